Context: an optimization exercise on an open-source flow, tuned for small area and a short achievable clock period. The choices shown serve that exercise and are no tape-out recipe. At most, simulation tests tie the RTL to the original design; equivalence was not proved. The runs stand in the order in which they began. Some may have run side by side, so a run need not build on the results above it, and the first need not be the original design. Some runs may be left out. An edit can pass the tests and still lose a function that they never use. Only the layout flow was run in runs 6 and 8 to 12; the RTL was not checked for function there.

### design/flow/design.v
module rse_compose (
    input  wire        clk,
    input  wire        rst,
    input  wire        in_valid,
    input  wire [11:0] bg_y,
    input  wire [11:0] bg_cb,
    input  wire [11:0] bg_cr,
    input  wire        l0_cover,
    input  wire [7:0]  l0_alpha,
    input  wire [1:0]  l0_depth,
    input  wire [15:0] l0_y,
    input  wire [15:0] l0_cb,
    input  wire [15:0] l0_cr,
    input  wire        l1_cover,
    input  wire [7:0]  l1_alpha,
    input  wire [1:0]  l1_depth,
    input  wire [15:0] l1_y,
    input  wire [15:0] l1_cb,
    input  wire [15:0] l1_cr,
    input  wire        l2_cover,
    input  wire [7:0]  l2_alpha,
    input  wire [1:0]  l2_depth,
    input  wire [15:0] l2_y,
    input  wire [15:0] l2_cb,
    input  wire [15:0] l2_cr,
    input  wire        l3_cover,
    input  wire [7:0]  l3_alpha,
    input  wire [1:0]  l3_depth,
    input  wire [15:0] l3_y,
    input  wire [15:0] l3_cb,
    input  wire [15:0] l3_cr,
    output reg         out_valid,
    output reg  [11:0] out_y,
    output reg  [11:0] out_cb,
    output reg  [11:0] out_cr
);
    reg        v0;
    reg [11:0] c0_y, c0_cb, c0_cr;           
    reg [3:0]  cov0;
    reg [7:0]  a0 [0:3];
    reg [11:0] sy0 [0:3];
    reg [11:0] scb0 [0:3];
    reg [11:0] scr0 [0:3];
    wire [1:0]  dep [0:3];
    wire [15:0] ry  [0:3];
    wire [15:0] rcb [0:3];
    wire [15:0] rcr [0:3];
    assign dep[0] = l0_depth; assign ry[0] = l0_y; assign rcb[0] = l0_cb; assign rcr[0] = l0_cr;
    assign dep[1] = l1_depth; assign ry[1] = l1_y; assign rcb[1] = l1_cb; assign rcr[1] = l1_cr;
    assign dep[2] = l2_depth; assign ry[2] = l2_y; assign rcb[2] = l2_cb; assign rcr[2] = l2_cr;
    assign dep[3] = l3_depth; assign ry[3] = l3_y; assign rcb[3] = l3_cb; assign rcr[3] = l3_cr;
    integer l;
    always @(posedge clk) begin
        if (rst) begin
            v0 <= 1'b0;
        end else begin
            v0 <= in_valid;
        end
        if (in_valid) begin
            c0_y  <= bg_y;
            c0_cb <= bg_cb;
            c0_cr <= bg_cr;
            cov0  <= {l3_cover, l2_cover, l1_cover, l0_cover};
            a0[0] <= l0_alpha;
            a0[1] <= l1_alpha;
            a0[2] <= l2_alpha;
            a0[3] <= l3_alpha;
            for (l = 0; l < 4; l = l + 1) begin
                case (dep[l])
                    2'd1: begin
                        sy0[l]  <= {ry[l][9:0],  2'b00};
                        scb0[l] <= {rcb[l][9:0], 2'b00};
                        scr0[l] <= {rcr[l][9:0], 2'b00};
                    end
                    2'd2: begin
                        sy0[l]  <= ry[l][11:0];
                        scb0[l] <= rcb[l][11:0];
                        scr0[l] <= rcr[l][11:0];
                    end
                    default: begin
                        sy0[l]  <= {ry[l][7:0],  4'b0000};
                        scb0[l] <= {rcb[l][7:0], 4'b0000};
                        scr0[l] <= {rcr[l][7:0], 4'b0000};
                    end
                endcase
            end
        end
    end
    reg        v   [1:4];
    reg [11:0] cy  [1:4];
    reg [11:0] ccb [1:4];
    reg [11:0] ccr [1:4];
    reg [3:0]  cov [1:4];
    reg [7:0]  a   [1:4][0:3];
    reg [11:0] sy  [1:4][0:3];
    reg [11:0] scb [1:4][0:3];
    reg [11:0] scr [1:4][0:3];
    wire        st_v   [1:4];
    wire [11:0] st_y   [1:4];
    wire [11:0] st_cb  [1:4];
    wire [11:0] st_cr  [1:4];
    wire [3:0]  st_cov [1:4];
    wire [7:0]  st_a   [1:4];
    wire [11:0] st_ly  [1:4];
    wire [11:0] st_lcb [1:4];
    wire [11:0] st_lcr [1:4];
    assign st_v[1]   = v0;
    assign st_y[1]   = c0_y;
    assign st_cb[1]  = c0_cb;
    assign st_cr[1]  = c0_cr;
    assign st_cov[1] = cov0;
    assign st_a[1]   = a0[0];
    assign st_ly[1]  = sy0[0];
    assign st_lcb[1] = scb0[0];
    assign st_lcr[1] = scr0[0];
    genvar k;
    generate
        for (k = 2; k <= 4; k = k + 1) begin : g_in
            assign st_v[k]   = v[k-1];
            assign st_y[k]   = cy[k-1];
            assign st_cb[k]  = ccb[k-1];
            assign st_cr[k]  = ccr[k-1];
            assign st_cov[k] = cov[k-1];
            assign st_a[k]   = a[k-1][k-1];
            assign st_ly[k]  = sy[k-1][k-1];
            assign st_lcb[k] = scb[k-1][k-1];
            assign st_lcr[k] = scr[k-1][k-1];
        end
        for (k = 1; k <= 4; k = k + 1) begin : g_stage
            wire [7:0]  alpha = st_a[k];
            wire [7:0]  beta  = 8'd255 - alpha;
            wire [19:0] num_y  = alpha * st_ly[k]  + beta * st_y[k]  + 20'd127;
            wire [19:0] num_cb = alpha * st_lcb[k] + beta * st_cb[k] + 20'd127;
            wire [19:0] num_cr = alpha * st_lcr[k] + beta * st_cr[k] + 20'd127;
            wire [19:0] q_y  = num_y  / 20'd255;
            wire [19:0] q_cb = num_cb / 20'd255;
            wire [19:0] q_cr = num_cr / 20'd255;
            wire        use_layer = st_cov[k][k-1];
            integer m;
            always @(posedge clk) begin
                if (rst)
                    v[k] <= 1'b0;
                else
                    v[k] <= st_v[k];
                if (st_v[k]) begin
                    cy[k]  <= use_layer ? q_y[11:0]  : st_y[k];
                    ccb[k] <= use_layer ? q_cb[11:0] : st_cb[k];
                    ccr[k] <= use_layer ? q_cr[11:0] : st_cr[k];
                    cov[k] <= st_cov[k];
                    for (m = k; m < 4; m = m + 1) begin
                        if (k == 1) begin
                            a[k][m]   <= a0[m];
                            sy[k][m]  <= sy0[m];
                            scb[k][m] <= scb0[m];
                            scr[k][m] <= scr0[m];
                        end else begin
                            a[k][m]   <= a[k-1][m];
                            sy[k][m]  <= sy[k-1][m];
                            scb[k][m] <= scb[k-1][m];
                            scr[k][m] <= scr[k-1][m];
                        end
                    end
                end
            end
        end
    endgenerate
    always @(posedge clk) begin
        if (rst) begin
            out_valid <= 1'b0;
            out_y     <= 12'd0;
            out_cb    <= 12'd0;
            out_cr    <= 12'd0;
        end else begin
            out_valid <= v[4];
            if (v[4]) begin
                out_y  <= cy[4];
                out_cb <= ccb[4];
                out_cr <= ccr[4];
            end
        end
    end
endmodule
### design/flow/run.sh
#!/bin/bash
# synth_recipe.tcl (not shown) runs the flow's synth.tcl, then flattens the netlist and writes it again
# the make line also repeats each setting of config.mk as NAME=value (left out here)
make -C /OpenROAD-flow-scripts/flow DESIGN_CONFIG=/design/flow/config.mk WORK_HOME=/design/flow/orfs CLKGATE_MAP_FILE= SYNTH_SCRIPT=/design/flow/synth_recipe.tcl finish
### design/flow/config.mk
export PLATFORM = sky130hd
export DESIGN_NAME = rse_compose
export DESIGN_NICKNAME = rse_compose
export VERILOG_FILES = /design/flow/design.v
export SDC_FILE = /design/flow/constraint.sdc
export NUM_CORES = 4
export LEC_CHECK = 0
export CAP_MARGIN = 20
export CORE_MARGIN = 2
export CORE_UTILIZATION = 40
export SLEW_MARGIN = 20
### design/flow/constraint.sdc
create_clock -name core_clock -period 20.0 [get_ports {clk}]
set_input_delay 4.0000 -clock core_clock [delete_from_list [all_inputs] [get_ports {clk}]]
set_output_delay 4.0000 -clock core_clock [all_outputs]
set_load 0.01 [all_outputs]
==> results of run 1 <==
stage by stage:
step / setup WS [ns] / utilization / std cells / instance area [µm²]
after floorplan: 5.97 / - / 16000 / 139000
after global placement: 3.17 / 0.422 / 20400 / 146000
after detailed placement: 3.00 / 0.422 / 20400 / 146000
after CTS: 2.89 / 0.431 / 20500 / 150000
after global routing: 1.64 / 0.431 / 20500 / 150000
final: 2.75 / 0.431 / 20500 / 150000
final cells by class:
| cell class | instances | share of cell area |
|---|---|---|
| inverter | 2451 | 0.0615 |
| clock buffer | 104 | 0.0161 |
| sequential | 672 | 0.132 |
| clock inverter | 63 | 0.00495 |
| antenna | 3 | 0.0000502 |
| tap | 4578 | 0.0383 |
| timing repair buffer | 358 | 0.0225 |
| multi-input combinational | 12300 | 0.724 |
worst max path at each step:
stage | startpoint | cells past startpoint | endpoint | slack, ns
after floorplan | a[1][0] | 47 | cy[2][0] | 5.97
after global placement | a0[0][5] | 49 | cy[1][0] | 3.17
after detailed placement | a[11][5] | 47 | ccr[4][0] | 3.00
after CTS | a[11][5] | 47 | ccr[4][0] | 2.89
after global routing | a[11][5] | 46 | ccb[4][0] | 1.64
final | a[11][5] | 50 | cy[4][0] | 2.75
worst max-delay path: cells and delay by family (launching register included):
kind / cells / cell delay, ns
DFF: 1 / 0.81
and+or+nand+nor: 12 / 2.97
muxes: 4 / 2.00
buffers and inverters: 6 / 1.01
adders and majority gates: 8 / 3.85
AOI/OAI and AO/OA: 19 / 5.61
xor gates and xnor gates: 1 / 0.67
metal layers:
metal  GRT usage  vias to the layer above
met3      0.0183                      438
li1            -                    54000
met1       0.285                    57200
met4      0.0554                       10
met5           0                        -
met2       0.377                     2537
cells in the mapped netlist, types with 131 or more instances:
master                        n
sky130_fd_sc_hd__a211oi_1   131
sky130_fd_sc_hd__a21o_1     152
sky130_fd_sc_hd__a21oi_1    548
sky130_fd_sc_hd__a22oi_1    147
sky130_fd_sc_hd__a31oi_1    171
sky130_fd_sc_hd__and2_1     632
sky130_fd_sc_hd__clkbuf_1   448
sky130_fd_sc_hd__edfxtp_1   630
sky130_fd_sc_hd__fa_1      1908
sky130_fd_sc_hd__ha_1       788
sky130_fd_sc_hd__inv_1     2451
sky130_fd_sc_hd__nand2_1   1379
sky130_fd_sc_hd__nand2b_1   692
sky130_fd_sc_hd__nand3_1    340
sky130_fd_sc_hd__nor2_1     867
sky130_fd_sc_hd__nor2b_1    583
sky130_fd_sc_hd__nor3_1     311
sky130_fd_sc_hd__o211ai_1   152
sky130_fd_sc_hd__o21a_1     135
sky130_fd_sc_hd__o21ai_0    502
sky130_fd_sc_hd__xnor2_1    340
sky130_fd_sc_hd__xor2_1     169
placed cells by master, fill, tap and decap left out, drive strengths merged, types with 164 or more instances in the layout:
master,Yosys,layout
o211ai,164,164
nand3,345,345
fa,1908,1908
and2,642,642
edfxtp,630,630
clkdlybuf4s50,0,261
nor2,874,874
a31oi,177,177
a21oi,560,560
nand2,1383,1383
nand2b,693,693
nor3,328,328
o21ai,589,589
nor2b,583,583
ha,788,788
xor2,172,172
inv,2451,2466
xnor2,352,352
logic make-up after synthesis:
logic type,after synthesis,share of synthesized area
AOI/OAI and AO/OA,3187,0.167
xor gates and xnor gates,529,0.0346
adders and majority gates,2706,0.345
buffers and inverters,2999,0.0819
DFF,672,0.142
muxes,174,0.0131
and+or+nand+nor,5701,0.216
==> results.py, run 1 <==
metrics = {
    "route": {
        "number_of_drc_markers_in_iteration_0": 7436,
        "wl_met2_um": 186000,
        "post_drt_wl_per_cell_um": 18.6,
        "drc_violations_left": 0,
        "vias_per_cell": 5.56,
        "top_layer": "met5",
        "dr_total_vias": 114000,
        "drt.antenna.violating_nets": 0,
        "routedLengthMet1_um": 169000,
        "wl_um": 381000,
        "detail_route.first_pass.iterations": 6,
        "wl_met3_um": 15300,
    },
    "critical_path": {
        "r2r.worst_path.cells": 50,
        "timing.setup.critical_path_class": "flop to flop",
        "startpoint_type": "flop",
        "crit_path_max_fanout": 57,
        "r2r-start": "a[11][5]",
        "timing.critical_path.to_type": "flop",
        "setup.reg_to_reg.worst_slack_ns": 2.75,
        "cp_data_required_time_ns": 20.55,
        "worst_path_max_delay_cell": "sky130_fd_sc_hd__mux2i_1",
        "worstReg2RegEnd": "cy[4][0]",
        "critical-path-top-cell-by-count": "sky130_fd_sc_hd__fa_1",
        "crit_path_max_incr_delay_ns": 0.83,
        "timing.critical_path.arrival_ns": 17.80,
    },
    "placement": {
        "hpwl_after_detailed_placement_um": 301000,
        "gp_congestion": 0.909,
        "port_buffers": 263,
    },
    "yosys": {
        "post_synth_inst_count": 16000,
        "synth_nets": 18900,
        "ys.flop_type": "sky130_fd_sc_hd__edfxtp_1",
        "syn-cell-area_um2": 139000,
        "synth_area_per_cell_um2": 8.73,
        "netlist.area_leader.share": 0.274,
        "synth_top_area_cell": "sky130_fd_sc_hd__fa_1",
        "synth.top_cells.by_area": "sky130_fd_sc_hd__fa_1 (27%), sky130_fd_sc_hd__edfxtp_1 (14%), sky130_fd_sc_hd__ha_1 (7.1%), sky130_fd_sc_hd__inv_1 (6.6%), sky130_fd_sc_hd__nand2_1 (3.7%)",
        "distinct_cells_synth": 163,
        "synth.yosys.warnings": 14,
        "synthArstFlopShare": 0,
        "synth-seq-area-share": 0.142,
        "number_of_enable_type_register_cells_in_the_synthesized_netlist": 630,
        "synth_seq_cells": 672,
    },
    "timing": {
        "fin_worst_skew_ns": 0.0627,
        "hold_violations": 0,
        "setup_viol_count_final": 0,
        "setup_repair_after_global_routing_missed_its_margin": "false",
        "worst_pin_slew_ns": 1.15,
        "fin_hold_ws_ns": 0.389,
        "fin_crit_ns": 17.25,
        "clock.fmax_mhz": 58.0,
        "fin_setup_tns_ns": 0,
        "slew_headroom": 0.224,
        "final-max-slew-violation-count": 0,
        "final_worst_path_cycle_share": 0.862,
    },
    "layout": {
        "nFillCells": 34500,
        "final_net_count": 18800,
        "post_route_cells_drive_above_1_share": 0.0465,
        "area.growth.synth_to_final_pct": 7.20,
        "layout_top_registers": "scb (72), scr (72), sy (72)",
        "area_of_combinational_cells_with_multiple_inputs_um2": 108000,
        "seqCellArea_um2": 19800,
    },
    "min_path": {
        "hold_depth": 0,
        "hold_path_startpoint": "scb0[1][1]",
        "min_path_type": "flop to flop",
        "whs_endpoint": "scb[1][1]",
    },
    "clocking": {
        "cts.repair_timing.setup_buffer_count": 0,
        "sink_count": 672,
        "htree_num_levels": 3,
        "clock_tree.buffer_depth": 4,
        "clockRootBuffer": "sky130_fd_sc_hd__clkbuf_16",
        "path_clk_slew_ns": 0.06,
        "holdBufCountCts": 0,
        "tritoncts": "done",
        "numCtsBuffers": 93,
        "worst_skew_pair.late_latency_ns": 0.86,
        "cts-resized-gates": 0,
    },
    "floorplan": {
        "die_w_um": 594,
        "top_level_pins": 312,
        "fp-row-count": 216,
        "design.die.area_um2": 353000,
        "placeableCoreArea_um2": 347000,
        "die_y_um": 594,
        "starting_utilization_of_the_core_area": 0.402,
    },
    "global_routing": {
        "initial_antenna_violation_count": 15,
        "grt_first_pass_wirelength_um": 624000,
        "first_global_vias": 115000,
        "grt_remaining_overflow": 0,
        "global_route.usage.total": 0.215,
        "maximum_number_of_pins_on_one_net_before_global_route_repair": 73,
    },
    "status": {
        "run_status": "no timing/DRC/antenna violations",
    },
    "flow_run": {
        "maxCapViolations": 0,
    },
}
Power of run 1 is not shown: default switching activity piles up to over one toggle a cycle in this logic, so the estimate is an artifact.
==> inputs of run 2 (changes only) <==
==> design/flow/design.v (replaced) <==
module rse_compose (
    input  wire        clk,
    input  wire        rst,
    input  wire        in_valid,
    input  wire [11:0] bg_y,
    input  wire [11:0] bg_cb,
    input  wire [11:0] bg_cr,
    input  wire        l0_cover,
    input  wire [7:0]  l0_alpha,
    input  wire [1:0]  l0_depth,
    input  wire [15:0] l0_y,
    input  wire [15:0] l0_cb,
    input  wire [15:0] l0_cr,
    input  wire        l1_cover,
    input  wire [7:0]  l1_alpha,
    input  wire [1:0]  l1_depth,
    input  wire [15:0] l1_y,
    input  wire [15:0] l1_cb,
    input  wire [15:0] l1_cr,
    input  wire        l2_cover,
    input  wire [7:0]  l2_alpha,
    input  wire [1:0]  l2_depth,
    input  wire [15:0] l2_y,
    input  wire [15:0] l2_cb,
    input  wire [15:0] l2_cr,
    input  wire        l3_cover,
    input  wire [7:0]  l3_alpha,
    input  wire [1:0]  l3_depth,
    input  wire [15:0] l3_y,
    input  wire [15:0] l3_cb,
    input  wire [15:0] l3_cr,
    output reg         out_valid,
    output reg  [11:0] out_y,
    output reg  [11:0] out_cb,
    output reg  [11:0] out_cr
);
    function [11:0] widen(input [1:0] depth, input [15:0] raw);
        case (depth)
            2'd1:    widen = {raw[9:0], 2'b00};
            2'd2:    widen = raw[11:0];
            default: widen = {raw[7:0], 4'b0000};
        endcase
    endfunction
    function [19:0] numer(input [7:0] alpha, input [11:0] s, input [11:0] o);
        integer i;
        begin
            numer = 20'd128;
            for (i = 0; i < 8; i = i + 1)
                numer = numer + ((alpha[i] ? {8'd0, s} : {8'd0, o}) << i);
        end
    endfunction
    function [11:0] div255(input [19:0] z);
        reg [27:0] x;
        begin
            x = {z, 8'd0} + {8'd0, z} + {16'd0, z[19:8]};
            div255 = x[27:16];
        end
    endfunction
    reg        v0;
    reg [35:0] c0;
    reg [43:0] l0 [0:3];       
    always @(posedge clk) begin
        v0 <= in_valid & ~rst;
        c0 <= {bg_y, bg_cb, bg_cr};
        l0[0] <= {l0_cover ? l0_alpha : 8'd0,
                  widen(l0_depth, l0_y), widen(l0_depth, l0_cb), widen(l0_depth, l0_cr)};
        l0[1] <= {l1_cover ? l1_alpha : 8'd0,
                  widen(l1_depth, l1_y), widen(l1_depth, l1_cb), widen(l1_depth, l1_cr)};
        l0[2] <= {l2_cover ? l2_alpha : 8'd0,
                  widen(l2_depth, l2_y), widen(l2_depth, l2_cb), widen(l2_depth, l2_cr)};
        l0[3] <= {l3_cover ? l3_alpha : 8'd0,
                  widen(l3_depth, l3_y), widen(l3_depth, l3_cb), widen(l3_depth, l3_cr)};
    end
    reg        vn [0:3];
    reg [59:0] zn [0:3];
    reg        vd [0:3];
    reg [35:0] od [0:3];
    reg [175:0] ln [0:3];
    reg [175:0] ld [0:3];
    wire        vi [0:3];
    wire [35:0] oi [0:3];
    wire [175:0] li [0:3];
    assign vi[0] = v0;
    assign oi[0] = c0;
    assign li[0] = {l0[3], l0[2], l0[1], l0[0]};
    genvar k;
    generate
        for (k = 0; k < 4; k = k + 1) begin : g_layer
            if (k > 0) begin : g_in
                assign vi[k] = vd[k-1];
                assign oi[k] = od[k-1];
                assign li[k] = ld[k-1];
            end
            wire [7:0]  alpha = li[k][44*k+43:44*k+36];
            wire [35:0] smp   = li[k][44*k+35:44*k];
            always @(posedge clk) begin
                vn[k] <= vi[k] & ~rst;
                zn[k] <= {numer(alpha, smp[35:24], oi[k][35:24]),
                          numer(alpha, smp[23:12], oi[k][23:12]),
                          numer(alpha, smp[11:0],  oi[k][11:0])};
                ln[k] <= li[k];
                vd[k] <= vn[k] & ~rst;
                od[k] <= {div255(zn[k][59:40]), div255(zn[k][39:20]), div255(zn[k][19:0])};
                ld[k] <= ln[k];
            end
        end
    endgenerate
    always @(*) begin
        out_valid = vd[3];
        {out_y, out_cb, out_cr} = od[3];
    end
endmodule
==> run 2 against run 1 <==
Core utilization up 2.2 points. Still clean on timing, DRC and antenna. Largest cell class unchanged. Synthesized area is 45% lower. Via count down 57%. First-iteration DRC count decreased by 76%. Global-route usage shrank 4.3 points.
==> results.py, run 2 <==
metrics = {
    "placement": {
        "gp_congestion": 0.844,
        "port_buffers": 263,
        "hpwl_after_detailed_placement_um": 129000,
    },
    "min_path": {
        "hold_depth": 0,
        "whs_endpoint": "ld[0][69]",
        "hold_path_startpoint": "ln[0][69]",
        "min_path_type": "flop to flop",
    },
    "yosys": {
        "synthArstFlopShare": 0,
        "synth_nets": 8838,
        "ys.flop_type": "sky130_fd_sc_hd__dfxtp_1",
        "synth.top_cells.by_area": "sky130_fd_sc_hd__dfxtp_1 (30%), sky130_fd_sc_hd__fa_1 (21%), sky130_fd_sc_hd__ha_1 (13%), sky130_fd_sc_hd__mux2i_1 (9.3%), sky130_fd_sc_hd__mux2_2 (6.4%)",
        "distinct_cells_synth": 76,
        "number_of_enable_type_register_cells_in_the_synthesized_netlist": 0,
        "post-synth-top-count-cell": "sky130_fd_sc_hd__dfxtp_1",
        "netlist.area_leader.share": 0.295,
        "synth_top_area_cell": "sky130_fd_sc_hd__dfxtp_1",
        "synth-seq-area-share": 0.295,
        "synth_area_per_cell_um2": 11.1,
        "synth.yosys.warnings": 8,
        "syn-cell-area_um2": 76800,
        "post_synth_inst_count": 6947,
        "synth.top_cells.by_count": "sky130_fd_sc_hd__dfxtp_1 (1,133), sky130_fd_sc_hd__inv_1 (1,026), sky130_fd_sc_hd__ha_1 (824)",
        "synth_seq_cells": 1133,
    },
    "clocking": {
        "numCtsBuffers": 120,
        "cts-resized-gates": 0,
        "htree_num_levels": 3,
        "clockRootBuffer": "sky130_fd_sc_hd__clkbuf_16",
        "path_clk_slew_ns": 0.06,
        "holdBufCountCts": 0,
        "clock_tree.buffer_depth": 3,
        "tritoncts": "done",
        "cts.repair_timing.setup_buffer_count": 0,
        "sink_count": 1133,
        "worst_skew_pair.late_latency_ns": 0.78,
    },
    "critical_path": {
        "r2r.worst_path.cells": 18,
        "path_delay_family": "buffers and inverters",
        "crit_path_max_fanout": 1,
        "worst_path_max_delay_cell": "sky130_fd_sc_hd__clkdlybuf4s50_1",
        "startpoint_type": "flop",
        "cp_data_required_time_ns": 16.00,
        "buffers_inverters_on_critical_path": 1,
        "setup.reg_to_reg.worst_slack_ns": 14.44,
        "worstReg2RegEnd": "zn[3][19]",
        "r2r-start": "ld[2][174]",
        "worstSetupStartpoint": "od[3][24]",
        "timing.critical_path.to_type": "primary output",
        "crit_path_max_incr_delay_ns": 0.56,
        "critical_path.cell_chain": "clkdlybuf4s50_1",
        "timing.setup.critical_path_class": "flop to primary output",
        "timing.critical_path.arrival_ns": 1.72,
    },
    "timing": {
        "worst_pin_slew_ns": 1.06,
        "setup_repair_after_global_routing_missed_its_margin": "false",
        "fin_setup_tns_ns": 0,
        "clock.fmax_mhz": 175,
        "slew_headroom": 0.294,
        "hold_violations": 0,
        "final_worst_path_cycle_share": 0.286,
        "final-max-slew-violation-count": 0,
        "fin_crit_ns": 5.72,
        "setup_viol_count_final": 0,
        "fin_worst_skew_ns": 0.0376,
    },
    "global_routing": {
        "first_global_vias": 52600,
        "busiest_layer": "met2",
        "maximum_number_of_pins_on_one_net_before_global_route_repair": 55,
        "grt_remaining_overflow": 0,
        "use_met2": 0.302,
        "global_route.usage.met1": 0.217,
        "global_route.usage.total": 0.172,
        "grt_first_pass_wirelength_um": 276000,
        "met3_usage": 0.0221,
        "initial_antenna_violation_count": 6,
    },
    "route": {
        "post_drt_wl_per_cell_um": 17.0,
        "detail_route.first_pass.iterations": 5,
        "number_of_drc_markers_in_iteration_0": 1786,
        "dr_total_vias": 48700,
        "wl_um": 166000,
        "drt.antenna.violating_nets": 0,
        "vias_per_cell": 4.98,
        "drc_violations_left": 0,
    },
    "floorplan": {
        "design.die.area_um2": 196000,
        "fp-row-count": 160,
        "placeableCoreArea_um2": 190000,
        "die_w_um": 442,
        "starting_utilization_of_the_core_area": 0.403,
        "die_y_um": 442,
        "top_level_pins": 312,
    },
    "layout": {
        "area.growth.synth_to_final_pct": 12.4,
        "most_frequent_cells_in_the_layout": "sky130_fd_sc_hd__dfxtp_1 (1,101), sky130_fd_sc_hd__inv_1 (1,026), sky130_fd_sc_hd__ha_1 (820)",
        "most_common_cell_after_layout_fill_and_taps_aside": "sky130_fd_sc_hd__dfxtp_1",
        "post_route_cells_drive_above_1_share": 0.104,
        "layout_top_registers": "ld (264), ln (264), zn (240)",
        "nFillCells": 17600,
        "final_net_count": 9067,
    },
    "flow_run": {
        "maxCapViolations": 0,
    },
    "status": {
        "run_status": "no timing/DRC/antenna violations",
    },
}
run 2: kinds of logic (layout without fill, tap and decap cells):
family | Yosys count | in the layout | share of synthesized area
flip-flops | 1133 | 1133 | 0.295
multiplexers | 1152 | 1152 | 0.157
buffers and inverters | 1219 | 1547 | 0.0596
AND/OR/NAND/NOR | 742 | 742 | 0.0462
XOR/XNOR | 286 | 286 | 0.0326
adder cells (fa/ha/maj) | 1616 | 1616 | 0.341
other | 0 | 1 | 0
AO/OA/AOI/OAI | 799 | 799 | 0.0683
run 2: how the worst max path moves through the flow:
| stage | to | slack [ns] | cells past startpoint |
|---|---|---|---|
| 2_1_floorplan | zn[1][15] | 14.77 | 19 |
| 3_3_place_gp | l0[1][8] | 13.77 | 5 |
| 3_5_place_dp | l0[1][9] | 13.72 | 5 |
| 4_1_cts | out_y[0] | 14.17 | 1 |
| 5_1_grt | zn[3][19] | 14.01 | 18 |
| 6_report | out_y[0] | 14.28 | 1 |
run 2: worst reg2reg max path, cell delays in order, from the launching register on:
cell and delay [ns]:
sky130_fd_sc_hd__dfxtp_2 0.76, sky130_fd_sc_hd__buf_4 0.52, sky130_fd_sc_hd__mux2i_1 0.30, sky130_fd_sc_hd__fa_1 0.45, sky130_fd_sc_hd__inv_1 0.08, sky130_fd_sc_hd__fa_1 0.42
sky130_fd_sc_hd__fa_1 0.49, sky130_fd_sc_hd__inv_1 0.05, sky130_fd_sc_hd__fa_1 0.48, sky130_fd_sc_hd__inv_1 0.04, sky130_fd_sc_hd__ha_1 0.30, sky130_fd_sc_hd__inv_1 0.06
sky130_fd_sc_hd__o21bai_1 0.22, sky130_fd_sc_hd__a21oi_1 0.12, sky130_fd_sc_hd__o21ai_0 0.33, sky130_fd_sc_hd__a211oi_1 0.16, sky130_fd_sc_hd__o41ai_1 0.36, sky130_fd_sc_hd__a21oi_1 0.13
sky130_fd_sc_hd__xnor2_1 0.15
run 2: area by class of cell:
| cell class | count | area [µm²] | area share |
|---|---|---|---|
| Multi-Input combinational cell | 4595 | 49500 | 0.574 |
| Antenna cell | 1 | 2.50 | 0.0000290 |
| Tap cell | 2511 | 3140 | 0.0364 |
| Inverter | 1026 | 3850 | 0.0446 |
| Clock inverter | 77 | 953 | 0.0110 |
| Clock buffer | 144 | 3210 | 0.0372 |
| Sequential cell | 1133 | 22700 | 0.263 |
| Timing Repair Buffer | 300 | 2910 | 0.0337 |
run 2: per-stage QoR:
stage | setup WS [ns] | cell area [µm²] | hold WS, ns | std cells | util
final | 14.28 | 86300 | 0.293 | 9787 | 0.454
after CTS | 14.17 | 86300 | 0.279 | 9786 | 0.453
after global routing | 14.01 | 86300 | 0.307 | 9787 | 0.454
after global placement | 13.77 | 82200 | 0.310 | 9565 | 0.432
after floorplan | 14.77 | 76800 | 0.310 | 6947 | -
after detailed placement | 13.72 | 82200 | 0.312 | 9565 | 0.432
run 2: routing by layer:
metal / share of wire / vias to the layer above
met2: 0.49 / 725
met5: 0 / -
li1: - / 23800
met1: 0.45 / 24000
met3: 0.031 / 250
met4: 0.030 / 0
Power of run 2 is left out for the same reason.
==> inputs of run 3 (changes only) <==
--- a/design/flow/design.v
+++ b/design/flow/design.v
@@ -43,14 +43,83 @@
     endfunction
-    function [19:0] numer(input [7:0] alpha, input [11:0] s, input [11:0] o);
+    function [39:0] numer_cs(input [7:0] alpha, input [11:0] s, input [11:0] o);
+        reg [11:0] p [0:7];
+        reg s1, c2, s3, c4, s5, c6, s7, c8, s9, c10, s11, c12, s13, c14, s15, c16, s17, c18, s19, c20, s21, c22, s23, c24, s25, c26, s27, c28, s29, c30, s31, c32, s33, c34, s35, c36, s37, c38, s39, c40, s41, c42, s43, c44, s45, c46, s47, c48, s49, c50, s51, c52, s53, c54, s55, c56, s57, c58, s59, c60, s61, c62, s63, c64, s65, c66, s67, c68, s69, c70, s71, c72, s73, c74, s75, c76, s77, c78, s79, c80, s81, c82, s83, c84, s85, c86, s87, c88, s89, c90, s91, c92, s93, c94, s95, c96, s97, c98, s99, c100, s101, c102, s103, c104, s105, c106, s107, c108, s109, c110, s111, c112, s113, c114, s115, c116, s117, c118, s119, c120, s121, c122, s123, c124, s125, c126, s127, c128, s129, c130, s131, c132;
         integer i;
         begin
-            numer = 20'd128;
             for (i = 0; i < 8; i = i + 1)
-                numer = numer + ((alpha[i] ? {8'd0, s} : {8'd0, o}) << i);
+                p[i] = alpha[i] ? s : o;
+            s1 = p[0][6] ^ p[1][5]; c2 = p[0][6] & p[1][5];
+            s3 = p[0][7] ^ p[1][6] ^ p[2][5]; c4 = (p[0][7] & p[1][6]) | (p[0][7] & p[2][5]) | (p[1][6] & p[2][5]);
+            s5 = p[3][4] ^ p[4][3] ^ p[5][2]; c6 = (p[3][4] & p[4][3]) | (p[3][4] & p[5][2]) | (p[4][3] & p[5][2]);
+            s7 = p[0][8] ^ p[1][7] ^ p[2][6]; c8 = (p[0][8] & p[1][7]) | (p[0][8] & p[2][6]) | (p[1][7] & p[2][6]);
+            s9 = p[3][5] ^ p[4][4] ^ p[5][3]; c10 = (p[3][5] & p[4][4]) | (p[3][5] & p[5][3]) | (p[4][4] & p[5][3]);
+            s11 = p[0][9] ^ p[1][8] ^ p[2][7]; c12 = (p[0][9] & p[1][8]) | (p[0][9] & p[2][7]) | (p[1][8] & p[2][7]);
+            s13 = p[3][6] ^ p[4][5] ^ p[5][4]; c14 = (p[3][6] & p[4][5]) | (p[3][6] & p[5][4]) | (p[4][5] & p[5][4]);
+            s15 = p[0][10] ^ p[1][9] ^ p[2][8]; c16 = (p[0][10] & p[1][9]) | (p[0][10] & p[2][8]) | (p[1][9] & p[2][8]);
+            s17 = p[3][7] ^ p[4][6] ^ p[5][5]; c18 = (p[3][7] & p[4][6]) | (p[3][7] & p[5][5]) | (p[4][6] & p[5][5]);
+            s19 = p[0][11] ^ p[1][10] ^ p[2][9]; c20 = (p[0][11] & p[1][10]) | (p[0][11] & p[2][9]) | (p[1][10] & p[2][9]);
+            s21 = p[3][8] ^ p[4][7] ^ p[5][6]; c22 = (p[3][8] & p[4][7]) | (p[3][8] & p[5][6]) | (p[4][7] & p[5][6]);
+            s23 = p[1][11] ^ p[2][10] ^ p[3][9]; c24 = (p[1][11] & p[2][10]) | (p[1][11] & p[3][9]) | (p[2][10] & p[3][9]);
+            s25 = p[4][8] ^ p[5][7]; c26 = p[4][8] & p[5][7];
+            s27 = p[2][11] ^ p[3][10] ^ p[4][9]; c28 = (p[2][11] & p[3][10]) | (p[2][11] & p[4][9]) | (p[3][10] & p[4][9]);
+            s29 = p[0][4] ^ p[1][3]; c30 = p[0][4] & p[1][3];
+            s31 = p[0][5] ^ p[1][4] ^ p[2][3]; c32 = (p[0][5] & p[1][4]) | (p[0][5] & p[2][3]) | (p[1][4] & p[2][3]);
+            s33 = p[3][2] ^ p[4][1]; c34 = p[3][2] & p[4][1];
+            s35 = s1 ^ p[2][4] ^ p[3][3]; c36 = (s1 & p[2][4]) | (s1 & p[3][3]) | (p[2][4] & p[3][3]);
+            s37 = p[4][2] ^ p[5][1] ^ p[6][0]; c38 = (p[4][2] & p[5][1]) | (p[4][2] & p[6][0]) | (p[5][1] & p[6][0]);
+            s39 = s3 ^ s5 ^ p[6][1]; c40 = (s3 & s5) | (s3 & p[6][1]) | (s5 & p[6][1]);
+            s41 = p[7][0] ^ 1'b1 ^ c2; c42 = (p[7][0] & 1'b1) | (p[7][0] & c2) | (1'b1 & c2);
+            s43 = s7 ^ s9 ^ p[6][2]; c44 = (s7 & s9) | (s7 & p[6][2]) | (s9 & p[6][2]);
+            s45 = p[7][1] ^ c4 ^ c6; c46 = (p[7][1] & c4) | (p[7][1] & c6) | (c4 & c6);
+            s47 = s11 ^ s13 ^ p[6][3]; c48 = (s11 & s13) | (s11 & p[6][3]) | (s13 & p[6][3]);
+            s49 = p[7][2] ^ c8 ^ c10; c50 = (p[7][2] & c8) | (p[7][2] & c10) | (c8 & c10);
+            s51 = s15 ^ s17 ^ p[6][4]; c52 = (s15 & s17) | (s15 & p[6][4]) | (s17 & p[6][4]);
+            s53 = p[7][3] ^ c12 ^ c14; c54 = (p[7][3] & c12) | (p[7][3] & c14) | (c12 & c14);
+            s55 = s19 ^ s21 ^ p[6][5]; c56 = (s19 & s21) | (s19 & p[6][5]) | (s21 & p[6][5]);
+            s57 = p[7][4] ^ c16 ^ c18; c58 = (p[7][4] & c16) | (p[7][4] & c18) | (c16 & c18);
+            s59 = s23 ^ s25 ^ p[6][6]; c60 = (s23 & s25) | (s23 & p[6][6]) | (s25 & p[6][6]);
+            s61 = p[7][5] ^ c20 ^ c22; c62 = (p[7][5] & c20) | (p[7][5] & c22) | (c20 & c22);
+            s63 = s27 ^ p[5][8] ^ p[6][7]; c64 = (s27 & p[5][8]) | (s27 & p[6][7]) | (p[5][8] & p[6][7]);
+            s65 = p[7][6] ^ c24 ^ c26; c66 = (p[7][6] & c24) | (p[7][6] & c26) | (c24 & c26);
+            s67 = p[3][11] ^ p[4][10] ^ p[5][9]; c68 = (p[3][11] & p[4][10]) | (p[3][11] & p[5][9]) | (p[4][10] & p[5][9]);
+            s69 = p[6][8] ^ p[7][7] ^ c28; c70 = (p[6][8] & p[7][7]) | (p[6][8] & c28) | (p[7][7] & c28);
+            s71 = p[4][11] ^ p[5][10] ^ p[6][9]; c72 = (p[4][11] & p[5][10]) | (p[4][11] & p[6][9]) | (p[5][10] & p[6][9]);
+            s73 = p[0][3] ^ p[1][2]; c74 = p[0][3] & p[1][2];
+            s75 = s29 ^ p[2][2] ^ p[3][1]; c76 = (s29 & p[2][2]) | (s29 & p[3][1]) | (p[2][2] & p[3][1]);
+            s77 = s31 ^ s33 ^ p[5][0]; c78 = (s31 & s33) | (s31 & p[5][0]) | (s33 & p[5][0]);
+            s79 = s35 ^ s37 ^ c32; c80 = (s35 & s37) | (s35 & c32) | (s37 & c32);
+            s81 = s39 ^ s41 ^ c36; c82 = (s39 & s41) | (s39 & c36) | (s41 & c36);
+            s83 = s43 ^ s45 ^ c40; c84 = (s43 & s45) | (s43 & c40) | (s45 & c40);
+            s85 = s47 ^ s49 ^ c44; c86 = (s47 & s49) | (s47 & c44) | (s49 & c44);
+            s87 = s51 ^ s53 ^ c48; c88 = (s51 & s53) | (s51 & c48) | (s53 & c48);
+            s89 = s55 ^ s57 ^ c52; c90 = (s55 & s57) | (s55 & c52) | (s57 & c52);
+            s91 = s59 ^ s61 ^ c56; c92 = (s59 & s61) | (s59 & c56) | (s61 & c56);
+            s93 = s63 ^ s65 ^ c60; c94 = (s63 & s65) | (s63 & c60) | (s65 & c60);
+            s95 = s67 ^ s69 ^ c64; c96 = (s67 & s69) | (s67 & c64) | (s69 & c64);
+            s97 = s71 ^ p[7][8] ^ c68; c98 = (s71 & p[7][8]) | (s71 & c68) | (p[7][8] & c68);
+            s99 = p[5][11] ^ p[6][10] ^ p[7][9]; c100 = (p[5][11] & p[6][10]) | (p[5][11] & p[7][9]) | (p[6][10] & p[7][9]);
+            s101 = p[0][2] ^ p[1][1]; c102 = p[0][2] & p[1][1];
+            s103 = s73 ^ p[2][1] ^ p[3][0]; c104 = (s73 & p[2][1]) | (s73 & p[3][0]) | (p[2][1] & p[3][0]);
+            s105 = s75 ^ p[4][0] ^ c74; c106 = (s75 & p[4][0]) | (s75 & c74) | (p[4][0] & c74);
+            s107 = s77 ^ c30 ^ c76; c108 = (s77 & c30) | (s77 & c76) | (c30 & c76);
+            s109 = s79 ^ c34 ^ c78; c110 = (s79 & c34) | (s79 & c78) | (c34 & c78);
+            s111 = s81 ^ c38 ^ c80; c112 = (s81 & c38) | (s81 & c80) | (c38 & c80);
+            s113 = s83 ^ c42 ^ c82; c114 = (s83 & c42) | (s83 & c82) | (c42 & c82);
+            s115 = s85 ^ c46 ^ c84; c116 = (s85 & c46) | (s85 & c84) | (c46 & c84);
+            s117 = s87 ^ c50 ^ c86; c118 = (s87 & c50) | (s87 & c86) | (c50 & c86);
+            s119 = s89 ^ c54 ^ c88; c120 = (s89 & c54) | (s89 & c88) | (c54 & c88);
+            s121 = s91 ^ c58 ^ c90; c122 = (s91 & c58) | (s91 & c90) | (c58 & c90);
+            s123 = s93 ^ c62 ^ c92; c124 = (s93 & c62) | (s93 & c92) | (c62 & c92);
+            s125 = s95 ^ c66 ^ c94; c126 = (s95 & c66) | (s95 & c94) | (c66 & c94);
+            s127 = s97 ^ c70 ^ c96; c128 = (s97 & c70) | (s97 & c96) | (c70 & c96);
+            s129 = s99 ^ c72 ^ c98; c130 = (s99 & c72) | (s99 & c98) | (c72 & c98);
+            s131 = p[6][11] ^ p[7][10] ^ c100; c132 = (p[6][11] & p[7][10]) | (p[6][11] & c100) | (p[7][10] & c100);
+            numer_cs = {1'b0, p[7][11], s131, s129, s127, s125, s123, s121, s119, s117, s115, s113, s111, s109, s107, s105, s103, s101, p[0][1], p[0][0], 1'b0, c132, c130, c128, c126, c124, c122, c120, c118, c116, c114, c112, c110, c108, c106, c104, c102, p[2][0], p[1][0], 1'b0};
         end
     endfunction
-    function [11:0] div255(input [19:0] z);
+    function [11:0] div255(input [19:0] zs, input [19:0] zc);
         reg [27:0] x;
         begin
-            x = {z, 8'd0} + {8'd0, z} + {16'd0, z[19:8]};
+            x = {zs, 8'd0} + {zc, 8'd0} + {8'd0, zs} + {8'd0, zc}
+              + {16'd0, zs[19:8]} + {16'd0, zc[19:8]};
             div255 = x[27:16];
@@ -60,3 +129,3 @@
     reg [35:0] c0;
-    reg [43:0] l0 [0:3];       
+    reg [45:0] l0 [0:3];       
     always @(posedge clk) begin
@@ -64,13 +133,18 @@
         c0 <= {bg_y, bg_cb, bg_cr};
-        l0[0] <= {l0_cover ? l0_alpha : 8'd0,
-                  widen(l0_depth, l0_y), widen(l0_depth, l0_cb), widen(l0_depth, l0_cr)};
-        l0[1] <= {l1_cover ? l1_alpha : 8'd0,
-                  widen(l1_depth, l1_y), widen(l1_depth, l1_cb), widen(l1_depth, l1_cr)};
-        l0[2] <= {l2_cover ? l2_alpha : 8'd0,
-                  widen(l2_depth, l2_y), widen(l2_depth, l2_cb), widen(l2_depth, l2_cr)};
-        l0[3] <= {l3_cover ? l3_alpha : 8'd0,
-                  widen(l3_depth, l3_y), widen(l3_depth, l3_cb), widen(l3_depth, l3_cr)};
+        l0[0] <= {l0_cover ? l0_alpha : 8'd0, l0_depth, l0_y[11:0], l0_cb[11:0], l0_cr[11:0]};
+        l0[1] <= {l1_cover ? l1_alpha : 8'd0, l1_depth, l1_y[11:0], l1_cb[11:0], l1_cr[11:0]};
+        l0[2] <= {l2_cover ? l2_alpha : 8'd0, l2_depth, l2_y[11:0], l2_cb[11:0], l2_cr[11:0]};
+        l0[3] <= {l3_cover ? l3_alpha : 8'd0, l3_depth, l3_y[11:0], l3_cb[11:0], l3_cr[11:0]};
     end
+    wire [43:0] lw [0:3];
+    genvar j;
+    generate
+        for (j = 0; j < 4; j = j + 1) begin : g_widen
+            assign lw[j] = {l0[j][45:38], widen(l0[j][37:36], {4'd0, l0[j][35:24]}),
+                            widen(l0[j][37:36], {4'd0, l0[j][23:12]}),
+                            widen(l0[j][37:36], {4'd0, l0[j][11:0]})};
+        end
+    endgenerate
     reg        vn [0:3];
-    reg [59:0] zn [0:3];
+    reg [119:0] zn [0:3];     
     reg        vd [0:3];
@@ -84,3 +158,3 @@
     assign oi[0] = c0;
-    assign li[0] = {l0[3], l0[2], l0[1], l0[0]};
+    assign li[0] = {lw[3], lw[2], lw[1], lw[0]};
     genvar k;
@@ -97,8 +171,10 @@
                 vn[k] <= vi[k] & ~rst;
-                zn[k] <= {numer(alpha, smp[35:24], oi[k][35:24]),
-                          numer(alpha, smp[23:12], oi[k][23:12]),
-                          numer(alpha, smp[11:0],  oi[k][11:0])};
+                zn[k] <= {numer_cs(alpha, smp[35:24], oi[k][35:24]),
+                          numer_cs(alpha, smp[23:12], oi[k][23:12]),
+                          numer_cs(alpha, smp[11:0],  oi[k][11:0])};
                 ln[k] <= li[k];
                 vd[k] <= vn[k] & ~rst;
-                od[k] <= {div255(zn[k][59:40]), div255(zn[k][39:20]), div255(zn[k][19:0])};
+                od[k] <= {div255(zn[k][119:100], zn[k][99:80]),
+                          div255(zn[k][79:60],   zn[k][59:40]),
+                          div255(zn[k][39:20],   zn[k][19:0])};
                 ld[k] <= ln[k];
==> run 3 against run 2 <==
Routed wire length up 12%. Core utilization about the same. Synthesized area up 9.8%. Synthesized cell count up 3.7%. Non-clock buffer count unchanged. Still clean. Cell count up 5.8%.
==> results.py, run 3 <==
metrics = {
    "yosys": {
        "synth.mux.area_fraction": 0.144,
        "post-synth-top-count-cell": "sky130_fd_sc_hd__dfxtp_1",
        "synth.top_cells.by_count": "sky130_fd_sc_hd__dfxtp_1 (1,345), sky130_fd_sc_hd__inv_1 (1,265), sky130_fd_sc_hd__fa_1 (1,068)",
        "synth_nets": 9333,
        "xor_xnor_cell_area_share_of_the_yosys_netlist": 0.0157,
        "synth.top_cells.by_area": "sky130_fd_sc_hd__dfxtp_1 (32%), sky130_fd_sc_hd__fa_1 (25%), sky130_fd_sc_hd__ha_1 (12%), sky130_fd_sc_hd__mux2i_1 (8.2%), sky130_fd_sc_hd__mux2_2 (6.2%)",
        "ys.flop_type": "sky130_fd_sc_hd__dfxtp_1",
        "post_synth_inst_count": 7202,
        "synth.yosys.warnings": 20,
        "syn-cell-area_um2": 84300,
        "synth_area_per_cell_um2": 11.7,
        "synth_comb_area_leader": "adder cells",
        "post_synthesis_share_of_cell_area_spent_on_full_adders_half_adders_and_majority_gates": 0.371,
        "netlist.area_leader.share": 0.319,
        "synth-simple-area-share": 0.0307,
        "distinct_cells_synth": 76,
        "synth_compound_gate_area_share": 0.0538,
        "synth_seq_cells": 1345,
        "synth_top_area_cell": "sky130_fd_sc_hd__dfxtp_1",
        "synth-seq-area-share": 0.319,
        "number_of_enable_type_register_cells_in_the_synthesized_netlist": 0,
        "synthArstFlopShare": 0,
    },
    "clocking": {
        "numCtsBuffers": 146,
        "clock_tree.buffer_depth": 3,
        "holdBufCountCts": 0,
        "htree_num_levels": 4,
        "tritoncts": "done",
        "sink_count": 1345,
        "worst_skew_pair.late_latency_ns": 0.82,
        "path_clk_slew_ns": 0.06,
        "clockRootBuffer": "sky130_fd_sc_hd__clkbuf_16",
        "cts.repair_timing.setup_buffer_count": 0,
        "cts-resized-gates": 0,
    },
    "min_path": {
        "min_path_type": "flop to flop",
        "hold_depth": 0,
        "whs_endpoint": "ld[1][160]",
        "hold_path_startpoint": "ln[1][160]",
    },
    "layout": {
        "seqCellArea_um2": 27000,
        "post_route_cells_drive_above_1_share": 0.108,
        "nFillCells": 19200,
        "layout_top_registers": "zn (444), ld (264), ln (264)",
        "area.growth.synth_to_final_pct": 12.9,
        "most_common_cell_after_layout_fill_and_taps_aside": "sky130_fd_sc_hd__dfxtp_1",
        "final_net_count": 9559,
        "finish.cell_count_without_fillers": 10400,
        "largest_reg_flops": 444,
        "n_antenna_cell": 0,
        "max_flop_register": "zn",
        "most_frequent_cells_in_the_layout": "sky130_fd_sc_hd__dfxtp_1 (1,313), sky130_fd_sc_hd__inv_1 (1,265), sky130_fd_sc_hd__fa_1 (1,068)",
        "area_of_combinational_cells_with_multiple_inputs_um2": 51800,
        "final_util": 0.454,
    },
    "floorplan": {
        "placeableCoreArea_um2": 210000,
        "fp-row-count": 168,
        "top_level_pins": 312,
        "design.die.area_um2": 214000,
        "die_w_um": 463,
        "starting_utilization_of_the_core_area": 0.402,
        "die_y_um": 463,
    },
    "placement": {
        "placed_insts": 10100,
        "hpwl_after_detailed_placement_um": 145000,
        "gp_congestion": 0.844,
        "port_buffers": 263,
    },
    "global_routing": {
        "global_route.usage.total": 0.175,
        "first_global_vias": 55500,
        "initial_antenna_violation_count": 3,
        "grt_first_pass_wirelength_um": 301000,
        "maximum_number_of_pins_on_one_net_before_global_route_repair": 55,
        "grt_remaining_overflow": 0,
    },
    "route": {
        "routedLengthMet1_um": 81200,
        "wl_met3_um": 5610,
        "number_of_drc_markers_in_iteration_0": 2140,
        "wl_um": 186000,
        "detail_route.first_pass.iterations": 5,
        "dr_total_vias": 50400,
        "drc_violations_left": 0,
        "post_drt_wl_per_cell_um": 18.0,
        "wl_met2_um": 94500,
        "vias_per_cell": 4.87,
        "drt.antenna.violating_nets": 0,
        "top_layer": "met5",
    },
    "critical_path": {
        "timing.critical_path.to_type": "primary output",
        "worst_path_max_delay_cell": "sky130_fd_sc_hd__clkdlybuf4s50_1",
        "critical_path.cell_chain": "clkdlybuf4s50_1",
        "buffers_inverters_on_critical_path": 1,
        "startpoint_type": "flop",
        "timing.critical_path.arrival_ns": 1.65,
        "timing.setup.critical_path_class": "flop to primary output",
        "path_delay_family": "buffers and inverters",
        "r2r-start": "l0[0][37]",
        "crit_path_max_incr_delay_ns": 0.54,
        "r2r.worst_path.cells": 10,
        "setup.reg_to_reg.worst_slack_ns": 15.51,
        "worstReg2RegEnd": "zn[0][108]",
        "crit_path_max_fanout": 1,
        "cp_data_required_time_ns": 16.00,
    },
    "timing": {
        "setup_repair_after_global_routing_missed_its_margin": "false",
        "setup_viol_count_final": 0,
        "fin_setup_tns_ns": 0,
        "fin_worst_skew_ns": 0.0622,
        "final_worst_path_cycle_share": 0.282,
        "clock.fmax_mhz": 177,
        "fin_crit_ns": 5.65,
        "hold_violations": 0,
        "final-max-slew-violation-count": 0,
        "slew_headroom": 0.231,
        "worst_pin_slew_ns": 1.15,
    },
    "flow_run": {
        "maxCapViolations": 0,
    },
    "status": {
        "run_status": "no timing/DRC/antenna violations",
    },
}
-- run 3: changes by cell type in the layout (fill, tap and decap cells not counted), sizes merged, moves of 29 or more --
cell    before   now
mux2       435   465
nand3       83    43
clkbuf     144   185
fa         792  1068
inv       1046  1286
nand2      226   163
xnor2      205    90
nor2       152   123
mux2i      717   687
dfxtp     1133  1345
a21oi      185   123
ha         824   788
-- run 3: through the flow --
step	hold WS, ns	setup slack, ns	cell area (µm²)
floorplan	0.310	15.67	84300
global placement	0.311	15.16	89900
detailed placement	0.312	15.14	89900
CTS	0.283	14.25	95100
global route	0.284	14.26	95100
finish	0.286	14.35	95100
-- run 3: cells by family (layout without fill, tap and decap cells) --
| logic type | after synthesis | after routing |
|---|---|---|
| xor gates and xnor gates | 151 | 151 |
| buffers and inverters | 1487 | 1833 |
| muxes | 1152 | 1152 |
| DFF | 1345 | 1345 |
| AOI/OAI and AO/OA | 676 | 676 |
| adders and majority gates | 1856 | 1856 |
| and+or+nand+nor | 535 | 535 |
-- run 3: how the worst max path moves through the flow --
stage,startpoint,to,slack [ns],depth (start not counted)
after global routing,od[3][22],out_cb[10],14.26,1
after global placement,l3_cover,l0[3][40],15.16,2
after detailed placement,rst,vn[2],15.14,2
after CTS,od[3][1],out_cr[1],14.25,1
final,od[3][9],out_cr[9],14.35,1
after floorplan,od[3][12],out_cb[0],15.67,0
-- run 3: final cells by class --
cell class	instances	share of cell area
multi-input combinational	4370	0.544
tap	2805	0.0369
inverter	1265	0.0499
clock buffer	185	0.0428
timing repair buffer	300	0.0308
sequential	1345	0.283
clock inverter	83	0.0117
-- run 3: routing by layer --
metal | GRT usage | vias up
met5 | 0 | -
met4 | 0.0533 | 2
met3 | 0.0235 | 281
met2 | 0.315 | 805
met1 | 0.216 | 25400
li1 | - | 24000
-- run 3: worst register-to-register path: stages (launching register included) --
cell and delay [ns]:
sky130_fd_sc_hd__dfxtp_1 0.31, sky130_fd_sc_hd__inv_1 0.05, sky130_fd_sc_hd__ha_1 0.82, sky130_fd_sc_hd__a22oi_1 0.17
sky130_fd_sc_hd__o21ai_1 0.64, sky130_fd_sc_hd__mux2i_1 0.22, sky130_fd_sc_hd__fa_1 0.56, sky130_fd_sc_hd__inv_1 0.06
sky130_fd_sc_hd__fa_1 0.48, sky130_fd_sc_hd__fa_1 0.54, sky130_fd_sc_hd__fa_1 0.45
Power of run 3 is left out for the same reason.
==> inputs of run 4 (changes only) <==
==> design/flow/design.v: back to that of run 2 <==
--- a/design/flow/config.mk
+++ b/design/flow/config.mk
@@ -9,3 +9,6 @@
 export CORE_MARGIN = 2
-export CORE_UTILIZATION = 40
+export CORE_UTILIZATION = 65
+export CTS_BUF_LIST = sky130_fd_sc_hd__clkbuf_8
+export CTS_CLUSTER_SIZE = 30
+export PLACE_DENSITY = 0.75
 export SLEW_MARGIN = 20
==> run 4 against run 3 <==
Sequential share of layout area fell by 1.6 points. Critical path depth did not move. Synthesized cell count fell by 3.5%. Worst setup slack got worse by 0.22 ns. Fmax fell by 3.7%. Clock-buffer cell count rose by 28. Flip-flop and latch count fell by 212. Cell area fell by 11%. Core utilization rose by 27 points. Synthesized area fell by 8.9%. Worst hold slack improved by 0.0016 ns. Critical endpoint is now out_y[0].
==> results.py, run 4 <==
metrics = {
    "critical_path": {
        "timing.setup.critical_path_class": "flop to primary output",
        "crit_path_max_incr_delay_ns": 0.57,
        "path_delay_family": "buffers and inverters",
        "timing.critical_path.to_type": "primary output",
        "crit_path_max_fanout": 1,
        "buffers_inverters_on_critical_path": 1,
        "critical_path.cell_chain": "clkdlybuf4s50_1",
        "worst_path_max_delay_cell": "sky130_fd_sc_hd__clkdlybuf4s50_1",
        "worstReg2RegEnd": "zn[0][59]",
        "r2r.worst_path.cells": 16,
        "worstSetupStartpoint": "od[3][24]",
        "cp_data_required_time_ns": 16.00,
        "setup.reg_to_reg.worst_slack_ns": 14.38,
        "timing.critical_path.arrival_ns": 1.87,
        "startpoint_type": "flop",
        "r2r-start": "l0[0][41]",
    },
    "floorplan": {
        "top_level_pins": 312,
        "fp-row-count": 126,
        "starting_utilization_of_the_core_area": 0.653,
        "die_y_um": 348,
        "die_w_um": 348,
        "design.die.area_um2": 121000,
        "placeableCoreArea_um2": 118000,
    },
    "min_path": {
        "min_path_type": "flop to flop",
        "hold_path_startpoint": "ln[1][163]",
        "whs_endpoint": "ld[1][163]",
        "hold_depth": 0,
    },
    "global_routing": {
        "global_route.usage.total": 0.273,
        "grt_first_pass_wirelength_um": 267000,
        "maximum_number_of_pins_on_one_net_before_global_route_repair": 55,
        "grt_remaining_overflow": 0,
        "first_global_vias": 53300,
        "initial_antenna_violation_count": 7,
    },
    "route": {
        "wl_met2_um": 82600,
        "number_of_drc_markers_in_iteration_0": 2116,
        "detail_route.first_pass.iterations": 6,
        "drc_violations_left": 0,
        "top_layer": "met5",
        "post_drt_wl_per_cell_um": 18.0,
        "drt.antenna.violating_nets": 0,
        "wl_met3_um": 6150,
        "routedLengthMet1_um": 66800,
        "wl_um": 160000,
        "vias_per_cell": 5.60,
        "dr_total_vias": 49800,
    },
    "yosys": {
        "syn-cell-area_um2": 76800,
        "post-synth-top-count-cell": "sky130_fd_sc_hd__dfxtp_1",
        "synth_top_area_cell": "sky130_fd_sc_hd__dfxtp_1",
        "ys.flop_type": "sky130_fd_sc_hd__dfxtp_1",
        "synthArstFlopShare": 0,
        "synth_area_per_cell_um2": 11.1,
        "synth.top_cells.by_count": "sky130_fd_sc_hd__dfxtp_1 (1,133), sky130_fd_sc_hd__inv_1 (1,026), sky130_fd_sc_hd__ha_1 (824)",
        "synth_seq_cells": 1133,
        "synth.yosys.warnings": 8,
        "synth.top_cells.by_area": "sky130_fd_sc_hd__dfxtp_1 (30%), sky130_fd_sc_hd__fa_1 (21%), sky130_fd_sc_hd__ha_1 (13%), sky130_fd_sc_hd__mux2i_1 (9.3%), sky130_fd_sc_hd__mux2_2 (6.4%)",
        "netlist.area_leader.share": 0.295,
        "post_synth_inst_count": 6947,
        "synth-seq-area-share": 0.295,
        "synth_nets": 8838,
        "distinct_cells_synth": 76,
        "number_of_enable_type_register_cells_in_the_synthesized_netlist": 0,
    },
    "placement": {
        "gp_congestion": 0.906,
        "port_buffers": 263,
        "hpwl_after_detailed_placement_um": 123000,
    },
    "clocking": {
        "cts.repair_timing.setup_buffer_count": 0,
        "worst_skew_pair.late_latency_ns": 0.94,
        "cts-resized-gates": 0,
        "htree_num_levels": 4,
        "path_clk_slew_ns": 0.06,
        "sink_count": 1133,
        "clockRootBuffer": "sky130_fd_sc_hd__clkbuf_8",
        "holdBufCountCts": 0,
        "tritoncts": "done",
        "clock_tree.buffer_depth": 3,
        "numCtsBuffers": 177,
    },
    "layout": {
        "layout_top_registers": "ld (264), ln (264), zn (240)",
        "post_route_cells_drive_above_1_share": 0.111,
        "final_net_count": 9122,
        "area.growth.synth_to_final_pct": 10.5,
        "most_common_cell_after_layout_fill_and_taps_aside": "sky130_fd_sc_hd__dfxtp_1",
        "nFillCells": 8518,
        "most_frequent_cells_in_the_layout": "sky130_fd_sc_hd__dfxtp_1 (1,102), sky130_fd_sc_hd__inv_1 (1,065), sky130_fd_sc_hd__ha_1 (820)",
    },
    "timing": {
        "final-max-slew-violation-count": 0,
        "slew_headroom": 0.267,
        "setup_viol_count_final": 0,
        "hold_violations": 0,
        "clock.fmax_mhz": 170,
        "worst_pin_slew_ns": 1.10,
        "fin_crit_ns": 5.87,
        "final_worst_path_cycle_share": 0.293,
        "fin_setup_tns_ns": 0,
        "setup_repair_after_global_routing_missed_its_margin": "false",
        "fin_worst_skew_ns": 0.0550,
    },
    "flow_run": {
        "maxCapViolations": 0,
    },
    "status": {
        "run_status": "no timing/DRC/antenna violations",
    },
}
[run 4: changes by cell type after synthesis, moves of 30 or more]
cell | before | now
sky130_fd_sc_hd__fa_1 | 1068 | 792
sky130_fd_sc_hd__inv_1 | 1265 | 1026
sky130_fd_sc_hd__dfxtp_1 | 1345 | 1133
sky130_fd_sc_hd__xnor2_1 | 90 | 205
sky130_fd_sc_hd__a21oi_1 | 122 | 185
sky130_fd_sc_hd__nand2_1 | 163 | 226
sky130_fd_sc_hd__nand3_1 | 43 | 82
sky130_fd_sc_hd__ha_1 | 788 | 824
sky130_fd_sc_hd__o21ai_0 | 135 | 171
sky130_fd_sc_hd__mux2_2 | 465 | 435
sky130_fd_sc_hd__mux2i_1 | 687 | 717
[run 4: kinds of logic after synthesis]
kind of cell	count (synthesis)	share of synthesized area
adders and majority gates	1616	0.341
and+or+nand+nor	742	0.0462
muxes	1152	0.157
DFF	1133	0.295
buffers and inverters	1219	0.0596
AOI/OAI and AO/OA	799	0.0683
xor gates and xnor gates	286	0.0326
[run 4: through the flow]
stage                     cell area, µm²  setup slack, ns  cells  utilization  hold WS (ns)
after floorplan                    76800            14.77   6947            -         0.310
after global placement             80900            13.97   8588        0.688         0.310
after detailed placement           80900            13.92   8588        0.688         0.312
after CTS                          84800            14.00   8900        0.721         0.282
after global routing               84900            14.03   8901        0.721         0.296
final                              84900            14.13   8901        0.721         0.288
[run 4: final cells by class]
cell class	instances	area, µm²	share of cell area
Multi-Input combinational cell	4595	49500	0.584
Sequential cell	1133	22700	0.268
Inverter	1026	3850	0.0454
Clock buffer	213	2930	0.0345
Timing Repair Buffer	298	2900	0.0341
Tap cell	1536	1920	0.0226
Clock inverter	99	980	0.0115
Antenna cell	1	2.50	0.0000295
[run 4: worst max-delay path by stage]
stage | end | slack, ns | cells after the start
after floorplan | zn[1][15] | 14.77 | 19
after global placement | l0[2][33] | 13.97 | 5
after detailed placement | l0[0][23] | 13.92 | 4
after CTS | out_y[0] | 14.00 | 1
after global routing | out_y[0] | 14.03 | 1
final | out_y[0] | 14.13 | 1
[run 4: metal layers]
metal,GRT usage,vias to the layer above
met1,0.327,24600
met2,0.493,977
met4,0.0969,4
met3,0.0440,302
met5,0,-
li1,-,23900
Power of run 4 is left out for the same reason.
==> inputs of run 5 (changes only) <==
==> design/flow/flow/run.sh (new file) <==
#!/bin/bash
# The standard layout, with plain buffers (not delay cells) on the ports.
set -euo pipefail
export BUFFER_PORTS_ARGS="-buffer_cell sky130_fd_sc_hd__buf_2"
bash standard.sh > make_flow.log 2>&1
==> design/flow/standard.sh (new file) <==
#!/bin/bash
# synth_recipe.tcl (not shown) runs the flow's synth.tcl, then flattens the netlist and writes it again
# the make line also repeats each setting of config.mk as NAME=value (left out here)
make -C /OpenROAD-flow-scripts/flow DESIGN_CONFIG=/design/flow/config.mk WORK_HOME=/design/flow/orfs CLKGATE_MAP_FILE= SYNTH_SCRIPT=/design/flow/synth_recipe.tcl "${@:-finish}"
--- a/design/flow/config.mk
+++ b/design/flow/config.mk
@@ -9,6 +9,3 @@
 export CORE_MARGIN = 2
-export CORE_UTILIZATION = 65
-export CTS_BUF_LIST = sky130_fd_sc_hd__clkbuf_8
-export CTS_CLUSTER_SIZE = 30
-export PLACE_DENSITY = 0.75
+export CORE_UTILIZATION = 40
 export SLEW_MARGIN = 20
removed: design/flow/run.sh
==> run 5 against run 4 <==
Cell area increased by 0.12%. Register-to-register slack improved by 0.05 ns. Non-clock buffer count increased by 2.
==> results.py, run 5 <==
metrics = {
    "yosys": {
        "syn-cell-area_um2": 76800,
        "post_synth_inst_count": 6947,
        "number_of_enable_type_register_cells_in_the_synthesized_netlist": 0,
        "post-synth-top-count-cell": "sky130_fd_sc_hd__dfxtp_1",
        "synth_seq_cells": 1133,
        "synth_nets": 8838,
        "synth_top_area_cell": "sky130_fd_sc_hd__dfxtp_1",
        "synth-seq-area-share": 0.295,
        "synth.top_cells.by_count": "sky130_fd_sc_hd__dfxtp_1 (1,133), sky130_fd_sc_hd__inv_1 (1,026), sky130_fd_sc_hd__ha_1 (824)",
        "synth_area_per_cell_um2": 11.1,
        "ys.flop_type": "sky130_fd_sc_hd__dfxtp_1",
        "distinct_cells_synth": 76,
        "synthArstFlopShare": 0,
        "netlist.area_leader.share": 0.295,
        "synth.top_cells.by_area": "sky130_fd_sc_hd__dfxtp_1 (30%), sky130_fd_sc_hd__fa_1 (21%), sky130_fd_sc_hd__ha_1 (13%), sky130_fd_sc_hd__mux2i_1 (9.3%), sky130_fd_sc_hd__mux2_2 (6.4%)",
        "synth.yosys.warnings": 8,
    },
    "global_routing": {
        "first_global_vias": 52100,
        "global_route.usage.total": 0.170,
        "met3_usage": 0.0198,
        "grt_remaining_overflow": 0,
        "busiest_layer": "met2",
        "maximum_number_of_pins_on_one_net_before_global_route_repair": 55,
        "initial_antenna_violation_count": 7,
        "grt_first_pass_wirelength_um": 272000,
        "global_route.usage.met1": 0.214,
        "use_met2": 0.301,
    },
    "floorplan": {
        "starting_utilization_of_the_core_area": 0.403,
        "placeableCoreArea_um2": 190000,
        "design.die.area_um2": 196000,
        "die_y_um": 442,
        "top_level_pins": 312,
        "fp-row-count": 160,
        "die_w_um": 442,
    },
    "min_path": {
        "min_path_type": "flop to flop",
    },
    "clocking": {
        "htree_num_levels": 3,
        "cts-resized-gates": 0,
        "worst_skew_pair.late_latency_ns": 0.77,
        "path_clk_slew_ns": 0.06,
        "numCtsBuffers": 118,
        "holdBufCountCts": 0,
        "clockRootBuffer": "sky130_fd_sc_hd__clkbuf_16",
        "cts.repair_timing.setup_buffer_count": 0,
        "sink_count": 1133,
        "clock_tree.buffer_depth": 3,
        "tritoncts": "done",
    },
    "critical_path": {
        "startpoint_type": "flop",
        "timing.setup.critical_path_class": "flop to flop",
        "timing.critical_path.arrival_ns": 6.22,
        "timing.critical_path.to_type": "flop",
        "cp_data_required_time_ns": 20.65,
        "crit_path_max_fanout": 22,
    },
    "timing": {
        "slew_headroom": 0.327,
        "final_worst_path_cycle_share": 0.279,
        "fin_setup_tns_ns": 0,
        "worst_pin_slew_ns": 1.01,
        "fin_worst_skew_ns": 0.0518,
        "final-max-slew-violation-count": 0,
        "hold_violations": 0,
        "setup_viol_count_final": 0,
        "clock.fmax_mhz": 179,
        "setup_repair_after_global_routing_missed_its_margin": "false",
        "fin_hold_ws_ns": 0.306,
        "fin_crit_ns": 5.57,
    },
    "placement": {
        "gp_congestion": 0.844,
        "hpwl_after_detailed_placement_um": 129000,
        "port_buffers": 263,
        "placed_insts": 9565,
    },
    "route": {
        "vias_per_cell": 4.99,
        "detail_route.first_pass.iterations": 5,
        "wl_um": 165000,
        "drt.antenna.violating_nets": 0,
        "drc_violations_left": 0,
        "number_of_drc_markers_in_iteration_0": 2119,
        "dr_total_vias": 48800,
        "post_drt_wl_per_cell_um": 16.9,
    },
    "layout": {
        "area.growth.synth_to_final_pct": 10.6,
        "post_route_cells_drive_above_1_share": 0.138,
        "most_frequent_cells_in_the_layout": "sky130_fd_sc_hd__dfxtp_1 (1,101), sky130_fd_sc_hd__inv_1 (1,026), sky130_fd_sc_hd__ha_1 (820)",
        "area_of_combinational_cells_with_multiple_inputs_um2": 49500,
        "seqCellArea_um2": 22700,
        "most_common_cell_after_layout_fill_and_taps_aside": "sky130_fd_sc_hd__dfxtp_1",
        "layout_top_registers": "ld (264), ln (264), zn (240)",
        "final_net_count": 9065,
        "nFillCells": 17800,
        "finish.cell_count_without_fillers": 9782,
    },
    "status": {
        "run_status": "no timing/DRC/antenna violations",
    },
    "flow_run": {
        "maxCapViolations": 0,
    },
}
[run 5: critical path: stages (launching register included)]
cell and delay (ns):
sky130_fd_sc_hd__dfxtp_2 0.74, sky130_fd_sc_hd__buf_4 0.52, sky130_fd_sc_hd__mux2i_1 0.27, sky130_fd_sc_hd__fa_1 0.47
sky130_fd_sc_hd__fa_1 0.47, sky130_fd_sc_hd__fa_1 0.49, sky130_fd_sc_hd__inv_1 0.04, sky130_fd_sc_hd__ha_1 0.27
sky130_fd_sc_hd__ha_1 0.22, sky130_fd_sc_hd__fa_1 0.46, sky130_fd_sc_hd__a21o_1 0.20, sky130_fd_sc_hd__a21oi_1 0.23
sky130_fd_sc_hd__o21ai_1 0.12, sky130_fd_sc_hd__a31o_2 0.28, sky130_fd_sc_hd__a211o_1 0.28, sky130_fd_sc_hd__a31oi_1 0.17
sky130_fd_sc_hd__o21bai_1 0.09, sky130_fd_sc_hd__xnor2_1 0.12
[run 5: path summary, 6_finish.rpt]
kind / start / end / slack [ns] / cells past startpoint
setup / recovery: ld[2][173] / zn[3][59] / 14.43 / 17
hold reg to reg: l0[1][5] / ln[0][49] / 0.31 / 0
setup reg to reg: ld[2][173] / zn[3][59] / 14.43 / 17
hold / removal: l0[1][5] / ln[0][49] / 0.31 / 0
[run 5: layout make-up]
cell class | count | area share
antenna | 3 | 0.0000884
clock buffer | 149 | 0.0380
clock inverter | 65 | 0.0102
inverter | 1026 | 0.0453
multi-input combinational | 4595 | 0.583
sequential | 1133 | 0.267
tap | 2511 | 0.0370
timing repair buffer | 300 | 0.0188
[run 5: logic make-up (layout without fill, tap and decap cells)]
kind of cell / Yosys count / in the layout / synth area share
other: 0 / 3 / 0
muxes: 1152 / 1152 / 0.157
DFF: 1133 / 1133 / 0.295
AOI/OAI and AO/OA: 799 / 799 / 0.0683
xor gates and xnor gates: 286 / 286 / 0.0326
and+or+nand+nor: 742 / 742 / 0.0462
buffers and inverters: 1219 / 1540 / 0.0596
adders and majority gates: 1616 / 1616 / 0.341
[run 5: metrics by stage]
| stage | util | worst slack, ns | cell area (µm²) |
|---|---|---|---|
| global route | 0.446 | 14.08 | 85000 |
| finish | 0.446 | 14.43 | 85000 |
| global placement | 0.425 | 14.11 | 80800 |
| detailed placement | 0.425 | 14.10 | 80800 |
| CTS | 0.446 | 14.38 | 84900 |
| floorplan | - | 14.77 | 76800 |
[run 5: routing by layer]
layer	part of all wire	up-vias
met2	0.49	826
met1	0.44	24000
li1	-	23800
met4	0.028	0
met3	0.034	250
met5	0	-
Power of run 5 is left out for the same reason.
==> inputs of run 6 (changes only) <==
--- a/design/flow/design.v
+++ b/design/flow/design.v
@@ -43,8 +43,83 @@
     endfunction
-    function [19:0] numer(input [7:0] alpha, input [11:0] s, input [11:0] o);
+    function [39:0] numer_cs(input [7:0] alpha, input [11:0] s, input [11:0] o);
+        reg [11:0] p [0:7];
+        reg s1, c2, s3, c4, s5, c6, s7, c8, s9, c10, s11, c12, s13, c14, s15, c16, s17, c18, s19, c20, s21, c22, s23, c24, s25, c26, s27, c28, s29, c30, s31, c32, s33, c34, s35, c36, s37, c38, s39, c40, s41, c42, s43, c44, s45, c46, s47, c48, s49, c50, s51, c52, s53, c54, s55, c56, s57, c58, s59, c60, s61, c62, s63, c64, s65, c66, s67, c68, s69, c70, s71, c72, s73, c74, s75, c76, s77, c78, s79, c80, s81, c82, s83, c84, s85, c86, s87, c88, s89, c90, s91, c92, s93, c94, s95, c96, s97, c98, s99, c100, s101, c102, s103, c104, s105, c106, s107, c108, s109, c110, s111, c112, s113, c114, s115, c116, s117, c118, s119, c120, s121, c122, s123, c124, s125, c126, s127, c128, s129, c130, s131, c132;
         integer i;
         begin
-            numer = 20'd128;
             for (i = 0; i < 8; i = i + 1)
-                numer = numer + ((alpha[i] ? {8'd0, s} : {8'd0, o}) << i);
+                p[i] = alpha[i] ? s : o;
+            s1 = p[0][6] ^ p[1][5]; c2 = p[0][6] & p[1][5];
+            s3 = p[0][7] ^ p[1][6] ^ p[2][5]; c4 = (p[0][7] & p[1][6]) | (p[0][7] & p[2][5]) | (p[1][6] & p[2][5]);
+            s5 = p[3][4] ^ p[4][3] ^ p[5][2]; c6 = (p[3][4] & p[4][3]) | (p[3][4] & p[5][2]) | (p[4][3] & p[5][2]);
+            s7 = p[0][8] ^ p[1][7] ^ p[2][6]; c8 = (p[0][8] & p[1][7]) | (p[0][8] & p[2][6]) | (p[1][7] & p[2][6]);
+            s9 = p[3][5] ^ p[4][4] ^ p[5][3]; c10 = (p[3][5] & p[4][4]) | (p[3][5] & p[5][3]) | (p[4][4] & p[5][3]);
+            s11 = p[0][9] ^ p[1][8] ^ p[2][7]; c12 = (p[0][9] & p[1][8]) | (p[0][9] & p[2][7]) | (p[1][8] & p[2][7]);
+            s13 = p[3][6] ^ p[4][5] ^ p[5][4]; c14 = (p[3][6] & p[4][5]) | (p[3][6] & p[5][4]) | (p[4][5] & p[5][4]);
+            s15 = p[0][10] ^ p[1][9] ^ p[2][8]; c16 = (p[0][10] & p[1][9]) | (p[0][10] & p[2][8]) | (p[1][9] & p[2][8]);
+            s17 = p[3][7] ^ p[4][6] ^ p[5][5]; c18 = (p[3][7] & p[4][6]) | (p[3][7] & p[5][5]) | (p[4][6] & p[5][5]);
+            s19 = p[0][11] ^ p[1][10] ^ p[2][9]; c20 = (p[0][11] & p[1][10]) | (p[0][11] & p[2][9]) | (p[1][10] & p[2][9]);
+            s21 = p[3][8] ^ p[4][7] ^ p[5][6]; c22 = (p[3][8] & p[4][7]) | (p[3][8] & p[5][6]) | (p[4][7] & p[5][6]);
+            s23 = p[1][11] ^ p[2][10] ^ p[3][9]; c24 = (p[1][11] & p[2][10]) | (p[1][11] & p[3][9]) | (p[2][10] & p[3][9]);
+            s25 = p[4][8] ^ p[5][7]; c26 = p[4][8] & p[5][7];
+            s27 = p[2][11] ^ p[3][10] ^ p[4][9]; c28 = (p[2][11] & p[3][10]) | (p[2][11] & p[4][9]) | (p[3][10] & p[4][9]);
+            s29 = p[0][4] ^ p[1][3]; c30 = p[0][4] & p[1][3];
+            s31 = p[0][5] ^ p[1][4] ^ p[2][3]; c32 = (p[0][5] & p[1][4]) | (p[0][5] & p[2][3]) | (p[1][4] & p[2][3]);
+            s33 = p[3][2] ^ p[4][1]; c34 = p[3][2] & p[4][1];
+            s35 = s1 ^ p[2][4] ^ p[3][3]; c36 = (s1 & p[2][4]) | (s1 & p[3][3]) | (p[2][4] & p[3][3]);
+            s37 = p[4][2] ^ p[5][1] ^ p[6][0]; c38 = (p[4][2] & p[5][1]) | (p[4][2] & p[6][0]) | (p[5][1] & p[6][0]);
+            s39 = s3 ^ s5 ^ p[6][1]; c40 = (s3 & s5) | (s3 & p[6][1]) | (s5 & p[6][1]);
+            s41 = p[7][0] ^ 1'b1 ^ c2; c42 = (p[7][0] & 1'b1) | (p[7][0] & c2) | (1'b1 & c2);
+            s43 = s7 ^ s9 ^ p[6][2]; c44 = (s7 & s9) | (s7 & p[6][2]) | (s9 & p[6][2]);
+            s45 = p[7][1] ^ c4 ^ c6; c46 = (p[7][1] & c4) | (p[7][1] & c6) | (c4 & c6);
+            s47 = s11 ^ s13 ^ p[6][3]; c48 = (s11 & s13) | (s11 & p[6][3]) | (s13 & p[6][3]);
+            s49 = p[7][2] ^ c8 ^ c10; c50 = (p[7][2] & c8) | (p[7][2] & c10) | (c8 & c10);
+            s51 = s15 ^ s17 ^ p[6][4]; c52 = (s15 & s17) | (s15 & p[6][4]) | (s17 & p[6][4]);
+            s53 = p[7][3] ^ c12 ^ c14; c54 = (p[7][3] & c12) | (p[7][3] & c14) | (c12 & c14);
+            s55 = s19 ^ s21 ^ p[6][5]; c56 = (s19 & s21) | (s19 & p[6][5]) | (s21 & p[6][5]);
+            s57 = p[7][4] ^ c16 ^ c18; c58 = (p[7][4] & c16) | (p[7][4] & c18) | (c16 & c18);
+            s59 = s23 ^ s25 ^ p[6][6]; c60 = (s23 & s25) | (s23 & p[6][6]) | (s25 & p[6][6]);
+            s61 = p[7][5] ^ c20 ^ c22; c62 = (p[7][5] & c20) | (p[7][5] & c22) | (c20 & c22);
+            s63 = s27 ^ p[5][8] ^ p[6][7]; c64 = (s27 & p[5][8]) | (s27 & p[6][7]) | (p[5][8] & p[6][7]);
+            s65 = p[7][6] ^ c24 ^ c26; c66 = (p[7][6] & c24) | (p[7][6] & c26) | (c24 & c26);
+            s67 = p[3][11] ^ p[4][10] ^ p[5][9]; c68 = (p[3][11] & p[4][10]) | (p[3][11] & p[5][9]) | (p[4][10] & p[5][9]);
+            s69 = p[6][8] ^ p[7][7] ^ c28; c70 = (p[6][8] & p[7][7]) | (p[6][8] & c28) | (p[7][7] & c28);
+            s71 = p[4][11] ^ p[5][10] ^ p[6][9]; c72 = (p[4][11] & p[5][10]) | (p[4][11] & p[6][9]) | (p[5][10] & p[6][9]);
+            s73 = p[0][3] ^ p[1][2]; c74 = p[0][3] & p[1][2];
+            s75 = s29 ^ p[2][2] ^ p[3][1]; c76 = (s29 & p[2][2]) | (s29 & p[3][1]) | (p[2][2] & p[3][1]);
+            s77 = s31 ^ s33 ^ p[5][0]; c78 = (s31 & s33) | (s31 & p[5][0]) | (s33 & p[5][0]);
+            s79 = s35 ^ s37 ^ c32; c80 = (s35 & s37) | (s35 & c32) | (s37 & c32);
+            s81 = s39 ^ s41 ^ c36; c82 = (s39 & s41) | (s39 & c36) | (s41 & c36);
+            s83 = s43 ^ s45 ^ c40; c84 = (s43 & s45) | (s43 & c40) | (s45 & c40);
+            s85 = s47 ^ s49 ^ c44; c86 = (s47 & s49) | (s47 & c44) | (s49 & c44);
+            s87 = s51 ^ s53 ^ c48; c88 = (s51 & s53) | (s51 & c48) | (s53 & c48);
+            s89 = s55 ^ s57 ^ c52; c90 = (s55 & s57) | (s55 & c52) | (s57 & c52);
+            s91 = s59 ^ s61 ^ c56; c92 = (s59 & s61) | (s59 & c56) | (s61 & c56);
+            s93 = s63 ^ s65 ^ c60; c94 = (s63 & s65) | (s63 & c60) | (s65 & c60);
+            s95 = s67 ^ s69 ^ c64; c96 = (s67 & s69) | (s67 & c64) | (s69 & c64);
+            s97 = s71 ^ p[7][8] ^ c68; c98 = (s71 & p[7][8]) | (s71 & c68) | (p[7][8] & c68);
+            s99 = p[5][11] ^ p[6][10] ^ p[7][9]; c100 = (p[5][11] & p[6][10]) | (p[5][11] & p[7][9]) | (p[6][10] & p[7][9]);
+            s101 = p[0][2] ^ p[1][1]; c102 = p[0][2] & p[1][1];
+            s103 = s73 ^ p[2][1] ^ p[3][0]; c104 = (s73 & p[2][1]) | (s73 & p[3][0]) | (p[2][1] & p[3][0]);
+            s105 = s75 ^ p[4][0] ^ c74; c106 = (s75 & p[4][0]) | (s75 & c74) | (p[4][0] & c74);
+            s107 = s77 ^ c30 ^ c76; c108 = (s77 & c30) | (s77 & c76) | (c30 & c76);
+            s109 = s79 ^ c34 ^ c78; c110 = (s79 & c34) | (s79 & c78) | (c34 & c78);
+            s111 = s81 ^ c38 ^ c80; c112 = (s81 & c38) | (s81 & c80) | (c38 & c80);
+            s113 = s83 ^ c42 ^ c82; c114 = (s83 & c42) | (s83 & c82) | (c42 & c82);
+            s115 = s85 ^ c46 ^ c84; c116 = (s85 & c46) | (s85 & c84) | (c46 & c84);
+            s117 = s87 ^ c50 ^ c86; c118 = (s87 & c50) | (s87 & c86) | (c50 & c86);
+            s119 = s89 ^ c54 ^ c88; c120 = (s89 & c54) | (s89 & c88) | (c54 & c88);
+            s121 = s91 ^ c58 ^ c90; c122 = (s91 & c58) | (s91 & c90) | (c58 & c90);
+            s123 = s93 ^ c62 ^ c92; c124 = (s93 & c62) | (s93 & c92) | (c62 & c92);
+            s125 = s95 ^ c66 ^ c94; c126 = (s95 & c66) | (s95 & c94) | (c66 & c94);
+            s127 = s97 ^ c70 ^ c96; c128 = (s97 & c70) | (s97 & c96) | (c70 & c96);
+            s129 = s99 ^ c72 ^ c98; c130 = (s99 & c72) | (s99 & c98) | (c72 & c98);
+            s131 = p[6][11] ^ p[7][10] ^ c100; c132 = (p[6][11] & p[7][10]) | (p[6][11] & c100) | (p[7][10] & c100);
+            numer_cs = {1'b0, p[7][11], s131, s129, s127, s125, s123, s121, s119, s117, s115, s113, s111, s109, s107, s105, s103, s101, p[0][1], p[0][0], 1'b0, c132, c130, c128, c126, c124, c122, c120, c118, c116, c114, c112, c110, c108, c106, c104, c102, p[2][0], p[1][0], 1'b0};
+        end
+    endfunction
+    function [19:0] numer(input [7:0] alpha, input [11:0] s, input [11:0] o);
+        reg [39:0] cs;
+        begin
+            cs = numer_cs(alpha, s, o);
+            numer = cs[39:20] + cs[19:0];
         end
@@ -52,6 +127,8 @@
     function [11:0] div255(input [19:0] z);
-        reg [27:0] x;
+        reg [12:0] t;
+        reg [8:0]  ec;
         begin
-            x = {z, 8'd0} + {8'd0, z} + {16'd0, z[19:8]};
-            div255 = x[27:16];
+            t  = {1'b0, z[19:8]} + {5'd0, z[7:0]};
+            ec = {1'b0, t[7:0]} + {4'd0, t[12:8]};
+            div255 = z[19:8] + {7'd0, t[12:8]} + {11'd0, ec[8]};
         end
@@ -61,2 +138,5 @@
     reg [43:0] l0 [0:3];       
+    reg [7:0]  na0;            
+    reg [7:0]  ra0;            
+    reg        rc0;            
     always @(posedge clk) begin
@@ -64,2 +144,5 @@
         c0 <= {bg_y, bg_cb, bg_cr};
+        na0   <= ~(l0_cover ? l0_alpha : 8'd0);
+        ra0   <= l0_alpha;
+        rc0   <= l0_cover;
         l0[0] <= {l0_cover ? l0_alpha : 8'd0,
@@ -79,2 +162,5 @@
     reg [175:0] ld [0:3];
+    reg [7:0]   xan [0:3];     
+    reg [7:0]   nad [0:3];     
+    reg [7:0]   xad [0:3];     
     wire        vi [0:3];
@@ -94,2 +180,10 @@
             wire [7:0]  alpha = li[k][44*k+43:44*k+36];
+            wire [7:0]  alpha_cb, alpha_cr;
+            if (k == 0) begin : g_a0
+                assign alpha_cb = ~na0;
+                assign alpha_cr = ra0 & {8{rc0}};
+            end else begin : g_a
+                assign alpha_cb = ~nad[k-1];
+                assign alpha_cr = xad[k-1];
+            end
             wire [35:0] smp   = li[k][44*k+35:44*k];
@@ -98,4 +192,4 @@
                 zn[k] <= {numer(alpha, smp[35:24], oi[k][35:24]),
-                          numer(alpha, smp[23:12], oi[k][23:12]),
-                          numer(alpha, smp[11:0],  oi[k][11:0])};
+                          numer(alpha_cb, smp[23:12], oi[k][23:12]),
+                          numer(alpha_cr, smp[11:0],  oi[k][11:0])};
                 ln[k] <= li[k];
@@ -104,2 +198,7 @@
                 ld[k] <= ln[k];
+                if (k < 3) begin
+                    xan[k] <= ~li[k][44*k+87:44*k+80];
+                    nad[k] <= ~ln[k][44*k+87:44*k+80];
+                    xad[k] <= ~xan[k];
+                end
             end
==> run 6 against run 5 <==
Flip-flop and latch count rose by 89. Global-route usage rose by 0.43 points. Cell area fell by 0.38%. Critical path depth fell by 2. Critical endpoint is now zn[1][58]. Synthesized area fell by 0.98%. Cell count barely moved. Critical path type unchanged. Core utilization barely moved. Via count rose by 0.19%. Synthesized cell count fell by 0.42%. Clock-buffer cell count rose by 23. Register-to-register slack got worse by 0.18 ns. Sequential share of layout area rose by 2.2 points.
==> results.py, run 6 <==
metrics = {
    "timing": {
        "setup_viol_count_final": 0,
        "final-max-slew-violation-count": 0,
        "worst_pin_slew_ns": 1.03,
        "clock.fmax_mhz": 174,
        "fin_ws_ns": 14.24,
        "fin_worst_skew_ns": 0.0352,
        "setup_repair_after_global_routing_missed_its_margin": "false",
        "slew_headroom": 0.311,
        "hold_violations": 0,
        "fin_setup_tns_ns": 0,
        "fin_crit_ns": 5.76,
        "final_worst_path_cycle_share": 0.288,
    },
    "critical_path": {
        "startpoint_type": "flop",
        "r2r-start": "ld[0][84]",
        "worst_path_max_delay_cell": "sky130_fd_sc_hd__dfxtp_1",
        "timing.critical_path.to_type": "flop",
        "timing.critical_path.arrival_ns": 6.44,
        "critical_path.cell_chain": "mux2i_1 > fa_1 > fa_1 > fa_1 > fa_1 > inv_1 > ha_1 > a2111oi_0 > o21ai_1 > a221oi_2 > a21oi_2 > or4_1 > a31oi_1 > a21oi_1 > xor2_1",
        "critical-path-top-cell-by-count": "sky130_fd_sc_hd__fa_1",
        "setup.reg_to_reg.worst_slack_ns": 14.24,
        "crit_path_max_fanout": 12,
        "cp_data_required_time_ns": 20.68,
        "crit_path_max_incr_delay_ns": 0.86,
        "timing.setup.critical_path_class": "flop to flop",
        "r2r.worst_path.cells": 15,
        "worstReg2RegEnd": "zn[1][58]",
    },
    "clocking": {
        "worst_skew_pair.late_latency_ns": 0.81,
        "clock_tree.buffer_depth": 3,
        "cts-resized-gates": 0,
        "htree_num_levels": 4,
        "numCtsBuffers": 135,
        "tritoncts": "done",
        "path_clk_slew_ns": 0.06,
        "sink_count": 1222,
        "cts.repair_timing.setup_buffer_count": 0,
        "clockRootBuffer": "sky130_fd_sc_hd__clkbuf_16",
        "holdBufCountCts": 0,
    },
    "floorplan": {
        "starting_utilization_of_the_core_area": 0.401,
        "die_y_um": 440,
        "top_level_pins": 312,
        "placeableCoreArea_um2": 190000,
        "design.die.area_um2": 194000,
        "die_w_um": 440,
        "fp-row-count": 160,
    },
    "status": {
        "run_status": "no timing/DRC/antenna violations",
    },
    "route": {
        "vias_per_cell": 5.00,
        "post_drt_wl_per_cell_um": 17.2,
        "number_of_drc_markers_in_iteration_0": 2035,
        "wl_um": 169000,
        "drt.antenna.violating_nets": 0,
        "detail_route.first_pass.iterations": 5,
        "drc_violations_left": 0,
        "dr_total_vias": 48900,
    },
    "layout": {
        "area.growth.synth_to_final_pct": 11.3,
        "post_route_cells_drive_above_1_share": 0.150,
        "most_common_cell_after_layout_fill_and_taps_aside": "sky130_fd_sc_hd__dfxtp_1",
        "nFillCells": 17600,
        "most_frequent_cells_in_the_layout": "sky130_fd_sc_hd__dfxtp_1 (1,222), sky130_fd_sc_hd__inv_1 (907), sky130_fd_sc_hd__fa_1 (756)",
        "layout_top_registers": "ld (264), ln (264), zn (240)",
        "final_net_count": 8673,
    },
    "yosys": {
        "ys.flop_type": "sky130_fd_sc_hd__dfxtp_1",
        "number_of_enable_type_register_cells_in_the_synthesized_netlist": 0,
        "synth.top_cells.by_area": "sky130_fd_sc_hd__dfxtp_1 (32%), sky130_fd_sc_hd__fa_1 (20%), sky130_fd_sc_hd__mux2_2 (8.4%), sky130_fd_sc_hd__ha_1 (8.2%), sky130_fd_sc_hd__mux2i_1 (7.8%)",
        "netlist.area_leader.share": 0.322,
        "post_synth_inst_count": 6918,
        "distinct_cells_synth": 70,
        "post-synth-top-count-cell": "sky130_fd_sc_hd__dfxtp_1",
        "syn-cell-area_um2": 76000,
        "synth.top_cells.by_count": "sky130_fd_sc_hd__dfxtp_1 (1,222), sky130_fd_sc_hd__inv_1 (907), sky130_fd_sc_hd__fa_1 (756)",
        "synth_top_area_cell": "sky130_fd_sc_hd__dfxtp_1",
        "synth_seq_cells": 1222,
        "synth.yosys.warnings": 23,
        "synth_area_per_cell_um2": 11.0,
        "synthArstFlopShare": 0,
        "synth_nets": 8449,
        "synth-seq-area-share": 0.322,
    },
    "min_path": {
        "min_path_type": "flop to flop",
        "whs_endpoint": "ln[0][90]",
        "hold_depth": 0,
        "hold_path_startpoint": "l0[2][2]",
    },
    "placement": {
        "gp_congestion": 0.874,
        "place_worst_setup_slack_ns": 14.20,
        "hpwl_after_detailed_placement_um": 131000,
        "port_buffers": 263,
    },
    "global_routing": {
        "grt_remaining_overflow": 0,
        "grt_first_pass_wirelength_um": 271000,
        "global_route.usage.total": 0.174,
        "initial_antenna_violation_count": 22,
        "first_global_vias": 51400,
        "maximum_number_of_pins_on_one_net_before_global_route_repair": 55,
    },
    "flow_run": {
        "maxCapViolations": 0,
    },
}
[run 6: changes by cell type in the layout (fill, tap and decap cells not counted), sizes merged, moves of 63 or more]
cell / delta
nor2b: +63
mux2: +135
inv: -123
ha: -324
dfxtp: +89
o21ai: +78
mux2i: -127
[run 6: worst max-delay path by stage]
stage          cells after the start        end   startpoint  slack [ns]
3_5_place_dp                       5  l0[0][21]  l0_depth[0]       14.20
6_report                          15  zn[1][58]    ld[0][84]       14.24
3_3_place_gp                       5  l0[2][10]  l2_depth[0]       14.22
5_1_grt                           17  zn[0][18]          rc0       13.95
2_1_floorplan                     16  zn[1][58]    ld[0][82]       14.80
4_1_cts                           15  zn[1][58]    ld[0][84]       14.24
[run 6: cell families (layout without fill, tap and decap cells)]
| logic type | Yosys count | in the layout | share of synthesized area |
|---|---|---|---|
| AO/OA/AOI/OAI | 945 | 945 | 0.0797 |
| flip-flops | 1222 | 1222 | 0.322 |
| XOR/XNOR | 393 | 393 | 0.0453 |
| AND/OR/NAND/NOR | 853 | 853 | 0.0560 |
| adder cells (fa/ha/maj) | 1256 | 1256 | 0.281 |
| buffers and inverters | 1088 | 1421 | 0.0537 |
| multiplexers | 1161 | 1161 | 0.162 |
| other | 0 | 15 | 0 |
[run 6: layout make-up]
cell class | instances | area [µm²] | share of cell area
antenna | 15 | 37.5 | 0.000444
clock buffer | 172 | 3690 | 0.0436
clock inverter | 74 | 1030 | 0.0122
inverter | 907 | 3400 | 0.0402
multi-input combinational | 4608 | 47500 | 0.561
sequential | 1222 | 24500 | 0.289
tap | 2511 | 3140 | 0.0371
timing repair buffer | 268 | 1360 | 0.0161
[run 6: worst max-delay path: cells and delay by family (launching register included)]
kind,cells,cell delay [ns]
adders and majority gates,5,2.34
DFF,1,0.86
xor gates and xnor gates,1,0.15
and+or+nand+nor,1,0.42
AOI/OAI and AO/OA,6,1.51
muxes,1,0.32
buffers and inverters,1,0.05
[run 6: stage by stage]
stage | instances | utilization | instance area (µm²) | hold slack [ns]
3_5_place_dp | 9515 | 0.421 | 79900 | 0.312
2_1_floorplan | 6918 | - | 76000 | 0.310
5_1_grt | 9772 | 0.446 | 84600 | 0.292
4_1_cts | 9761 | 0.446 | 84600 | 0.290
3_3_place_gp | 9515 | 0.421 | 79900 | 0.310
6_report | 9777 | 0.446 | 84600 | 0.291
[run 6: per-layer routing]
layer,GRT usage,routed length (µm),up-vias
met4,0.0702,6030,20
met5,0,124,-
met1,0.213,73000,24000
li1,-,-,23700
met2,0.304,83200,870
met3,0.0276,6240,296
Power of run 6 is left out for the same reason.
==> inputs of run 7 (changes only) <==
--- a/design/flow/design.v
+++ b/design/flow/design.v
@@ -138,5 +138,2 @@
     reg [43:0] l0 [0:3];       
-    reg [7:0]  na0;            
-    reg [7:0]  ra0;            
-    reg        rc0;            
     always @(posedge clk) begin
@@ -144,5 +141,2 @@
         c0 <= {bg_y, bg_cb, bg_cr};
-        na0   <= ~(l0_cover ? l0_alpha : 8'd0);
-        ra0   <= l0_alpha;
-        rc0   <= l0_cover;
         l0[0] <= {l0_cover ? l0_alpha : 8'd0,
@@ -162,5 +156,2 @@
     reg [175:0] ld [0:3];
-    reg [7:0]   xan [0:3];     
-    reg [7:0]   nad [0:3];     
-    reg [7:0]   xad [0:3];     
     wire        vi [0:3];
@@ -180,10 +171,2 @@
             wire [7:0]  alpha = li[k][44*k+43:44*k+36];
-            wire [7:0]  alpha_cb, alpha_cr;
-            if (k == 0) begin : g_a0
-                assign alpha_cb = ~na0;
-                assign alpha_cr = ra0 & {8{rc0}};
-            end else begin : g_a
-                assign alpha_cb = ~nad[k-1];
-                assign alpha_cr = xad[k-1];
-            end
             wire [35:0] smp   = li[k][44*k+35:44*k];
@@ -192,4 +175,4 @@
                 zn[k] <= {numer(alpha, smp[35:24], oi[k][35:24]),
-                          numer(alpha_cb, smp[23:12], oi[k][23:12]),
-                          numer(alpha_cr, smp[11:0],  oi[k][11:0])};
+                          numer(alpha, smp[23:12], oi[k][23:12]),
+                          numer(alpha, smp[11:0],  oi[k][11:0])};
                 ln[k] <= li[k];
@@ -198,7 +181,2 @@
                 ld[k] <= ln[k];
-                if (k < 3) begin
-                    xan[k] <= ~li[k][44*k+87:44*k+80];
-                    nad[k] <= ~ln[k][44*k+87:44*k+80];
-                    xad[k] <= ~xan[k];
-                end
             end
==> run 7 against run 6 <==
Still clean. Core utilization rose by 0.18 points. Via count decreased by 2.1%. Cell area shrank 2.7%. First-iteration DRC count grew 6.4%. Critical endpoint is now zn[3][39].
==> results.py, run 7 <==
metrics = {
    "clocking": {
        "cts-resized-gates": 0,
        "numCtsBuffers": 118,
        "cts.repair_timing.setup_buffer_count": 0,
        "tritoncts": "done",
        "sink_count": 1133,
        "path_clk_slew_ns": 0.07,
        "holdBufCountCts": 0,
        "clockRootBuffer": "sky130_fd_sc_hd__clkbuf_16",
        "worst_skew_pair.late_latency_ns": 0.79,
        "clock_tree.buffer_depth": 3,
        "htree_num_levels": 3,
    },
    "timing": {
        "worst_pin_slew_ns": 1.08,
        "fin_setup_tns_ns": 0,
        "fin_hold_ws_ns": 0.288,
        "clock.fmax_mhz": 180,
        "setup_repair_after_global_routing_missed_its_margin": "false",
        "fin_crit_ns": 5.54,
        "final-max-slew-violation-count": 0,
        "setup_viol_count_final": 0,
        "slew_headroom": 0.282,
        "hold_violations": 0,
        "final_worst_path_cycle_share": 0.277,
        "fin_worst_skew_ns": 0.0462,
    },
    "critical_path": {
        "r2r-start": "ld[2][173]",
        "timing.setup.critical_path_class": "flop to flop",
        "startpoint_type": "flop",
        "timing.critical_path.to_type": "flop",
        "worstSetupStartpoint": "ld[2][173]",
        "cp_data_required_time_ns": 20.65,
        "timing.critical_path.arrival_ns": 6.20,
        "crit_path_max_fanout": 24,
    },
    "yosys": {
        "synth.top_cells.by_area": "sky130_fd_sc_hd__dfxtp_1 (31%), sky130_fd_sc_hd__fa_1 (20%), sky130_fd_sc_hd__mux2_2 (8.5%), sky130_fd_sc_hd__ha_1 (8.4%), sky130_fd_sc_hd__mux2i_1 (8.2%)",
        "distinct_cells_synth": 76,
        "post_synth_inst_count": 6794,
        "synth.top_cells.by_count": "sky130_fd_sc_hd__dfxtp_1 (1,133), sky130_fd_sc_hd__inv_1 (825), sky130_fd_sc_hd__fa_1 (756)",
        "synth.yosys.warnings": 20,
        "synth_seq_cells": 1133,
        "synth_top_area_cell": "sky130_fd_sc_hd__dfxtp_1",
        "syn-cell-area_um2": 74100,
        "synth_nets": 8325,
        "number_of_enable_type_register_cells_in_the_synthesized_netlist": 0,
        "synth_area_per_cell_um2": 10.9,
        "synthArstFlopShare": 0,
        "netlist.area_leader.share": 0.306,
        "post-synth-top-count-cell": "sky130_fd_sc_hd__dfxtp_1",
        "ys.flop_type": "sky130_fd_sc_hd__dfxtp_1",
        "synth-seq-area-share": 0.306,
    },
    "floorplan": {
        "top_level_pins": 312,
        "starting_utilization_of_the_core_area": 0.403,
        "die_w_um": 434,
        "design.die.area_um2": 189000,
        "die_y_um": 434,
        "fp-row-count": 157,
        "placeableCoreArea_um2": 184000,
    },
    "placement": {
        "hpwl_after_detailed_placement_um": 123000,
        "gp_congestion": 0.868,
        "port_buffers": 263,
    },
    "layout": {
        "post_route_cells_drive_above_1_share": 0.159,
        "area.growth.synth_to_final_pct": 11.1,
        "most_common_cell_after_layout_fill_and_taps_aside": "sky130_fd_sc_hd__dfxtp_1",
        "nFillCells": 17100,
        "final_net_count": 8539,
        "most_frequent_cells_in_the_layout": "sky130_fd_sc_hd__dfxtp_1 (1,101), sky130_fd_sc_hd__inv_1 (825), sky130_fd_sc_hd__fa_1 (756)",
        "layout_top_registers": "ld (264), ln (264), zn (240)",
    },
    "route": {
        "wl_um": 163000,
        "drc_violations_left": 0,
        "detail_route.first_pass.iterations": 5,
        "vias_per_cell": 5.00,
        "drt.antenna.violating_nets": 0,
        "post_drt_wl_per_cell_um": 17.0,
        "number_of_drc_markers_in_iteration_0": 2166,
        "dr_total_vias": 47900,
    },
    "global_routing": {
        "grt_remaining_overflow": 0,
        "grt_first_pass_wirelength_um": 267000,
        "first_global_vias": 51100,
        "maximum_number_of_pins_on_one_net_before_global_route_repair": 55,
        "global_route.usage.total": 0.174,
        "initial_antenna_violation_count": 3,
    },
    "min_path": {
        "hold_path_startpoint": "ln[2][173]",
        "min_path_type": "flop to flop",
    },
    "flow_run": {
        "maxCapViolations": 0,
    },
    "status": {
        "run_status": "no timing/DRC/antenna violations",
    },
}
## run 7: worst max-delay path, stage by stage, from the launching register on
cell and delay (ns):
sky130_fd_sc_hd__dfxtp_2 0.67, sky130_fd_sc_hd__buf_4 0.50, sky130_fd_sc_hd__mux2i_1 0.18, sky130_fd_sc_hd__fa_1 0.56
sky130_fd_sc_hd__inv_1 0.05, sky130_fd_sc_hd__fa_1 0.48, sky130_fd_sc_hd__fa_1 0.49, sky130_fd_sc_hd__inv_1 0.05
sky130_fd_sc_hd__fa_1 0.48, sky130_fd_sc_hd__inv_1 0.05, sky130_fd_sc_hd__ha_1 0.34, sky130_fd_sc_hd__and2_1 0.16
sky130_fd_sc_hd__or4_1 0.42, sky130_fd_sc_hd__o21ai_1 0.19, sky130_fd_sc_hd__a21boi_1 0.14, sky130_fd_sc_hd__a31oi_1 0.23
sky130_fd_sc_hd__o21ai_1 0.12, sky130_fd_sc_hd__a31o_2 0.27
## run 7: area by class of cell
| class | count | area (µm²) | area share |
|---|---|---|---|
| flip-flops and latches | 1133 | 22700 | 0.276 |
| inverters | 825 | 3100 | 0.0376 |
| clock buffers | 151 | 3300 | 0.0400 |
| multi-input cells | 4629 | 47500 | 0.578 |
| well taps | 2464 | 3080 | 0.0374 |
| repair buffers | 301 | 1600 | 0.0195 |
| diodes | 1 | 2.50 | 0.0000304 |
| clock inverters | 72 | 971 | 0.0118 |
## run 7: cell families (layout without fill, tap and decap cells)
family	Yosys count	in the layout	synth area share
AO/OA/AOI/OAI	992	992	0.0859
AND/OR/NAND/NOR	835	835	0.0551
flip-flops	1133	1133	0.306
adder cells (fa/ha/maj)	1256	1256	0.289
other	0	1	0
multiplexers	1169	1169	0.167
XOR/XNOR	377	377	0.0446
buffers and inverters	1032	1349	0.0523
## run 7: final timing paths
| kind | endpoint | slack, ns | depth (start not counted) |
|---|---|---|---|
| worst max register to register | zn[3][39] | 14.46 | 17 |
| worst min-delay path | ld[2][173] | 0.29 | 0 |
| worst max-delay path | zn[3][39] | 14.46 | 17 |
| worst min register to register | ld[2][173] | 0.29 | 0 |
## run 7: routing by layer
metal / vias to the layer above / track usage / part of all wire
li1: 23300 / - / -
met1: 23400 / 0.218 / 0.44
met2: 835 / 0.306 / 0.49
met3: 271 / 0.0227 / 0.035
met4: 2 / 0.0633 / 0.034
met5: - / 0 / 0.000080
## run 7: per-stage QoR
step | instance area (µm²) | setup slack (ns) | std cells | utilization
2_1_floorplan | 74100 | 14.73 | 6794 | -
3_3_place_gp | 78000 | 14.11 | 9352 | 0.425
3_5_place_dp | 78000 | 14.07 | 9352 | 0.425
4_1_cts | 82300 | 14.47 | 9575 | 0.448
5_1_grt | 82300 | 14.05 | 9575 | 0.448
6_report | 82300 | 14.46 | 9576 | 0.448
Power of run 7 is left out for the same reason.
==> inputs of run 8 (changes only) <==
--- a/design/flow/design.v
+++ b/design/flow/design.v
@@ -138,2 +138,5 @@
     reg [43:0] l0 [0:3];       
+    reg [7:0]  na0;            
+    reg [7:0]  ra0;            
+    reg        rc0;            
     always @(posedge clk) begin
@@ -141,2 +144,5 @@
         c0 <= {bg_y, bg_cb, bg_cr};
+        na0   <= ~(l0_cover ? l0_alpha : 8'd0);
+        ra0   <= l0_alpha;
+        rc0   <= l0_cover;
         l0[0] <= {l0_cover ? l0_alpha : 8'd0,
@@ -156,2 +162,5 @@
     reg [175:0] ld [0:3];
+    reg [7:0]   xan [0:3];     
+    reg [7:0]   nad [0:3];     
+    reg [7:0]   xad [0:3];     
     wire        vi [0:3];
@@ -171,2 +180,10 @@
             wire [7:0]  alpha = li[k][44*k+43:44*k+36];
+            wire [7:0]  alpha_cb, alpha_cr;
+            if (k == 0) begin : g_a0
+                assign alpha_cb = ~na0;
+                assign alpha_cr = ra0 & {8{rc0}};
+            end else begin : g_a
+                assign alpha_cb = ~nad[k-1];
+                assign alpha_cr = xad[k-1];
+            end
             wire [35:0] smp   = li[k][44*k+35:44*k];
@@ -175,4 +192,4 @@
                 zn[k] <= {numer(alpha, smp[35:24], oi[k][35:24]),
-                          numer(alpha, smp[23:12], oi[k][23:12]),
-                          numer(alpha, smp[11:0],  oi[k][11:0])};
+                          numer(alpha_cb, smp[23:12], oi[k][23:12]),
+                          numer(alpha_cr, smp[11:0],  oi[k][11:0])};
                 ln[k] <= li[k];
@@ -181,2 +198,7 @@
                 ld[k] <= ln[k];
+                if (k < 3) begin
+                    xan[k] <= ~li[k][44*k+87:44*k+80];
+                    nad[k] <= ~ln[k][44*k+87:44*k+80];
+                    xad[k] <= ~xan[k];
+                end
             end
==> design/flow/flow/run.sh (replaced) <==
#!/bin/bash
# The standard layout, with plain buffers (not delay cells) on the ports,
# and timing repair aimed at a 5.2 ns cycle (slack 14.8 ns at the 20 ns clock).
set -euo pipefail
export BUFFER_PORTS_ARGS="-buffer_cell sky130_fd_sc_hd__buf_2"
export SETUP_SLACK_MARGIN=14.8
bash standard.sh > make_flow.log 2>&1
==> run 8 against run 7 <==
Register-to-register slack improved by 0.55 ns. Non-clock buffer count rose by 24. Fmax rose by 6.4%.
==> results.py, run 8 <==
metrics = {
    "status": {
        "run_status": "no timing/DRC/antenna violations",
    },
    "clocking": {
        "sink_count": 1222,
        "tritoncts": "done",
        "clock_tree.buffer_depth": 3,
        "worst_skew_pair.late_latency_ns": 0.79,
        "holdBufCountCts": 0,
        "clockRootBuffer": "sky130_fd_sc_hd__clkbuf_16",
        "numCtsBuffers": 132,
        "htree_num_levels": 4,
        "path_clk_slew_ns": 0.06,
    },
    "yosys": {
        "synth_area_per_cell_um2": 11.0,
        "synth_nets": 8449,
        "syn-cell-area_um2": 76000,
        "synth.top_cells.by_count": "sky130_fd_sc_hd__dfxtp_1 (1,222), sky130_fd_sc_hd__inv_1 (907), sky130_fd_sc_hd__fa_1 (756)",
        "netlist.area_leader.share": 0.322,
        "number_of_enable_type_register_cells_in_the_synthesized_netlist": 0,
        "ys.flop_type": "sky130_fd_sc_hd__dfxtp_1",
        "post_synth_inst_count": 6918,
        "synth.yosys.warnings": 23,
        "synth.top_cells.by_area": "sky130_fd_sc_hd__dfxtp_1 (32%), sky130_fd_sc_hd__fa_1 (20%), sky130_fd_sc_hd__mux2_2 (8.4%), sky130_fd_sc_hd__ha_1 (8.2%), sky130_fd_sc_hd__mux2i_1 (7.8%)",
        "post-synth-top-count-cell": "sky130_fd_sc_hd__dfxtp_1",
        "synthArstFlopShare": 0,
        "synth_top_area_cell": "sky130_fd_sc_hd__dfxtp_1",
        "synth-seq-area-share": 0.322,
        "synth_seq_cells": 1222,
        "distinct_cells_synth": 70,
    },
    "timing": {
        "clock.fmax_mhz": 192,
        "slew_headroom": 0.328,
        "worst_pin_slew_ns": 1.01,
        "setup_repair_after_global_routing_missed_its_margin": "true",
        "fin_setup_tns_ns": 0,
        "setup_viol_count_final": 0,
        "hold_violations": 0,
        "fin_worst_skew_ns": 0.0261,
        "final-max-slew-violation-count": 0,
        "final_worst_path_cycle_share": 0.261,
        "fin_crit_ns": 5.21,
    },
    "min_path": {
        "min_path_type": "flop to flop",
        "hold_path_startpoint": "l0[1][23]",
    },
    "floorplan": {
        "die_y_um": 440,
        "fp-row-count": 160,
        "placeableCoreArea_um2": 190000,
        "starting_utilization_of_the_core_area": 0.401,
        "top_level_pins": 312,
        "design.die.area_um2": 194000,
        "die_w_um": 440,
    },
    "layout": {
        "nFillCells": 17600,
        "area.growth.synth_to_final_pct": 12.6,
        "layout_top_registers": "ld (264), ln (264), zn (240)",
        "most_frequent_cells_in_the_layout": "sky130_fd_sc_hd__dfxtp_1 (1,126), sky130_fd_sc_hd__inv_1 (907), sky130_fd_sc_hd__fa_1 (753)",
        "post_route_cells_drive_above_1_share": 0.177,
        "final_util": 0.452,
        "final_net_count": 8727,
        "most_common_cell_after_layout_fill_and_taps_aside": "sky130_fd_sc_hd__dfxtp_1",
    },
    "critical_path": {
        "worstSetupStartpoint": "od[3][5]",
        "buffers_inverters_on_critical_path": 1,
        "setup.reg_to_reg.worst_slack_ns": 15.01,
        "worst_path_max_delay_cell": "sky130_fd_sc_hd__dfxtp_2",
        "cp_data_required_time_ns": 16.00,
        "path_delay_family": "flip-flops",
        "critical_path.cell_chain": "buf_6",
        "crit_path_max_incr_delay_ns": 0.32,
        "timing.critical_path.to_type": "primary output",
        "timing.critical_path.arrival_ns": 1.21,
        "startpoint_type": "flop",
        "r2r-start": "ld[0][82]",
        "timing.setup.critical_path_class": "flop to primary output",
        "crit_path_max_fanout": 1,
    },
    "global_routing": {
        "initial_antenna_violation_count": 26,
        "global_route.usage.total": 0.174,
        "first_global_vias": 51500,
        "grt_remaining_overflow": 0,
        "grt_first_pass_wirelength_um": 272000,
        "maximum_number_of_pins_on_one_net_before_global_route_repair": 55,
    },
    "route": {
        "drc_violations_left": 0,
        "number_of_drc_markers_in_iteration_0": 2011,
        "dr_total_vias": 48900,
        "drt.antenna.violating_nets": 0,
        "wl_um": 169000,
        "post_drt_wl_per_cell_um": 17.2,
        "vias_per_cell": 4.98,
        "detail_route.first_pass.iterations": 5,
    },
    "placement": {
        "port_buffers": 263,
        "gp_congestion": 0.860,
        "hpwl_after_detailed_placement_um": 131000,
    },
    "flow_run": {
        "maxCapViolations": 0,
    },
}
## run 8: cell types whose count changed after synthesis, moves of 23 or more
cell	before	now
sky130_fd_sc_hd__xor2_1	111	134
sky130_fd_sc_hd__clkbuf_1	189	79
sky130_fd_sc_hd__o21ai_0	280	257
sky130_fd_sc_hd__dfxtp_1	1133	1222
sky130_fd_sc_hd__inv_1	825	907
sky130_fd_sc_hd__buf_1	17	102
## run 8: layout make-up
cell class,count,area [µm²],share of cell area
inverter,907,3400,0.0398
clock buffer,165,3660,0.0428
timing repair buffer,325,1880,0.0219
tap,2511,3140,0.0367
antenna,7,17.5,0.000205
multi-input combinational,4608,47800,0.559
clock inverter,74,1050,0.0123
sequential,1222,24600,0.288
## run 8: layer usage
layer  vias to the layer above  global-route usage  wire length [µm]
met5                         -                   0               144
li1                      23800                   -                 -
met2                       788               0.305             84000
met1                     24000               0.213             72900
met3                       290              0.0286              5820
met4                        22              0.0673              6110
## run 8: per-stage QoR
stage,hold slack [ns],cells,setup WS (ns),instance area [µm²]
floorplan,0.310,6918,14.81,76000
global placement,0.310,9517,14.21,79900
detailed placement,0.312,9517,14.17,79900
CTS,0.310,9758,14.71,84700
global route,0.320,9818,14.72,85600
finish,0.316,9819,14.79,85600
## run 8: kinds of logic (layout without fill, tap and decap cells)
logic type               Yosys count  in the layout  share of synthesized area
adder cells (fa/ha/maj)         1256           1256                      0.281
flip-flops                      1222           1222                      0.322
multiplexers                    1161           1161                      0.162
buffers and inverters           1088           1471                     0.0537
AO/OA/AOI/OAI                    945            945                     0.0797
AND/OR/NAND/NOR                  853            853                     0.0560
XOR/XNOR                         393            393                     0.0453
other                              0              7                          0
## run 8: final timing paths
check             cells past startpoint         to
setup / recovery                      1  out_cr[5]
hold / removal                        0  ln[0][67]
setup reg to reg                     17  zn[1][58]
hold reg to reg                       0  ln[0][67]
## run 8: what timing repair did
| action | CTS | global route |
|---|---|---|
| pin swaps | 1 | 12 |
| setup buffers | 2 | 54 |
| setup endpoints to repair | 63 | 104 |
| resized for setup | 58 | 147 |
Power of run 8 is left out for the same reason.
==> inputs of run 9 (changes only) <==
--- a/design/flow/design.v
+++ b/design/flow/design.v
@@ -137,6 +137,3 @@
     reg [35:0] c0;
-    reg [43:0] l0 [0:3];       
-    reg [7:0]  na0;            
-    reg [7:0]  ra0;            
-    reg        rc0;            
+    reg [45:0] l0 [0:3];       
     always @(posedge clk) begin
@@ -144,14 +141,16 @@
         c0 <= {bg_y, bg_cb, bg_cr};
-        na0   <= ~(l0_cover ? l0_alpha : 8'd0);
-        ra0   <= l0_alpha;
-        rc0   <= l0_cover;
-        l0[0] <= {l0_cover ? l0_alpha : 8'd0,
-                  widen(l0_depth, l0_y), widen(l0_depth, l0_cb), widen(l0_depth, l0_cr)};
-        l0[1] <= {l1_cover ? l1_alpha : 8'd0,
-                  widen(l1_depth, l1_y), widen(l1_depth, l1_cb), widen(l1_depth, l1_cr)};
-        l0[2] <= {l2_cover ? l2_alpha : 8'd0,
-                  widen(l2_depth, l2_y), widen(l2_depth, l2_cb), widen(l2_depth, l2_cr)};
-        l0[3] <= {l3_cover ? l3_alpha : 8'd0,
-                  widen(l3_depth, l3_y), widen(l3_depth, l3_cb), widen(l3_depth, l3_cr)};
+        l0[0] <= {l0_cover ? l0_alpha : 8'd0, l0_depth, l0_y[11:0], l0_cb[11:0], l0_cr[11:0]};
+        l0[1] <= {l1_cover ? l1_alpha : 8'd0, l1_depth, l1_y[11:0], l1_cb[11:0], l1_cr[11:0]};
+        l0[2] <= {l2_cover ? l2_alpha : 8'd0, l2_depth, l2_y[11:0], l2_cb[11:0], l2_cr[11:0]};
+        l0[3] <= {l3_cover ? l3_alpha : 8'd0, l3_depth, l3_y[11:0], l3_cb[11:0], l3_cr[11:0]};
     end
+    wire [43:0] lw [0:3];
+    genvar j;
+    generate
+        for (j = 0; j < 4; j = j + 1) begin : g_widen
+            assign lw[j] = {l0[j][45:38], widen(l0[j][37:36], {4'd0, l0[j][35:24]}),
+                            widen(l0[j][37:36], {4'd0, l0[j][23:12]}),
+                            widen(l0[j][37:36], {4'd0, l0[j][11:0]})};
+        end
+    endgenerate
     reg        vn [0:3];
@@ -162,5 +161,2 @@
     reg [175:0] ld [0:3];
-    reg [7:0]   xan [0:3];     
-    reg [7:0]   nad [0:3];     
-    reg [7:0]   xad [0:3];     
     wire        vi [0:3];
@@ -170,3 +166,3 @@
     assign oi[0] = c0;
-    assign li[0] = {l0[3], l0[2], l0[1], l0[0]};
+    assign li[0] = {lw[3], lw[2], lw[1], lw[0]};
     genvar k;
@@ -180,10 +176,2 @@
             wire [7:0]  alpha = li[k][44*k+43:44*k+36];
-            wire [7:0]  alpha_cb, alpha_cr;
-            if (k == 0) begin : g_a0
-                assign alpha_cb = ~na0;
-                assign alpha_cr = ra0 & {8{rc0}};
-            end else begin : g_a
-                assign alpha_cb = ~nad[k-1];
-                assign alpha_cr = xad[k-1];
-            end
             wire [35:0] smp   = li[k][44*k+35:44*k];
@@ -192,4 +180,4 @@
                 zn[k] <= {numer(alpha, smp[35:24], oi[k][35:24]),
-                          numer(alpha_cb, smp[23:12], oi[k][23:12]),
-                          numer(alpha_cr, smp[11:0],  oi[k][11:0])};
+                          numer(alpha, smp[23:12], oi[k][23:12]),
+                          numer(alpha, smp[11:0],  oi[k][11:0])};
                 ln[k] <= li[k];
@@ -198,7 +186,2 @@
                 ld[k] <= ln[k];
-                if (k < 3) begin
-                    xan[k] <= ~li[k][44*k+87:44*k+80];
-                    nad[k] <= ~ln[k][44*k+87:44*k+80];
-                    xad[k] <= ~xan[k];
-                end
             end
==> design/flow/flow/run.sh (replaced) <==
#!/bin/bash
# The standard layout, with plain buffers (not delay cells) on the ports,
# and timing repair aimed at a 5.2 ns cycle (slack 14.9 ns at the 20 ns clock).
set -euo pipefail
export BUFFER_PORTS_ARGS="-buffer_cell sky130_fd_sc_hd__buf_2"
export SETUP_SLACK_MARGIN=14.9
bash standard.sh > make_flow.log 2>&1
--- a/design/flow/config.mk
+++ b/design/flow/config.mk
@@ -9,3 +9,4 @@
 export CORE_MARGIN = 2
-export CORE_UTILIZATION = 40
+export CORE_UTILIZATION = 60
+export PLACE_DENSITY = 0.7
 export SLEW_MARGIN = 20
==> run 9 against run 8 <==
Sequential share of layout area is 2.0 points lower. Cell area is 0.20% higher. Register-to-register slack worse by 0.26 ns. Critical path depth is 19 higher. Largest cell class unchanged. Highest routed layer is now met4. Synthesized area is 1.3% lower. Clock-buffer cell count is 19 lower. Core utilization is 24 points higher.
==> results.py, run 9 <==
metrics = {
    "critical_path": {
        "path_delay_family": "adder cells",
        "worstReg2RegEnd": "zn[0][58]",
        "crit_path_max_fanout": 7,
        "startpoint_type": "flop",
        "critical-path-top-cell-by-count": "sky130_fd_sc_hd__fa_1",
        "setup.reg_to_reg.worst_slack_ns": 14.75,
        "timing.critical_path.to_type": "flop",
        "worst_path_max_delay_cell": "sky130_fd_sc_hd__fa_2",
        "r2r-start": "l0[0][36]",
        "crit_path_max_incr_delay_ns": 0.58,
        "timing.critical_path.arrival_ns": 5.87,
        "r2r.worst_path.cells": 20,
        "critical_path.cell_chain": "buf_6 > ha_4 > clkbuf_16 > a22oi_2 > o21ai_4 > mux2_2 > fa_2 > fa_1 > inv_2 > fa_1 > fa_1 > inv_1 > ha_4 > a21oi_2 > o21ai_2 > a221o_1 > a31o_4 > a41oi_2 > o21bai_1 > xor2_1",
        "cp_data_required_time_ns": 20.62,
        "buffers_inverters_on_critical_path": 4,
        "timing.setup.critical_path_class": "flop to flop",
    },
    "route": {
        "number_of_drc_markers_in_iteration_0": 3094,
        "drt.antenna.violating_nets": 0,
        "drc_violations_left": 0,
        "detail_route.first_pass.iterations": 8,
        "dr_total_vias": 50800,
        "vias_per_cell": 5.64,
        "wl_um": 172000,
        "post_drt_wl_per_cell_um": 19.1,
    },
    "timing": {
        "clock.fmax_mhz": 191,
        "fin_crit_ns": 5.25,
        "setup_repair_after_global_routing_missed_its_margin": "true",
        "fin_setup_tns_ns": 0,
        "setup_viol_count_final": 0,
        "hold_violations": 0,
        "fin_worst_skew_ns": 0.0244,
        "slew_headroom": 0.313,
        "final-max-slew-violation-count": 0,
        "worst_pin_slew_ns": 1.03,
        "final_worst_path_cycle_share": 0.262,
        "fin_ws_ns": 14.75,
    },
    "status": {
        "run_status": "no timing/DRC/antenna violations",
    },
    "floorplan": {
        "die_w_um": 358,
        "starting_utilization_of_the_core_area": 0.605,
        "top_level_pins": 312,
        "design.die.area_um2": 128000,
        "placeableCoreArea_um2": 124000,
        "die_y_um": 358,
        "fp-row-count": 129,
    },
    "yosys": {
        "ys.flop_type": "sky130_fd_sc_hd__dfxtp_1",
        "netlist.area_leader.share": 0.304,
        "synth_area_per_cell_um2": 10.9,
        "synth.top_cells.by_count": "sky130_fd_sc_hd__dfxtp_1 (1,141), sky130_fd_sc_hd__inv_1 (843), sky130_fd_sc_hd__fa_1 (756)",
        "distinct_cells_synth": 83,
        "synthArstFlopShare": 0,
        "post_synth_inst_count": 6900,
        "synth_seq_cells": 1141,
        "post-synth-top-count-cell": "sky130_fd_sc_hd__dfxtp_1",
        "synth_top_area_cell": "sky130_fd_sc_hd__dfxtp_1",
        "synth.yosys.warnings": 20,
        "synth.top_cells.by_area": "sky130_fd_sc_hd__dfxtp_1 (30%), sky130_fd_sc_hd__fa_1 (20%), sky130_fd_sc_hd__mux2_2 (11%), sky130_fd_sc_hd__ha_1 (8.3%), sky130_fd_sc_hd__mux2i_1 (5.8%)",
        "number_of_enable_type_register_cells_in_the_synthesized_netlist": 0,
        "synth_nets": 8431,
        "synth-seq-area-share": 0.304,
        "syn-cell-area_um2": 75000,
    },
    "global_routing": {
        "grt_remaining_overflow": 0,
        "initial_antenna_violation_count": 5,
        "global_route.usage.total": 0.264,
        "maximum_number_of_pins_on_one_net_before_global_route_repair": 55,
        "first_global_vias": 52800,
        "grt_first_pass_wirelength_um": 273000,
    },
    "clocking": {
        "numCtsBuffers": 116,
        "clockRootBuffer": "sky130_fd_sc_hd__clkbuf_16",
        "worst_skew_pair.late_latency_ns": 0.74,
        "htree_num_levels": 3,
        "path_clk_slew_ns": 0.07,
        "tritoncts": "done",
        "sink_count": 1141,
        "clock_tree.buffer_depth": 3,
    },
    "layout": {
        "final_net_count": 8797,
        "area.growth.synth_to_final_pct": 14.3,
        "layout_top_registers": "ld (264), ln (264), zn (240)",
        "final_util": 0.692,
        "post_route_cells_drive_above_1_share": 0.231,
        "most_frequent_cells_in_the_layout": "sky130_fd_sc_hd__dfxtp_1 (1,082), sky130_fd_sc_hd__inv_1 (828), sky130_fd_sc_hd__fa_1 (731)",
        "most_common_cell_after_layout_fill_and_taps_aside": "sky130_fd_sc_hd__dfxtp_1",
    },
    "placement": {
        "hpwl_after_detailed_placement_um": 122000,
        "port_buffers": 263,
        "gp_congestion": 0.873,
        "place_worst_setup_slack_ns": 13.72,
    },
    "flow_run": {
        "maxCapViolations": 0,
    },
    "min_path": {
        "hold_path_startpoint": "ln[0][57]",
        "whs_endpoint": "ld[0][57]",
        "min_path_type": "flop to flop",
        "hold_depth": 0,
    },
}
run 9: cell count changes in the layout (fill, tap and decap cells not counted), sizes merged, moves of 26 or more:
cell | previous run | this run
mux2i | 590 | 437
mux2 | 570 | 729
buf | 325 | 451
nor2 | 187 | 222
nor2b | 96 | 70
dfxtp | 1222 | 1141
inv | 921 | 859
run 9: how the worst max path moves through the flow:
| stage | depth (start not counted) | startpoint | slack (ns) | to |
|---|---|---|---|---|
| 3_3_place_gp | 17 | l0[0][36] | 13.78 | zn[0][36] |
| 4_1_cts | 1 | od[3][10] | 14.72 | out_cr[10] |
| 3_5_place_dp | 17 | l0[0][36] | 13.72 | zn[0][36] |
| 5_1_grt | 20 | l0[0][36] | 14.60 | zn[0][58] |
| 6_report | 20 | l0[0][36] | 14.75 | zn[0][58] |
| 2_1_floorplan | 17 | ld[0][82] | 14.90 | zn[1][19] |
run 9: logic make-up after synthesis:
group                    count (synthesis)  share of synthesized area
multiplexers                          1166                      0.168
AND/OR/NAND/NOR                        875                     0.0568
flip-flops                            1141                      0.304
XOR/XNOR                               384                     0.0448
buffers and inverters                 1063                     0.0532
adder cells (fa/ha/maj)               1256                      0.285
AO/OA/AOI/OAI                         1015                     0.0880
run 9: routing by layer:
layer	part of all wire	GRT usage	vias to the layer above
met4	0.033	0.0903	0
met3	0.043	0.0310	296
li1	-	-	24100
met5	0	0	-
met1	0.43	0.342	25100
met2	0.50	0.458	1304
run 9: per-stage QoR:
step	instance area (µm²)	cells	hold WS [ns]
floorplan	75300	6900	0.310
global placement	78100	8619	0.310
detailed placement	78100	8619	0.312
CTS	83900	8904	0.312
global route	85800	9002	0.319
finish	85800	9003	0.314
run 9: what timing repair did:
action,CTS,global route
hold buffers,0,0
setup buffers,60,88
gates cloned,8,10
gates resized for setup,190,234
setup endpoints to repair,95,138
pin swaps,72,139
run 9: area by class of cell:
class | instances | area (µm²)
clock buffers | 146 | 3210
multi-input cells | 4696 | 49700
clock inverters | 71 | 932
fillers | 9229 | 38200
repair buffers | 466 | 3760
inverters | 845 | 3170
flip-flops and latches | 1141 | 22900
well taps | 1637 | 2050
diodes | 1 | 2.50
Power of run 9 is left out for the same reason.
==> inputs of run 10 (changes only) <==
--- a/design/flow/config.mk
+++ b/design/flow/config.mk
@@ -9,4 +9,3 @@
 export CORE_MARGIN = 2
-export CORE_UTILIZATION = 60
-export PLACE_DENSITY = 0.7
+export CORE_UTILIZATION = 40
 export SLEW_MARGIN = 20
==> run 10 against run 9 <==
First-iteration DRC count decreased by 28%. Global-route usage decreased by 8.4 points. Highest routed layer unchanged. Clock-buffer cell count increased by 1. Via count decreased by 1.6%. Critical endpoint is now out_cr[1]. Register-to-register slack improved by 0.06 ns. Cell count increased by 9.7%. Synthesized cell count unchanged. Still clean on timing, DRC and antenna.
==> results.py, run 10 <==
metrics = {
    "status": {
        "run_status": "no timing/DRC/antenna violations",
    },
    "layout": {
        "nFillCells": 17100,
        "most_frequent_cells_in_the_layout": "sky130_fd_sc_hd__dfxtp_1 (1,085), sky130_fd_sc_hd__inv_1 (836), sky130_fd_sc_hd__fa_1 (739)",
        "most_common_cell_after_layout_fill_and_taps_aside": "sky130_fd_sc_hd__dfxtp_1",
        "post_route_cells_drive_above_1_share": 0.231,
        "final_net_count": 8822,
        "area.growth.synth_to_final_pct": 15.9,
        "layout_top_registers": "ld (264), ln (264), zn (240)",
    },
    "flow_run": {
        "maxCapViolations": 0,
    },
    "yosys": {
        "number_of_enable_type_register_cells_in_the_synthesized_netlist": 0,
        "synth_seq_cells": 1141,
        "synth.top_cells.by_count": "sky130_fd_sc_hd__dfxtp_1 (1,141), sky130_fd_sc_hd__inv_1 (843), sky130_fd_sc_hd__fa_1 (756)",
        "synth.top_cells.by_area": "sky130_fd_sc_hd__dfxtp_1 (30%), sky130_fd_sc_hd__fa_1 (20%), sky130_fd_sc_hd__mux2_2 (11%), sky130_fd_sc_hd__ha_1 (8.3%), sky130_fd_sc_hd__mux2i_1 (5.8%)",
        "post_synth_inst_count": 6900,
        "synthArstFlopShare": 0,
        "post-synth-top-count-cell": "sky130_fd_sc_hd__dfxtp_1",
        "synth_area_per_cell_um2": 10.9,
        "netlist.area_leader.share": 0.304,
        "ys.flop_type": "sky130_fd_sc_hd__dfxtp_1",
        "synth.yosys.warnings": 20,
        "synth-seq-area-share": 0.304,
        "synth_top_area_cell": "sky130_fd_sc_hd__dfxtp_1",
        "distinct_cells_synth": 83,
        "syn-cell-area_um2": 75000,
        "synth_nets": 8431,
    },
    "floorplan": {
        "placeableCoreArea_um2": 186000,
        "starting_utilization_of_the_core_area": 0.404,
        "design.die.area_um2": 191000,
        "die_y_um": 437,
        "die_w_um": 437,
        "top_level_pins": 312,
        "fp-row-count": 158,
    },
    "placement": {
        "place_worst_setup_slack_ns": 13.64,
        "gp_congestion": 0.849,
        "port_buffers": 263,
        "hpwl_after_detailed_placement_um": 127000,
    },
    "timing": {
        "hold_violations": 0,
        "fin_ws_ns": 14.80,
        "fin_crit_ns": 5.20,
        "setup_viol_count_final": 0,
        "fin_setup_tns_ns": 0,
        "final-max-slew-violation-count": 0,
        "slew_headroom": 0.290,
        "final_worst_path_cycle_share": 0.260,
        "clock.fmax_mhz": 192,
        "setup_repair_after_global_routing_missed_its_margin": "true",
        "fin_worst_skew_ns": 0.0343,
        "worst_pin_slew_ns": 1.07,
    },
    "critical_path": {
        "cp_data_required_time_ns": 16.00,
        "timing.critical_path.to_type": "primary output",
        "worstReg2RegEnd": "zn[0][17]",
        "timing.setup.critical_path_class": "flop to primary output",
        "startpoint_type": "flop",
        "crit_path_max_incr_delay_ns": 0.33,
        "critical_path.cell_chain": "buf_6",
        "buffers_inverters_on_critical_path": 1,
        "worst_path_max_delay_cell": "sky130_fd_sc_hd__dfxtp_2",
        "timing.critical_path.arrival_ns": 1.20,
        "crit_path_max_fanout": 1,
        "path_delay_family": "flip-flops",
        "r2r.worst_path.cells": 21,
        "setup.reg_to_reg.worst_slack_ns": 14.81,
        "r2r-start": "l0[0][36]",
    },
    "clocking": {
        "htree_num_levels": 3,
        "path_clk_slew_ns": 0.06,
        "sink_count": 1141,
        "clock_tree.buffer_depth": 3,
        "numCtsBuffers": 119,
        "worst_skew_pair.late_latency_ns": 0.77,
        "tritoncts": "done",
        "clockRootBuffer": "sky130_fd_sc_hd__clkbuf_16",
        "holdBufCountCts": 0,
    },
    "route": {
        "dr_total_vias": 50000,
        "vias_per_cell": 5.06,
        "drt.antenna.violating_nets": 0,
        "detail_route.first_pass.iterations": 5,
        "wl_um": 178000,
        "post_drt_wl_per_cell_um": 18.0,
        "number_of_drc_markers_in_iteration_0": 2224,
        "drc_violations_left": 0,
    },
    "min_path": {
        "hold_path_startpoint": "ld[1][146]",
        "hold_depth": 0,
        "min_path_type": "flop to flop",
        "whs_endpoint": "ln[2][146]",
    },
    "global_routing": {
        "first_global_vias": 53000,
        "maximum_number_of_pins_on_one_net_before_global_route_repair": 55,
        "grt_remaining_overflow": 0,
        "grt_first_pass_wirelength_um": 279000,
        "global_route.usage.total": 0.179,
        "initial_antenna_violation_count": 4,
    },
}
[run 10: worst reg2reg max path: cells and delay by family (launching register included)]
| kind | cells | cell delay [ns] |
|---|---|---|
| AOI/OAI and AO/OA | 5 | 0.94 |
| xor gates and xnor gates | 1 | 0.10 |
| adders and majority gates | 6 | 2.47 |
| buffers and inverters | 5 | 0.55 |
| DFF | 1 | 0.33 |
| muxes | 1 | 0.29 |
| and+or+nand+nor | 3 | 0.37 |
[run 10: per-stage QoR]
stage	util	cell area (µm²)	hold slack, ns	std cells
after floorplan	-	75300	0.310	6900
after detailed placement	0.426	79100	0.312	9462
after CTS	0.457	84900	0.309	9751
after global routing	0.468	87000	0.323	9874
final	0.468	87000	0.309	9874
after global placement	0.426	79100	0.310	9462
[run 10: layer usage]
layer	vias to the layer above	wire (µm)	global-route usage
met1	24800	76100	0.219
met3	276	5350	0.0203
met2	809	89400	0.320
met4	0	6900	0.0744
met5	-	0	0
li1	24100	-	-
[run 10: worst max-delay path by stage]
| stage | startpoint | end | slack (ns) | cells past startpoint |
|---|---|---|---|---|
| after global placement | l0[0][36] | zn[0][36] | 13.73 | 17 |
| after global routing | l0[0][36] | zn[0][17] | 14.63 | 21 |
| final | od[3][1] | out_cr[1] | 14.80 | 1 |
| after detailed placement | l0[0][36] | zn[0][38] | 13.64 | 17 |
| after floorplan | ld[0][82] | zn[1][19] | 14.90 | 17 |
| after CTS | od[3][25] | out_y[1] | 14.70 | 1 |
[run 10: final cells by class]
type / count / area, µm² / area share
diodes: 3 / 7.51 / 0.0000863
clock buffers: 147 / 3170 / 0.0365
clock inverters: 74 / 1050 / 0.0121
inverters: 845 / 3170 / 0.0365
multi-input cells: 4696 / 49700 / 0.571
flip-flops and latches: 1141 / 22900 / 0.264
well taps: 2480 / 3100 / 0.0357
repair buffers: 488 / 3860 / 0.0444
[run 10: what timing repair did]
action                     in CTS  in global routing
gates cloned                    5                 11
pin swaps                      62                120
setup endpoints to repair     101                139
setup buffers                  63                109
gates resized for setup       177                201
[run 10: cells by family (layout without fill, tap and decap cells)]
family / after synthesis / in the layout / synth area share
multiplexers: 1166 / 1166 / 0.168
adder cells (fa/ha/maj): 1256 / 1256 / 0.285
flip-flops: 1141 / 1141 / 0.304
XOR/XNOR: 384 / 384 / 0.0448
AND/OR/NAND/NOR: 875 / 875 / 0.0568
AO/OA/AOI/OAI: 1015 / 1015 / 0.0880
buffers and inverters: 1063 / 1554 / 0.0532
other: 0 / 3 / 0
Power of run 10 is left out for the same reason.
==> inputs of run 11 (changes only) <==
==> design/flow/flow/run.sh (replaced) <==
#!/bin/bash
# The standard layout, with plain buffers (not delay cells) on the ports,
# and timing repair aimed at a 5.2 ns cycle (slack 14.8 ns at the 20 ns clock).
set -euo pipefail
export BUFFER_PORTS_ARGS="-buffer_cell sky130_fd_sc_hd__buf_2"
export SETUP_SLACK_MARGIN=14.8
bash standard.sh > make_flow.log 2>&1
--- a/design/flow/config.mk
+++ b/design/flow/config.mk
@@ -10,2 +10,4 @@
 export CORE_UTILIZATION = 40
+export CTS_CLUSTER_DIAMETER = 50
+export CTS_CLUSTER_SIZE = 20
 export SLEW_MARGIN = 20
==> run 11 against run 10 <==
Die area unchanged. First-iteration DRC count grew 11%. Register-to-register slack worse by 0.04 ns. Via count increased by 0.47%. Clock-buffer cell count fell by 2. Global-route usage increased by 0.43 points. Fmax down 1.1%.
==> results.py, run 11 <==
metrics = {
    "status": {
        "run_status": "no timing/DRC/antenna violations",
    },
    "yosys": {
        "ys.flop_type": "sky130_fd_sc_hd__dfxtp_1",
        "synth.yosys.warnings": 20,
        "synth_top_area_cell": "sky130_fd_sc_hd__dfxtp_1",
        "netlist.area_leader.share": 0.304,
        "synthArstFlopShare": 0,
        "synth-seq-area-share": 0.304,
        "synth_area_per_cell_um2": 10.9,
        "synth_seq_cells": 1141,
        "post_synth_inst_count": 6900,
        "synth_nets": 8431,
        "distinct_cells_synth": 83,
        "number_of_enable_type_register_cells_in_the_synthesized_netlist": 0,
        "syn-cell-area_um2": 75000,
        "synth.top_cells.by_area": "sky130_fd_sc_hd__dfxtp_1 (30%), sky130_fd_sc_hd__fa_1 (20%), sky130_fd_sc_hd__mux2_2 (11%), sky130_fd_sc_hd__ha_1 (8.3%), sky130_fd_sc_hd__mux2i_1 (5.8%)",
        "post-synth-top-count-cell": "sky130_fd_sc_hd__dfxtp_1",
        "synth.top_cells.by_count": "sky130_fd_sc_hd__dfxtp_1 (1,141), sky130_fd_sc_hd__inv_1 (843), sky130_fd_sc_hd__fa_1 (756)",
    },
    "critical_path": {
        "crit_path_max_incr_delay_ns": 0.32,
        "timing.critical_path.arrival_ns": 1.26,
        "path_delay_family": "flip-flops",
        "worst_path_max_delay_cell": "sky130_fd_sc_hd__dfxtp_1",
        "r2r.worst_path.cells": 23,
        "buffers_inverters_on_critical_path": 1,
        "worstReg2RegEnd": "zn[0][56]",
        "setup.reg_to_reg.worst_slack_ns": 14.77,
        "timing.setup.critical_path_class": "flop to primary output",
        "r2r-start": "l0[0][36]",
        "startpoint_type": "flop",
        "cp_data_required_time_ns": 16.00,
        "crit_path_max_fanout": 1,
        "timing.critical_path.to_type": "primary output",
        "critical_path.cell_chain": "buf_2",
    },
    "floorplan": {
        "fp-row-count": 158,
        "top_level_pins": 312,
        "starting_utilization_of_the_core_area": 0.404,
        "placeableCoreArea_um2": 186000,
        "design.die.area_um2": 191000,
        "die_w_um": 437,
        "die_y_um": 437,
    },
    "global_routing": {
        "initial_antenna_violation_count": 4,
        "global_route.usage.total": 0.184,
        "grt_first_pass_wirelength_um": 284000,
        "grt_remaining_overflow": 0,
        "first_global_vias": 53400,
        "maximum_number_of_pins_on_one_net_before_global_route_repair": 55,
    },
    "timing": {
        "fin_ws_ns": 14.74,
        "hold_violations": 0,
        "setup_repair_after_global_routing_missed_its_margin": "true",
        "fin_setup_tns_ns": 0,
        "worst_pin_slew_ns": 1.05,
        "setup_viol_count_final": 0,
        "clock.fmax_mhz": 190,
        "final-max-slew-violation-count": 0,
        "final_worst_path_cycle_share": 0.263,
        "fin_crit_ns": 5.26,
        "fin_worst_skew_ns": 0.0357,
        "slew_headroom": 0.297,
    },
    "min_path": {
        "min_path_type": "flop to flop",
        "hold_path_startpoint": "ln[2][168]",
        "whs_endpoint": "ld[2][168]",
        "hold_depth": 0,
    },
    "clocking": {
        "worst_skew_pair.late_latency_ns": 0.81,
        "path_clk_slew_ns": 0.08,
        "holdBufCountCts": 0,
        "clockRootBuffer": "sky130_fd_sc_hd__clkbuf_16",
        "sink_count": 1141,
        "numCtsBuffers": 133,
        "tritoncts": "done",
        "clock_tree.buffer_depth": 3,
        "htree_num_levels": 4,
    },
    "placement": {
        "port_buffers": 263,
        "placed_cell_area_um2": 79000,
        "placed_insts": 9466,
        "place_worst_setup_slack_ns": 13.85,
        "hpwl_after_detailed_placement_um": 131000,
        "gp_congestion": 0.848,
    },
    "layout": {
        "nFillCells": 17100,
        "final_net_count": 8763,
        "area.growth.synth_to_final_pct": 15.5,
        "layout_top_registers": "ld (264), ln (264), zn (240)",
        "most_frequent_cells_in_the_layout": "sky130_fd_sc_hd__dfxtp_1 (1,085), sky130_fd_sc_hd__inv_1 (834), sky130_fd_sc_hd__fa_1 (742)",
        "finish.instance_area_um2": 86700,
        "post_route_cells_drive_above_1_share": 0.225,
        "most_common_cell_after_layout_fill_and_taps_aside": "sky130_fd_sc_hd__dfxtp_1",
        "finish.cell_count_without_fillers": 9824,
    },
    "route": {
        "drc_violations_left": 0,
        "detail_route.first_pass.iterations": 7,
        "dr_total_vias": 50200,
        "wl_um": 179000,
        "number_of_drc_markers_in_iteration_0": 2461,
        "vias_per_cell": 5.11,
        "drt.antenna.violating_nets": 0,
        "post_drt_wl_per_cell_um": 18.3,
    },
    "flow_run": {
        "maxCapViolations": 0,
    },
}
[run 11: cell counts after synthesis]
Identical to the previous run, type by type.
[run 11: through the flow]
stage / hold WS, ns / util
5_1_grt: 0.310 / 0.467
3_3_place_gp: 0.311 / 0.425
2_1_floorplan: 0.310 / -
3_5_place_dp: 0.312 / 0.425
4_1_cts: 0.303 / 0.457
6_report: 0.308 / 0.467
[run 11: layout make-up]
class / instances / area (µm²) / share of cell area
diodes: 3 / 7.51 / 0.0000866
clock buffers: 145 / 3490 / 0.0402
clock inverters: 99 / 1330 / 0.0154
inverters: 845 / 3170 / 0.0366
multi-input cells: 4696 / 49400 / 0.570
flip-flops and latches: 1141 / 22900 / 0.265
well taps: 2480 / 3100 / 0.0358
repair buffers: 415 / 3230 / 0.0373
[run 11: worst max-delay path by stage]
stage / startpoint / to / slack [ns] / cells after the start
after floorplan: l0[0][36] / zn[0][58] / 14.79 / 22
after global placement: l0[0][37] / zn[0][19] / 13.83 / 20
after detailed placement: l0[0][37] / zn[0][38] / 13.85 / 19
after CTS: od[3][3] / out_cr[3] / 14.66 / 1
after global routing: l0[0][36] / zn[0][19] / 14.57 / 20
final: od[3][9] / out_cr[9] / 14.74 / 1
[run 11: cells by family (layout without fill, tap and decap cells)]
family | count (synthesis) | count (layout) | synth area share
flops | 1141 | 1141 | 0.304
fa+ha+maj | 1256 | 1256 | 0.285
buf+inv | 1063 | 1504 | 0.0532
simple gates | 875 | 875 | 0.0568
xor+xnor | 384 | 384 | 0.0448
compound gates | 1015 | 1015 | 0.0880
mux | 1166 | 1166 | 0.168
other cells | 0 | 3 | 0
[run 11: routing by layer]
layer  track usage  share of wire  up-vias
li1              -              -    24000
met1         0.224           0.43    24900
met2         0.330           0.51      983
met3        0.0259          0.036      279
met4        0.0631          0.030        2
met5             0       0.000039        -
[run 11: worst reg2reg max path, delay by kind of cell (launching register included)]
kind                     cells  cell delay (ns)
adder cells (fa/ha/maj)      6             2.51
AO/OA/AOI/OAI                5             0.99
buffers and inverters        8             0.78
flip-flops                   1             0.34
multiplexers                 1             0.26
AND/OR/NAND/NOR              2             0.18
XOR/XNOR                     1             0.12
[run 11: what timing repair did]
action | in CTS | in global routing
gates cloned | 2 | 14
endpoints found under the setup margin | 96 | 114
resized for setup | 172 | 207
hold endpoints to repair | 0 | 0
setup buffers | 35 | 60
pin swaps | 46 | 89
Power of run 11 is left out for the same reason.
==> inputs of run 12 (changes only) <==
--- a/design/flow/config.mk
+++ b/design/flow/config.mk
@@ -10,4 +10,4 @@
 export CORE_UTILIZATION = 40
-export CTS_CLUSTER_DIAMETER = 50
-export CTS_CLUSTER_SIZE = 20
+export CTS_CLUSTER_DIAMETER = 100
+export CTS_CLUSTER_SIZE = 28
 export SLEW_MARGIN = 20
==> run 12 against run 11 <==
Largest cell class unchanged. Core utilization shrank 1.6 points. Fmax up 0.47%. Clock skew increased by 0.022 ns. First-iteration DRC count is 4.0% lower. Still clean on timing, DRC and antenna. Non-clock buffer count grew 7. Critical path depth grew 18. Cell area down 3.4%. Worst hold slack is essentially flat. Synthesized cell count unchanged. Routed wire length shrank 1.2%. Cell count down 1.5%. Die area unchanged.
==> results.py, run 12 <==
metrics = {
    "status": {
        "run_status": "no timing/DRC/antenna violations",
    },
    "clocking": {
        "clock_tree.buffer_depth": 3,
        "htree_num_levels": 2,
        "worst_skew_pair.late_latency_ns": 0.74,
        "numCtsBuffers": 60,
        "clockRootBuffer": "sky130_fd_sc_hd__clkbuf_16",
        "sink_count": 1141,
        "holdBufCountCts": 0,
        "tritoncts": "done",
        "path_clk_slew_ns": 0.10,
    },
    "global_routing": {
        "global_route.usage.total": 0.180,
        "grt_first_pass_wirelength_um": 280000,
        "first_global_vias": 52600,
        "maximum_number_of_pins_on_one_net_before_global_route_repair": 55,
        "grt_remaining_overflow": 0,
        "initial_antenna_violation_count": 3,
    },
    "floorplan": {
        "top_level_pins": 312,
        "design.die.area_um2": 191000,
        "placeableCoreArea_um2": 186000,
        "fp-row-count": 158,
        "die_w_um": 437,
        "starting_utilization_of_the_core_area": 0.404,
        "die_y_um": 437,
    },
    "yosys": {
        "synth_area_per_cell_um2": 10.9,
        "synth_seq_cells": 1141,
        "syn-cell-area_um2": 75000,
        "number_of_enable_type_register_cells_in_the_synthesized_netlist": 0,
        "synth.yosys.warnings": 20,
        "ys.flop_type": "sky130_fd_sc_hd__dfxtp_1",
        "post_synth_inst_count": 6900,
        "synth-seq-area-share": 0.304,
        "distinct_cells_synth": 83,
        "synth_nets": 8431,
        "netlist.area_leader.share": 0.304,
        "synth_top_area_cell": "sky130_fd_sc_hd__dfxtp_1",
        "synthArstFlopShare": 0,
        "synth.top_cells.by_area": "sky130_fd_sc_hd__dfxtp_1 (30%), sky130_fd_sc_hd__fa_1 (20%), sky130_fd_sc_hd__mux2_2 (11%), sky130_fd_sc_hd__ha_1 (8.3%), sky130_fd_sc_hd__mux2i_1 (5.8%)",
        "post-synth-top-count-cell": "sky130_fd_sc_hd__dfxtp_1",
        "synth.top_cells.by_count": "sky130_fd_sc_hd__dfxtp_1 (1,141), sky130_fd_sc_hd__inv_1 (843), sky130_fd_sc_hd__fa_1 (756)",
    },
    "layout": {
        "finish.cell_count_without_fillers": 9680,
        "final_net_count": 8697,
        "layout_top_registers": "ld (264), ln (264), zn (240)",
        "most_common_cell_after_layout_fill_and_taps_aside": "sky130_fd_sc_hd__dfxtp_1",
        "area.growth.synth_to_final_pct": 11.7,
        "finish.instance_area_um2": 83800,
        "post_route_cells_drive_above_1_share": 0.205,
        "most_frequent_cells_in_the_layout": "sky130_fd_sc_hd__dfxtp_1 (1,081), sky130_fd_sc_hd__inv_1 (837), sky130_fd_sc_hd__fa_1 (744)",
        "nFillCells": 17400,
    },
    "route": {
        "dr_total_vias": 49400,
        "drt.antenna.violating_nets": 0,
        "vias_per_cell": 5.11,
        "wl_um": 177000,
        "post_drt_wl_per_cell_um": 18.3,
        "number_of_drc_markers_in_iteration_0": 2362,
        "detail_route.first_pass.iterations": 5,
        "drc_violations_left": 0,
    },
    "critical_path": {
        "timing.setup.critical_path_class": "flop to flop",
        "crit_path_max_fanout": 8,
        "timing.critical_path.arrival_ns": 5.86,
        "startpoint_type": "flop",
        "cp_data_required_time_ns": 20.62,
        "timing.critical_path.to_type": "flop",
    },
    "timing": {
        "hold_violations": 0,
        "clock.fmax_mhz": 191,
        "fin_worst_skew_ns": 0.0576,
        "final_worst_path_cycle_share": 0.262,
        "fin_crit_ns": 5.24,
        "fin_setup_tns_ns": 0,
        "worst_pin_slew_ns": 1.07,
        "setup_repair_after_global_routing_missed_its_margin": "true",
        "slew_headroom": 0.285,
        "final-max-slew-violation-count": 0,
        "setup_viol_count_final": 0,
    },
    "placement": {
        "placed_cell_area_um2": 79000,
        "hpwl_after_detailed_placement_um": 131000,
        "gp_congestion": 0.848,
        "port_buffers": 263,
        "placed_insts": 9466,
    },
    "flow_run": {
        "maxCapViolations": 0,
    },
    "min_path": {
        "min_path_type": "flop to flop",
    },
}
run 12: cell counts after synthesis:
Identical to the previous run, type by type.
run 12: cells by family after synthesis:
family,Yosys count,synth area share
DFF,1141,0.304
muxes,1166,0.168
AOI/OAI and AO/OA,1015,0.0880
buffers and inverters,1063,0.0532
xor gates and xnor gates,384,0.0448
adders and majority gates,1256,0.285
and+or+nand+nor,875,0.0568
run 12: path summary, 6_finish.rpt:
check | endpoint | cells after the start | start | slack [ns]
worst max-delay path | zn[0][37] | 19 | l0[0][36] | 14.76
worst min-delay path | ld[1][138] | 0 | ln[1][138] | 0.31
worst max register to register | zn[0][37] | 19 | l0[0][36] | 14.76
worst min register to register | ld[1][138] | 0 | ln[1][138] | 0.31
run 12: area by class of cell:
| class | count | area, µm² | area share |
|---|---|---|---|
| Antenna cell | 2 | 5.00 | 0.0000597 |
| Clock buffer | 64 | 1540 | 0.0184 |
| Clock inverter | 30 | 606 | 0.00723 |
| Inverter | 845 | 3170 | 0.0379 |
| Multi-Input combinational cell | 4696 | 49100 | 0.587 |
| Sequential cell | 1141 | 22900 | 0.274 |
| Tap cell | 2480 | 3100 | 0.0370 |
| Timing Repair Buffer | 422 | 3270 | 0.0390 |
run 12: metal layers:
metal,vias to the layer above,share of wire,global-route usage
li1,23800,-,-
met1,24600,0.43,0.224
met2,833,0.51,0.327
met3,230,0.032,0.0188
met4,0,0.029,0.0518
met5,-,0,0
run 12: what timing repair did:
item | CTS | global route
pin swaps | 36 | 77
resized for setup | 158 | 173
setup endpoints to repair | 93 | 118
setup buffers | 36 | 65
gates cloned | 3 | 14
run 12: critical path: stages, from the launching register on:
cell and delay (ns):
sky130_fd_sc_hd__dfxtp_2 0.34, sky130_fd_sc_hd__buf_6 0.12, sky130_fd_sc_hd__ha_4 0.19, sky130_fd_sc_hd__clkbuf_16 0.16, sky130_fd_sc_hd__a22oi_1 0.23, sky130_fd_sc_hd__o21ai_2 0.17
sky130_fd_sc_hd__mux2_2 0.32, sky130_fd_sc_hd__fa_1 0.49, sky130_fd_sc_hd__fa_1 0.54, sky130_fd_sc_hd__inv_1 0.05, sky130_fd_sc_hd__fa_1 0.53, sky130_fd_sc_hd__inv_1 0.05
sky130_fd_sc_hd__fa_1 0.47, sky130_fd_sc_hd__ha_1 0.35, sky130_fd_sc_hd__o21ai_0 0.13, sky130_fd_sc_hd__nor2b_4 0.17, sky130_fd_sc_hd__a2111oi_2 0.35, sky130_fd_sc_hd__nor3_2 0.11
sky130_fd_sc_hd__o21a_1 0.23, sky130_fd_sc_hd__xnor2_1 0.13
run 12: stage by stage:
| step | hold WS [ns] | util | worst slack (ns) |
|---|---|---|---|
| 2_1_floorplan | 0.310 | - | 14.79 |
| 3_3_place_gp | 0.311 | 0.425 | 13.83 |
| 3_5_place_dp | 0.312 | 0.425 | 13.85 |
| 4_1_cts | 0.312 | 0.442 | 14.71 |
| 5_1_grt | 0.314 | 0.451 | 14.57 |
| 6_report | 0.308 | 0.451 | 14.76 |
Power of run 12 is left out for the same reason.
==> inputs of run 13 (changes only) <==
--- a/design/flow/design.v
+++ b/design/flow/design.v
@@ -137,3 +137,3 @@
     reg [35:0] c0;
-    reg [45:0] l0 [0:3];       
+    reg [43:0] l0 [0:3];       
     always @(posedge clk) begin
@@ -141,16 +141,11 @@
         c0 <= {bg_y, bg_cb, bg_cr};
-        l0[0] <= {l0_cover ? l0_alpha : 8'd0, l0_depth, l0_y[11:0], l0_cb[11:0], l0_cr[11:0]};
-        l0[1] <= {l1_cover ? l1_alpha : 8'd0, l1_depth, l1_y[11:0], l1_cb[11:0], l1_cr[11:0]};
-        l0[2] <= {l2_cover ? l2_alpha : 8'd0, l2_depth, l2_y[11:0], l2_cb[11:0], l2_cr[11:0]};
-        l0[3] <= {l3_cover ? l3_alpha : 8'd0, l3_depth, l3_y[11:0], l3_cb[11:0], l3_cr[11:0]};
+        l0[0] <= {l0_cover ? l0_alpha : 8'd0,
+                  widen(l0_depth, l0_y), widen(l0_depth, l0_cb), widen(l0_depth, l0_cr)};
+        l0[1] <= {l1_cover ? l1_alpha : 8'd0,
+                  widen(l1_depth, l1_y), widen(l1_depth, l1_cb), widen(l1_depth, l1_cr)};
+        l0[2] <= {l2_cover ? l2_alpha : 8'd0,
+                  widen(l2_depth, l2_y), widen(l2_depth, l2_cb), widen(l2_depth, l2_cr)};
+        l0[3] <= {l3_cover ? l3_alpha : 8'd0,
+                  widen(l3_depth, l3_y), widen(l3_depth, l3_cb), widen(l3_depth, l3_cr)};
     end
-    wire [43:0] lw [0:3];
-    genvar j;
-    generate
-        for (j = 0; j < 4; j = j + 1) begin : g_widen
-            assign lw[j] = {l0[j][45:38], widen(l0[j][37:36], {4'd0, l0[j][35:24]}),
-                            widen(l0[j][37:36], {4'd0, l0[j][23:12]}),
-                            widen(l0[j][37:36], {4'd0, l0[j][11:0]})};
-        end
-    endgenerate
     reg        vn [0:3];
@@ -166,3 +161,3 @@
     assign oi[0] = c0;
-    assign li[0] = {lw[3], lw[2], lw[1], lw[0]};
+    assign li[0] = {l0[3], l0[2], l0[1], l0[0]};
     genvar k;
--- a/design/flow/config.mk
+++ b/design/flow/config.mk
@@ -10,4 +10,2 @@
 export CORE_UTILIZATION = 40
-export CTS_CLUSTER_DIAMETER = 100
-export CTS_CLUSTER_SIZE = 28
 export SLEW_MARGIN = 20
==> run 13 against run 12 <==
Die area down 1.2%. First-iteration DRC count fell by 13%. Clock-buffer cell count rose by 81. Cell count up 0.12%. Core utilization increased by 0.74 points. Flip-flop and latch count decreased by 8. Cell area rose by 0.46%. Synthesized cell count is 1.5% lower. Worst setup slack got worse by 0.0032 ns. Register-to-register slack gained 0.20 ns.
==> results.py, run 13 <==
metrics = {
    "status": {
        "run_status": "no timing/DRC/antenna violations",
    },
    "global_routing": {
        "first_global_vias": 51600,
        "busiest_layer": "met2",
        "global_route.usage.total": 0.175,
        "maximum_number_of_pins_on_one_net_before_global_route_repair": 55,
        "use_met2": 0.308,
        "global_route.usage.met1": 0.219,
        "grt_first_pass_wirelength_um": 270000,
        "met3_usage": 0.0234,
        "grt_remaining_overflow": 0,
        "initial_antenna_violation_count": 2,
    },
    "clocking": {
        "sink_count": 1133,
        "tritoncts": "done",
        "numCtsBuffers": 120,
        "clockRootBuffer": "sky130_fd_sc_hd__clkbuf_16",
        "clock_tree.buffer_depth": 3,
        "path_clk_slew_ns": 0.07,
        "holdBufCountCts": 0,
        "htree_num_levels": 3,
        "worst_skew_pair.late_latency_ns": 0.80,
    },
    "layout": {
        "final_util": 0.458,
        "post_route_cells_drive_above_1_share": 0.182,
        "nFillCells": 17000,
        "area.growth.synth_to_final_pct": 13.6,
        "most_common_cell_after_layout_fill_and_taps_aside": "sky130_fd_sc_hd__dfxtp_1",
        "final_net_count": 8656,
        "finish.instance_area_um2": 84200,
        "layout_top_registers": "ld (264), ln (264), zn (240)",
        "most_frequent_cells_in_the_layout": "sky130_fd_sc_hd__dfxtp_1 (1,083), sky130_fd_sc_hd__inv_1 (825), sky130_fd_sc_hd__fa_1 (755)",
    },
    "yosys": {
        "synth-seq-area-share": 0.306,
        "synth.top_cells.by_area": "sky130_fd_sc_hd__dfxtp_1 (31%), sky130_fd_sc_hd__fa_1 (20%), sky130_fd_sc_hd__mux2_2 (8.5%), sky130_fd_sc_hd__ha_1 (8.4%), sky130_fd_sc_hd__mux2i_1 (8.2%)",
        "syn-cell-area_um2": 74100,
        "synthArstFlopShare": 0,
        "number_of_enable_type_register_cells_in_the_synthesized_netlist": 0,
        "netlist.area_leader.share": 0.306,
        "post_synth_inst_count": 6794,
        "synth.top_cells.by_count": "sky130_fd_sc_hd__dfxtp_1 (1,133), sky130_fd_sc_hd__inv_1 (825), sky130_fd_sc_hd__fa_1 (756)",
        "synth.yosys.warnings": 20,
        "synth_seq_cells": 1133,
        "ys.flop_type": "sky130_fd_sc_hd__dfxtp_1",
        "post-synth-top-count-cell": "sky130_fd_sc_hd__dfxtp_1",
        "distinct_cells_synth": 76,
        "synth_area_per_cell_um2": 10.9,
        "synth_nets": 8325,
        "synth_top_area_cell": "sky130_fd_sc_hd__dfxtp_1",
    },
    "floorplan": {
        "die_w_um": 434,
        "die_y_um": 434,
        "fp-row-count": 157,
        "top_level_pins": 312,
        "design.die.area_um2": 189000,
        "starting_utilization_of_the_core_area": 0.403,
        "placeableCoreArea_um2": 184000,
    },
    "critical_path": {
        "critical_path.cell_chain": "buf_6",
        "path_delay_family": "flip-flops",
        "r2r-start": "ld[0][84]",
        "crit_path_max_incr_delay_ns": 0.33,
        "cp_data_required_time_ns": 16.00,
        "worstReg2RegEnd": "zn[1][57]",
        "buffers_inverters_on_critical_path": 1,
        "worst_path_max_delay_cell": "sky130_fd_sc_hd__dfxtp_2",
        "crit_path_max_fanout": 1,
        "timing.critical_path.arrival_ns": 1.24,
        "r2r.worst_path.cells": 17,
        "timing.critical_path.to_type": "primary output",
        "startpoint_type": "flop",
        "timing.setup.critical_path_class": "flop to primary output",
        "setup.reg_to_reg.worst_slack_ns": 14.96,
    },
    "route": {
        "detail_route.first_pass.iterations": 8,
        "post_drt_wl_per_cell_um": 17.6,
        "drt.antenna.violating_nets": 0,
        "number_of_drc_markers_in_iteration_0": 2053,
        "dr_total_vias": 48600,
        "drc_violations_left": 0,
        "vias_per_cell": 5.01,
        "wl_um": 171000,
    },
    "min_path": {
        "whs_endpoint": "ld[0][84]",
        "hold_path_startpoint": "ln[0][84]",
        "hold_depth": 0,
        "min_path_type": "flop to flop",
    },
    "timing": {
        "clock.fmax_mhz": 191,
        "final-max-slew-violation-count": 0,
        "fin_ws_ns": 14.76,
        "fin_worst_skew_ns": 0.0644,
        "final_worst_path_cycle_share": 0.262,
        "setup_viol_count_final": 0,
        "fin_setup_tns_ns": 0,
        "slew_headroom": 0.321,
        "setup_repair_after_global_routing_missed_its_margin": "true",
        "fin_crit_ns": 5.24,
        "worst_pin_slew_ns": 1.02,
        "hold_violations": 0,
    },
    "placement": {
        "port_buffers": 263,
        "placed_cell_area_um2": 78000,
        "hpwl_after_detailed_placement_um": 124000,
        "gp_congestion": 0.862,
        "place_worst_setup_slack_ns": 14.09,
    },
    "flow_run": {
        "maxCapViolations": 0,
    },
}
-- run 13: worst max-delay path by stage --
| stage | from | end | depth (start not counted) |
|---|---|---|---|
| 2_1_floorplan | ld[0][84] | zn[1][16] | 17 |
| 5_1_grt | od[3][26] | out_y[2] | 1 |
| 4_1_cts | od[3][31] | out_y[7] | 1 |
| 6_report | od[3][26] | out_y[2] | 1 |
| 3_5_place_dp | l3_depth[0] | l0[3][30] | 5 |
| 3_3_place_gp | l3_depth[0] | l0[3][30] | 5 |
-- run 13: kinds of logic after synthesis --
family          share of synthesized area
fa+ha+maj                           0.289
mux                                 0.167
flops                               0.306
buf+inv                            0.0523
compound gates                     0.0859
simple gates                       0.0551
xor+xnor                           0.0446
-- run 13: cell type report --
cell class / instances / area, µm² / share of cell area
tap: 2464 / 3080 / 0.0366
antenna: 1 / 2.50 / 0.0000297
inverter: 825 / 3100 / 0.0368
timing repair buffer: 416 / 3190 / 0.0379
multi-input combinational: 4629 / 47800 / 0.568
sequential: 1133 / 22800 / 0.271
clock inverter: 79 / 985 / 0.0117
clock buffer: 145 / 3240 / 0.0385
-- run 13: per-layer routing --
metal	routed length, µm	vias to the layer above
li1	-	23500
met5	0	-
met2	84000	789
met1	75300	24000
met4	5990	0
met3	5450	260
-- run 13: stage by stage --
stage | std cells | hold slack (ns)
floorplan | 6794 | 0.310
CTS | 9576 | 0.282
finish | 9692 | 0.290
global placement | 9352 | 0.311
detailed placement | 9352 | 0.312
global route | 9692 | 0.303
-- run 13: timing repair --
item,in CTS,in global routing
setup endpoints to repair,65,106
pin swaps,0,14
resized for setup,55,146
setup buffers,0,98
gates cloned,0,17
Power of run 13 is left out for the same reason.
==> inputs of run 14 (changes only) <==
--- a/design/flow/design.v
+++ b/design/flow/design.v
@@ -137,3 +137,4 @@
     reg [35:0] c0;
-    reg [43:0] l0 [0:3];       
+    reg [45:0] l0 [0:3];       
+    reg [2:0]  dsel0;          
     always @(posedge clk) begin
@@ -141,11 +142,24 @@
         c0 <= {bg_y, bg_cb, bg_cr};
-        l0[0] <= {l0_cover ? l0_alpha : 8'd0,
-                  widen(l0_depth, l0_y), widen(l0_depth, l0_cb), widen(l0_depth, l0_cr)};
-        l0[1] <= {l1_cover ? l1_alpha : 8'd0,
-                  widen(l1_depth, l1_y), widen(l1_depth, l1_cb), widen(l1_depth, l1_cr)};
-        l0[2] <= {l2_cover ? l2_alpha : 8'd0,
-                  widen(l2_depth, l2_y), widen(l2_depth, l2_cb), widen(l2_depth, l2_cr)};
-        l0[3] <= {l3_cover ? l3_alpha : 8'd0,
-                  widen(l3_depth, l3_y), widen(l3_depth, l3_cb), widen(l3_depth, l3_cr)};
+        dsel0 <= {l0_depth == 2'd2, l0_depth == 2'd1, l0_depth == 2'd0 || l0_depth == 2'd3};
+        l0[0] <= {l0_cover ? l0_alpha : 8'd0, l0_depth, l0_y[11:0], l0_cb[11:0], l0_cr[11:0]};
+        l0[1] <= {l1_cover ? l1_alpha : 8'd0, l1_depth, l1_y[11:0], l1_cb[11:0], l1_cr[11:0]};
+        l0[2] <= {l2_cover ? l2_alpha : 8'd0, l2_depth, l2_y[11:0], l2_cb[11:0], l2_cr[11:0]};
+        l0[3] <= {l3_cover ? l3_alpha : 8'd0, l3_depth, l3_y[11:0], l3_cb[11:0], l3_cr[11:0]};
     end
+    function [11:0] widen_sel(input [2:0] sel, input [11:0] raw);
+        widen_sel = ({12{sel[2]}} & raw)
+                  | ({12{sel[1]}} & {raw[9:0], 2'b00})
+                  | ({12{sel[0]}} & {raw[7:0], 4'b0000});
+    endfunction
+    wire [43:0] lw [0:3];
+    assign lw[0] = {l0[0][45:38], widen_sel(dsel0, l0[0][35:24]),
+                    widen_sel(dsel0, l0[0][23:12]), widen_sel(dsel0, l0[0][11:0])};
+    genvar j;
+    generate
+        for (j = 1; j < 4; j = j + 1) begin : g_widen
+            assign lw[j] = {l0[j][45:38], widen(l0[j][37:36], {4'd0, l0[j][35:24]}),
+                            widen(l0[j][37:36], {4'd0, l0[j][23:12]}),
+                            widen(l0[j][37:36], {4'd0, l0[j][11:0]})};
+        end
+    endgenerate
     reg        vn [0:3];
@@ -161,3 +175,3 @@
     assign oi[0] = c0;
-    assign li[0] = {l0[3], l0[2], l0[1], l0[0]};
+    assign li[0] = {lw[3], lw[2], lw[1], lw[0]};
     genvar k;
--- a/design/flow/config.mk
+++ b/design/flow/config.mk
@@ -10,2 +10,4 @@
 export CORE_UTILIZATION = 40
+export CTS_CLUSTER_DIAMETER = 100
+export CTS_CLUSTER_SIZE = 28
 export SLEW_MARGIN = 20
==> run 14 against run 13 <==
Largest cell class unchanged. Die area rose by 0.78%. Flip-flop and latch count rose by 9. Core utilization fell by 1.5 points. Clock-buffer cell count fell by 86. Worst setup slack improved by 0.013 ns. Clock skew fell by 0.0059 ns. First-iteration DRC count rose by 39%. Register-to-register slack got worse by 0.05 ns. Cell count rose by 2.2%.
==> results.py, run 14 <==
metrics = {
    "critical_path": {
        "critical_path.cell_chain": "buf_6",
        "crit_path_max_fanout": 1,
        "worst_path_max_delay_cell": "sky130_fd_sc_hd__dfxtp_2",
        "timing.setup.critical_path_class": "flop to primary output",
        "path_delay_family": "flip-flops",
        "startpoint_type": "flop",
        "buffers_inverters_on_critical_path": 1,
        "crit_path_max_incr_delay_ns": 0.34,
        "timing.critical_path.arrival_ns": 1.23,
        "cp_data_required_time_ns": 16.00,
        "timing.critical_path.to_type": "primary output",
    },
    "timing": {
        "setup_repair_after_global_routing_missed_its_margin": "true",
        "setup_viol_count_final": 0,
        "final_worst_path_cycle_share": 0.261,
        "fin_setup_tns_ns": 0,
        "clock.fmax_mhz": 191,
        "worst_pin_slew_ns": 1.09,
        "fin_ws_ns": 14.77,
        "final-max-slew-violation-count": 0,
        "slew_headroom": 0.272,
        "fin_crit_ns": 5.23,
        "hold_violations": 0,
        "fin_worst_skew_ns": 0.0585,
    },
    "global_routing": {
        "first_global_vias": 52300,
        "global_route.usage.met1": 0.225,
        "grt_first_pass_wirelength_um": 278000,
        "maximum_number_of_pins_on_one_net_before_global_route_repair": 67,
        "busiest_layer": "met2",
        "global_route.usage.total": 0.178,
        "initial_antenna_violation_count": 6,
        "grt_remaining_overflow": 0,
        "use_met2": 0.314,
        "met3_usage": 0.0185,
    },
    "clocking": {
        "path_clk_slew_ns": 0.10,
        "worst_skew_pair.late_latency_ns": 0.77,
        "sink_count": 1142,
        "clock_tree.buffer_depth": 3,
        "tritoncts": "done",
        "numCtsBuffers": 58,
        "holdBufCountCts": 0,
        "htree_num_levels": 2,
        "clockRootBuffer": "sky130_fd_sc_hd__clkbuf_16",
    },
    "route": {
        "detail_route.first_pass.iterations": 6,
        "drc_violations_left": 0,
        "number_of_drc_markers_in_iteration_0": 2852,
        "drt.antenna.violating_nets": 0,
        "vias_per_cell": 5.12,
        "wl_um": 174000,
        "dr_total_vias": 50700,
        "post_drt_wl_per_cell_um": 17.6,
    },
    "yosys": {
        "netlist.area_leader.share": 0.306,
        "synth.top_cells.by_area": "sky130_fd_sc_hd__dfxtp_1 (31%), sky130_fd_sc_hd__fa_1 (20%), sky130_fd_sc_hd__ha_1 (8.4%), sky130_fd_sc_hd__mux2_2 (6.7%), sky130_fd_sc_hd__mux2i_1 (6.4%)",
        "synth_top_area_cell": "sky130_fd_sc_hd__dfxtp_1",
        "post-synth-top-count-cell": "sky130_fd_sc_hd__dfxtp_1",
        "ys.flop_type": "sky130_fd_sc_hd__dfxtp_1",
        "number_of_enable_type_register_cells_in_the_synthesized_netlist": 0,
        "distinct_cells_synth": 73,
        "synth_nets": 8728,
        "syn-cell-area_um2": 74700,
        "synth.yosys.warnings": 20,
        "synth_area_per_cell_um2": 10.4,
        "synth-seq-area-share": 0.306,
        "synth_seq_cells": 1142,
        "post_synth_inst_count": 7197,
        "synth.top_cells.by_count": "sky130_fd_sc_hd__dfxtp_1 (1,142), sky130_fd_sc_hd__inv_1 (832), sky130_fd_sc_hd__fa_1 (756)",
        "synthArstFlopShare": 0,
    },
    "layout": {
        "layout_top_registers": "ld (264), ln (264), zn (240)",
        "finish.cell_count_without_fillers": 9903,
        "area.growth.synth_to_final_pct": 10.1,
        "final_net_count": 8917,
        "most_common_cell_after_layout_fill_and_taps_aside": "sky130_fd_sc_hd__dfxtp_1",
        "post_route_cells_drive_above_1_share": 0.149,
        "final_util": 0.443,
        "most_frequent_cells_in_the_layout": "sky130_fd_sc_hd__dfxtp_1 (1,085), sky130_fd_sc_hd__inv_1 (832), sky130_fd_sc_hd__fa_1 (749)",
    },
    "placement": {
        "port_buffers": 263,
        "gp_congestion": 0.878,
        "placed_insts": 9720,
        "hpwl_after_detailed_placement_um": 129000,
        "place_worst_setup_slack_ns": 13.98,
    },
    "floorplan": {
        "die_w_um": 436,
        "top_level_pins": 312,
        "die_y_um": 436,
        "starting_utilization_of_the_core_area": 0.403,
        "placeableCoreArea_um2": 185000,
        "design.die.area_um2": 190000,
        "fp-row-count": 158,
    },
    "status": {
        "run_status": "no timing/DRC/antenna violations",
    },
    "flow_run": {
        "maxCapViolations": 0,
    },
    "min_path": {
        "min_path_type": "flop to flop",
    },
}
==> run 14: changes by cell type in the layout (fill, tap and decap cells not counted), sizes merged, moves of 34 or more <==
cell	previous run	this run
nand2	231	265
nor2	204	429
mux2	559	447
clkbuf	162	65
xnor2	266	228
mux2i	610	481
a21oi	206	421
==> run 14: area by class of cell <==
| cell class | count | area [µm²] |
|---|---|---|
| clock buffer | 59 | 1460 |
| sequential | 1142 | 23000 |
| fill | 17700 | 103000 |
| tap | 2480 | 3100 |
| multi-input combinational | 4944 | 48100 |
| timing repair buffer | 408 | 2940 |
| inverter | 832 | 3120 |
| antenna | 8 | 20.0 |
| clock inverter | 30 | 494 |
==> run 14: kinds of logic (layout without fill, tap and decap cells) <==
logic type,count (synthesis),count (layout),share of synthesized area
adder cells (fa/ha/maj),1256,1256,0.286
AO/OA/AOI/OAI,1256,1256,0.106
AND/OR/NAND/NOR,1143,1143,0.0716
flip-flops,1142,1142,0.306
buffers and inverters,1111,1329,0.0559
multiplexers,928,928,0.132
XOR/XNOR,361,361,0.0423
other,0,8,0
==> run 14: repair_timing <==
| item | 4_1_cts | 5_1_grt |
|---|---|---|
| setup endpoints to repair | 90 | 123 |
| pin swaps | 11 | 44 |
| setup buffers | 23 | 54 |
| cloned | 4 | 5 |
| gates resized for setup | 76 | 163 |
==> run 14: metrics by stage <==
step | instance area [µm²] | hold WS (ns)
after floorplan | 74700 | 0.310
after global placement | 78500 | 0.311
after detailed placement | 78500 | 0.312
after CTS | 81100 | 0.308
after global routing | 82200 | 0.315
final | 82200 | 0.312
==> run 14: worst paths after layout <==
kind,start,endpoint,slack [ns],cells after the start
worst max-delay path,od[3][32],out_y[8],14.77,1
worst min-delay path,ln[1][89],ld[1][89],0.31,0
worst max register to register,ld[2][173],zn[3][59],14.91,16
worst min register to register,ln[1][89],ld[1][89],0.31,0
==> run 14: routing by layer <==
layer / share of wire / routed length (µm)
met1: 0.43 / 75700
met2: 0.49 / 85500
met3: 0.039 / 6730
met4: 0.035 / 6170
met5: 0.000075 / 13
Power of run 14 is left out for the same reason.
==> inputs of run 15 (changes only) <==
--- a/design/flow/config.mk
+++ b/design/flow/config.mk
@@ -9,5 +9,6 @@
 export CORE_MARGIN = 2
-export CORE_UTILIZATION = 40
+export CORE_UTILIZATION = 55
 export CTS_CLUSTER_DIAMETER = 100
 export CTS_CLUSTER_SIZE = 28
+export PLACE_DENSITY = 0.65
 export SLEW_MARGIN = 20
==> run 15 against run 14 <==
Synthesized area is the same. Clock skew decreased by 0.032 ns. Worst hold slack got worse by 0.0042 ns. Core utilization increased by 16 points. Cell count down 7.2%. Non-clock buffer count is 2 higher. Critical path type unchanged. Highest routed layer unchanged. Via count increased by 0.39%. Fmax rose by 1.7%.
==> results.py, run 15 <==
metrics = {
    "floorplan": {
        "starting_utilization_of_the_core_area": 0.553,
        "die_y_um": 372,
        "top_level_pins": 312,
        "placeableCoreArea_um2": 135000,
        "design.die.area_um2": 139000,
        "die_w_um": 372,
        "fp-row-count": 135,
    },
    "status": {
        "run_status": "no timing/DRC/antenna violations",
    },
    "placement": {
        "port_buffers": 263,
        "placed_cell_area_um2": 77600,
        "hpwl_after_detailed_placement_um": 125000,
        "gp_congestion": 0.866,
    },
    "timing": {
        "worst_pin_slew_ns": 1.10,
        "slew_headroom": 0.267,
        "hold_violations": 0,
        "clock.fmax_mhz": 195,
        "fin_crit_ns": 5.14,
        "final_worst_path_cycle_share": 0.257,
        "fin_worst_skew_ns": 0.0264,
        "fin_setup_tns_ns": 0,
        "setup_viol_count_final": 0,
        "setup_repair_after_global_routing_missed_its_margin": "true",
        "final-max-slew-violation-count": 0,
    },
    "route": {
        "drc_violations_left": 0,
        "dr_total_vias": 50900,
        "wl_met3_um": 5890,
        "routedLengthMet1_um": 73900,
        "top_layer": "met5",
        "wl_um": 169000,
        "post_drt_wl_per_cell_um": 18.4,
        "wl_met2_um": 84800,
        "vias_per_cell": 5.53,
        "detail_route.first_pass.iterations": 9,
        "drt.antenna.violating_nets": 0,
        "number_of_drc_markers_in_iteration_0": 3013,
    },
    "yosys": {
        "synth_top_area_cell": "sky130_fd_sc_hd__dfxtp_1",
        "post_synth_inst_count": 7197,
        "ys.flop_type": "sky130_fd_sc_hd__dfxtp_1",
        "synth.top_cells.by_count": "sky130_fd_sc_hd__dfxtp_1 (1,142), sky130_fd_sc_hd__inv_1 (832), sky130_fd_sc_hd__fa_1 (756)",
        "synthArstFlopShare": 0,
        "netlist.area_leader.share": 0.306,
        "synth_nets": 8728,
        "distinct_cells_synth": 73,
        "synth_area_per_cell_um2": 10.4,
        "syn-cell-area_um2": 74700,
        "synth.yosys.warnings": 20,
        "post-synth-top-count-cell": "sky130_fd_sc_hd__dfxtp_1",
        "number_of_enable_type_register_cells_in_the_synthesized_netlist": 0,
        "synth.top_cells.by_area": "sky130_fd_sc_hd__dfxtp_1 (31%), sky130_fd_sc_hd__fa_1 (20%), sky130_fd_sc_hd__ha_1 (8.4%), sky130_fd_sc_hd__mux2_2 (6.7%), sky130_fd_sc_hd__mux2i_1 (6.4%)",
        "synth_seq_cells": 1142,
        "synth-seq-area-share": 0.306,
    },
    "clocking": {
        "clockRootBuffer": "sky130_fd_sc_hd__clkbuf_16",
        "numCtsBuffers": 55,
        "htree_num_levels": 2,
        "tritoncts": "done",
        "holdBufCountCts": 0,
        "worst_skew_pair.late_latency_ns": 0.70,
        "clock_tree.buffer_depth": 3,
        "sink_count": 1142,
        "path_clk_slew_ns": 0.11,
    },
    "critical_path": {
        "worst_path_max_delay_cell": "sky130_fd_sc_hd__dfxtp_2",
        "crit_path_max_incr_delay_ns": 0.34,
        "buffers_inverters_on_critical_path": 1,
        "cp_data_required_time_ns": 16.00,
        "setup.reg_to_reg.worst_slack_ns": 14.87,
        "timing.setup.critical_path_class": "flop to primary output",
        "r2r.worst_path.cells": 18,
        "critical_path.cell_chain": "buf_6",
        "timing.critical_path.arrival_ns": 1.14,
        "crit_path_max_fanout": 1,
        "path_delay_family": "flip-flops",
        "timing.critical_path.to_type": "primary output",
        "r2r-start": "dsel0[1]",
        "worstReg2RegEnd": "zn[0][15]",
        "startpoint_type": "flop",
    },
    "min_path": {
        "min_path_type": "flop to flop",
        "whs_endpoint": "ld[1][130]",
        "hold_path_startpoint": "ln[1][130]",
        "hold_depth": 0,
    },
    "global_routing": {
        "grt_remaining_overflow": 0,
        "initial_antenna_violation_count": 9,
        "global_route.usage.total": 0.242,
        "maximum_number_of_pins_on_one_net_before_global_route_repair": 67,
        "first_global_vias": 51700,
        "grt_first_pass_wirelength_um": 271000,
    },
    "layout": {
        "layout_top_registers": "ld (264), ln (264), zn (240)",
        "most_frequent_cells_in_the_layout": "sky130_fd_sc_hd__dfxtp_1 (1,075), sky130_fd_sc_hd__inv_1 (832), sky130_fd_sc_hd__fa_1 (743)",
        "final_net_count": 8916,
        "post_route_cells_drive_above_1_share": 0.153,
        "most_common_cell_after_layout_fill_and_taps_aside": "sky130_fd_sc_hd__dfxtp_1",
        "final_util": 0.602,
        "area.growth.synth_to_final_pct": 9.00,
        "nFillCells": 11400,
        "finish.instance_area_um2": 81400,
    },
    "flow_run": {
        "maxCapViolations": 0,
    },
}
run 15: cell counts after synthesis:
Identical to the previous run, type by type.
run 15: cells by family after synthesis:
kind of cell             after synthesis  synth area share
adder cells (fa/ha/maj)             1256             0.286
buffers and inverters               1111            0.0559
flip-flops                          1142             0.306
AND/OR/NAND/NOR                     1143            0.0716
AO/OA/AOI/OAI                       1256             0.106
multiplexers                         928             0.132
XOR/XNOR                             361            0.0423
run 15: timing repair:
item	in CTS	in global routing
endpoints found under the setup margin	73	138
pin swaps	22	49
gates cloned	6	1
setup buffers	49	35
hold endpoints to repair	0	0
gates resized for setup	100	197
run 15: metrics by stage:
stage	worst slack (ns)	std cells	hold slack, ns
3_5_place_dp	13.93	9018	0.312
4_1_cts	14.75	9151	0.314
2_1_floorplan	14.82	7197	0.310
3_3_place_gp	13.78	9010	0.310
5_1_grt	14.70	9191	0.316
6_report	14.86	9193	0.308
run 15: cell type report:
cell class / instances / area (µm²) / share of cell area
Multi-Input combinational cell: 4944 / 48300 / 0.594
Sequential cell: 1142 / 23000 / 0.282
Inverter: 832 / 3120 / 0.0384
Timing Repair Buffer: 410 / 2970 / 0.0365
Tap cell: 1781 / 2230 / 0.0274
Clock buffer: 57 / 1430 / 0.0175
Clock inverter: 21 / 337 / 0.00414
Antenna cell: 6 / 15.0 / 0.000184
run 15: worst max path at each step:
stage,from,to,slack [ns],depth (start not counted)
after floorplan,dsel0[2],zn[0][39],14.82,18
after global placement,dsel0[2],zn[0][18],13.78,16
after detailed placement,dsel0[2],zn[0][19],13.93,15
after CTS,zn[1][28],od[1][22],14.75,23
after global routing,dsel0[2],zn[0][39],14.70,18
final,od[3][34],out_y[10],14.86,1
run 15: layer usage:
layer,up-vias,GRT usage
met5,-,0
met3,239,0.0253
met4,4,0.0681
met1,25100,0.315
li1,24500,-
met2,993,0.428
Power of run 15 is left out for the same reason.
==> inputs of run 16 (changes only) <==
==> design/flow/design.v (replaced) <==
module rse_compose (
    input  wire        clk,
    input  wire        rst,
    input  wire        in_valid,
    input  wire [11:0] bg_y,
    input  wire [11:0] bg_cb,
    input  wire [11:0] bg_cr,
    input  wire        l0_cover,
    input  wire [7:0]  l0_alpha,
    input  wire [1:0]  l0_depth,
    input  wire [15:0] l0_y,
    input  wire [15:0] l0_cb,
    input  wire [15:0] l0_cr,
    input  wire        l1_cover,
    input  wire [7:0]  l1_alpha,
    input  wire [1:0]  l1_depth,
    input  wire [15:0] l1_y,
    input  wire [15:0] l1_cb,
    input  wire [15:0] l1_cr,
    input  wire        l2_cover,
    input  wire [7:0]  l2_alpha,
    input  wire [1:0]  l2_depth,
    input  wire [15:0] l2_y,
    input  wire [15:0] l2_cb,
    input  wire [15:0] l2_cr,
    input  wire        l3_cover,
    input  wire [7:0]  l3_alpha,
    input  wire [1:0]  l3_depth,
    input  wire [15:0] l3_y,
    input  wire [15:0] l3_cb,
    input  wire [15:0] l3_cr,
    output reg         out_valid,
    output reg  [11:0] out_y,
    output reg  [11:0] out_cb,
    output reg  [11:0] out_cr
);
    function [11:0] widen(input [1:0] depth, input [15:0] raw);
        case (depth)
            2'd1:    widen = {raw[9:0], 2'b00};
            2'd2:    widen = raw[11:0];
            default: widen = {raw[7:0], 4'b0000};
        endcase
    endfunction
    function [39:0] numer_cs(input [7:0] alpha, input [11:0] s, input [11:0] o);
        reg [11:0] p [0:7];
        reg s1, c2, s3, c4, s5, c6, s7, c8, s9, c10, s11, c12, s13, c14, s15, c16, s17, c18, s19, c20, s21, c22, s23, c24, s25, c26, s27, c28, s29, c30, s31, c32, s33, c34, s35, c36, s37, c38, s39, c40, s41, c42, s43, c44, s45, c46, s47, c48, s49, c50, s51, c52, s53, c54, s55, c56, s57, c58, s59, c60, s61, c62, s63, c64, s65, c66, s67, c68, s69, c70, s71, c72, s73, c74, s75, c76, s77, c78, s79, c80, s81, c82, s83, c84, s85, c86, s87, c88, s89, c90, s91, c92, s93, c94, s95, c96, s97, c98, s99, c100, s101, c102, s103, c104, s105, c106, s107, c108, s109, c110, s111, c112, s113, c114, s115, c116, s117, c118, s119, c120, s121, c122, s123, c124, s125, c126, s127, c128, s129, c130, s131, c132;
        integer i;
        begin
            for (i = 0; i < 8; i = i + 1)
                p[i] = alpha[i] ? s : o;
            {c2, s1} = {1'b0, p[0][6]} + p[1][5];
            {c4, s3} = {1'b0, p[0][7]} + p[1][6] + p[2][5];
            {c6, s5} = {1'b0, p[3][4]} + p[4][3] + p[5][2];
            {c8, s7} = {1'b0, p[0][8]} + p[1][7] + p[2][6];
            {c10, s9} = {1'b0, p[3][5]} + p[4][4] + p[5][3];
            {c12, s11} = {1'b0, p[0][9]} + p[1][8] + p[2][7];
            {c14, s13} = {1'b0, p[3][6]} + p[4][5] + p[5][4];
            {c16, s15} = {1'b0, p[0][10]} + p[1][9] + p[2][8];
            {c18, s17} = {1'b0, p[3][7]} + p[4][6] + p[5][5];
            {c20, s19} = {1'b0, p[0][11]} + p[1][10] + p[2][9];
            {c22, s21} = {1'b0, p[3][8]} + p[4][7] + p[5][6];
            {c24, s23} = {1'b0, p[1][11]} + p[2][10] + p[3][9];
            {c26, s25} = {1'b0, p[4][8]} + p[5][7];
            {c28, s27} = {1'b0, p[2][11]} + p[3][10] + p[4][9];
            {c30, s29} = {1'b0, p[0][4]} + p[1][3];
            {c32, s31} = {1'b0, p[0][5]} + p[1][4] + p[2][3];
            {c34, s33} = {1'b0, p[3][2]} + p[4][1];
            {c36, s35} = {1'b0, s1} + p[2][4] + p[3][3];
            {c38, s37} = {1'b0, p[4][2]} + p[5][1] + p[6][0];
            {c40, s39} = {1'b0, s3} + s5 + p[6][1];
            {c42, s41} = {1'b0, p[7][0]} + 1'b1 + c2;
            {c44, s43} = {1'b0, s7} + s9 + p[6][2];
            {c46, s45} = {1'b0, p[7][1]} + c4 + c6;
            {c48, s47} = {1'b0, s11} + s13 + p[6][3];
            {c50, s49} = {1'b0, p[7][2]} + c8 + c10;
            {c52, s51} = {1'b0, s15} + s17 + p[6][4];
            {c54, s53} = {1'b0, p[7][3]} + c12 + c14;
            {c56, s55} = {1'b0, s19} + s21 + p[6][5];
            {c58, s57} = {1'b0, p[7][4]} + c16 + c18;
            {c60, s59} = {1'b0, s23} + s25 + p[6][6];
            {c62, s61} = {1'b0, p[7][5]} + c20 + c22;
            {c64, s63} = {1'b0, s27} + p[5][8] + p[6][7];
            {c66, s65} = {1'b0, p[7][6]} + c24 + c26;
            {c68, s67} = {1'b0, p[3][11]} + p[4][10] + p[5][9];
            {c70, s69} = {1'b0, p[6][8]} + p[7][7] + c28;
            {c72, s71} = {1'b0, p[4][11]} + p[5][10] + p[6][9];
            {c74, s73} = {1'b0, p[0][3]} + p[1][2];
            {c76, s75} = {1'b0, s29} + p[2][2] + p[3][1];
            {c78, s77} = {1'b0, s31} + s33 + p[5][0];
            {c80, s79} = {1'b0, s35} + s37 + c32;
            {c82, s81} = {1'b0, s39} + s41 + c36;
            {c84, s83} = {1'b0, s43} + s45 + c40;
            {c86, s85} = {1'b0, s47} + s49 + c44;
            {c88, s87} = {1'b0, s51} + s53 + c48;
            {c90, s89} = {1'b0, s55} + s57 + c52;
            {c92, s91} = {1'b0, s59} + s61 + c56;
            {c94, s93} = {1'b0, s63} + s65 + c60;
            {c96, s95} = {1'b0, s67} + s69 + c64;
            {c98, s97} = {1'b0, s71} + p[7][8] + c68;
            {c100, s99} = {1'b0, p[5][11]} + p[6][10] + p[7][9];
            {c102, s101} = {1'b0, p[0][2]} + p[1][1];
            {c104, s103} = {1'b0, s73} + p[2][1] + p[3][0];
            {c106, s105} = {1'b0, s75} + p[4][0] + c74;
            {c108, s107} = {1'b0, s77} + c30 + c76;
            {c110, s109} = {1'b0, s79} + c34 + c78;
            {c112, s111} = {1'b0, s81} + c38 + c80;
            {c114, s113} = {1'b0, s83} + c42 + c82;
            {c116, s115} = {1'b0, s85} + c46 + c84;
            {c118, s117} = {1'b0, s87} + c50 + c86;
            {c120, s119} = {1'b0, s89} + c54 + c88;
            {c122, s121} = {1'b0, s91} + c58 + c90;
            {c124, s123} = {1'b0, s93} + c62 + c92;
            {c126, s125} = {1'b0, s95} + c66 + c94;
            {c128, s127} = {1'b0, s97} + c70 + c96;
            {c130, s129} = {1'b0, s99} + c72 + c98;
            {c132, s131} = {1'b0, p[6][11]} + p[7][10] + c100;
            numer_cs = {1'b0, p[7][11], s131, s129, s127, s125, s123, s121, s119, s117, s115, s113, s111, s109, s107, s105, s103, s101, p[0][1], p[0][0], 1'b0, c132, c130, c128, c126, c124, c122, c120, c118, c116, c114, c112, c110, c108, c106, c104, c102, p[2][0], p[1][0], 1'b0};
        end
    endfunction
    function [19:0] numer(input [7:0] alpha, input [11:0] s, input [11:0] o);
        reg [39:0] cs;
        begin
            cs = numer_cs(alpha, s, o);
            numer = cs[39:20] + cs[19:0];
        end
    endfunction
    function [11:0] div255(input [19:0] z);
        reg [12:0] t;
        reg [8:0]  ec;
        begin
            t  = {1'b0, z[19:8]} + {5'd0, z[7:0]};
            ec = {1'b0, t[7:0]} + {4'd0, t[12:8]};
            div255 = z[19:8] + {7'd0, t[12:8]} + {11'd0, ec[8]};
        end
    endfunction
    reg        v0;
    reg [35:0] c0;
    reg [45:0] l0 [0:3];       
    reg [2:0]  dsel0;          
    always @(posedge clk) begin
        v0 <= in_valid & ~rst;
        c0 <= {bg_y, bg_cb, bg_cr};
        dsel0 <= {l0_depth == 2'd2, l0_depth == 2'd1, l0_depth == 2'd0 || l0_depth == 2'd3};
        l0[0] <= {l0_cover ? l0_alpha : 8'd0, l0_depth, l0_y[11:0], l0_cb[11:0], l0_cr[11:0]};
        l0[1] <= {l1_cover ? l1_alpha : 8'd0, l1_depth, l1_y[11:0], l1_cb[11:0], l1_cr[11:0]};
        l0[2] <= {l2_cover ? l2_alpha : 8'd0, l2_depth, l2_y[11:0], l2_cb[11:0], l2_cr[11:0]};
        l0[3] <= {l3_cover ? l3_alpha : 8'd0, l3_depth, l3_y[11:0], l3_cb[11:0], l3_cr[11:0]};
    end
    function [11:0] widen_sel(input [2:0] sel, input [11:0] raw);
        widen_sel = ({12{sel[2]}} & raw)
                  | ({12{sel[1]}} & {raw[9:0], 2'b00})
                  | ({12{sel[0]}} & {raw[7:0], 4'b0000});
    endfunction
    wire [43:0] lw [0:3];
    assign lw[0] = {l0[0][45:38], widen_sel(dsel0, l0[0][35:24]),
                    widen_sel(dsel0, l0[0][23:12]), widen_sel(dsel0, l0[0][11:0])};
    genvar j;
    generate
        for (j = 1; j < 4; j = j + 1) begin : g_widen
            assign lw[j] = {l0[j][45:38], widen(l0[j][37:36], {4'd0, l0[j][35:24]}),
                            widen(l0[j][37:36], {4'd0, l0[j][23:12]}),
                            widen(l0[j][37:36], {4'd0, l0[j][11:0]})};
        end
    endgenerate
    reg        vn [0:3];
    reg [59:0] zn [0:3];
    reg        vd [0:3];
    reg [35:0] od [0:3];
    reg [175:0] ln [0:3];
    reg [175:0] ld [0:3];
    wire        vi [0:3];
    wire [35:0] oi [0:3];
    wire [175:0] li [0:3];
    assign vi[0] = v0;
    assign oi[0] = c0;
    assign li[0] = {lw[3], lw[2], lw[1], lw[0]};
    genvar k;
    generate
        for (k = 0; k < 4; k = k + 1) begin : g_layer
            if (k > 0) begin : g_in
                assign vi[k] = vd[k-1];
                assign oi[k] = od[k-1];
                assign li[k] = ld[k-1];
            end
            wire [7:0]  alpha = li[k][44*k+43:44*k+36];
            wire [35:0] smp   = li[k][44*k+35:44*k];
            always @(posedge clk) begin
                vn[k] <= vi[k] & ~rst;
                zn[k] <= {numer(alpha, smp[35:24], oi[k][35:24]),
                          numer(alpha, smp[23:12], oi[k][23:12]),
                          numer(alpha, smp[11:0],  oi[k][11:0])};
                ln[k] <= li[k];
                vd[k] <= vn[k] & ~rst;
                od[k] <= {div255(zn[k][59:40]), div255(zn[k][39:20]), div255(zn[k][19:0])};
                ld[k] <= ln[k];
            end
        end
    endgenerate
    always @(*) begin
        out_valid = vd[3];
        {out_y, out_cb, out_cr} = od[3];
    end
endmodule
--- a/design/flow/config.mk
+++ b/design/flow/config.mk
@@ -9,6 +9,5 @@
 export CORE_MARGIN = 2
-export CORE_UTILIZATION = 55
+export CORE_UTILIZATION = 40
 export CTS_CLUSTER_DIAMETER = 100
 export CTS_CLUSTER_SIZE = 28
-export PLACE_DENSITY = 0.65
 export SLEW_MARGIN = 20
==> run 16 against run 15 <==
Worst setup slack worse by 0.13 ns. Sequential share of layout area increased by 0.17 points. Flip-flop and latch count stayed put. First-iteration DRC count down 8.7%. Register-to-register slack got worse by 0.13 ns. Clock skew grew 0.018 ns. Die area up 33%. Highest routed layer unchanged.
==> results.py, run 16 <==
metrics = {
    "yosys": {
        "synth_area_per_cell_um2": 10.6,
        "synth.yosys.warnings": 20,
        "distinct_cells_synth": 81,
        "post-synth-top-count-cell": "sky130_fd_sc_hd__dfxtp_1",
        "post_synth_inst_count": 6858,
        "syn-cell-area_um2": 72700,
        "synth_nets": 8389,
        "ys.flop_type": "sky130_fd_sc_hd__dfxtp_1",
        "synthArstFlopShare": 0,
        "synth_seq_cells": 1142,
        "number_of_enable_type_register_cells_in_the_synthesized_netlist": 0,
        "synth.top_cells.by_area": "sky130_fd_sc_hd__dfxtp_1 (31%), sky130_fd_sc_hd__fa_1 (21%), sky130_fd_sc_hd__mux2i_1 (10%), sky130_fd_sc_hd__ha_1 (8.6%), sky130_fd_sc_hd__inv_1 (3.6%)",
        "netlist.area_leader.share": 0.315,
        "synth_top_area_cell": "sky130_fd_sc_hd__dfxtp_1",
        "synth.top_cells.by_count": "sky130_fd_sc_hd__dfxtp_1 (1,142), sky130_fd_sc_hd__fa_1 (756), sky130_fd_sc_hd__mux2i_1 (732)",
        "synth-seq-area-share": 0.315,
    },
    "floorplan": {
        "placeableCoreArea_um2": 181000,
        "fp-row-count": 156,
        "design.die.area_um2": 185000,
        "die_w_um": 430,
        "starting_utilization_of_the_core_area": 0.402,
        "top_level_pins": 312,
        "die_y_um": 430,
    },
    "min_path": {
        "min_path_type": "flop to flop",
        "hold_path_startpoint": "ld[0][145]",
        "whs_endpoint": "ln[1][145]",
        "hold_depth": 0,
    },
    "layout": {
        "most_frequent_cells_in_the_layout": "sky130_fd_sc_hd__dfxtp_1 (1,081), sky130_fd_sc_hd__fa_1 (740), sky130_fd_sc_hd__mux2i_1 (710)",
        "post_route_cells_drive_above_1_share": 0.139,
        "seqCellArea_um2": 23000,
        "final_util": 0.449,
        "layout_top_registers": "ld (264), ln (264), zn (240)",
        "nFillCells": 16800,
        "area.growth.synth_to_final_pct": 11.5,
        "area_of_combinational_cells_with_multiple_inputs_um2": 46700,
        "final_net_count": 8621,
        "most_common_cell_after_layout_fill_and_taps_aside": "sky130_fd_sc_hd__dfxtp_1",
        "finish.instance_area_um2": 81000,
    },
    "route": {
        "dr_total_vias": 48500,
        "vias_per_cell": 5.11,
        "number_of_drc_markers_in_iteration_0": 2750,
        "drt.antenna.violating_nets": 0,
        "drc_violations_left": 0,
        "detail_route.first_pass.iterations": 8,
        "wl_um": 172000,
        "post_drt_wl_per_cell_um": 18.1,
    },
    "global_routing": {
        "maximum_number_of_pins_on_one_net_before_global_route_repair": 67,
        "busiest_layer": "met2",
        "grt_first_pass_wirelength_um": 269000,
        "initial_antenna_violation_count": 9,
        "first_global_vias": 49800,
        "global_route.usage.met1": 0.235,
        "use_met2": 0.308,
        "met3_usage": 0.0199,
        "grt_remaining_overflow": 0,
        "global_route.usage.total": 0.180,
    },
    "critical_path": {
        "crit_path_max_incr_delay_ns": 0.56,
        "crit_path_max_fanout": 18,
        "worst_path_max_delay_cell": "sky130_fd_sc_hd__fa_2",
        "timing.critical_path.arrival_ns": 5.94,
        "r2r-start": "dsel0[2]",
        "startpoint_type": "flop",
        "buffers_inverters_on_critical_path": 5,
        "cp_data_required_time_ns": 20.68,
        "r2r.worst_path.cells": 21,
        "critical_path.cell_chain": "buf_12 > a222oi_1 > buf_4 > buf_4 > nand2_1 > o21ai_2 > fa_2 > fa_2 > fa_2 > fa_1 > inv_1 > ha_1 > a21o_1 > a21o_1 > a21o_1 > inv_1 > a31oi_1 > and2_4 > a311o_1 > a21oi_2 > xnor2_2",
        "setup.reg_to_reg.worst_slack_ns": 14.74,
        "worstSetupStartpoint": "dsel0[2]",
        "worstReg2RegEnd": "zn[0][58]",
        "timing.critical_path.to_type": "flop",
        "timing.setup.critical_path_class": "flop to flop",
        "worst-path-stages": 21,
        "path_delay_family": "adder cells",
    },
    "placement": {
        "placed_cell_area_um2": 76200,
        "place_worst_setup_slack_ns": 13.93,
        "hpwl_after_detailed_placement_um": 126000,
        "gp_congestion": 0.848,
        "port_buffers": 263,
    },
    "clocking": {
        "worst_skew_pair.late_latency_ns": 0.75,
        "path_clk_slew_ns": 0.11,
        "clock_tree.buffer_depth": 3,
        "numCtsBuffers": 58,
        "htree_num_levels": 2,
        "sink_count": 1142,
        "clockRootBuffer": "sky130_fd_sc_hd__clkbuf_16",
        "tritoncts": "done",
    },
    "status": {
        "run_status": "no timing/DRC/antenna violations",
    },
    "timing": {
        "clock.fmax_mhz": 190,
        "worst_pin_slew_ns": 1.11,
        "setup_repair_after_global_routing_missed_its_margin": "true",
        "slew_headroom": 0.262,
        "fin_worst_skew_ns": 0.0442,
        "fin_setup_tns_ns": 0,
        "fin_crit_ns": 5.26,
        "setup_viol_count_final": 0,
        "final-max-slew-violation-count": 0,
        "fin_ws_ns": 14.74,
        "final_worst_path_cycle_share": 0.263,
        "hold_violations": 0,
    },
    "flow_run": {
        "maxCapViolations": 0,
    },
}
[run 16: what timing repair did]
| item | in CTS | in global routing |
|---|---|---|
| gates resized for setup | 104 | 221 |
| setup endpoints to repair | 97 | 123 |
| pin swaps | 22 | 78 |
| cloned | 3 | 11 |
| hold buffers | 0 | 0 |
| setup buffers | 44 | 112 |
[run 16: final cells by class]
| type | count | share of cell area |
|---|---|---|
| Multi-Input combinational cell | 4705 | 0.577 |
| Antenna cell | 6 | 0.000185 |
| Clock inverter | 30 | 0.00601 |
| Tap cell | 2370 | 0.0366 |
| Timing Repair Buffer | 487 | 0.0458 |
| Clock buffer | 60 | 0.0184 |
| Inverter | 696 | 0.0322 |
| Sequential cell | 1142 | 0.284 |
[run 16: cell families (layout without fill, tap and decap cells)]
family	Yosys count	count (layout)	synth area share
compound gates	1160	1160	0.0991
xor+xnor	392	392	0.0472
fa+ha+maj	1256	1256	0.294
buf+inv	1011	1273	0.0522
flops	1142	1142	0.315
mux	917	917	0.129
other cells	0	6	0
simple gates	980	980	0.0630
[run 16: worst reg2reg max path: stages, from the launching register on]
cell	delay, ns
sky130_fd_sc_hd__dfxtp_4	0.37
sky130_fd_sc_hd__buf_12	0.15
sky130_fd_sc_hd__a222oi_1	0.37
sky130_fd_sc_hd__buf_4	0.18
sky130_fd_sc_hd__buf_4	0.14
sky130_fd_sc_hd__nand2_1	0.07
sky130_fd_sc_hd__o21ai_2	0.10
sky130_fd_sc_hd__fa_2	0.49
sky130_fd_sc_hd__fa_2	0.56
sky130_fd_sc_hd__fa_2	0.45
sky130_fd_sc_hd__fa_1	0.51
sky130_fd_sc_hd__inv_1	0.04
sky130_fd_sc_hd__ha_1	0.21
sky130_fd_sc_hd__a21o_1	0.18
sky130_fd_sc_hd__a21o_1	0.18
sky130_fd_sc_hd__a21o_1	0.19
sky130_fd_sc_hd__inv_1	0.07
sky130_fd_sc_hd__a31oi_1	0.10
sky130_fd_sc_hd__and2_4	0.18
sky130_fd_sc_hd__a311o_1	0.36
sky130_fd_sc_hd__a21oi_2	0.17
sky130_fd_sc_hd__xnor2_2	0.14
[run 16: how the worst max path moves through the flow]
stage                      to  slack (ns)
global placement    zn[0][58]       13.86
global route        zn[0][58]       14.55
detailed placement  zn[0][58]       13.93
floorplan           zn[0][17]       14.77
finish              zn[0][58]       14.74
CTS                 zn[0][58]       14.59
[run 16: metrics by stage]
step | hold WS, ns | instances
after global placement | 0.311 | 9226
final | 0.295 | 9496
after floorplan | 0.310 | 6858
after detailed placement | 0.312 | 9230
after global routing | 0.292 | 9496
after CTS | 0.283 | 9367
[run 16: metal layers]
layer	vias to the layer above	wire, µm
met4	2	5230
li1	23400	-
met3	193	6940
met5	-	13
met1	23900	76800
met2	1063	82600
Power of run 16 is left out for the same reason.
==> inputs of run 17 (changes only) <==
==> design/flow/flow/run.sh (replaced) <==
#!/bin/bash
# The standard layout, with plain buffers (not delay cells) on the ports,
# and timing repair aimed at a 5.35 ns cycle (slack 14.65 ns at the 20 ns clock).
set -euo pipefail
export BUFFER_PORTS_ARGS="-buffer_cell sky130_fd_sc_hd__buf_2"
export SETUP_SLACK_MARGIN=14.65
bash standard.sh > make_flow.log 2>&1
==> run 17 against run 16 <==
Synthesized area stayed put. Clock-buffer cell count rose by 1. Still clean. First-iteration DRC count fell by 5.9%. Critical path type unchanged. Synthesized cell count unchanged. Critical endpoint is now zn[0][17].
==> results.py, run 17 <==
metrics = {
    "yosys": {
        "post_synth_inst_count": 6858,
        "synth_top_area_cell": "sky130_fd_sc_hd__dfxtp_1",
        "number_of_enable_type_register_cells_in_the_synthesized_netlist": 0,
        "synth_compound_gate_area_share": 0.0991,
        "synth-simple-area-share": 0.0630,
        "distinct_cells_synth": 81,
        "synth_seq_cells": 1142,
        "post_synthesis_share_of_cell_area_spent_on_full_adders_half_adders_and_majority_gates": 0.294,
        "synth.mux.area_fraction": 0.129,
        "synth.top_cells.by_area": "sky130_fd_sc_hd__dfxtp_1 (31%), sky130_fd_sc_hd__fa_1 (21%), sky130_fd_sc_hd__mux2i_1 (10%), sky130_fd_sc_hd__ha_1 (8.6%), sky130_fd_sc_hd__inv_1 (3.6%)",
        "syn-cell-area_um2": 72700,
        "synth-seq-area-share": 0.315,
        "synth_comb_area_leader": "adder cells",
        "synth_nets": 8389,
        "synth_area_per_cell_um2": 10.6,
        "synth.top_cells.by_count": "sky130_fd_sc_hd__dfxtp_1 (1,142), sky130_fd_sc_hd__fa_1 (756), sky130_fd_sc_hd__mux2i_1 (732)",
        "post-synth-top-count-cell": "sky130_fd_sc_hd__dfxtp_1",
        "netlist.area_leader.share": 0.315,
        "synth.yosys.warnings": 20,
        "xor_xnor_cell_area_share_of_the_yosys_netlist": 0.0472,
        "ys.flop_type": "sky130_fd_sc_hd__dfxtp_1",
        "synthArstFlopShare": 0,
    },
    "route": {
        "vias_per_cell": 5.12,
        "detail_route.first_pass.iterations": 6,
        "number_of_drc_markers_in_iteration_0": 2588,
        "drc_violations_left": 0,
        "wl_um": 167000,
        "drt.antenna.violating_nets": 0,
        "post_drt_wl_per_cell_um": 17.8,
        "dr_total_vias": 48200,
    },
    "layout": {
        "nFillCells": 17000,
        "final_net_count": 8533,
        "layout_top_registers": "ld (264), ln (264), zn (240)",
        "most_common_cell_after_layout_fill_and_taps_aside": "sky130_fd_sc_hd__dfxtp_1",
        "area_of_combinational_cells_with_multiple_inputs_um2": 46500,
        "most_frequent_cells_in_the_layout": "sky130_fd_sc_hd__dfxtp_1 (1,099), sky130_fd_sc_hd__fa_1 (752), sky130_fd_sc_hd__mux2i_1 (729)",
        "post_route_cells_drive_above_1_share": 0.118,
        "final_util": 0.441,
        "area.growth.synth_to_final_pct": 9.50,
        "seqCellArea_um2": 22900,
    },
    "global_routing": {
        "global_route.usage.total": 0.177,
        "grt_first_pass_wirelength_um": 267000,
        "first_global_vias": 49600,
        "maximum_number_of_pins_on_one_net_before_global_route_repair": 67,
        "grt_remaining_overflow": 0,
        "initial_antenna_violation_count": 4,
    },
    "critical_path": {
        "crit_path_max_fanout": 8,
        "buffers_inverters_on_critical_path": 5,
        "startpoint_type": "flop",
        "timing.critical_path.arrival_ns": 5.90,
        "crit_path_max_incr_delay_ns": 0.54,
        "worst_path_max_delay_cell": "sky130_fd_sc_hd__fa_1",
        "timing.critical_path.to_type": "flop",
        "timing.setup.critical_path_class": "flop to flop",
        "cp_data_required_time_ns": 20.62,
        "path_delay_family": "adder cells",
        "critical_path.cell_chain": "buf_4 > a222oi_1 > buf_4 > nand2_1 > o21ai_2 > fa_1 > fa_1 > inv_1 > fa_1 > inv_1 > fa_1 > inv_1 > ha_4 > or3_4 > or2_4 > a221o_1 > a21oi_2 > o211a_1 > nor2_1 > xor2_1",
        "critical-path-top-cell-by-count": "sky130_fd_sc_hd__fa_1",
    },
    "timing": {
        "slew_headroom": 0.306,
        "worst_pin_slew_ns": 1.04,
        "final_worst_path_cycle_share": 0.264,
        "fin_hold_ws_ns": 0.274,
        "fin_crit_ns": 5.27,
        "clock.fmax_mhz": 190,
        "setup_repair_after_global_routing_missed_its_margin": "true",
        "setup_viol_count_final": 0,
        "final-max-slew-violation-count": 0,
        "hold_violations": 0,
        "fin_worst_skew_ns": 0.0715,
        "fin_setup_tns_ns": 0,
    },
    "status": {
        "run_status": "no timing/DRC/antenna violations",
    },
    "floorplan": {
        "design.die.area_um2": 185000,
        "die_y_um": 430,
        "fp-row-count": 156,
        "top_level_pins": 312,
        "placeableCoreArea_um2": 181000,
        "die_w_um": 430,
        "starting_utilization_of_the_core_area": 0.402,
    },
    "placement": {
        "gp_congestion": 0.845,
        "port_buffers": 263,
        "hpwl_after_detailed_placement_um": 126000,
    },
    "clocking": {
        "clock_tree.buffer_depth": 3,
        "clockRootBuffer": "sky130_fd_sc_hd__clkbuf_16",
        "sink_count": 1142,
        "worst_skew_pair.late_latency_ns": 0.76,
        "path_clk_slew_ns": 0.11,
        "tritoncts": "done",
        "htree_num_levels": 2,
        "numCtsBuffers": 57,
    },
    "flow_run": {
        "maxCapViolations": 0,
    },
    "min_path": {
        "min_path_type": "flop to flop",
    },
}
## run 17: cell count changes in the layout (fill, tap and decap cells not counted), moves of 5 or more
cell | before | now
sky130_fd_sc_hd__buf_4 | 171 | 102
sky130_fd_sc_hd__mux2i_1 | 710 | 729
sky130_fd_sc_hd__dfxtp_1 | 1081 | 1099
sky130_fd_sc_hd__dfxtp_4 | 23 | 7
sky130_fd_sc_hd__mux2i_2 | 19 | 3
sky130_fd_sc_hd__buf_6 | 27 | 12
sky130_fd_sc_hd__buf_2 | 249 | 262
sky130_fd_sc_hd__fa_1 | 740 | 752
sky130_fd_sc_hd__fa_2 | 16 | 4
sky130_fd_sc_hd__buf_12 | 24 | 14
sky130_fd_sc_hd__clkbuf_16 | 70 | 60
sky130_fd_sc_hd__o21ai_2 | 24 | 19
## run 17: cell type report
class                      count  share of cell area
multi-input combinational   4705               0.584
sequential                  1142               0.288
tap                         2370              0.0373
timing repair buffer         400              0.0335
inverter                     696              0.0328
clock buffer                  61              0.0185
clock inverter                29             0.00577
antenna                        4            0.000126
## run 17: what timing repair did
| item | CTS | global route |
|---|---|---|
| setup endpoints to repair | 50 | 62 |
| gates resized for setup | 53 | 152 |
| cloned | 0 | 3 |
| hold buffers | 0 | 0 |
| pin swaps | 11 | 66 |
| hold endpoints to repair | 0 | 0 |
| setup buffers | 26 | 54 |
## run 17: worst paths after layout
path	startpoint	end	slack, ns	cells after the start
setup / recovery	dsel0[2]	zn[0][17]	14.73	20
hold / removal	ln[1][146]	ld[1][146]	0.27	0
setup reg to reg	dsel0[2]	zn[0][17]	14.73	20
hold reg to reg	ln[1][146]	ld[1][146]	0.27	0
## run 17: metrics by stage
step                instance area (µm²)  cells  setup slack, ns
finish                            79600   9407            14.73
global route                      79600   9405            14.46
CTS                               78500   9346            14.57
detailed placement                76200   9230            13.85
global placement                  76200   9223            13.73
floorplan                         72700   6858            14.65
## run 17: cells by family after synthesis
logic type                 Yosys count
AOI/OAI and AO/OA                 1160
xor gates and xnor gates           392
adders and majority gates         1256
buffers and inverters             1011
DFF                               1142
muxes                              917
and+or+nand+nor                    980
## run 17: worst register-to-register path, cell delays in order (launching register included)
cell and delay, ns:
sky130_fd_sc_hd__dfxtp_4 0.40, sky130_fd_sc_hd__buf_4 0.16, sky130_fd_sc_hd__a222oi_1 0.39, sky130_fd_sc_hd__buf_4 0.23
sky130_fd_sc_hd__nand2_1 0.07, sky130_fd_sc_hd__o21ai_2 0.10, sky130_fd_sc_hd__fa_1 0.45, sky130_fd_sc_hd__fa_1 0.54
sky130_fd_sc_hd__inv_1 0.05, sky130_fd_sc_hd__fa_1 0.49, sky130_fd_sc_hd__inv_1 0.05, sky130_fd_sc_hd__fa_1 0.49
sky130_fd_sc_hd__inv_1 0.06, sky130_fd_sc_hd__ha_4 0.16, sky130_fd_sc_hd__or3_4 0.37, sky130_fd_sc_hd__or2_4 0.25
sky130_fd_sc_hd__a221o_1 0.35, sky130_fd_sc_hd__a21oi_2 0.17, sky130_fd_sc_hd__o211a_1 0.21, sky130_fd_sc_hd__nor2_1 0.07
sky130_fd_sc_hd__xor2_1 0.14
## run 17: per-layer routing
| layer | up-vias | wire [µm] | GRT usage |
|---|---|---|---|
| met3 | 218 | 5980 | 0.0175 |
| met1 | 23800 | 75300 | 0.233 |
| met4 | 0 | 4520 | 0.0499 |
| li1 | 23200 | - | - |
| met2 | 991 | 81500 | 0.308 |
| met5 | - | 0 | 0 |
Power of run 17 is left out for the same reason.
==> inputs of run 18 (changes only) <==
--- a/design/flow/design.v
+++ b/design/flow/design.v
@@ -135,2 +135,7 @@
     endfunction
+    function [11:0] widen_sel(input [2:0] sel, input [11:0] raw);
+        widen_sel = ({12{sel[2]}} & raw)
+                  | ({12{sel[1]}} & {raw[9:0], 2'b00})
+                  | ({12{sel[0]}} & {raw[7:0], 4'b0000});
+    endfunction
     reg        v0;
@@ -138,3 +143,3 @@
     reg [45:0] l0 [0:3];       
-    reg [2:0]  dsel0;          
+    wire [2:0] dsel0 = {l0_depth == 2'd2, l0_depth == 2'd1, l0_depth == 2'd0 || l0_depth == 2'd3};
     always @(posedge clk) begin
@@ -142,4 +147,4 @@
         c0 <= {bg_y, bg_cb, bg_cr};
-        dsel0 <= {l0_depth == 2'd2, l0_depth == 2'd1, l0_depth == 2'd0 || l0_depth == 2'd3};
-        l0[0] <= {l0_cover ? l0_alpha : 8'd0, l0_depth, l0_y[11:0], l0_cb[11:0], l0_cr[11:0]};
+        l0[0] <= {l0_cover ? l0_alpha : 8'd0, 2'd2, widen_sel(dsel0, l0_y[11:0]),
+                  widen_sel(dsel0, l0_cb[11:0]), widen_sel(dsel0, l0_cr[11:0])};
         l0[1] <= {l1_cover ? l1_alpha : 8'd0, l1_depth, l1_y[11:0], l1_cb[11:0], l1_cr[11:0]};
@@ -148,10 +153,4 @@
     end
-    function [11:0] widen_sel(input [2:0] sel, input [11:0] raw);
-        widen_sel = ({12{sel[2]}} & raw)
-                  | ({12{sel[1]}} & {raw[9:0], 2'b00})
-                  | ({12{sel[0]}} & {raw[7:0], 4'b0000});
-    endfunction
     wire [43:0] lw [0:3];
-    assign lw[0] = {l0[0][45:38], widen_sel(dsel0, l0[0][35:24]),
-                    widen_sel(dsel0, l0[0][23:12]), widen_sel(dsel0, l0[0][11:0])};
+    assign lw[0] = {l0[0][45:38], l0[0][35:0]};
     genvar j;
==> run 18 against run 17 <==
Cell area hardly changed. Non-clock buffer count fell by 59. Sequential share of layout area down 0.074 points. Global-route usage down 0.27 points. Worst setup slack improved by 0.031 ns. Synthesized area up 0.38%.
==> results.py, run 18 <==
metrics = {
    "clocking": {
        "clockRootBuffer": "sky130_fd_sc_hd__clkbuf_16",
        "holdBufCountCts": 0,
        "worst_skew_pair.late_latency_ns": 0.75,
        "clock_tree.buffer_depth": 3,
        "path_clk_slew_ns": 0.10,
        "htree_num_levels": 2,
        "numCtsBuffers": 59,
        "sink_count": 1139,
        "tritoncts": "done",
    },
    "yosys": {
        "post-synth-top-count-cell": "sky130_fd_sc_hd__dfxtp_1",
        "post_synth_inst_count": 6607,
        "syn-cell-area_um2": 72900,
        "number_of_enable_type_register_cells_in_the_synthesized_netlist": 0,
        "synth-seq-area-share": 0.313,
        "synth_nets": 8138,
        "synth_seq_cells": 1139,
        "synth.top_cells.by_count": "sky130_fd_sc_hd__dfxtp_1 (1,139), sky130_fd_sc_hd__mux2i_1 (944), sky130_fd_sc_hd__fa_1 (756)",
        "ys.flop_type": "sky130_fd_sc_hd__dfxtp_1",
        "synth.top_cells.by_area": "sky130_fd_sc_hd__dfxtp_1 (31%), sky130_fd_sc_hd__fa_1 (21%), sky130_fd_sc_hd__mux2i_1 (13%), sky130_fd_sc_hd__ha_1 (8.6%), sky130_fd_sc_hd__inv_1 (3.7%)",
        "synth_top_area_cell": "sky130_fd_sc_hd__dfxtp_1",
        "distinct_cells_synth": 74,
        "synth_area_per_cell_um2": 11.0,
        "synthArstFlopShare": 0,
        "netlist.area_leader.share": 0.313,
        "synth.yosys.warnings": 20,
    },
    "timing": {
        "final_worst_path_cycle_share": 0.262,
        "clock.fmax_mhz": 191,
        "fin_crit_ns": 5.24,
        "setup_repair_after_global_routing_missed_its_margin": "true",
        "worst_pin_slew_ns": 1.08,
        "fin_setup_tns_ns": 0,
        "setup_viol_count_final": 0,
        "slew_headroom": 0.280,
        "fin_worst_skew_ns": 0.0336,
        "final-max-slew-violation-count": 0,
        "fin_ws_ns": 14.76,
        "hold_violations": 0,
    },
    "critical_path": {
        "critical-path-top-cell-by-count": "sky130_fd_sc_hd__fa_1",
        "critical_path.cell_chain": "buf_4 > mux2i_1 > fa_1 > fa_1 > inv_1 > fa_1 > inv_1 > fa_1 > inv_1 > ha_1 > a21o_1 > a211o_1 > a21oi_4 > a21oi_2 > or3_1 > a31o_1 > a21oi_2 > xnor2_1",
        "r2r.worst_path.cells": 18,
        "timing.critical_path.to_type": "flop",
        "timing.critical_path.arrival_ns": 5.88,
        "crit_path_max_fanout": 6,
        "cp_data_required_time_ns": 20.64,
        "crit_path_max_incr_delay_ns": 0.50,
        "worst_path_max_delay_cell": "sky130_fd_sc_hd__fa_1",
        "startpoint_type": "flop",
        "timing.setup.critical_path_class": "flop to flop",
    },
    "route": {
        "wl_met2_um": 81500,
        "number_of_drc_markers_in_iteration_0": 2252,
        "wl_um": 164000,
        "wl_met3_um": 5740,
        "drc_violations_left": 0,
        "routedLengthMet1_um": 72600,
        "dr_total_vias": 47000,
        "detail_route.first_pass.iterations": 7,
        "top_layer": "met5",
        "drt.antenna.violating_nets": 0,
        "post_drt_wl_per_cell_um": 17.9,
        "vias_per_cell": 5.11,
    },
    "global_routing": {
        "global_route.usage.total": 0.175,
        "maximum_number_of_pins_on_one_net_before_global_route_repair": 55,
        "grt_remaining_overflow": 0,
        "grt_first_pass_wirelength_um": 264000,
        "initial_antenna_violation_count": 4,
        "first_global_vias": 49500,
    },
    "placement": {
        "port_buffers": 263,
        "placed_cell_area_um2": 76700,
        "place_worst_setup_slack_ns": 14.30,
        "hpwl_after_detailed_placement_um": 125000,
        "gp_congestion": 0.861,
    },
    "floorplan": {
        "die_w_um": 431,
        "starting_utilization_of_the_core_area": 0.403,
        "top_level_pins": 312,
        "fp-row-count": 156,
        "design.die.area_um2": 186000,
        "placeableCoreArea_um2": 181000,
        "die_y_um": 431,
    },
    "layout": {
        "most_common_cell_after_layout_fill_and_taps_aside": "sky130_fd_sc_hd__dfxtp_1",
        "most_frequent_cells_in_the_layout": "sky130_fd_sc_hd__dfxtp_1 (1,107), sky130_fd_sc_hd__mux2i_1 (939), sky130_fd_sc_hd__fa_1 (756)",
        "layout_top_registers": "ld (264), ln (264), zn (240)",
        "final_net_count": 8320,
        "final_util": 0.439,
        "finish.instance_area_um2": 79500,
        "area.growth.synth_to_final_pct": 9.00,
        "post_route_cells_drive_above_1_share": 0.108,
    },
    "flow_run": {
        "maxCapViolations": 0,
    },
    "status": {
        "run_status": "no timing/DRC/antenna violations",
    },
    "min_path": {
        "min_path_type": "flop to flop",
        "hold_depth": 0,
    },
}
-- run 18: cell types whose count changed after synthesis, sizes merged, moves of 15 or more --
cell	delta
a21o	-24
o21ai	-201
or3	+15
nor2	-31
nand2	-189
a21oi	-50
nor3	+23
mux2	+32
inv	+26
buf	-82
mux2i	+212
-- run 18: worst paths after layout --
kind	to	start	slack, ns
min reg2reg	ld[1][135]	ln[1][135]	0.31
max reg2reg	zn[2][38]	ld[1][127]	14.76
max	zn[2][38]	ld[1][127]	14.76
min	ld[1][135]	ln[1][135]	0.31
-- run 18: logic make-up after synthesis --
family                     share of synthesized area
buffers and inverters                         0.0485
DFF                                            0.313
AOI/OAI and AO/OA                             0.0785
and+or+nand+nor                               0.0567
muxes                                          0.163
adders and majority gates                      0.293
xor gates and xnor gates                      0.0474
-- run 18: area by class of cell --
| cell class | count | area, µm² |
|---|---|---|
| antenna | 3 | 7.51 |
| clock buffer | 64 | 1540 |
| clock inverter | 28 | 487 |
| fill | 16900 | 101000 |
| inverter | 722 | 2710 |
| multi-input combinational | 4526 | 46700 |
| sequential | 1139 | 22900 |
| tap | 2370 | 2970 |
| timing repair buffer | 341 | 2240 |
-- run 18: metal layers --
metal | global-route usage | vias to the layer above
met4 | 0.0502 | 2
met2 | 0.312 | 863
li1 | - | 22600
met1 | 0.221 | 23300
met5 | 0 | -
met3 | 0.0197 | 208
-- run 18: worst max-delay path, delay by kind of cell, from the launching register on --
kind,cells,cell delay [ns]
XOR/XNOR,1,0.20
AO/OA/AOI/OAI,6,1.22
adder cells (fa/ha/maj),5,2.24
AND/OR/NAND/NOR,1,0.40
flip-flops,1,0.45
multiplexers,1,0.28
buffers and inverters,4,0.36
-- run 18: repair_timing --
action	in CTS	in global routing
resized for setup	20	88
cloned	0	4
endpoints found under the setup margin	29	62
pin swaps	0	5
setup buffers	0	33
-- run 18: stage by stage --
step,hold slack (ns),std cells
finish,0.309,9193
CTS,0.295,9153
detailed placement,0.312,9061
global placement,0.310,9061
floorplan,0.310,6607
global route,0.297,9191
Power of run 18 is left out for the same reason.
==> inputs of run 19 (changes only) <==
==> design/flow/flow/run.sh (replaced) <==
#!/bin/bash
# The standard layout, with plain buffers (not delay cells) on the ports,
# and timing repair aimed at a 5.25 ns cycle (slack 14.75 ns at the 20 ns clock).
set -euo pipefail
export BUFFER_PORTS_ARGS="-buffer_cell sky130_fd_sc_hd__buf_2"
export SETUP_SLACK_MARGIN=14.75
bash standard.sh > make_flow.log 2>&1
==> run 19 against run 18 <==
Sequential share of layout area fell by 0.26 points. Critical path depth fell by 17. Fmax rose by 0.29%. Routed wire length rose by 1.9%. Clock skew rose by 0.031 ns. Cell area rose by 1.1%. Core utilization rose by 0.47 points. Die area did not move. First-iteration DRC count fell by 2.6%. Worst setup slack improved by 0.015 ns.
==> results.py, run 19 <==
metrics = {
    "critical_path": {
        "path_delay_family": "flip-flops",
        "worst-path-stages": 1,
        "worst_path_max_delay_cell": "sky130_fd_sc_hd__dfxtp_2",
        "timing.setup.critical_path_class": "flop to primary output",
        "critical_path.cell_chain": "buf_6",
        "timing.critical_path.to_type": "primary output",
        "r2r-start": "ld[2][168]",
        "r2r.worst_path.cells": 16,
        "timing.critical_path.arrival_ns": 1.23,
        "worstReg2RegEnd": "zn[3][37]",
        "crit_path_end": "out_y[6]",
        "worstSetupStartpoint": "od[3][30]",
        "startpoint_type": "flop",
        "cp_data_required_time_ns": 16.00,
        "buffers_inverters_on_critical_path": 1,
        "setup.reg_to_reg.worst_slack_ns": 14.96,
        "crit_path_max_incr_delay_ns": 0.33,
        "crit_path_max_fanout": 1,
    },
    "global_routing": {
        "global_route.usage.total": 0.177,
        "grt_first_pass_wirelength_um": 268000,
        "first_global_vias": 49700,
        "initial_antenna_violation_count": 4,
        "grt_remaining_overflow": 0,
        "maximum_number_of_pins_on_one_net_before_global_route_repair": 55,
    },
    "layout": {
        "nFillCells": 16800,
        "most_frequent_cells_in_the_layout": "sky130_fd_sc_hd__dfxtp_1 (1,094), sky130_fd_sc_hd__mux2i_1 (929), sky130_fd_sc_hd__fa_1 (755)",
        "layout_top_registers": "ld (264), ln (264), zn (240)",
        "most_common_cell_after_layout_fill_and_taps_aside": "sky130_fd_sc_hd__dfxtp_1",
        "area.growth.synth_to_final_pct": 10.2,
        "finish.instance_area_um2": 80400,
        "finish.cell_count_without_fillers": 9237,
        "final_net_count": 8366,
        "post_route_cells_drive_above_1_share": 0.119,
    },
    "floorplan": {
        "design.die.area_um2": 186000,
        "placeableCoreArea_um2": 181000,
        "die_y_um": 431,
        "die_w_um": 431,
        "fp-row-count": 156,
        "top_level_pins": 312,
        "starting_utilization_of_the_core_area": 0.403,
    },
    "yosys": {
        "netlist.area_leader.share": 0.313,
        "synth-seq-area-share": 0.313,
        "synth_area_per_cell_um2": 11.0,
        "synth.yosys.warnings": 20,
        "syn-cell-area_um2": 72900,
        "distinct_cells_synth": 74,
        "post-synth-top-count-cell": "sky130_fd_sc_hd__dfxtp_1",
        "ys.flop_type": "sky130_fd_sc_hd__dfxtp_1",
        "synth.top_cells.by_area": "sky130_fd_sc_hd__dfxtp_1 (31%), sky130_fd_sc_hd__fa_1 (21%), sky130_fd_sc_hd__mux2i_1 (13%), sky130_fd_sc_hd__ha_1 (8.6%), sky130_fd_sc_hd__inv_1 (3.7%)",
        "post_synth_inst_count": 6607,
        "synth_seq_cells": 1139,
        "synthArstFlopShare": 0,
        "number_of_enable_type_register_cells_in_the_synthesized_netlist": 0,
        "synth.top_cells.by_count": "sky130_fd_sc_hd__dfxtp_1 (1,139), sky130_fd_sc_hd__mux2i_1 (944), sky130_fd_sc_hd__fa_1 (756)",
        "synth_top_area_cell": "sky130_fd_sc_hd__dfxtp_1",
        "synth_nets": 8138,
    },
    "route": {
        "detail_route.first_pass.iterations": 8,
        "wl_um": 168000,
        "drc_violations_left": 0,
        "number_of_drc_markers_in_iteration_0": 2194,
        "drt.antenna.violating_nets": 0,
        "wl_met2_um": 83900,
        "wl_met3_um": 5340,
        "dr_total_vias": 46900,
        "top_layer": "met5",
        "post_drt_wl_per_cell_um": 18.1,
        "routedLengthMet1_um": 74200,
        "vias_per_cell": 5.08,
    },
    "placement": {
        "placed_cell_area_um2": 76700,
        "hpwl_after_detailed_placement_um": 125000,
        "gp_congestion": 0.859,
        "placed_insts": 9061,
        "port_buffers": 263,
        "place_worst_setup_slack_ns": 14.32,
    },
    "min_path": {
        "hold_depth": 0,
        "min_path_type": "flop to flop",
    },
    "timing": {
        "setup_repair_after_global_routing_missed_its_margin": "true",
        "fin_crit_ns": 5.23,
        "setup_viol_count_final": 0,
        "final-max-slew-violation-count": 0,
        "clock.fmax_mhz": 191,
        "hold_violations": 0,
        "slew_headroom": 0.342,
        "fin_setup_tns_ns": 0,
        "worst_pin_slew_ns": 0.987,
        "fin_worst_skew_ns": 0.0644,
        "fin_ws_ns": 14.77,
        "final_worst_path_cycle_share": 0.261,
    },
    "status": {
        "run_status": "no timing/DRC/antenna violations",
    },
    "clocking": {
        "clock_tree.buffer_depth": 3,
        "sink_count": 1139,
        "htree_num_levels": 2,
        "numCtsBuffers": 59,
        "worst_skew_pair.late_latency_ns": 0.78,
        "path_clk_slew_ns": 0.11,
        "tritoncts": "done",
        "clockRootBuffer": "sky130_fd_sc_hd__clkbuf_16",
    },
    "flow_run": {
        "maxCapViolations": 0,
    },
}
[run 19: cell counts after synthesis]
No cell type changed its count.
[run 19: worst register-to-register path, cell delays in order, from the launching register on]
cell                       delay, ns
sky130_fd_sc_hd__dfxtp_2        0.35
sky130_fd_sc_hd__buf_12         0.26
sky130_fd_sc_hd__mux2_2         0.40
sky130_fd_sc_hd__ha_1           0.30
sky130_fd_sc_hd__inv_1          0.06
sky130_fd_sc_hd__fa_1           0.50
sky130_fd_sc_hd__fa_1           0.52
sky130_fd_sc_hd__inv_1          0.06
sky130_fd_sc_hd__fa_1           0.47
sky130_fd_sc_hd__ha_1           0.33
sky130_fd_sc_hd__or2_2          0.32
sky130_fd_sc_hd__a21oi_2        0.21
sky130_fd_sc_hd__o21bai_1       0.20
sky130_fd_sc_hd__o21ai_1        0.12
sky130_fd_sc_hd__or4_1          0.42
sky130_fd_sc_hd__a31oi_2        0.23
sky130_fd_sc_hd__xnor2_1        0.20
[run 19: cells by family after synthesis]
| logic type | count (synthesis) | synth area share |
|---|---|---|
| AO/OA/AOI/OAI | 882 | 0.0785 |
| multiplexers | 1161 | 0.163 |
| buffers and inverters | 942 | 0.0485 |
| adder cells (fa/ha/maj) | 1256 | 0.293 |
| XOR/XNOR | 395 | 0.0474 |
| AND/OR/NAND/NOR | 832 | 0.0567 |
| flip-flops | 1139 | 0.313 |
[run 19: cell type report]
class,instances,area (µm²),area share
Inverter,722,2710,0.0337
Multi-Input combinational cell,4526,46900,0.583
Timing Repair Buffer,387,2880,0.0359
Clock inverter,31,553,0.00688
Tap cell,2370,2970,0.0369
Antenna cell,2,5.00,0.0000623
Sequential cell,1139,22900,0.285
Clock buffer,60,1480,0.0184
[run 19: worst min-delay path by stage]
stage                          start    endpoint
after floorplan           ln[0][100]  ld[0][100]
after global placement    ln[1][103]  ld[1][103]
final                     ld[1][152]  ln[2][152]
after global routing      ln[1][135]  ld[1][135]
after CTS                 ld[1][152]  ln[2][152]
after detailed placement  ln[1][129]  ld[1][129]
[run 19: repair_timing]
item | 4_1_cts | 5_1_grt
cloned | 3 | 10
gates resized for setup | 44 | 139
hold buffers | 0 | 0
setup endpoints to repair | 71 | 107
setup buffers | 15 | 55
pin swaps | 0 | 13
[run 19: layer usage]
| layer | vias to the layer above | track usage |
|---|---|---|
| met4 | 2 | 0.0460 |
| met5 | - | 0 |
| met3 | 191 | 0.0200 |
| met1 | 23200 | 0.226 |
| met2 | 810 | 0.317 |
| li1 | 22700 | - |
[run 19: per-stage QoR]
step | utilization | hold slack (ns)
global route | 0.444 | 0.296
floorplan | - | 0.310
global placement | 0.424 | 0.310
finish | 0.444 | 0.282
detailed placement | 0.424 | 0.312
CTS | 0.437 | 0.285
Power of run 19 is left out for the same reason.
==> inputs of run 20 (changes only) <==
==> design/flow/flow/run.sh (replaced) <==
#!/bin/bash
# The standard layout, with plain buffers (not delay cells) on the ports,
# and timing repair aimed at a 5.35 ns cycle (slack 14.65 ns at the 20 ns clock).
set -euo pipefail
export BUFFER_PORTS_ARGS="-buffer_cell sky130_fd_sc_hd__buf_2"
export SETUP_SLACK_MARGIN=14.65
bash standard.sh > make_flow.log 2>&1
--- a/design/flow/config.mk
+++ b/design/flow/config.mk
@@ -9,5 +9,6 @@
 export CORE_MARGIN = 2
-export CORE_UTILIZATION = 40
+export CORE_UTILIZATION = 55
 export CTS_CLUSTER_DIAMETER = 100
 export CTS_CLUSTER_SIZE = 28
+export PLACE_DENSITY = 0.65
 export SLEW_MARGIN = 20
==> run 20 against run 19 <==
Synthesized cell count did not move. Critical endpoint is now out_cb[6]. Worst setup slack better by 0.043 ns. Cell count fell by 6.9%. Cell area decreased by 1.9%. Clock-buffer cell count down 4. Via count grew 0.26%. Largest cell class unchanged. Highest routed layer is now met4.
==> results.py, run 20 <==
metrics = {
    "yosys": {
        "syn-cell-area_um2": 72900,
        "synth_nets": 8138,
        "post_synth_inst_count": 6607,
        "synth_top_area_cell": "sky130_fd_sc_hd__dfxtp_1",
        "distinct_cells_synth": 74,
        "synth.yosys.warnings": 20,
        "synth_area_per_cell_um2": 11.0,
        "synth.top_cells.by_area": "sky130_fd_sc_hd__dfxtp_1 (31%), sky130_fd_sc_hd__fa_1 (21%), sky130_fd_sc_hd__mux2i_1 (13%), sky130_fd_sc_hd__ha_1 (8.6%), sky130_fd_sc_hd__inv_1 (3.7%)",
        "synthArstFlopShare": 0,
        "synth-seq-area-share": 0.313,
        "synth.top_cells.by_count": "sky130_fd_sc_hd__dfxtp_1 (1,139), sky130_fd_sc_hd__mux2i_1 (944), sky130_fd_sc_hd__fa_1 (756)",
        "ys.flop_type": "sky130_fd_sc_hd__dfxtp_1",
        "netlist.area_leader.share": 0.313,
        "post-synth-top-count-cell": "sky130_fd_sc_hd__dfxtp_1",
        "number_of_enable_type_register_cells_in_the_synthesized_netlist": 0,
        "synth_seq_cells": 1139,
    },
    "clocking": {
        "numCtsBuffers": 53,
        "tritoncts": "done",
        "worst_skew_pair.late_latency_ns": 0.73,
        "holdBufCountCts": 0,
        "clock_tree.buffer_depth": 3,
        "htree_num_levels": 2,
        "clockRootBuffer": "sky130_fd_sc_hd__clkbuf_16",
        "path_clk_slew_ns": 0.10,
        "sink_count": 1139,
    },
    "placement": {
        "port_buffers": 263,
        "hpwl_after_detailed_placement_um": 118000,
        "gp_congestion": 0.832,
    },
    "critical_path": {
        "path_delay_family": "flip-flops",
        "crit_path_max_fanout": 1,
        "timing.critical_path.arrival_ns": 1.18,
        "buffers_inverters_on_critical_path": 1,
        "timing.critical_path.to_type": "primary output",
        "critical_path.cell_chain": "buf_2",
        "crit_path_max_incr_delay_ns": 0.33,
        "startpoint_type": "flop",
        "cp_data_required_time_ns": 16.00,
        "worst_path_max_delay_cell": "sky130_fd_sc_hd__dfxtp_1",
        "timing.setup.critical_path_class": "flop to primary output",
    },
    "timing": {
        "setup_repair_after_global_routing_missed_its_margin": "true",
        "clock.fmax_mhz": 193,
        "hold_violations": 0,
        "worst_pin_slew_ns": 1.05,
        "setup_viol_count_final": 0,
        "final-max-slew-violation-count": 0,
        "fin_crit_ns": 5.18,
        "fin_setup_tns_ns": 0,
        "fin_worst_skew_ns": 0.0325,
        "slew_headroom": 0.301,
        "final_worst_path_cycle_share": 0.259,
    },
    "layout": {
        "area.growth.synth_to_final_pct": 8.07,
        "most_common_cell_after_layout_fill_and_taps_aside": "sky130_fd_sc_hd__dfxtp_1",
        "final_net_count": 8350,
        "most_frequent_cells_in_the_layout": "sky130_fd_sc_hd__dfxtp_1 (1,107), sky130_fd_sc_hd__mux2i_1 (936), sky130_fd_sc_hd__fa_1 (756)",
        "post_route_cells_drive_above_1_share": 0.112,
        "layout_top_registers": "ld (264), ln (264), zn (240)",
        "nFillCells": 11100,
    },
    "floorplan": {
        "fp-row-count": 133,
        "top_level_pins": 312,
        "placeableCoreArea_um2": 132000,
        "die_y_um": 368,
        "die_w_um": 368,
        "design.die.area_um2": 136000,
        "starting_utilization_of_the_core_area": 0.554,
    },
    "global_routing": {
        "first_global_vias": 48700,
        "grt_first_pass_wirelength_um": 255000,
        "maximum_number_of_pins_on_one_net_before_global_route_repair": 55,
        "initial_antenna_violation_count": 2,
        "grt_remaining_overflow": 0,
        "global_route.usage.total": 0.230,
    },
    "route": {
        "number_of_drc_markers_in_iteration_0": 2423,
        "post_drt_wl_per_cell_um": 18.5,
        "wl_um": 159000,
        "drt.antenna.violating_nets": 0,
        "dr_total_vias": 47100,
        "vias_per_cell": 5.47,
        "drc_violations_left": 0,
        "detail_route.first_pass.iterations": 8,
    },
    "flow_run": {
        "maxCapViolations": 0,
    },
    "status": {
        "run_status": "no timing/DRC/antenna violations",
    },
    "min_path": {
        "min_path_type": "flop to flop",
    },
}
[run 20: cell counts after synthesis]
No cell type changed its count.
[run 20: final timing paths]
kind | startpoint | cells past startpoint | slack [ns] | endpoint
worst min-delay path | ld[0][175] | 0 | 0.31 | ln[1][175]
worst min register to register | ld[0][175] | 0 | 0.31 | ln[1][175]
worst max register to register | ld[1][128] | 18 | 14.84 | zn[2][38]
worst max-delay path | od[3][18] | 1 | 14.82 | out_cb[6]
[run 20: stage by stage]
stage                util  std cells  worst slack, ns  cell area [µm²]  hold slack [ns]
global placement    0.577       8445            14.21            76000            0.310
finish              0.599       8597            14.82            78800            0.310
floorplan               -       6607            14.71            73000            0.310
CTS                 0.591       8522            14.65            77700            0.312
detailed placement  0.577       8445            14.23            76000            0.312
global route        0.599       8597            14.60            78800            0.321
[run 20: kinds of logic after synthesis]
kind of cell    synth area share
mux                        0.163
fa+ha+maj                  0.293
buf+inv                   0.0485
compound gates            0.0785
xor+xnor                  0.0474
simple gates              0.0567
flops                      0.313
[run 20: timing repair]
| action | 4_1_cts | 5_1_grt |
|---|---|---|
| setup endpoints to repair | 8 | 48 |
| setup buffers | 0 | 66 |
| pin swaps | 0 | 5 |
| resized for setup | 21 | 91 |
| gates cloned | 0 | 8 |
[run 20: layout make-up]
class	instances	area (µm²)	area share
Clock inverter	21	325	0.00413
Tap cell	1755	2200	0.0279
Multi-Input combinational cell	4526	46800	0.593
Antenna cell	1	2.50	0.0000317
Timing Repair Buffer	377	2620	0.0333
Clock buffer	56	1370	0.0173
Sequential cell	1139	22900	0.290
Inverter	722	2710	0.0344
[run 20: routing by layer]
layer / wire [µm] / global-route usage / vias up
met2: 79100 / 0.407 / 806
met4: 4060 / 0.0654 / 0
met1: 70600 / 0.297 / 23400
li1: - / - / 22700
met5: 0 / 0 / -
met3: 5280 / 0.0235 / 191
Power of run 20 is left out for the same reason.

port drivers added, routing unchanged:
The flow's constraints put no driver on any port. The routed layouts listed below were extracted and timed again, unchanged, in two steps. Step 1 (the two cells are an assumption about what drives the block):
set clk [get_ports {clk}]
set_driving_cell -lib_cell sky130_fd_sc_hd__clkbuf_16 $clk
set_driving_cell -lib_cell sky130_fd_sc_hd__buf_2 [delete_from_list [all_inputs] $clk]
Step 2 adds t to the input delays and takes it off the output delays; t is the mean of the earliest and latest rising clock arrival at the registers after step 1. Input paths then give back, and output paths get back, about the clock's delay inside the block. Three values: no drivers, after step 1, after step 2; two values: the first two.
run	t, ns	setup slack, ns	worst hold slack (ns)	worst setup path at the end	cell pins on the clock port's net
run 1	0.935	2.753 / 2.753 / 2.753	0.389 / 0.389 / 0.389	register to register	1
run 2	0.852	14.282 / 14.194 / 13.820	0.293 / 0.293 / 0.293	input to register	1
run 3	0.878	14.352 / 14.263 / 15.141	0.286 / 0.286 / 0.286	register to output	1
run 4	0.987	14.132 / 14.059 / 13.888	0.288 / 0.288 / 0.288	input to register	1
run 5	0.840	14.425 / 14.425 / 14.168	0.306 / 0.306 / 0.306	input to register	1
run 6	0.876	14.241 / 14.241 / 14.235	0.291 / 0.291 / 0.291	input to register	1
run 7	0.839	14.456 / 14.456 / 14.232	0.288 / 0.288 / 0.288	input to register	1
run 8	0.853	14.789 / 14.709 / 14.253	0.316 / 0.316 / 0.316	input to register	1
run 9	0.810	14.753 / 14.693 / 14.753	0.314 / 0.314 / 0.314	register to register	1
run 10	0.835	14.797 / 14.721 / 14.812	0.309 / 0.309 / 0.309	register to register	1
run 11	0.888	14.737 / 14.647 / 14.768	0.308 / 0.308 / 0.308	register to register	1
run 12	0.795	14.762 / 14.723 / 14.762	0.308 / 0.308 / 0.308	register to register	1
run 13	0.853	14.759 / 14.672 / 14.089	0.290 / 0.290 / 0.290	input to register	1
run 14	0.833	14.772 / 14.684 / 14.912	0.312 / 0.312 / 0.312	register to register	1
run 15	0.762	14.861 / 14.782 / 14.870	0.308 / 0.308 / 0.308	register to register	1
run 16	0.812	14.736 / 14.676 / 14.736	0.295 / 0.295 / 0.295	register to register	1
run 17	0.798	14.727 / 14.675 / 14.727	0.274 / 0.274 / 0.274	register to register	1
run 18	0.801	14.758 / 14.728 / 14.445	0.309 / 0.309 / 0.309	input to register	1
run 19	0.830	14.773 / 14.694 / 14.482	0.282 / 0.282 / 0.282	input to register	1
run 20	0.788	14.816 / 14.739 / 14.488	0.310 / 0.310 / 0.310	input to register	1
After both steps every run listed still meets setup and hold. For run 13, which loses most, drivers alone change the setup slack by -0.087 ns; drivers and shift together by -0.670 ns.
